Background: an optimization exercise with open tools, aiming at small area, a short achievable clock period and few clock cycles. Do not read the settings as production practice. Where RTL was checked, it was by simulation tests only, not by an equivalence proof against the original. The runs stand in the order in which they began. Some may have run side by side, so a run need not build on the results above it, and the first need not be the original design. Not every run is shown, and edits may drop behaviour that the tests do not exercise. Function not checked in runs 2 and 4: the RTL went through the layout flow alone.

$ cat flow/design.v
module ladle_div #(
    parameter NW = 30,
    parameter DW = 14
) (
    input  wire          clk,
    input  wire          rst,
    input  wire          go,       
    input  wire [NW-1:0] num,
    input  wire [DW-1:0] den,
    output reg           busy,
    output wire [NW-1:0] q
);
    reg [NW-1:0] quo;
    reg [DW:0]   rem;
    reg [DW-1:0] d;
    reg [$clog2(NW+1)-1:0] cnt;
    wire [DW+1:0] shifted = {rem, quo[NW-1]};
    wire [DW+1:0] diff    = shifted - {2'b00, d};
    wire          ge      = ~diff[DW+1];
    assign q = quo;
    always @(posedge clk) begin
        if (rst) begin
            busy <= 1'b0;
            cnt  <= 0;
            quo  <= 0;
            rem  <= 0;
            d    <= 0;
        end else if (go) begin
            busy <= 1'b1;
            cnt  <= NW[$clog2(NW+1)-1:0];
            quo  <= num;
            rem  <= 0;
            d    <= den;
        end else if (busy) begin
            rem <= ge ? diff[DW:0] : shifted[DW:0];
            quo <= {quo[NW-2:0], ge};
            cnt <= cnt - 1'b1;
            if (cnt == 1) busy <= 1'b0;
        end
    end
endmodule
module ladle_share (
    input  wire         clk,
    input  wire         rst,           
    input  wire         start,
    output wire         ready,
    output reg          done,
    input  wire [14:0]  bud_grid,      
    input  wire [14:0]  bud_site,
    input  wire [14:0]  bud_curt,
    input  wire [14:0]  bud_t1,
    input  wire [14:0]  bud_t2,
    input  wire [7:0]   aux,           
    input  wire [9:0]   eff,           
    input  wire [7:0]   up_step,       
    input  wire [7:0]   act,           
    input  wire [7:0]   rsv,           
    input  wire [127:0] dem,           
    input  wire [15:0]  prio,          
    input  wire [87:0]  volt,          
    output reg          limited,
    output reg  [127:0] alloc,         
    output reg  [151:0] tgt            
);
    localparam S_IDLE = 3'd0, S_BUD = 3'd1, S_CHK = 3'd2, S_RANK = 3'd3,
               S_SCAN = 3'd4, S_DIVA = 3'd5, S_TGT = 3'd6, S_DIVT = 3'd7;
    reg [2:0] state;
    reg [14:0]  b_r [0:4];
    reg [7:0]   aux_r;
    reg [9:0]   eff_r;
    reg [7:0]   up_r;
    reg [7:0]   act_r, rsv_r;
    reg [15:0]  dem_r [0:7];
    reg [2:0]   w_r   [0:7];
    reg [10:0]  v_r   [0:7];
    reg [24:0]  rest;        
    reg [25:0]  sum_d;       
    reg [5:0]   ws;
    reg [2:0]   ord [0:7];   
    reg [3:0]   nact;
    reg [3:0]   k;           
    reg [2:0]   n;           
    integer i, b, r, c;
    reg [14:0] bmin;
    reg [25:0] bprod;
    reg [25:0] bres;
    reg [3:0]  nres;
    always @* begin
        bmin = b_r[0];
        for (b = 1; b < 5; b = b + 1)
            if (b_r[b] < bmin) bmin = b_r[b];
        nres = 0;
        for (b = 0; b < 8; b = b + 1)
            nres = nres + {3'd0, rsv_r[b] & ~act_r[b]};
        bprod = (bmin > {7'd0, aux_r}) ? (bmin - {7'd0, aux_r}) * eff_r : 26'd0;
        bres  = nres * 26'd5000;
    end
    reg [25:0] c_sum;
    reg [5:0]  c_ws;
    reg [3:0]  c_nact;
    integer t;
    always @* begin
        c_sum  = 0;
        c_ws   = 0;
        c_nact = 0;
        for (t = 0; t < 8; t = t + 1)
            if (act_r[t]) begin
                c_sum  = c_sum + dem_r[t] * 7'd100;
                c_ws   = c_ws + w_r[t];
                c_nact = c_nact + 1'b1;
            end
    end
    reg [3:0] rank [0:7];
    reg [18:0] lhs, rhs;
    always @* begin
        for (r = 0; r < 8; r = r + 1) begin
            rank[r] = 0;
            for (c = 0; c < 8; c = c + 1) begin
                lhs = dem_r[c] * w_r[r];
                rhs = dem_r[r] * w_r[c];
                if (c != r && act_r[c] && (lhs < rhs || (lhs == rhs && c < r)))
                    rank[r] = rank[r] + 1'b1;
            end
        end
    end
    wire [2:0]  sn    = ord[k[2:0]];
    wire [22:0] d_w   = dem_r[sn] * 7'd100;
    wire [28:0] s_lhs = d_w * ws;
    wire [27:0] s_rhs = rest * w_r[sn];
    wire        fits  = s_lhs <= {1'b0, s_rhs};
    wire [2:0]  sn1   = ord[k[2:0] + 3'd1];       
    wire [27:0] wr1   = rest * w_r[sn1];
    reg         dv_go;
    reg  [29:0] dv_num;
    reg  [13:0] dv_den;
    wire        dv_busy;
    wire [29:0] dv_q;
    ladle_div #(.NW(30), .DW(14)) u_div (
        .clk (clk),
        .rst (rst),
        .go  (dv_go),
        .num (dv_num),
        .den (dv_den),
        .busy(dv_busy),
        .q   (dv_q)
    );
    wire [10:0] vc       = (v_r[n] < 11'd150) ? 11'd150 : v_r[n];
    wire [25:0] a_mw     = alloc[n*16 +: 16] * 10'd1000;
    wire [18:0] prev     = tgt[n*19 +: 19];
    wire [19:0] prev_up  = prev + up_r * 7'd100;
    assign ready = (state == S_IDLE);
    always @(posedge clk) begin
        if (rst) begin
            state   <= S_IDLE;
            done    <= 1'b0;
            limited <= 1'b0;
            alloc   <= 0;
            tgt     <= 0;
            dv_go   <= 1'b0;
            k       <= 0;
            n       <= 0;
        end else begin
            done  <= 1'b0;
            dv_go <= 1'b0;
            case (state)
            S_IDLE: if (start) begin
                b_r[0] <= bud_grid;
                b_r[1] <= bud_site;
                b_r[2] <= bud_curt;
                b_r[3] <= bud_t1;
                b_r[4] <= bud_t2;
                aux_r  <= aux;
                eff_r  <= eff;
                up_r   <= up_step;
                act_r  <= act;
                rsv_r  <= rsv;
                for (i = 0; i < 8; i = i + 1) begin
                    dem_r[i] <= dem[i*16 +: 16];
                    w_r[i]   <= {1'b0, prio[i*2 +: 2]} + 3'd1;
                    v_r[i]   <= volt[i*11 +: 11];
                end
                state <= S_BUD;
            end
            S_BUD: begin
                rest  <= (bprod > bres) ? bprod - bres : 25'd0;
                sum_d <= c_sum;
                ws    <= c_ws;
                nact  <= c_nact;
                state <= S_CHK;
            end
            S_CHK: begin
                if (sum_d <= {1'b0, rest}) begin
                    limited <= 1'b0;
                    for (i = 0; i < 8; i = i + 1)
                        alloc[i*16 +: 16] <= act_r[i] ? dem_r[i] : 16'd0;
                    n     <= 0;
                    state <= S_TGT;
                end else begin
                    limited <= 1'b1;
                    alloc   <= 0;
                    state   <= S_RANK;
                end
            end
            S_RANK: begin
                for (i = 0; i < 8; i = i + 1)
                    if (act_r[i]) ord[rank[i][2:0]] <= i[2:0];
                k     <= 0;
                state <= S_SCAN;
            end
            S_SCAN: begin
                if (fits) begin
                    alloc[sn*16 +: 16] <= dem_r[sn];
                    rest <= rest - d_w;
                    ws   <= ws - w_r[sn];
                    k    <= k + 1'b1;
                end else begin
                    n      <= sn;
                    dv_num <= {2'b00, s_rhs};
                    dv_den <= ws * 7'd100;
                    dv_go  <= 1'b1;
                    state  <= S_DIVA;
                end
            end
            S_DIVA: if (!dv_go && !dv_busy) begin
                alloc[n*16 +: 16] <= dv_q[15:0];
                if (k + 1'b1 == nact) begin
                    n     <= 0;
                    state <= S_TGT;
                end else begin
                    k      <= k + 1'b1;
                    n      <= sn1;
                    dv_num <= {2'b00, wr1};
                    dv_go  <= 1'b1;
                end
            end
            S_TGT: begin
                if (act_r[n]) begin
                    dv_num <= {4'd0, a_mw};
                    dv_den <= {3'd0, vc};
                    dv_go  <= 1'b1;
                    state  <= S_DIVT;
                end else begin
                    tgt[n*19 +: 19] <= 19'd0;
                    if (n == 3'd7) begin
                        done  <= 1'b1;
                        state <= S_IDLE;
                    end
                    n <= n + 1'b1;
                end
            end
            S_DIVT: if (!dv_go && !dv_busy) begin
                if ({1'b0, dv_q[18:0]} > prev_up)
                    tgt[n*19 +: 19] <= prev_up[18:0];
                else
                    tgt[n*19 +: 19] <= dv_q[18:0];
                if (n == 3'd7) begin
                    done  <= 1'b1;
                    state <= S_IDLE;
                end else begin
                    state <= S_TGT;
                end
                n <= n + 1'b1;
            end
            endcase
        end
    end
endmodule
$ cat flow/run.sh
#!/bin/bash
# synth_recipe.tcl (not shown) runs the flow's synth.tcl, then flattens the netlist and writes it again
# the make line also repeats each setting of config.mk as NAME=value (left out here)
make -C /OpenROAD-flow-scripts/flow DESIGN_CONFIG=/design/flow/config.mk WORK_HOME=/design/flow/orfs CLKGATE_MAP_FILE= SYNTH_SCRIPT=/design/flow/synth_recipe.tcl finish
$ cat flow/config.mk
export PLATFORM = sky130hd
export DESIGN_NAME = ladle_share
export DESIGN_NICKNAME = ladle_share
export VERILOG_FILES = /design/flow/design.v
export SDC_FILE = /design/flow/constraint.sdc
export NUM_CORES = 8
export LEC_CHECK = 0
export CAP_MARGIN = 20
export CORE_MARGIN = 2
export CORE_UTILIZATION = 25
export SLEW_MARGIN = 20
$ cat flow/constraint.sdc
create_clock -name core_clock -period 20.0 [get_ports {clk}]
set_input_delay 4.0000 -clock core_clock [delete_from_list [all_inputs] [get_ports {clk}]]
set_output_delay 4.0000 -clock core_clock [all_outputs]
set_load 0.01 [all_outputs]
==> out/summary.md, run 1 <==
Averaged over all synthesized cells, the footprint is 7.93 µm². At the end of routability-driven placement, the weighted congestion stood at 0.999. Entering global routing, the biggest net connects 159 pins. Once detailed placement completed, the half-perimeter wirelength came to 559000 µm.

For the number of pins exceeding their max-slew limit in the final report, the log shows 0. Counting I/O delays and the setup requirement, the final critical path takes 18.49 ns. For this run, the top clock speed supported by timing is 54.1 MHz.

In this run, synthesis produced a sequential element count of 841. The via count came out at 156567. The logs give 0 for the remaining global-route overflow and 20.43 ns for the data required time of the worst path. The tree is rooted in a sky130_fd_sc_hd__clkbuf_16. The type of the worst setup path is reg -> reg. The post-synthesis instance area is 0.167 mm², and the H-tree depth is 3. After the last flow step, the layout net total stands at 25801. The buffer and inverter count on the worst path was 8; the total global routing track utilization was 20.5%. Share of final-layout standard cells stronger than drive strength 1: 4.76%. Counting flops with a built-in enable in the synthesized netlist gives 457.

The number of instances in the synthesized netlist was 21110. The flow ran to the end and the layout has no timing, DRC or antenna violations. The worst path uses 92.5% of the clock period. The delay of the slowest cell on the worst path is 0.56 ns. The worst hold-check path type was reg -> reg.

Number of design-rule violations left by the first detailed-router iteration: 17295. The final count of negative-setup-slack endpoints is 0, and the slew of the pin with the lowest slew margin is 1.27 ns. Wires add up to 720000 µm.

Data on the critical path arrives at its endpoint at 18.93 ns. Die boundary height: 822 µm. After routing the design area is 0.189 mm². The number of clock buffers inserted by TritonCTS is 94. From synthesis to final layout, the design area changed by 13.1%.

The die span in x came out at 822 µm. For this design, the sink count on the clock tree is 841. In this run, post-CTS repair resized a total of 0 instances. Once placement finished, the instance area stood at 0.186 mm².

The routed length per placed instance is 23.6 µm. The post-detailed-route DRC marker count came out at 0. In this run the deepest clock path goes through 3 buffers. Placeable core region: 0.667 mm². The quantity of I/O buffers inserted on ports is 634. Worst clock skew: 0.0690 ns. The proportion of register bits with asynchronous set or reset after synthesis works out to 0%.

Using the TritonRoute via totals, the vias-per-cell ratio works out to 5.13. Sequential cells were found to cover 12.8% of the synthesized design area. The number of global-route vias before repair came out at 148569.

The number of post-CTS setup repair buffers is 0. Grouping stages by cell kind, the critical path spends the most delay in compound AO/OA/AOI/OAI gates. In the final timing run, aggregate negative setup slack is 0 ns. The die covers 0.676 mm². Setup repair after global routing left no endpoint under its margin.

During I/O placement, the number of pins put on the boundary was 635. TritonCTS built the clock tree. Row generation in the floorplan step produced 300 rows.

In this run the worst path has a maximum fanout of 27. The count of warnings emitted by yosys is 7, and the number of antenna violations at the first check in global routing is 133. The count of final hold-check violations came out at 0. For this design, the CTS-stage hold fixing added 0 buffers.

Slowest stage cell on the critical path: sky130_fd_sc_hd__nor2_2. Leading register cell type out of synthesis: sky130_fd_sc_hd__edfxtp_1. When the netlist entered floorplanning its net count stood at 25453. The clock-pin slew of the registers on the worst-case setup and hold paths is 0.07 ns. The worst setup path is launched from a register. The run gives 0 as the max-capacitance violation count. For the worst-skew pair, the clock arrives at the later sink with an insertion delay of 0.80 ns. Count of nets left with antenna violations after detail routing: 0.

In this run the tightest slew margin relative to its limit is 14.8%. The tools report the detailed-router iteration count before antenna repair as 7. The run gives 102 as the distinct cell type count of the synthesized netlist. STA classifies the critical path endpoint as a register. For the first-pass GRT wire length, the log shows 1030000 µm. The effective utilization at floorplan came out at 25.1%.
-- sequential cells by signal, summed over array words and instances, names as in the netlist, 4 cells and up, named ones only --
signal,flops
u_div.rem,15
k,4
b_r,75
nact,4
eff_r,10
dv_den,13
v_r,88
dv_num,28
sum_d,24
w_r,24
tgt,152
ord,24
up_r,8
aux_r,8
u_div.d,13
rest,25
u_div.quo,30
alloc,128
rsv_r,8
dem_r,128
u_div.cnt,5
ws,6
act_r,8
-- final timing paths --
path / start / to / slack (ns) / cells after the start
hold reg to reg: dv_num[20] / u_div.quo[20] / 0.48 / 2
setup / recovery: b_r[0][2] / rest[24] / 1.51 / 75
setup reg to reg: b_r[0][2] / rest[24] / 1.51 / 75
hold / removal: dv_num[20] / u_div.quo[20] / 0.48 / 2
-- through the flow --
step / util, % / hold WS (ns) / setup slack [ns] / std cells
final: 28.4 / 0.482 / 1.51 / 30497
after global routing: 28.4 / 0.497 / 0.114 / 30453
after CTS: 28.4 / 0.483 / 1.47 / 30444
after detailed placement: 27.9 / 0.465 / 1.57 / 30267
after global placement: 27.9 / 0.459 / 1.49 / 30266
after floorplan: - / 0.452 / 2.45 / 21110
-- routing by layer --
metal | part of all wire (%) | GRT usage [%] | vias to the layer above | wire length [µm]
li1 | - | - | 70487 | -
met1 | 40 | 26.7 | 76668 | 288000
met2 | 41 | 30.4 | 7725 | 294000
met3 | 12 | 5.70 | 1643 | 85600
met4 | 7.1 | 12.0 | 44 | 51500
met5 | 0.039 | 0 | - | 284
-- Yosys cell counts (all sizes together), types with 67 or more instances --
library cell	count	area (µm²)
or3	67	419
a22oi	444	3330
nor2	1097	4120
nor3	122	616
nand2b	246	1540
nand4	153	957
mux2	107	1200
a21o	303	2280
a21oi	1365	6840
nand2	3212	12100
inv	3450	12900
xor2	302	2650
edfxtp	457	13700
clkbuf	893	3350
o21a	270	2030
o22ai	143	895
ha	2703	33800
nand3	162	826
a211oi	184	1390
a21boi	75	563
xnor2	957	8380
o21bai	506	3800
and2	426	2670
fa	1288	25800
mux4	84	1890
mux2i	115	1150
dfxtp	384	7690
o21ai	597	2990
nor2b	282	1760
-- logic make-up after synthesis --
group / after synthesis / share of synthesized area [%]
AOI/OAI and AO/OA: 4301 / 16.5
xor gates and xnor gates: 1283 / 6.91
adders and majority gates: 3992 / 35.6
buffers and inverters: 4413 / 9.90
DFF: 841 / 12.8
muxes: 306 / 2.54
and+or+nand+nor: 5974 / 15.8
-- cell type report --
class                           instances  area [µm²]
Antenna cell                           49         123
Clock buffer                          116        2520
Clock inverter                         61         639
Fill cell                           71949      478000
Inverter                             3466       13000
Multi-Input combinational cell      15856      130000
Sequential cell                       841       21400
Tap cell                             8909       11100
Timing Repair Buffer                 1199       10800
-- placed cells by master, fill, tap and decap left out, types with 379 or more instances in the layout --
cell                              count
sky130_fd_sc_hd__buf_4              548
sky130_fd_sc_hd__nand2_1           3211
sky130_fd_sc_hd__a21oi_1           1360
sky130_fd_sc_hd__nor2_1            1090
sky130_fd_sc_hd__edfxtp_1           457
sky130_fd_sc_hd__fa_1              1288
sky130_fd_sc_hd__inv_1             3448
sky130_fd_sc_hd__and2_1             426
sky130_fd_sc_hd__dfxtp_1            379
sky130_fd_sc_hd__o21bai_1           505
sky130_fd_sc_hd__o21ai_0            568
sky130_fd_sc_hd__clkdlybuf4s50_1    633
sky130_fd_sc_hd__xnor2_1            956
sky130_fd_sc_hd__ha_1              2701
sky130_fd_sc_hd__a22oi_1            444
-- worst min-delay path: cells and delay by family, from the launching register on --
kind,cells,cell delay (ns)
AND/OR/NAND/NOR,1,0.07
flip-flops,1,0.32
AO/OA/AOI/OAI,1,0.06
Testbench counts, summed over its fixed seeds: cycles 378,278.
Power of run 1 is not shown: default switching activity piles up to over one toggle a cycle in this logic, so the estimate is an artifact.
==> inputs of run 2 (changes only) <==
==> flow/design.v (replaced) <==
module ladle_tdiv_step #(
    parameter RT = 2,
    parameter QB = 20
) (
    input  wire [10:0]   vc,
    input  wire [12:0]   vc3,      
    input  wire [10:0]   rem_i,
    input  wire [QB-1:0] sh_i,
    output wire [10:0]   rem_o,
    output wire [QB-1:0] sh_o
);
    wire [10:0]   r [0:RT];
    wire [QB-1:0] s [0:RT];
    assign r[0] = rem_i;
    assign s[0] = sh_i;
    genvar k;
    generate
        for (k = 0; k < RT; k = k + 1) begin : g_st
            wire [12:0] t  = {r[k], s[k][QB-1:QB-2]};
            wire [13:0] d1 = {1'b0, t} - {3'b000, vc};
            wire [13:0] d2 = {1'b0, t} - {2'b00, vc, 1'b0};
            wire [13:0] d3 = {1'b0, t} - {1'b0, vc3};
            wire        g1 = ~d1[13];
            wire        g2 = ~d2[13];
            wire        g3 = ~d3[13];
            assign r[k+1] = g3 ? d3[10:0] : g2 ? d2[10:0] : g1 ? d1[10:0] : t[10:0];
            assign s[k+1] = {s[k][QB-3:0], g2, g3 | (g1 & ~g2)};
        end
    endgenerate
    assign rem_o = r[RT];
    assign sh_o  = s[RT];
endmodule
module ladle_wdiv_step #(
    parameter RW = 2
) (
    input  wire [9:0]  d,
    input  wire [11:0] d3,       
    input  wire [9:0]  rem_i,
    input  wire [19:0] sh_i,
    input  wire [1:0]  m3_i,
    input  wire [19:0] q3_i,
    output wire [9:0]  rem_o,
    output wire [19:0] sh_o,
    output wire [1:0]  m3_o,
    output wire [19:0] q3_o
);
    wire [9:0]  r [0:RW];
    wire [19:0] s [0:RW];
    wire [1:0]  m [0:RW];
    wire [19:0] q [0:RW];
    assign r[0] = rem_i;
    assign s[0] = sh_i;
    assign m[0] = m3_i;
    assign q[0] = q3_i;
    genvar k;
    generate
        for (k = 0; k < RW; k = k + 1) begin : g_st
            wire [11:0] t  = {r[k], s[k][19:18]};
            wire [12:0] e1 = {1'b0, t} - {3'b000, d};
            wire [12:0] e2 = {1'b0, t} - {2'b00, d, 1'b0};
            wire [12:0] e3 = {1'b0, t} - {1'b0, d3};
            wire        g1 = ~e1[12];
            wire        g2 = ~e2[12];
            wire        g3 = ~e3[12];
            wire [1:0]  dg = {g2, g3 | (g1 & ~g2)};
            wire [3:0]  v  = {m[k], dg};
            wire [1:0]  qd = (v >= 4'd9) ? 2'd3 : (v >= 4'd6) ? 2'd2 : (v >= 4'd3) ? 2'd1 : 2'd0;
            assign r[k+1] = g3 ? e3[9:0] : g2 ? e2[9:0] : g1 ? e1[9:0] : t[9:0];
            assign s[k+1] = {s[k][17:0], dg};
            assign m[k+1] = (v >= 4'd9) ? v[1:0] - 2'd1 : (v >= 4'd6) ? v[1:0] - 2'd2 :
                            (v >= 4'd3) ? v[1:0] - 2'd3 : v[1:0];
            assign q[k+1] = {q[k][17:0], qd};
        end
    endgenerate
    assign rem_o = r[RW];
    assign sh_o  = s[RW];
    assign m3_o  = m[RW];
    assign q3_o  = q[RW];
endmodule
module ladle_share (
    input  wire         clk,
    input  wire         rst,           
    input  wire         start,
    output wire         ready,
    output reg          done,
    input  wire [14:0]  bud_grid,      
    input  wire [14:0]  bud_site,
    input  wire [14:0]  bud_curt,
    input  wire [14:0]  bud_t1,
    input  wire [14:0]  bud_t2,
    input  wire [7:0]   aux,           
    input  wire [9:0]   eff,           
    input  wire [7:0]   up_step,       
    input  wire [7:0]   act,           
    input  wire [7:0]   rsv,           
    input  wire [127:0] dem,           
    input  wire [15:0]  prio,          
    input  wire [87:0]  volt,          
    output reg          limited,
    output reg  [127:0] alloc,         
    output reg  [151:0] tgt            
);
    localparam RT  = 2;                        
    localparam TIT = 5;                        
    localparam QB  = 2 * RT * TIT;             
    localparam RW  = 2;                        
    localparam WIT = 10 / RW;                  
    localparam S_IDLE = 3'd0, S_BUD = 3'd1, S_MUL = 3'd2, S_REST = 3'd3,
               S_WDIV = 3'd4, S_WUPD = 3'd5, S_WSUM = 3'd6, S_WLD = 3'd7;
    localparam S_TLD = 3'd0, S_TWAIT = 3'd1;   
    reg  [2:0]  state;
    reg         ph;           
    assign ready = (state == S_IDLE) && !ph;
    reg  [14:0] b_r [0:4];
    reg  [7:0]  aux_r;
    reg  [9:0]  eff_r;
    reg  [7:0]  up_r;
    reg  [7:0]  act_r;
    reg  [3:0]  nres;
    reg  [1:0]  p_r [0:7];
    reg  [10:0] v_r [0:7];
    reg  [12:0] v3_r [0:7];
    wire [3:0] nres_in = ((rsv[0] & ~act[0]) + (rsv[1] & ~act[1])) +
                         ((rsv[2] & ~act[2]) + (rsv[3] & ~act[3])) +
                         ((rsv[4] & ~act[4]) + (rsv[5] & ~act[5])) +
                         ((rsv[6] & ~act[6]) + (rsv[7] & ~act[7]));
    wire [14:0] m01  = (b_r[1] < b_r[0]) ? b_r[1] : b_r[0];
    wire [14:0] m23  = (b_r[3] < b_r[2]) ? b_r[3] : b_r[2];
    wire [14:0] m234 = (b_r[4] < m23) ? b_r[4] : m23;
    wire [14:0] bmin = (m234 < m01) ? m234 : m01;
    wire [14:0] bdif = (bmin > {7'd0, aux_r}) ? bmin - {7'd0, aux_r} : 15'd0;
    reg  [14:0] bd;           
    reg  [24:0] xw;           
    wire [24:0] bprod = bd * eff_r;
    wire [16:0] resw  = {nres, 12'd0} + {nres, 9'd0} + {nres, 8'd0} + {nres, 7'd0} + {nres, 3'd0};
    wire [24:0] rest0 = (xw > {8'd0, resw}) ? xw - {8'd0, resw} : 25'd0;
    wire [26:0] x0    = {2'b00, rest0} + {1'b0, rest0, 1'b0};
    reg  [7:0]  sat;          
    reg  [7:0]  smask;        
    reg  [18:0] ssum_r;
    reg  [18:0] ssum;
    reg  [5:0]  wsum;
    integer i;
    always @* begin
        ssum = 19'd0;
        wsum = 6'd0;
        for (i = 0; i < 8; i = i + 1) begin
            if (smask[i]) ssum = ssum + alloc[i*16 +: 16];
            if (act_r[i] & ~sat[i]) wsum = wsum + {4'd0, p_r[i]} + 6'd1;
        end
    end
    wire [9:0]  d25 = {wsum, 4'd0} + {wsum, 3'd0} + wsum;
    wire [11:0] d75 = {d25, 1'b0} + d25;
    wire [26:0] xnext;
    reg  [26:0] xr;           
    reg  [9:0]  dr;           
    reg  [11:0] dr3;          
    reg  [9:0]  wrem;
    reg  [19:0] wsh;          
    reg  [1:0]  wm3;
    reg  [19:0] wq3;          
    reg  [2:0]  wcnt;
    wire [9:0]  wrem_n;
    wire [19:0] wsh_n, wq3_n;
    wire [1:0]  wm3_n;
    ladle_wdiv_step #(.RW(RW)) u_wdiv (
        .d(dr), .d3(dr3), .rem_i(wrem), .sh_i(wsh), .m3_i(wm3), .q3_i(wq3),
        .rem_o(wrem_n), .sh_o(wsh_n), .m3_o(wm3_n), .q3_o(wq3_n)
    );
    wire [19:0] a1 = {2'd0, wq3[19:2]};       
    wire [19:0] a2 = {1'd0, wq3[19:1]};       
    wire [19:0] a3 = {2'd0, wsh[19:2]};       
    wire [19:0] a4 = wq3;                     
    reg  [19:0] aw [0:7];
    reg  [7:0]  fit;
    always @* begin
        for (i = 0; i < 8; i = i + 1) begin
            case (p_r[i])
                2'd0: aw[i] = a1;
                2'd1: aw[i] = a2;
                2'd2: aw[i] = a3;
                default: aw[i] = a4;
            endcase
            fit[i] = (aw[i][19:16] != 4'd0) || (alloc[i*16 +: 16] <= aw[i][15:0]);
        end
    end
    wire [7:0] open_n = act_r & ~sat;         
    wire [7:0] newsat = open_n & fit;
    reg  [2:0]  tcnt;
    reg         tbusy;
    reg  [7:0]  tmask;
    wire        tload  = (!ph && state == S_BUD) || (ph && state == S_TLD && !tbusy);
    wire [7:0]  tlmask = ph ? open_n : 8'hFF;
    reg  [10:0] trem [0:7];
    reg  [QB-1:0] tsh [0:7];
    wire [10:0] trem_n [0:7];
    wire [QB-1:0] tsh_n [0:7];
    wire [25:0] tnum [0:7];
    genvar g;
    generate
        for (g = 0; g < 8; g = g + 1) begin : g_t
            assign tnum[g] = {alloc[g*16 +: 16], 10'd0} - {alloc[g*16 +: 16], 4'd0} - {alloc[g*16 +: 16], 3'd0};
            ladle_tdiv_step #(.RT(RT), .QB(QB)) u_tdiv (
                .vc(v_r[g]), .vc3(v3_r[g]), .rem_i(trem[g]), .sh_i(tsh[g]),
                .rem_o(trem_n[g]), .sh_o(tsh_n[g])
            );
        end
    endgenerate
    wire tfin = tbusy && (tcnt == TIT[2:0]);
    assign xnext = xr - ({ssum_r, 8'd0} + {ssum_r, 5'd0} + {ssum_r, 3'd0} + {ssum_r, 2'd0});
    reg [19:0] pu;
    reg [10:0] vcl;
    always @(posedge clk) begin
        for (i = 0; i < 8; i = i + 1) begin
            if (tload) begin
                trem[i] <= {5'd0, tnum[i][25:QB]};
                tsh[i]  <= tnum[i][QB-1:0];
            end else begin
                trem[i] <= trem_n[i];
                tsh[i]  <= tsh_n[i];
            end
        end
        wrem <= wrem_n;
        wsh  <= wsh_n;
        wm3  <= wm3_n;
        wq3  <= wq3_n;
        if (rst) begin
            state <= S_IDLE;
            ph    <= 1'b0;
            done  <= 1'b0;
            tgt   <= 152'd0;
            tbusy <= 1'b0;
        end else begin
            done  <= 1'b0;
            if (tload) begin
                tbusy <= 1'b1;
                tcnt  <= 3'd0;
                tmask <= tlmask;
            end else if (tbusy) begin
                tcnt <= tcnt + 3'd1;
                if (tfin) begin
                    tbusy <= 1'b0;
                    for (i = 0; i < 8; i = i + 1)
                        if (tmask[i] && tsh[i][18:0] < tgt[i*19 +: 19])
                            tgt[i*19 +: 19] <= tsh[i][18:0];
                end
            end
            if (!ph) begin
            case (state)
            S_IDLE: if (start) begin
                b_r[0] <= bud_grid;
                b_r[1] <= bud_site;
                b_r[2] <= bud_curt;
                b_r[3] <= bud_t1;
                b_r[4] <= bud_t2;
                aux_r  <= aux;
                eff_r  <= eff;
                up_r   <= up_step;
                act_r  <= act;
                nres   <= nres_in;
                for (i = 0; i < 8; i = i + 1) begin
                    alloc[i*16 +: 16] <= act[i] ? dem[i*16 +: 16] : 16'd0;
                    p_r[i] <= prio[i*2 +: 2];
                    v_r[i] <= volt[i*11 +: 11];
                end
                state <= S_BUD;
            end
            S_BUD: begin
                bd <= bdif;
                for (i = 0; i < 8; i = i + 1) begin
                    vcl = (v_r[i] < 11'd150) ? 11'd150 : v_r[i];
                    v_r[i] <= vcl;
                    v3_r[i] <= {2'b00, vcl} + {1'b0, vcl, 1'b0};
                    pu = {1'b0, tgt[i*19 +: 19]} + {up_r, 6'd0} + {up_r, 5'd0} + {up_r, 2'd0};
                    if (!act_r[i])
                        tgt[i*19 +: 19] <= 19'd0;
                    else if (pu[19])
                        tgt[i*19 +: 19] <= 19'h7FFFF;
                    else
                        tgt[i*19 +: 19] <= pu[18:0];
                end
                sat    <= 8'd0;
                smask  <= act_r;
                state  <= S_MUL;
            end
            S_MUL: begin
                xw     <= bprod;
                ssum_r <= ssum;
                state  <= S_REST;
            end
            S_REST: begin
                xr   <= x0;
                dr   <= d25;
                dr3  <= d75;
                wrem <= {3'd0, x0[26:20]};
                wsh  <= x0[19:0];
                wm3  <= 2'd0;
                wcnt <= 3'd0;
                if ({ssum_r, 6'd0} + {ssum_r, 5'd0} + {ssum_r, 2'd0} <= {1'b0, rest0}) begin
                    limited <= 1'b0;
                    ph      <= 1'b1;
                    state   <= S_TWAIT;
                end else begin
                    limited <= 1'b1;
                    state   <= S_WDIV;
                end
            end
            S_WDIV: begin
                wcnt <= wcnt + 3'd1;
                if (wcnt == WIT[2:0] - 3'd1) state <= S_WUPD;
            end
            S_WUPD: begin
                if (newsat == 8'd0) begin
                    for (i = 0; i < 8; i = i + 1)
                        if (open_n[i]) alloc[i*16 +: 16] <= aw[i][15:0];
                    ph    <= 1'b1;
                    state <= S_TLD;
                end else begin
                    sat   <= sat | newsat;
                    smask <= newsat;
                    state <= S_WSUM;
                end
            end
            S_WSUM: begin
                ssum_r <= ssum;
                dr     <= d25;
                dr3    <= d75;
                state  <= S_WLD;
            end
            S_WLD: begin
                xr   <= xnext;
                wrem <= {3'd0, xnext[26:20]};
                wsh  <= xnext[19:0];
                wm3  <= 2'd0;
                wcnt <= 3'd0;
                state <= S_WDIV;
            end
            endcase
            end else begin
            case (state)
            S_TLD: begin
                if (!tbusy) state <= S_TWAIT;
            end
            S_TWAIT: begin
                if (tfin) begin
                    done  <= 1'b1;
                    ph    <= 1'b0;
                    state <= S_IDLE;
                end
            end
            endcase
            end
        end
    end
endmodule
--- a/flow/config.mk
+++ b/flow/config.mk
@@ -8,4 +8,4 @@
 export CAP_MARGIN = 20
 export CORE_MARGIN = 2
-export CORE_UTILIZATION = 25
+export CORE_UTILIZATION = 50
 export SLEW_MARGIN = 20
==> run 2 against run 1 <==
  * Largest cell class unchanged
  * First-iteration DRC count shrank 45%
  * Synthesized area shrank 28%
  * Die area shrank 64%
==> out/summary.md, run 2 <==
The logs give 20.55 ns (+0.12 ns) for the data required time of the worst path and 179 (-40%) for the placement row count. The register bank with the most flops was tsh. Leaving out fill and tap cells, the most frequent cells in the layout are sky130_fd_sc_hd__ha_1, sky130_fd_sc_hd__inv_1, sky130_fd_sc_hd__o21ai_0. Worst setup slack after placement: 7.73 ns (+6.16 ns).

Yosys attributes the largest share of cell area to sky130_fd_sc_hd__ha_1, sky130_fd_sc_hd__edfxtp_1, sky130_fd_sc_hd__dfxtp_1, sky130_fd_sc_hd__fa_1, sky130_fd_sc_hd__inv_1. The synthesized net count was 16329 (-36%); the number of synthesized flops with an enable pin was 587 (+28%). The logs give 0 (unchanged) for the post-detailed-route DRC marker count and 0.238 mm² (-64%) for the placeable core region. The area enclosed by the die boundary came out at 0.243 mm² (-64%). The number of post-CTS setup repair buffers is 0 (unchanged), and the final clock period utilization by the worst path is 62.8% (-30 points). The top-level I/O count was 635 (unchanged); the area share of the largest cell type after synthesis was 19.3% (-0.88 points). The final net count was 16871 (-35%).

Count of nets left with antenna violations after detail routing: 0 (unchanged). Worst slew slack as a fraction of its limit: 16.3% (+1.6 points). The run finished with no timing, DRC or antenna violations.

Number of instances in the synthesized netlist: 13692 (-35%). The run gives 0 (unchanged) as the number of pins exceeding their max-slew limit in the final report. The logs give 45.3% (+19 points) for the met1 usage in global routing and 13.11 ns (-5.82 ns) for the worst path arrival time. The run gives 22.4% (+9.6 points) as the portion of the post-synthesis area used by sequential elements.

The routed length per placed instance is 25.0 µm (+6.0%), and the estimated wirelength of the detail-placed design is 356000 µm (-36%). For the number of clock buffers inserted by TritonCTS, the log shows 136 (+45%). Setup repair after global routing left no endpoint under its margin. The tools report the type of element launching the critical path as a register. The run gives 0 ns (unchanged) as the total negative setup slack. The proportion of register bits with asynchronous set or reset after synthesis came out at 0% (unchanged).

In the final layout, the registers with the most flip-flops are tsh: 160 flops, tgt: 152 flops, alloc: 128 flops. The routability-driven placement congestion ratio was 1.02 (+2.0%); the post-synthesis area per instance was 8.75 µm² (+10%). The cell sitting at the root of the clock tree is a sky130_fd_sc_hd__clkbuf_16.

STA classifies the critical path endpoint as a register. Cell taking the most area after synthesis: sky130_fd_sc_hd__ha_1. The count of final hold-check violations was 0 (unchanged).

TritonCTS built the clock tree. The number of buffers on the longest clock path came out at 3 (unchanged). The number of buffers inserted by hold repair at cts came out at 0 (unchanged). In the synthesized netlist, the cells that appear most often are sky130_fd_sc_hd__ha_1, sky130_fd_sc_hd__inv_1, sky130_fd_sc_hd__o21ai_0. The number of global-route vias before repair came out at 103406 (-30%). The worst clock skew was 0.0322 ns (-0.0368 ns); the clock-pin slew of the registers on the worst-case setup and hold paths was 0.06 ns (about the same).

The leading cell type by number of instances after synthesis was sky130_fd_sc_hd__ha_1. For the global routing met3 resource utilization, the log shows 6.23% (+0.53 points). For the max-capacitance violation count, the log shows 0 (unchanged).

The slowest stage of the critical path belongs to the cell sky130_fd_sc_hd__edfxtp_1. The logs give 440000 µm (-39%) for the overall routed net length and 79.6 MHz (+47%) for the maximum frequency from static timing analysis. The maximum net fanout on the critical path was 20 (-26%); the die span in x was 493 µm (-40%). The leading register cell type out of synthesis was sky130_fd_sc_hd__edfxtp_1. The distinct cell type count of the synthesized netlist was 111 (+8.8%); the met2 routing resource usage after global routing was 55.4% (+25 points).

The via count is 105925 (-32%), and the TritonCTS sink count is 1045 (+24%). The tightest min-delay check is of the reg -> reg type. The average vias per placed instance was 6.03 (+17%); the number of resized instances in the post-cts repair step was 0 (unchanged). The worst hold slack across all endpoints came out at 0.445 ns (-0.0375 ns). The synthesis-stage register bit count works out to 1045 (+24%). Layout overhead on the synthesized area: 12.5%. The count of warnings emitted by yosys was 17 (+10); the number of design-rule violations left by the first detailed-router iteration was 9430 (-45%).

The flip-flop count of the largest register after layout came out at 160 (+5.3%). The peak-usage layer in the global routing report is met2. The clock latency reported for the late side of the worst-skew pair was 0.81 ns (about the same). The final critical-path setup slack is 7.43 ns (+5.93 ns), and the time the final worst path needs with I/O delays and setup is 12.57 ns (-5.93 ns). The effective utilization at floorplan is 50.3% (+25 points).

The maximum number of pins on one net before global-route repair was 96 (-40%). The share of final-layout standard cells stronger than drive strength 1 is 5.57% (+0.81 points). The die boundary height was 493 µm (-40%). The type of the worst setup path was reg -> reg. The H-tree depth came out at 4 (+1).

Quantity of I/O buffers inserted on ports: 634 (unchanged). The number of antenna violations at the first check in global routing came out at 44 (-67%). The final count of negative-setup-slack endpoints was 0 (unchanged). The total global routing track utilization is 35.3% (+15 points). Delay of the slowest cell on the worst path: 0.77 ns (+0.21 ns). The remaining global-route overflow is 0 (unchanged), and the detailed-router iteration count before antenna repair is 9 (+2). The commonest non-fill, non-tap cell in the layout was sky130_fd_sc_hd__ha_1.

The slew of the pin with the lowest slew margin works out to 1.26 ns (-0.00997 ns). The first-pass GRT wire length was 651000 µm (-37%). The post-synthesis instance area is 0.120 mm² (-28%).
run 2: per-layer routing:
layer | part of all wire [%] | up-vias
li1 | - | 50080
met3 | 7.7 | 830
met1 | 41 | 51110
met5 | 0.018 | -
met4 | 6.8 | 12
met2 | 44 | 3893
run 2: through the flow:
step | std cells | cell area (µm²) | utilization (%)
after floorplan | 13692 | 120000 | -
after global placement | 17260 | 130000 | 54.6
after detailed placement | 17262 | 130000 | 54.6
after CTS | 17512 | 135000 | 56.5
after global routing | 17550 | 135000 | 56.6
final | 17561 | 135000 | 56.6
run 2: logic make-up (layout without fill, tap and decap cells):
| logic type | count (synthesis) | after routing | share of synthesized area (%) |
|---|---|---|---|
| mux | 532 | 532 | 5.77 |
| fa+ha+maj | 2290 | 2290 | 26.7 |
| simple gates | 3315 | 3315 | 13.0 |
| xor+xnor | 834 | 834 | 6.11 |
| flops | 1045 | 1045 | 22.4 |
| other cells | 0 | 48 | 0 |
| compound gates | 3819 | 3819 | 20.2 |
| buf+inv | 1857 | 2511 | 5.84 |
run 2: layout make-up:
class | instances | area (µm²)
diodes | 48 | 120
clock buffers | 179 | 3750
clock inverters | 71 | 706
fillers | 21520 | 103000
inverters | 1442 | 5410
multi-input cells | 10790 | 86200
flip-flops and latches | 1045 | 26800
well taps | 3167 | 3960
repair buffers | 819 | 7760
run 2: path summary, 6_finish.rpt:
path / end / cells past startpoint / slack [ns] / start
max: ssum_r[18] / 52 / 7.43 / smask[0]
min: wsh[5] / 2 / 0.44 / wsh[1]
max reg2reg: ssum_r[18] / 52 / 7.43 / smask[0]
min reg2reg: wsh[5] / 2 / 0.44 / wsh[1]
run 2: worst max-delay path: cells and delay by family, from the launching register on:
| family | cells | cell delay, ns |
|---|---|---|
| compound gates | 21 | 4.99 |
| fa+ha+maj | 10 | 3.34 |
| simple gates | 12 | 1.54 |
| mux | 3 | 0.78 |
| flops | 1 | 0.77 |
| xor+xnor | 5 | 0.75 |
| buf+inv | 1 | 0.13 |
Power of run 2 is left out for the same reason.
==> inputs of run 3 (changes only) <==
--- a/flow/design.v
+++ b/flow/design.v
@@ -1,8 +1,7 @@
 module ladle_tdiv_step #(
-    parameter RT = 2,
+    parameter RT = 4,
     parameter QB = 20
 ) (
     input  wire [10:0]   vc,
-    input  wire [12:0]   vc3,      
     input  wire [10:0]   rem_i,
     input  wire [QB-1:0] sh_i,
@@ -17,13 +16,9 @@
     generate
         for (k = 0; k < RT; k = k + 1) begin : g_st
-            wire [12:0] t  = {r[k], s[k][QB-1:QB-2]};
-            wire [13:0] d1 = {1'b0, t} - {3'b000, vc};
-            wire [13:0] d2 = {1'b0, t} - {2'b00, vc, 1'b0};
-            wire [13:0] d3 = {1'b0, t} - {1'b0, vc3};
-            wire        g1 = ~d1[13];
-            wire        g2 = ~d2[13];
-            wire        g3 = ~d3[13];
-            assign r[k+1] = g3 ? d3[10:0] : g2 ? d2[10:0] : g1 ? d1[10:0] : t[10:0];
-            assign s[k+1] = {s[k][QB-3:0], g2, g3 | (g1 & ~g2)};
+            wire [11:0] t  = {r[k], s[k][QB-1]};
+            wire [12:0] df = {1'b0, t} - {2'b00, vc};
+            wire        ge = ~df[12];
+            assign r[k+1] = ge ? df[10:0] : t[10:0];
+            assign s[k+1] = {s[k][QB-2:0], ge};
         end
     endgenerate
@@ -32,8 +27,7 @@
 endmodule
 module ladle_wdiv_step #(
-    parameter RW = 2
+    parameter RW = 4
 ) (
     input  wire [9:0]  d,
-    input  wire [11:0] d3,       
     input  wire [9:0]  rem_i,
     input  wire [19:0] sh_i,
@@ -56,19 +50,13 @@
     generate
         for (k = 0; k < RW; k = k + 1) begin : g_st
-            wire [11:0] t  = {r[k], s[k][19:18]};
-            wire [12:0] e1 = {1'b0, t} - {3'b000, d};
-            wire [12:0] e2 = {1'b0, t} - {2'b00, d, 1'b0};
-            wire [12:0] e3 = {1'b0, t} - {1'b0, d3};
-            wire        g1 = ~e1[12];
-            wire        g2 = ~e2[12];
-            wire        g3 = ~e3[12];
-            wire [1:0]  dg = {g2, g3 | (g1 & ~g2)};
-            wire [3:0]  v  = {m[k], dg};
-            wire [1:0]  qd = (v >= 4'd9) ? 2'd3 : (v >= 4'd6) ? 2'd2 : (v >= 4'd3) ? 2'd1 : 2'd0;
-            assign r[k+1] = g3 ? e3[9:0] : g2 ? e2[9:0] : g1 ? e1[9:0] : t[9:0];
-            assign s[k+1] = {s[k][17:0], dg};
-            assign m[k+1] = (v >= 4'd9) ? v[1:0] - 2'd1 : (v >= 4'd6) ? v[1:0] - 2'd2 :
-                            (v >= 4'd3) ? v[1:0] - 2'd3 : v[1:0];
-            assign q[k+1] = {q[k][17:0], qd};
+            wire [10:0] t  = {r[k], s[k][19]};
+            wire [11:0] df = {1'b0, t} - {2'b00, d};
+            wire        ge = ~df[11];
+            wire [2:0]  m2 = {m[k], ge};            
+            wire        qb = (m2 >= 3'd3);
+            assign r[k+1] = ge ? df[9:0] : t[9:0];
+            assign s[k+1] = {s[k][18:0], ge};
+            assign m[k+1] = qb ? m2[1:0] - 2'd3 : m2[1:0];
+            assign q[k+1] = {q[k][18:0], qb};
         end
     endgenerate
@@ -101,9 +89,9 @@
     output reg  [151:0] tgt            
 );
-    localparam RT  = 2;                        
+    localparam RT  = 4;                        
     localparam TIT = 5;                        
-    localparam QB  = 2 * RT * TIT;             
-    localparam RW  = 2;                        
-    localparam WIT = 10 / RW;                  
+    localparam QB  = RT * TIT;                 
+    localparam RW  = 4;                        
+    localparam WIT = 20 / RW;                  
     localparam S_IDLE = 3'd0, S_BUD = 3'd1, S_MUL = 3'd2, S_REST = 3'd3,
                S_WDIV = 3'd4, S_WUPD = 3'd5, S_WSUM = 3'd6, S_WLD = 3'd7;
@@ -120,5 +108,4 @@
     reg  [1:0]  p_r [0:7];
     reg  [10:0] v_r [0:7];
-    reg  [12:0] v3_r [0:7];
     wire [3:0] nres_in = ((rsv[0] & ~act[0]) + (rsv[1] & ~act[1])) +
                          ((rsv[2] & ~act[2]) + (rsv[3] & ~act[3])) +
@@ -133,7 +120,7 @@
     reg  [24:0] xw;           
     wire [24:0] bprod = bd * eff_r;
-    wire [16:0] resw  = {nres, 12'd0} + {nres, 9'd0} + {nres, 8'd0} + {nres, 7'd0} + {nres, 3'd0};
+    wire [16:0] resw  = nres * 13'd5000;
     wire [24:0] rest0 = (xw > {8'd0, resw}) ? xw - {8'd0, resw} : 25'd0;
-    wire [26:0] x0    = {2'b00, rest0} + {1'b0, rest0, 1'b0};
+    wire [26:0] x0    = rest0 * 2'd3;
     reg  [7:0]  sat;          
     reg  [7:0]  smask;        
@@ -150,10 +137,8 @@
         end
     end
-    wire [9:0]  d25 = {wsum, 4'd0} + {wsum, 3'd0} + wsum;
-    wire [11:0] d75 = {d25, 1'b0} + d25;
+    wire [9:0] d25 = wsum * 5'd25;
     wire [26:0] xnext;
     reg  [26:0] xr;           
     reg  [9:0]  dr;           
-    reg  [11:0] dr3;          
     reg  [9:0]  wrem;
     reg  [19:0] wsh;          
@@ -165,5 +150,5 @@
     wire [1:0]  wm3_n;
     ladle_wdiv_step #(.RW(RW)) u_wdiv (
-        .d(dr), .d3(dr3), .rem_i(wrem), .sh_i(wsh), .m3_i(wm3), .q3_i(wq3),
+        .d(dr), .rem_i(wrem), .sh_i(wsh), .m3_i(wm3), .q3_i(wq3),
         .rem_o(wrem_n), .sh_o(wsh_n), .m3_o(wm3_n), .q3_o(wq3_n)
     );
@@ -200,7 +185,7 @@
     generate
         for (g = 0; g < 8; g = g + 1) begin : g_t
-            assign tnum[g] = {alloc[g*16 +: 16], 10'd0} - {alloc[g*16 +: 16], 4'd0} - {alloc[g*16 +: 16], 3'd0};
+            assign tnum[g] = alloc[g*16 +: 16] * 10'd1000;
             ladle_tdiv_step #(.RT(RT), .QB(QB)) u_tdiv (
-                .vc(v_r[g]), .vc3(v3_r[g]), .rem_i(trem[g]), .sh_i(tsh[g]),
+                .vc(v_r[g]), .rem_i(trem[g]), .sh_i(tsh[g]),
                 .rem_o(trem_n[g]), .sh_o(tsh_n[g])
             );
@@ -208,5 +193,5 @@
     endgenerate
     wire tfin = tbusy && (tcnt == TIT[2:0]);
-    assign xnext = xr - ({ssum_r, 8'd0} + {ssum_r, 5'd0} + {ssum_r, 3'd0} + {ssum_r, 2'd0});
+    assign xnext = xr - ssum_r * 9'd300;
     reg [19:0] pu;
     reg [10:0] vcl;
@@ -271,6 +256,5 @@
                     vcl = (v_r[i] < 11'd150) ? 11'd150 : v_r[i];
                     v_r[i] <= vcl;
-                    v3_r[i] <= {2'b00, vcl} + {1'b0, vcl, 1'b0};
-                    pu = {1'b0, tgt[i*19 +: 19]} + {up_r, 6'd0} + {up_r, 5'd0} + {up_r, 2'd0};
+                    pu = {1'b0, tgt[i*19 +: 19]} + up_r * 7'd100;
                     if (!act_r[i])
                         tgt[i*19 +: 19] <= 19'd0;
@@ -292,10 +276,9 @@
                 xr   <= x0;
                 dr   <= d25;
-                dr3  <= d75;
                 wrem <= {3'd0, x0[26:20]};
                 wsh  <= x0[19:0];
                 wm3  <= 2'd0;
                 wcnt <= 3'd0;
-                if ({ssum_r, 6'd0} + {ssum_r, 5'd0} + {ssum_r, 2'd0} <= {1'b0, rest0}) begin
+                if (ssum_r * 7'd100 <= {1'b0, rest0}) begin
                     limited <= 1'b0;
                     ph      <= 1'b1;
@@ -325,5 +308,4 @@
                 ssum_r <= ssum;
                 dr     <= d25;
-                dr3    <= d75;
                 state  <= S_WLD;
             end
--- a/flow/config.mk
+++ b/flow/config.mk
@@ -8,4 +8,4 @@
 export CAP_MARGIN = 20
 export CORE_MARGIN = 2
-export CORE_UTILIZATION = 50
+export CORE_UTILIZATION = 25
 export SLEW_MARGIN = 20
==> run 3 against run 2 <==
  * Cell count increased by 8.0%
  * Synthesized area decreased by 7.2%
  * Flip-flop and latch count is 115 lower
  * Routed wire length is 5.2% lower
  * Synthesized cell count is 9.8% lower
  * Cell area fell by 3.7%
  * Highest routed layer unchanged
==> out/summary.md, run 3 <==
The tools report the H-tree depth as 4 (unchanged). The time the final worst path needs with I/O delays and setup came out at 12.45 ns (-0.113 ns). The portion of the post-synthesis area used by sequential elements came out at 21.0% (-1.4 points). The area enclosed by the die boundary came out at 0.450 mm² (+85%). The critical path is of the reg -> reg type. The area share of the largest cell type after synthesis was 19.6% (+0.32 points).

The synthesized net count is 15090 (-7.6%), and the proportion of register bits with asynchronous set or reset after synthesis is 0% (unchanged). In this run the worst hold path is classified as reg -> reg. Quantity of I/O buffers inserted on ports: 634 (unchanged). The distinct cell type count of the synthesized netlist is 108 (-2.7%), and the maximum net fanout on the critical path is 21 (+5.0%). Number of resized instances in the post-cts repair step: 0 (unchanged).

The placement row count is 244 (+36%). The clock-pin slew of the registers on the worst-case setup and hold paths was 0.06 ns (about the same). The flow ran to the end and the layout has no timing, DRC or antenna violations. The logs give 0 (unchanged) for the remaining global-route overflow and 12344 (-9.8%) for the number of instances in the synthesized netlist. Max-capacitance violation count: 0 (unchanged).

For the estimated wirelength of the detail-placed design, the log shows 342000 µm (-4.0%). For the worst slew slack as a fraction of its limit, the log shows 24.2% (+7.9 points). Among all stages on the critical path, the largest delay is contributed by sky130_fd_sc_hd__a311o_1. Clock tree synthesis selected as its root buffer the cell sky130_fd_sc_hd__clkbuf_16. The delay of the slowest cell on the worst path is 0.80 ns (+0.03 ns), and the layout overhead on the synthesized area is 16.8%. The number of synthesized flops with an enable pin was 472 (-20%). The maximum number of pins on one net before global-route repair came out at 185 (+93%). The count of final hold-check violations is 0 (unchanged), and the number of antenna violations at the first check in global routing is 59 (+34%). Final count of negative-setup-slack endpoints: 0 (unchanged). For the detailed-router iteration count before antenna repair, the log shows 6 (-3). Placeable core region: 0.442 mm² (+86%).

The synthesized design spends more area on one cell type than any other, namely sky130_fd_sc_hd__ha_1. The number of post-CTS setup repair buffers is 0 (unchanged), and the synthesis-stage register bit count is 930 (-11%). For this run, the leading register cell type out of synthesis is sky130_fd_sc_hd__edfxtp_1. The type of element launching the critical path was a register. The logs give 80.3 MHz (+0.90%) for the maximum frequency from static timing analysis and 0.90 ns (+0.09 ns) for the clock latency reported for the late side of the worst-skew pair.

The worst path arrival time is 13.10 ns (about the same). Number of cells on the worst hold path: 2 (unchanged). The tools report the final net count as 15691 (-7.0%). The top cell types in the final layout, fill and taps aside, are sky130_fd_sc_hd__ha_1, sky130_fd_sc_hd__inv_1, sky130_fd_sc_hd__nand2_1. The run gives 46647 (+120%) as the number of filler cells placed in the layout.

The post-synthesis instance area is 0.111 mm² (-7.2%), and the final clock period utilization by the worst path is 62.3% (-0.56 points). Slew of the pin with the lowest slew margin: 1.14 ns (-0.119 ns). The die boundary height is 671 µm (+36%).

The flip-flop count of the largest register after layout is 160 (unchanged). Setup repair after global routing left no endpoint under its margin. The worst clock skew came out at 0.120 ns (+0.0874 ns).

For the post-detailed-route DRC marker count, the log shows 0 (unchanged). Top-level I/O count: 635 (unchanged). The first-pass GRT wire length was 606000 µm (-6.8%); the effective utilization at floorplan was 25.1% (-25 points). For the number of buffers on the longest clock path, the log shows 4 (+1).

STA classifies the critical path endpoint as a register. The die span in x was 671 µm (+36%). Yosys attributes the largest share of cell area to sky130_fd_sc_hd__ha_1, sky130_fd_sc_hd__edfxtp_1, sky130_fd_sc_hd__fa_1, sky130_fd_sc_hd__dfxtp_1, sky130_fd_sc_hd__inv_1. The TritonCTS sink count is 930 (-11%), and the number of design-rule violations left by the first detailed-router iteration is 6538 (-31%). The run gives 18.0% (-17 points) as the total global routing track utilization.

The cell depth of the worst flop-to-flop path is 48 (-7.7%), and the post-synthesis area per instance is 9.00 µm² (+2.9%). Leaving out fill and tap cells, the most frequent cell in the layout is sky130_fd_sc_hd__ha_1. Share of final-layout standard cells stronger than drive strength 1: 7.08% (+1.5 points).

For the overall routed net length, the log shows 417000 µm (-5.2%). Cell with the most instances on the worst path: sky130_fd_sc_hd__o21ai_0. For the data required time of the worst path, the log shows 20.65 ns (+0.10 ns). The commonest cells after synthesis are sky130_fd_sc_hd__ha_1, sky130_fd_sc_hd__inv_1, sky130_fd_sc_hd__nand2_1. In the final layout, the registers with the most flip-flops are tsh: 160 flops, tgt: 152 flops, alloc: 128 flops. TritonCTS built the clock tree. The tools report the number of pins exceeding their max-slew limit in the final report as 0 (unchanged).

The number of clock buffers inserted by TritonCTS is 134 (-1.5%). The number of buffers inserted by hold repair at cts is 0 (unchanged), and the count of nets left with antenna violations after detail routing is 0 (unchanged). tsh holds more flip-flops than any other register.

The via count is 92679 (-13%), and the routability-driven placement congestion ratio is 0.958 (-5.9%). The average vias per placed instance works out to 4.88 (-19%). The routed length per placed instance is 22.0 µm (-12%), and the number of global-route vias before repair is 90745 (-12%). Among all cell types in the netlist, the one instantiated most often is sky130_fd_sc_hd__ha_1.

Count of warnings emitted by yosys: 15 (-2). For the total negative setup slack, the log shows 0 ns (unchanged).
[run 3: changes by cell type in the layout (fill, tap and decap cells not counted), moves of 115 or more]
cell / previous run / this run
sky130_fd_sc_hd__a21oi_1: 898 / 705
sky130_fd_sc_hd__a21o_1: 416 / 263
sky130_fd_sc_hd__edfxtp_1: 587 / 472
sky130_fd_sc_hd__o21ai_0: 1023 / 859
sky130_fd_sc_hd__xnor2_1: 570 / 419
sky130_fd_sc_hd__fa_1: 436 / 650
[run 3: final timing paths]
check | slack (ns) | start | end
max reg2reg | 7.55 | dr[1] | wm3[0]
min | 0.43 | wsh[1] | wsh[5]
max | 7.55 | dr[1] | wm3[0]
min reg2reg | 0.43 | wsh[1] | wsh[5]
[run 3: per-stage QoR]
step	std cells	hold slack [ns]	area, µm²	setup slack, ns	util, %
6_report	18974	0.430	130000	7.55	29.4
3_5_place_dp	18710	0.415	125000	7.81	28.3
4_1_cts	18946	0.430	130000	7.70	29.3
5_1_grt	18966	0.468	130000	6.20	29.4
3_3_place_gp	18710	0.412	125000	7.80	28.3
2_1_floorplan	12344	0.385	111000	9.35	-
[run 3: layer usage]
layer,vias up,routed length [µm],track usage [%]
met2,2525,191000,29.9
met5,-,129,0
met1,44647,174000,22.2
li1,44776,-,-
met4,22,28600,10.5
met3,709,23100,2.70
[run 3: area by class of cell]
| cell class | count | area, µm² | area share (%) |
|---|---|---|---|
| clock buffer | 179 | 3880 | 2.99 |
| inverter | 1409 | 5290 | 4.08 |
| clock inverter | 57 | 642 | 0.495 |
| antenna | 25 | 62.6 | 0.0482 |
| tap | 5904 | 7390 | 5.69 |
| sequential | 930 | 23300 | 18.0 |
| timing repair buffer | 825 | 7820 | 6.02 |
| multi-input combinational | 9645 | 81400 | 62.7 |
[run 3: worst max-delay path, delay by kind of cell (launching register included)]
kind	cells	cell delay (ns)
flip-flops	1	0.48
AO/OA/AOI/OAI	28	6.49
adder cells (fa/ha/maj)	5	1.44
AND/OR/NAND/NOR	9	2.35
multiplexers	2	0.87
buffers and inverters	4	0.67
[run 3: kinds of logic (layout without fill, tap and decap cells)]
kind of cell | after synthesis | after routing | synth area share, %
buffers and inverters | 1769 | 2470 | 6.01
flip-flops | 930 | 930 | 21.0
adder cells (fa/ha/maj) | 2400 | 2400 | 31.4
AO/OA/AOI/OAI | 2907 | 2907 | 16.6
other | 0 | 25 | 0
multiplexers | 592 | 592 | 6.87
AND/OR/NAND/NOR | 3139 | 3139 | 13.3
XOR/XNOR | 607 | 607 | 4.80
Testbench counts for the RTL of run 3, summed over its fixed seeds: cycles 26,793.
Power of run 3 is left out for the same reason.
==> inputs of run 4 (changes only) <==
==> flow/design.v (replaced) <==
module ladle_tdiv_step #(
    parameter QB = 20
) (
    input  wire [10:0]   vc,
    input  wire [12:0]   vc3,      
    input  wire [10:0]   rem_i,
    input  wire [QB-1:0] sh_i,
    output wire [10:0]   rem_o,
    output wire [QB-1:0] sh_o,
    output wire          z2        
);
    assign z2 = (rem_i[10:7] == 4'd0) && ({rem_i[6:0], sh_i[QB-1:QB-4]} < vc);
    wire [12:0] t  = {rem_i, sh_i[QB-1:QB-2]};
    wire [13:0] d1 = {1'b0, t} - {3'b000, vc};
    wire [13:0] d2 = {1'b0, t} - {2'b00, vc, 1'b0};
    wire [13:0] d3 = {1'b0, t} - {1'b0, vc3};
    wire        g1 = ~d1[13];
    wire        g2 = ~d2[13];
    wire        g3 = ~d3[13];
    assign rem_o = g3 ? d3[10:0] : g2 ? d2[10:0] : g1 ? d1[10:0] : t[10:0];
    assign sh_o  = {sh_i[QB-3:0], g2, g3 | (g1 & ~g2)};
endmodule
module ladle_wdiv_step (
    input  wire [111:0] dm,
    input  wire [9:0]   rem_i,
    input  wire [19:0]  sh_i,
    output reg  [9:0]   rem_o,
    output wire [19:0]  sh_o,
    output reg  [3:0]   dg
);
    wire [13:0] t = {rem_i, sh_i[19:16]};
    wire [13:0] mk [1:15];
    genvar k;
    generate
        for (k = 0; k < 8; k = k + 1) begin : g_odd
            assign mk[2*k+1] = dm[14*k +: 14];
        end
    endgenerate
    assign mk[2]  = {mk[1][12:0], 1'b0};
    assign mk[4]  = {mk[1][11:0], 2'b0};
    assign mk[8]  = {mk[1][10:0], 3'b0};
    assign mk[6]  = {mk[3][12:0], 1'b0};
    assign mk[12] = {mk[3][11:0], 2'b0};
    assign mk[10] = {mk[5][12:0], 1'b0};
    assign mk[14] = {mk[7][12:0], 1'b0};
    wire [14:0] df [1:15];
    wire [16:1] ge;
    assign ge[16] = 1'b0;
    generate
        for (k = 1; k < 16; k = k + 1) begin : g_cmp
            assign df[k] = {1'b0, t} - {1'b0, mk[k]};
            assign ge[k] = ~df[k][14];
        end
    endgenerate
    integer i;
    always @* begin
        dg = 4'd0;
        rem_o = (ge[1] ? 10'd0 : t[9:0]);
        for (i = 1; i < 16; i = i + 1)
            if (ge[i] & ~ge[i+1]) begin
                dg = dg | i[3:0];
                rem_o = rem_o | df[i][9:0];
            end
    end
    assign sh_o = {sh_i[15:0], dg};
endmodule
module ladle_div3 (
    input  wire [1:0] m_i,
    input  wire [3:0] dg,
    output reg  [3:0] q,
    output reg  [1:0] m_o
);
    always @* begin
        case ({m_i, dg})
            6'd0: begin q = 4'd0; m_o = 2'd0; end
            6'd1: begin q = 4'd0; m_o = 2'd1; end
            6'd2: begin q = 4'd0; m_o = 2'd2; end
            6'd3: begin q = 4'd1; m_o = 2'd0; end
            6'd4: begin q = 4'd1; m_o = 2'd1; end
            6'd5: begin q = 4'd1; m_o = 2'd2; end
            6'd6: begin q = 4'd2; m_o = 2'd0; end
            6'd7: begin q = 4'd2; m_o = 2'd1; end
            6'd8: begin q = 4'd2; m_o = 2'd2; end
            6'd9: begin q = 4'd3; m_o = 2'd0; end
            6'd10: begin q = 4'd3; m_o = 2'd1; end
            6'd11: begin q = 4'd3; m_o = 2'd2; end
            6'd12: begin q = 4'd4; m_o = 2'd0; end
            6'd13: begin q = 4'd4; m_o = 2'd1; end
            6'd14: begin q = 4'd4; m_o = 2'd2; end
            6'd15: begin q = 4'd5; m_o = 2'd0; end
            6'd16: begin q = 4'd5; m_o = 2'd1; end
            6'd17: begin q = 4'd5; m_o = 2'd2; end
            6'd18: begin q = 4'd6; m_o = 2'd0; end
            6'd19: begin q = 4'd6; m_o = 2'd1; end
            6'd20: begin q = 4'd6; m_o = 2'd2; end
            6'd21: begin q = 4'd7; m_o = 2'd0; end
            6'd22: begin q = 4'd7; m_o = 2'd1; end
            6'd23: begin q = 4'd7; m_o = 2'd2; end
            6'd24: begin q = 4'd8; m_o = 2'd0; end
            6'd25: begin q = 4'd8; m_o = 2'd1; end
            6'd26: begin q = 4'd8; m_o = 2'd2; end
            6'd27: begin q = 4'd9; m_o = 2'd0; end
            6'd28: begin q = 4'd9; m_o = 2'd1; end
            6'd29: begin q = 4'd9; m_o = 2'd2; end
            6'd30: begin q = 4'd10; m_o = 2'd0; end
            6'd31: begin q = 4'd10; m_o = 2'd1; end
            6'd32: begin q = 4'd10; m_o = 2'd2; end
            6'd33: begin q = 4'd11; m_o = 2'd0; end
            6'd34: begin q = 4'd11; m_o = 2'd1; end
            6'd35: begin q = 4'd11; m_o = 2'd2; end
            6'd36: begin q = 4'd12; m_o = 2'd0; end
            6'd37: begin q = 4'd12; m_o = 2'd1; end
            6'd38: begin q = 4'd12; m_o = 2'd2; end
            6'd39: begin q = 4'd13; m_o = 2'd0; end
            6'd40: begin q = 4'd13; m_o = 2'd1; end
            6'd41: begin q = 4'd13; m_o = 2'd2; end
            6'd42: begin q = 4'd14; m_o = 2'd0; end
            6'd43: begin q = 4'd14; m_o = 2'd1; end
            6'd44: begin q = 4'd14; m_o = 2'd2; end
            6'd45: begin q = 4'd15; m_o = 2'd0; end
            6'd46: begin q = 4'd15; m_o = 2'd1; end
            6'd47: begin q = 4'd15; m_o = 2'd2; end
            default: begin q = 4'd0; m_o = 2'd0; end
        endcase
    end
endmodule
module ladle_csa8 (
    input  wire [127:0] d,
    output wire [20:0]  s,
    output wire [20:0]  c
);
    function [41:0] csa;             
        input [20:0] a, b, e;
        csa = {a ^ b ^ e, {(a & b) | (a & e) | (b & e)} << 1};
    endfunction
    wire [20:0] v [0:7];
    genvar k;
    generate
        for (k = 0; k < 8; k = k + 1) begin : g_v
            assign v[k] = {5'd0, d[16*k +: 16]};
        end
    endgenerate
    wire [20:0] s1, c1, s2, c2, s3, c3, s4, c4, s5, c5;
    assign {s1, c1} = csa(v[0], v[1], v[2]);
    assign {s2, c2} = csa(v[3], v[4], v[5]);
    assign {s3, c3} = csa(s1, c1, s2);
    assign {s4, c4} = csa(c2, v[6], v[7]);
    assign {s5, c5} = csa(s3, c3, s4);
    assign {s, c}   = csa(s5, c5, c4);
endmodule
module ladle_share (
    input  wire         clk,
    input  wire         rst,           
    input  wire         start,
    output wire         ready,
    output reg          done,
    input  wire [14:0]  bud_grid,      
    input  wire [14:0]  bud_site,
    input  wire [14:0]  bud_curt,
    input  wire [14:0]  bud_t1,
    input  wire [14:0]  bud_t2,
    input  wire [7:0]   aux,           
    input  wire [9:0]   eff,           
    input  wire [7:0]   up_step,       
    input  wire [7:0]   act,           
    input  wire [7:0]   rsv,           
    input  wire [127:0] dem,           
    input  wire [15:0]  prio,          
    input  wire [87:0]  volt,          
    output reg          limited,
    output reg  [127:0] alloc,         
    output reg  [151:0] tgt            
);
    localparam TIT = 10;                       
    localparam QB  = 2 * TIT;                  
    integer i, j;
    genvar g;
    reg s_idle, s_run, s_bud, s_mul, s_wdiv, s_wupd, s_wsum, s_wld, s_twait;
    reg tz;                   
    reg tbusy;                
    reg [3:0] tcnt;
    reg [2:0] wcnt;
    reg wfirst, wsec;         
    reg lim;
    assign ready = s_idle;
    reg  [14:0] b_r [0:2];
    reg  [7:0]  aux_r;
    reg  [11:0] e3_r;             
    reg  [7:0]  up_r;
    reg  [14:0] up100;            
    reg  [7:0]  act_r;
    reg  [7:0]  rsv_r;
    reg  [1:0]  p_r [0:7];
    reg  [10:0] v_r [0:7];        
    reg  [12:0] v3_r [0:7];       
    reg  [2:0]  bsel;
    reg  [14:0] bdif;
    wire [15:0] bsub [0:2];
    generate
        for (g = 0; g < 3; g = g + 1) begin : g_bs
            assign bsub[g] = {1'b0, b_r[g]} - {8'd0, aux_r};
        end
    endgenerate
    wire b01 = b_r[0] <= b_r[1];
    wire b02 = b_r[0] <= b_r[2];
    wire b12 = b_r[1] <= b_r[2];
    always @* begin
        bsel[0] = b01 & b02;
        bsel[1] = ~b01 & b12;
        bsel[2] = ~b02 & ~b12;
        bdif = 15'd0;
        for (i = 0; i < 3; i = i + 1)
            if (bsel[i] && !bsub[i][15]) bdif = bdif | bsub[i][14:0];
    end
    reg  [14:0] bd;           
    reg  [16:0] r15;          
    wire [27:0] x3s = bd * e3_r - r15;
    wire [26:0] x0  = x3s[27] ? 27'd0 : x3s[26:0];       
    wire [3:0]  nres = ((rsv_r[0] & ~act_r[0]) + (rsv_r[1] & ~act_r[1])) +
                       ((rsv_r[2] & ~act_r[2]) + (rsv_r[3] & ~act_r[3])) +
                       ((rsv_r[4] & ~act_r[4]) + (rsv_r[5] & ~act_r[5])) +
                       ((rsv_r[6] & ~act_r[6]) + (rsv_r[7] & ~act_r[7]));
    reg  [7:0]  sat;          
    wire [7:0]  open_n = act_r & ~sat;         
    wire [15:0] dmk [0:7];
    wire [2:0]  wk  [0:7];
    generate
        for (g = 0; g < 8; g = g + 1) begin : g_dm
            assign dmk[g] = smask[g] ? alloc[g*16 +: 16] : 16'd0;
            assign wk[g]  = open_n[g] ? {1'b0, p_r[g]} + 3'd1 : 3'd0;
        end
    endgenerate
    wire [20:0] ssv, scv;
    ladle_csa8 u_csa8 (
        .d({dmk[7], dmk[6], dmk[5], dmk[4], dmk[3], dmk[2], dmk[1], dmk[0]}),
        .s(ssv), .c(scv)
    );
    wire [5:0]  wsum = ((wk[0] + wk[1]) + (wk[2] + wk[3])) + ((wk[4] + wk[5]) + (wk[6] + wk[7]));
    reg  [18:0] s_r;          
    reg  [7:0]  smask;        
    wire [20:0] ssum = ssv + scv;
    reg  [5:0]  ws_r;         
    reg  [26:0]  xr;          
    reg  [111:0] dmul;        
    wire [111:0] dmul_n;
    generate
        for (g = 0; g < 8; g = g + 1) begin : g_dmul
            assign dmul_n[14*g +: 14] = ws_r * (25 * (2 * g + 1));
        end
    endgenerate
    reg  [9:0]  wrem;
    reg  [19:0] wsh;          
    reg  [3:0]  wdg;          
    reg         wdv;          
    reg  [1:0]  wm3;
    reg  [15:0] wq3;          
    wire [9:0]  wrem_n;
    wire [19:0] wsh_n;
    wire [3:0]  wdg_n;
    ladle_wdiv_step u_wdiv (
        .dm(dmul), .rem_i(wrem), .sh_i(wsh), .rem_o(wrem_n), .sh_o(wsh_n), .dg(wdg_n)
    );
    wire [3:0] q3d;
    wire [1:0] m3n;
    ladle_div3 u_div3 (.m_i(wm3), .dg(wdg), .q(q3d), .m_o(m3n));
    wire [26:0] xnext = xr - {s_r, 8'd0} - {s_r, 5'd0} - {s_r, 3'd0} - {s_r, 2'd0};
    wire [28:0] lchk  = {2'b00, xr} - {s_r, 8'd0} - {s_r, 5'd0} - {s_r, 3'd0} - {s_r, 2'd0};
    wire [19:0] q3  = {wq3, q3d};             
    wire [19:0] a1  = {2'd0, q3[19:2]};       
    wire [19:0] a2  = {1'd0, q3[19:1]};       
    wire [19:0] a3  = {2'd0, wsh[19:2]};      
    wire [19:0] a4  = q3;                     
    reg  [19:0] aw [0:7];
    reg  [7:0]  fit;
    always @* begin
        for (i = 0; i < 8; i = i + 1) begin
            case (p_r[i])
                2'd0: aw[i] = a1;
                2'd1: aw[i] = a2;
                2'd2: aw[i] = a3;
                default: aw[i] = a4;
            endcase
            fit[i] = (aw[i][19:16] != 4'd0) || (alloc[i*16 +: 16] <= aw[i][15:0]);
        end
    end
    wire [7:0] newsat = open_n & fit;
    reg  [7:0]  tmask;
    wire        tload  = s_bud | s_wupd;
    wire        tfin   = tbusy && (tcnt == TIT[3:0]);
    reg  [10:0] trem [0:7];
    reg  [QB-1:0] tsh [0:7];
    wire [10:0] trem_n [0:7];
    wire [QB-1:0] tsh_n [0:7];
    wire [7:0]  tz2;
    wire        tff = (&tz2) && (tcnt <= TIT[3:0] - 4'd2);
    wire [15:0] tsrc [0:7];       
    wire [25:0] tnum [0:7];
    generate
        for (g = 0; g < 8; g = g + 1) begin : g_t
            assign tsrc[g] = s_bud ? tsh[g][15:0] : open_n[g] ? aw[g][15:0] : alloc[g*16 +: 16];
            assign tnum[g] = {tsrc[g], 10'd0} - {tsrc[g], 4'd0} - {tsrc[g], 3'd0};
            ladle_tdiv_step #(.QB(QB)) u_tdiv (
                .vc(v_r[g]), .vc3(v3_r[g]), .rem_i(trem[g]), .sh_i(tsh[g]),
                .rem_o(trem_n[g]), .sh_o(tsh_n[g]), .z2(tz2[g])
            );
        end
    endgenerate
    reg [19:0] pu;
    reg [18:0] prev;
    reg [12:0] v3;
    always @(posedge clk) begin
        if (rst) begin
            s_idle <= 1'b1;
            s_run  <= 1'b0;
            {s_bud, s_mul, s_wdiv, s_wupd, s_wsum, s_wld, s_twait} <= 7'd0;
            done   <= 1'b0;
            tbusy  <= 1'b0;
            tz     <= 1'b1;
        end else begin
            done <= 1'b0;
            if (s_bud || (s_wupd && newsat == 8'd0)) tbusy <= 1'b1;
            else if (tfin || s_wupd)                 tbusy <= 1'b0;
            if (s_mul)     tz <= 1'b0;
            if (s_idle && start) begin
                s_idle <= 1'b0;
                s_run  <= 1'b1;
                s_bud  <= 1'b1;
            end
            if (s_bud) begin
                s_bud <= 1'b0;
                s_mul <= 1'b1;
            end
            if (s_mul) begin
                s_mul  <= 1'b0;
                s_wdiv <= 1'b1;
            end
            if (s_wdiv) begin
                if (wsec && !lim) begin               
                    s_wdiv  <= 1'b0;
                    s_twait <= 1'b1;
                end else if (wcnt == 3'd4) begin
                    s_wdiv <= 1'b0;
                    s_wupd <= 1'b1;
                end
            end
            if (s_wupd) begin
                s_wupd <= 1'b0;
                if (newsat == 8'd0) s_twait <= 1'b1;
                else                s_wsum <= 1'b1;
            end
            if (s_wsum) begin
                s_wsum <= 1'b0;
                s_wld  <= 1'b1;
            end
            if (s_wld) begin
                s_wld  <= 1'b0;
                s_wdiv <= 1'b1;
            end
            if (s_twait && tfin) begin
                done    <= 1'b1;
                s_twait <= 1'b0;
                s_idle  <= 1'b1;
                s_run   <= 1'b0;
            end
        end
    end
    always @(posedge clk) begin
        if (!s_run) begin
            b_r[0] <= (bud_site < bud_grid) ? bud_site : bud_grid;
            b_r[1] <= (bud_t1 < bud_curt) ? bud_t1 : bud_curt;
            b_r[2] <= bud_t2;
            aux_r  <= aux;
            e3_r   <= {2'b00, eff} + {1'b0, eff, 1'b0};
            up_r   <= up_step;
            act_r  <= act;
            rsv_r  <= rsv;
            smask  <= act;
            sat    <= 8'd0;
            for (i = 0; i < 8; i = i + 1) begin
                p_r[i] <= prio[i*2 +: 2];
                v_r[i] <= volt[i*11 +: 11];
            end
        end
        for (i = 0; i < 8; i = i + 1) begin
            if (!s_run) begin
                trem[i] <= 11'd0;
                tsh[i]  <= {4'd0, act[i] ? dem[i*16 +: 16] : 16'd0};
            end else if (tload) begin
                trem[i] <= {5'd0, tnum[i][25:QB]};
                tsh[i]  <= tnum[i][QB-1:0];
            end else if (tff) begin
                trem[i] <= {trem[i][6:0], tsh[i][QB-1:QB-4]};
                tsh[i]  <= {tsh[i][QB-5:0], 4'd0};
            end else begin
                trem[i] <= trem_n[i];
                tsh[i]  <= tsh_n[i];
            end
        end
        if (tload) begin
            tcnt  <= 4'd0;
            tmask <= act_r;
        end else begin
            tcnt  <= tcnt + (tff ? 4'd2 : 4'd1);
        end
        if (tfin)
            for (i = 0; i < 8; i = i + 1)
                if (tmask[i] && tsh[i][18:0] < tgt[i*19 +: 19])
                    tgt[i*19 +: 19] <= tsh[i][18:0];
        if (s_mul | s_wld) begin
            wrem <= {3'd0, s_mul ? x0[26:20] : xnext[26:20]};
            wsh  <= s_mul ? x0[19:0] : xnext[19:0];
            wm3  <= 2'd0;
            wcnt <= 3'd0;
        end else begin
            wrem <= wrem_n;
            wsh  <= wsh_n;
            wcnt <= wcnt + 3'd1;
            if (wdv) begin
                wm3 <= m3n;
                wq3 <= {wq3[11:0], q3d};
            end
        end
        wdg    <= wdg_n;
        wdv    <= s_wdiv;
        wfirst <= s_mul;
        wsec   <= wfirst;
        if (wfirst) lim <= lchk[28];
        if (wsec)   limited <= lim;
        if (s_bud) begin
            for (i = 0; i < 8; i = i + 1)
                alloc[i*16 +: 16] <= tsh[i][15:0];
            bd   <= bdif;
            r15  <= nres * 14'd15000;
            for (i = 0; i < 8; i = i + 1) begin
                v3 = {2'b00, v_r[i]} + {1'b0, v_r[i], 1'b0};
                if (v_r[i] < 11'd150) begin
                    v_r[i]  <= 11'd150;
                    v3_r[i] <= 13'd450;
                end else begin
                    v3_r[i] <= v3;
                end
            end
            up100 <= {up_r, 6'd0} + {up_r, 5'd0} + {up_r, 2'd0};
            ws_r  <= wsum;
        end
        if (s_mul) begin
            for (i = 0; i < 8; i = i + 1) begin
                prev = tz ? 19'd0 : tgt[i*19 +: 19];
                pu = {1'b0, prev} + {5'd0, up100};
                if (!act_r[i])
                    tgt[i*19 +: 19] <= 19'd0;
                else if (pu[19])
                    tgt[i*19 +: 19] <= 19'h7FFFF;
                else
                    tgt[i*19 +: 19] <= pu[18:0];
            end
        end
        if (s_mul) begin
            xr   <= x0;
            dmul <= dmul_n;
            s_r  <= ssum[18:0];
        end
        if (s_wupd) begin
            if (newsat == 8'd0) begin
                for (i = 0; i < 8; i = i + 1)
                    if (open_n[i]) alloc[i*16 +: 16] <= aw[i][15:0];
            end else begin
                sat   <= sat | newsat;
                smask <= newsat;
            end
        end
        if (s_wsum) begin
            s_r  <= ssum[18:0];
            ws_r <= wsum;
        end
        if (s_wld) begin
            xr   <= xnext;
            dmul <= dmul_n;
        end
    end
endmodule
==> flow/flow/run.sh (new file) <==
#!/bin/bash
# Layout flow: the standard flow (standard.sh), with repair_timing aiming
# for extra setup slack beyond the design's clock period. The constraints
# (constraint.sdc, the design's clock period) are not changed.
set -euo pipefail
MARGIN=$(cat flow/margin.txt)
bash standard.sh SETUP_SLACK_MARGIN="$MARGIN" finish > standard_flow.log 2>&1
==> flow/flow/margin.txt (new file) <==
14.2
==> flow/standard.sh (new file) <==
#!/bin/bash
# synth_recipe.tcl (not shown) runs the flow's synth.tcl, then flattens the netlist and writes it again
# the make line also repeats each setting of config.mk as NAME=value (left out here)
make -C /OpenROAD-flow-scripts/flow DESIGN_CONFIG=/design/flow/config.mk WORK_HOME=/design/flow/orfs CLKGATE_MAP_FILE= SYNTH_SCRIPT=/design/flow/synth_recipe.tcl "${@:-finish}"
--- a/flow/config.mk
+++ b/flow/config.mk
@@ -8,4 +8,4 @@
 export CAP_MARGIN = 20
 export CORE_MARGIN = 2
-export CORE_UTILIZATION = 25
+export CORE_UTILIZATION = 50
 export SLEW_MARGIN = 20
removed: flow/run.sh
==> run 4 against run 3 <==
  * Flip-flop and latch count rose by 179
  * Clock-buffer cell count is 2 higher
  * Die area decreased by 45%
  * Sequential share of layout area rose by 1.9 points
  * Via count is 26% higher
  * Utilization grew 29 points
  * Fmax increased by 110%
  * Non-clock buffer count is 246 higher
  * Critical path type unchanged
  * Highest routed layer unchanged
==> out/summary.md, run 4 <==
The top-level I/O count came out at 635 (unchanged). Signal routing reaches up to met5. The tools report the remaining global-route overflow as 0 (unchanged). The die span in x was 499 µm (-26%); the overall routed net length was 535000 µm (+28%). Area share of the largest cell type after synthesis: 18.1% (-1.5 points). TritonCTS built the clock tree. Summed over all instances, the cell type with the most area after synthesis is sky130_fd_sc_hd__ha_1. Worst clock skew: 0.0361 ns (-0.0835 ns). The tools report the maximum frequency from static timing analysis as 169 MHz (+110%). Proportion of register bits with asynchronous set or reset after synthesis: 0% (unchanged). The library cells used most frequently in the layout, excluding fill and tap cells, are sky130_fd_sc_hd__ha_1, sky130_fd_sc_hd__inv_1, sky130_fd_sc_hd__nand2_1. The number of instances in the synthesized netlist is 14413 (+17%). The detailed-router iteration count before antenna repair is 15 (+9). Wire length on met1: 214000 µm (+23%).

For the final cell count without fillers, the log shows 18432 (-2.9%). The synthesis-stage register bit count came out at 1109 (+19%). Type of element launching the critical path: a register. For the met2 wire length, the log shows 214000 µm (+12%). The path class of the tightest hold or removal check is reg -> reg. Sorting the synthesized cells by how often they occur yields sky130_fd_sc_hd__ha_1, sky130_fd_sc_hd__inv_1, sky130_fd_sc_hd__nand2_1. The synthesized net count was 17069 (+13%); the area enclosed by the die boundary was 0.249 mm² (-45%). The count of warnings emitted by yosys came out at 18 (+3). Register bank with the most flops: tsh. The maximum number of pins on one net before global-route repair was 140 (-24%); the total global routing track utilization was 41.3% (+23 points). The portion of the post-synthesis area used by sequential elements is 22.8% (+1.8 points).

The tools report the count of final hold-check violations as 0 (unchanged). Number of antenna violations at the first check in global routing: 64 (+8.5%). The number of buffers on the longest clock path is 3 (-1), and the die boundary height is 499 µm (-26%). The critical path is of the reg -> reg type.

The share of final-layout standard cells stronger than drive strength 1 came out at 8.04% (+0.96 points). Worst slew slack as a fraction of its limit: 8.01% (-16 points). The max-capacitance violation count came out at 0 (unchanged). The type of destination of the critical path is a register. Among all flip-flop cells after synthesis, the most frequent one is sky130_fd_sc_hd__edfxtp_1. The clock-pin slew of the registers on the worst-case setup and hold paths works out to 0.07 ns (about the same). The number of global-route vias before repair came out at 111253 (+23%). The run gives 17949 (-4.1%) as the cell total after placement. The maximum net fanout on the critical path was 10 (-52%); the number of clock buffers inserted by TritonCTS was 147 (+9.7%). The tools report the estimated wirelength of the detail-placed design as 423000 µm (+24%). The TritonCTS sink count is 1109 (+19%), and the average vias per placed instance is 6.36 (+30%). The post-synthesis area per instance came out at 8.50 µm² (-5.5%). For the worst path arrival time, the log shows 6.61 ns (-6.49 ns).

Quantity of I/O buffers inserted on ports: 634 (unchanged). Leading cell type by number of instances after synthesis: sky130_fd_sc_hd__ha_1. The largest registers in the layout are tsh: 160 flops, tgt: 152 flops, alloc: 128 flops.

The tools report the post-synthesis instance area as 0.123 mm² (+10%). The number of synthesized flops with an enable pin is 571 (+21%), and the final net count is 17744 (+13%). The final clock period utilization by the worst path was 29.7% (-33 points); the first-pass GRT wire length was 757000 µm (+25%). The run gives 181 (-26%) as the placement row count. The commonest non-fill, non-tap cell in the layout is sky130_fd_sc_hd__ha_1.

For the number of filler cells placed in the layout, the log shows 21846 (-53%). The time the final worst path needs with I/O delays and setup was 5.93 ns (-6.52 ns). The flip-flop count of the largest register after layout is 160 (unchanged), and the H-tree depth is 4 (unchanged). The routed length per placed instance came out at 29.0 µm (+32%). The total negative setup slack came out at 0 ns (unchanged). The run gives 0.86 ns (-0.04 ns) as the clock latency reported for the late side of the worst-skew pair.

The logs give 117161 (+26%) for the via count and 0 (unchanged) for the number of buffers inserted by hold repair at cts. The effective utilization at floorplan was 50.3% (+25 points). The slew of the pin with the lowest slew margin is 1.38 ns (+0.242 ns), and the number of pins exceeding their max-slew limit in the final report is 0 (unchanged).

The number of design-rule violations left by the first detailed-router iteration came out at 15920 (+140%). The final count of negative-setup-slack endpoints is 0 (unchanged), and the placeable core region is 0.243 mm² (-45%). The logs give 0 (unchanged) for the post-detailed-route DRC marker count and 1.09 (+14%) for the routability-driven placement congestion ratio. The clock tree root driver cell was sky130_fd_sc_hd__clkbuf_16. The flow ran to the end and the layout has no timing, DRC or antenna violations.

The distinct cell type count of the synthesized netlist was 108 (unchanged). The run gives 0 (unchanged) as the count of nets left with antenna violations after detail routing. Setup repair after global routing could not meet its margin everywhere. Yosys attributes the largest share of cell area to sky130_fd_sc_hd__ha_1, sky130_fd_sc_hd__edfxtp_1, sky130_fd_sc_hd__dfxtp_1, sky130_fd_sc_hd__fa_1, sky130_fd_sc_hd__inv_1.

The layout overhead on the synthesized area is 15.3%, and the data required time of the worst path is 20.68 ns (+0.03 ns). The routed length on met3 was 67100 µm (+190%).
[run 4: cell types whose count changed after synthesis, sizes merged, moves of 107 or more]
| cell | before | now |
|---|---|---|
| nor2 | 811 | 969 |
| mux2i | 238 | 363 |
| o211ai | 54 | 161 |
| fa | 650 | 527 |
| mux2 | 242 | 50 |
| nand2 | 948 | 1159 |
| mux4 | 112 | 0 |
| clkbuf | 315 | 475 |
| inv | 1406 | 1659 |
| o21ai | 890 | 1088 |
| a21oi | 718 | 1014 |
[run 4: stage by stage]
stage	setup WS [ns]	hold WS, ns	instance area (µm²)	util [%]
2_1_floorplan	13.57	0.329	123000	-
3_3_place_gp	12.75	0.344	133000	54.6
3_5_place_dp	12.80	0.355	133000	54.6
4_1_cts	13.93	0.366	140000	57.5
5_1_grt	13.90	0.380	141000	58.0
6_report	14.07	0.365	141000	58.0
[run 4: final timing paths]
path | startpoint | endpoint | slack [ns] | depth (start not counted)
worst max-delay path | wsh[16] | wrem[0] | 14.07 | 14
worst min-delay path | wfirst | wsec | 0.37 | 0
worst max register to register | wsh[16] | wrem[0] | 14.07 | 14
worst min register to register | wfirst | wsec | 0.37 | 0
[run 4: logic make-up after synthesis]
family,after synthesis,synth area share (%)
buf+inv,2215,6.84
mux,413,3.42
flops,1109,22.8
simple gates,3619,14.0
compound gates,4078,21.4
fa+ha+maj,2304,26.7
xor+xnor,675,4.82
[run 4: layer usage]
layer  vias to the layer above  global-route usage [%]
met5                         -                       0
met4                        30                    25.3
met3                      1359                    12.5
met2                      6613                    58.2
met1                     56692                    55.1
li1                      52467                       -
[run 4: area by class of cell]
type / count / area (µm²) / area share [%]
diodes: 17 / 42.5 / 0.0301
clock buffers: 181 / 4020 / 2.85
repair buffers: 1071 / 9790 / 6.93
multi-input cells: 11089 / 87900 / 62.2
flip-flops and latches: 1109 / 28100 / 19.9
repair inverters: 3 / 17.5 / 0.0124
inverters: 1667 / 6310 / 4.47
clock inverters: 93 / 1040 / 0.738
well taps: 3202 / 4010 / 2.84
[run 4: worst max-delay path, stage by stage, from the launching register on]
cell	delay [ns]
sky130_fd_sc_hd__dfxtp_1	0.32
sky130_fd_sc_hd__buf_4	0.28
sky130_fd_sc_hd__inv_1	0.11
sky130_fd_sc_hd__ha_1	0.40
sky130_fd_sc_hd__fa_1	0.38
sky130_fd_sc_hd__nor2b_1	0.13
sky130_fd_sc_hd__o31ai_1	0.42
sky130_fd_sc_hd__a21oi_1	0.20
sky130_fd_sc_hd__nor4_1	0.27
sky130_fd_sc_hd__o31ai_1	0.19
sky130_fd_sc_hd__a21oi_1	0.38
sky130_fd_sc_hd__nor3b_1	0.96
sky130_fd_sc_hd__nand2_1	0.65
sky130_fd_sc_hd__a221oi_2	0.87
sky130_fd_sc_hd__o22ai_2	0.16
[run 4: repair_timing]
action / 4_1_cts / 5_1_grt
gates resized for setup: 603 / 295
endpoints found under the hold margin: 0 / 0
setup endpoints to repair: 578 / 193
pin swaps: 52 / 94
gates cloned: 7 / 4
setup buffers: 152 / 29
Power of run 4 is not shown: the default activity estimate is doubtful for this run.
==> inputs of run 5 (changes only) <==
--- a/flow/design.v
+++ b/flow/design.v
@@ -3,21 +3,19 @@
 ) (
     input  wire [10:0]   vc,
-    input  wire [12:0]   vc3,      
-    input  wire [10:0]   rem_i,
+    input  wire [11:0]   rem_i,
     input  wire [QB-1:0] sh_i,
-    output wire [10:0]   rem_o,
+    output wire [11:0]   rem_o,
     output wire [QB-1:0] sh_o,
     output wire          z2        
 );
-    assign z2 = (rem_i[10:7] == 4'd0) && ({rem_i[6:0], sh_i[QB-1:QB-4]} < vc);
-    wire [12:0] t  = {rem_i, sh_i[QB-1:QB-2]};
-    wire [13:0] d1 = {1'b0, t} - {3'b000, vc};
-    wire [13:0] d2 = {1'b0, t} - {2'b00, vc, 1'b0};
-    wire [13:0] d3 = {1'b0, t} - {1'b0, vc3};
-    wire        g1 = ~d1[13];
-    wire        g2 = ~d2[13];
-    wire        g3 = ~d3[13];
-    assign rem_o = g3 ? d3[10:0] : g2 ? d2[10:0] : g1 ? d1[10:0] : t[10:0];
-    assign sh_o  = {sh_i[QB-3:0], g2, g3 | (g1 & ~g2)};
+    wire [12:0] t1 = {rem_i, sh_i[QB-1]};
+    wire [12:0] o1 = {2'b00, vc} ^ {13{~rem_i[11]}};
+    wire [12:0] r1 = t1 + o1 + {12'd0, ~rem_i[11]};
+    wire [12:0] t2 = {r1[11:0], sh_i[QB-2]};
+    wire [12:0] o2 = {2'b00, vc} ^ {13{~r1[12]}};
+    wire [12:0] r2 = t2 + o2 + {12'd0, ~r1[12]};
+    assign rem_o = r2[11:0];
+    assign sh_o  = {sh_i[QB-3:0], ~r1[12], ~r2[12]};
+    assign z2 = !rem_i[11] && (rem_i[10:7] == 4'd0) && ({rem_i[6:0], sh_i[QB-1:QB-4]} < vc);
 endmodule
 module ladle_wdiv_step (
@@ -193,5 +191,4 @@
     reg  [1:0]  p_r [0:7];
     reg  [10:0] v_r [0:7];        
-    reg  [12:0] v3_r [0:7];       
     reg  [2:0]  bsel;
     reg  [14:0] bdif;
@@ -216,5 +213,6 @@
     reg  [16:0] r15;          
     wire [27:0] x3s = bd * e3_r - r15;
-    wire [26:0] x0  = x3s[27] ? 27'd0 : x3s[26:0];       
+    wire [26:0] x0  = x3s[26:0];               
+    reg         xz;                            
     wire [3:0]  nres = ((rsv_r[0] & ~act_r[0]) + (rsv_r[1] & ~act_r[1])) +
                        ((rsv_r[2] & ~act_r[2]) + (rsv_r[3] & ~act_r[3])) +
@@ -266,9 +264,12 @@
     wire [26:0] xnext = xr - {s_r, 8'd0} - {s_r, 5'd0} - {s_r, 3'd0} - {s_r, 2'd0};
     wire [28:0] lchk  = {2'b00, xr} - {s_r, 8'd0} - {s_r, 5'd0} - {s_r, 3'd0} - {s_r, 2'd0};
-    wire [19:0] q3  = {wq3, q3d};             
-    wire [19:0] a1  = {2'd0, q3[19:2]};       
-    wire [19:0] a2  = {1'd0, q3[19:1]};       
-    wire [19:0] a3  = {2'd0, wsh[19:2]};      
-    wire [19:0] a4  = q3;                     
+    wire        wpart = s_wdiv;
+    wire [19:0] q3  = wpart ? {wq3[7:0], q3d, (m3n == 2'd1) ? 8'h55 : (m3n == 2'd2) ? 8'hAA : 8'h00}
+                            : {wq3, q3d};     
+    wire [19:0] lq  = wpart ? {wsh[11:0], 8'h00} : wsh;
+    wire [19:0] a1  = xz ? 20'd0 : {2'd0, q3[19:2]};       
+    wire [19:0] a2  = xz ? 20'd0 : {1'd0, q3[19:1]};       
+    wire [19:0] a3  = xz ? 20'd0 : {2'd0, lq[19:2]};       
+    wire [19:0] a4  = xz ? 20'd0 : q3;                     
     reg  [19:0] aw [0:7];
     reg  [7:0]  fit;
@@ -287,11 +288,12 @@
     reg  [7:0]  tmask;
     wire        tload  = s_bud | s_wupd;
-    wire        tfin   = tbusy && (tcnt == TIT[3:0]);
-    reg  [10:0] trem [0:7];
+    wire        tfin;
+    reg  [11:0] trem [0:7];
     reg  [QB-1:0] tsh [0:7];
-    wire [10:0] trem_n [0:7];
+    wire [11:0] trem_n [0:7];
     wire [QB-1:0] tsh_n [0:7];
     wire [7:0]  tz2;
     wire        tff = (&tz2) && (tcnt <= TIT[3:0] - 4'd2);
+    assign      tfin = tbusy && (tcnt == TIT[3:0] - 4'd1 || (tcnt == TIT[3:0] - 4'd2 && tff));
     wire [15:0] tsrc [0:7];       
     wire [25:0] tnum [0:7];
@@ -301,5 +303,5 @@
             assign tnum[g] = {tsrc[g], 10'd0} - {tsrc[g], 4'd0} - {tsrc[g], 3'd0};
             ladle_tdiv_step #(.QB(QB)) u_tdiv (
-                .vc(v_r[g]), .vc3(v3_r[g]), .rem_i(trem[g]), .sh_i(tsh[g]),
+                .vc(v_r[g]), .rem_i(trem[g]), .sh_i(tsh[g]),
                 .rem_o(trem_n[g]), .sh_o(tsh_n[g]), .z2(tz2[g])
             );
@@ -307,6 +309,7 @@
     endgenerate
     reg [19:0] pu;
+    reg [18:0] tq;
+    reg        thi_lt, thi_eq, tlt;
     reg [18:0] prev;
-    reg [12:0] v3;
     always @(posedge clk) begin
         if (rst) begin
@@ -339,4 +342,7 @@
                     s_wdiv  <= 1'b0;
                     s_twait <= 1'b1;
+                end else if (wcnt == 3'd3 && !wsec && newsat != 8'd0) begin
+                    s_wdiv <= 1'b0;                   
+                    s_wsum <= 1'b1;
                 end else if (wcnt == 3'd4) begin
                     s_wdiv <= 1'b0;
@@ -384,11 +390,11 @@
         for (i = 0; i < 8; i = i + 1) begin
             if (!s_run) begin
-                trem[i] <= 11'd0;
+                trem[i] <= 12'd0;
                 tsh[i]  <= {4'd0, act[i] ? dem[i*16 +: 16] : 16'd0};
             end else if (tload) begin
-                trem[i] <= {5'd0, tnum[i][25:QB]};
+                trem[i] <= {6'd0, tnum[i][25:QB]};
                 tsh[i]  <= tnum[i][QB-1:0];
             end else if (tff) begin
-                trem[i] <= {trem[i][6:0], tsh[i][QB-1:QB-4]};
+                trem[i] <= {1'b0, trem[i][6:0], tsh[i][QB-1:QB-4]};
                 tsh[i]  <= {tsh[i][QB-5:0], 4'd0};
             end else begin
@@ -404,7 +410,13 @@
         end
         if (tfin)
-            for (i = 0; i < 8; i = i + 1)
-                if (tmask[i] && tsh[i][18:0] < tgt[i*19 +: 19])
-                    tgt[i*19 +: 19] <= tsh[i][18:0];
+            for (i = 0; i < 8; i = i + 1) begin
+                tq = tff ? {tsh[i][14:0], 4'd0} : tsh_n[i][18:0];
+                thi_lt = tsh[i][16:0] < tgt[i*19+2 +: 17];
+                thi_eq = tsh[i][16:0] == tgt[i*19+2 +: 17];
+                if (tff) tlt = tq < tgt[i*19 +: 19];
+                else     tlt = thi_lt || (thi_eq && tq[1:0] < tgt[i*19 +: 2]);
+                if (tmask[i] && tlt)
+                    tgt[i*19 +: 19] <= tq;
+            end
         if (s_mul | s_wld) begin
             wrem <= {3'd0, s_mul ? x0[26:20] : xnext[26:20]};
@@ -425,5 +437,5 @@
         wfirst <= s_mul;
         wsec   <= wfirst;
-        if (wfirst) lim <= lchk[28];
+        if (wfirst) lim <= xz ? (s_r != 19'd0) : lchk[28];
         if (wsec)   limited <= lim;
         if (s_bud) begin
@@ -433,11 +445,5 @@
             r15  <= nres * 14'd15000;
             for (i = 0; i < 8; i = i + 1) begin
-                v3 = {2'b00, v_r[i]} + {1'b0, v_r[i], 1'b0};
-                if (v_r[i] < 11'd150) begin
-                    v_r[i]  <= 11'd150;
-                    v3_r[i] <= 13'd450;
-                end else begin
-                    v3_r[i] <= v3;
-                end
+                if (v_r[i] < 11'd150) v_r[i] <= 11'd150;
             end
             up100 <= {up_r, 6'd0} + {up_r, 5'd0} + {up_r, 2'd0};
@@ -458,7 +464,12 @@
         if (s_mul) begin
             xr   <= x0;
+            xz   <= x3s[27];
             dmul <= dmul_n;
             s_r  <= ssum[18:0];
         end
+        if (s_wdiv && wcnt == 3'd3 && !wsec && newsat != 8'd0) begin
+            sat   <= sat | newsat;
+            smask <= newsat;
+        end
         if (s_wupd) begin
             if (newsat == 8'd0) begin
--- a/flow/config.mk
+++ b/flow/config.mk
@@ -6,6 +6,7 @@
 export NUM_CORES = 8
 export LEC_CHECK = 0
+export ABC_AREA = 1
 export CAP_MARGIN = 20
 export CORE_MARGIN = 2
-export CORE_UTILIZATION = 50
+export CORE_UTILIZATION = 45
 export SLEW_MARGIN = 20
==> run 5 against run 4 <==
  * Still clean
  * Die area up 3.9%
  * Non-clock buffer count down 82
  * Register-to-register slack better by 0.11 ns
  * Highest routed layer unchanged
==> out/summary.md, run 5 <==
The logs give 72 (-33%) for the distinct cell type count of the synthesized netlist and 25260 (+16%) for the number of filler cells placed in the layout. The number of synthesized flops with an enable pin is 468 (-18%), and the number of instances in the synthesized netlist is 15421 (+7.0%). The detailed-router iteration count before antenna repair came out at 9 (-6). The tools report the capturing point of the worst reg2reg path as xr[25].

The TritonCTS sink count was 1014 (-8.6%); the remaining global-route overflow was 0 (unchanged). The run gives 13389 (-16%) as the number of design-rule violations left by the first detailed-router iteration. The path class of the tightest hold or removal check is reg -> reg. The worst setup path is of the in -> reg kind. The run gives 114387 (-2.4%) as the via count.

The routed length per placed instance came out at 26.5 µm (-8.6%). The commonest cells after synthesis are sky130_fd_sc_hd__nand2_1, sky130_fd_sc_hd__inv_1, sky130_fd_sc_hd__ha_1. The run gives 16 (-2) as the count of warnings emitted by yosys. The clock latency reported for the late side of the worst-skew pair is 0.85 ns (about the same), and the effective utilization at floorplan is 45.2% (-5.2 points). The number of global-route vias before repair came out at 105273 (-5.4%).

The final clock period utilization by the worst path was 29.3% (-0.39 points). The tools report the maximum number of pins on one net before global-route repair as 143 (+2.1%). The worst clock skew is 0.0442 ns (+0.00810 ns).

The cell with the most instances on the worst path is sky130_fd_sc_hd__nand2_1. Yosys attributes the largest share of cell area to sky130_fd_sc_hd__ha_1, sky130_fd_sc_hd__edfxtp_1, sky130_fd_sc_hd__nand2_1, sky130_fd_sc_hd__dfxtp_1, sky130_fd_sc_hd__fa_1. The most critical setup path has its endpoint at tsh[1][7]. The clock tree root driver cell is sky130_fd_sc_hd__clkbuf_16. Compared with the post-synthesis result, the final layout area differs by 16.2%. The delay of the slowest cell on the worst path was 0.92 ns (-0.04 ns); the final net count was 18660 (+5.2%). The number of antenna violations at the first check in global routing came out at 55 (-14%). The die boundary height works out to 509 µm (+1.9%).

The run gives 21.8% (-0.98 points) as the portion of the post-synthesis area used by sequential elements. The number of pins exceeding their max-slew limit in the final report is 0 (unchanged). Leaving out fill and tap cells, the most frequent cells in the layout are sky130_fd_sc_hd__nand2_1, sky130_fd_sc_hd__inv_1, sky130_fd_sc_hd__ha_1. Synthesis-stage register bit count: 1014 (-8.6%). The post-synthesis area per instance works out to 7.43 µm² (-13%). The quantity of I/O buffers inserted on ports is 634 (unchanged), and the data required time of the worst path is 20.68 ns (about the same).

The tools report the worst setup slack for register-to-register paths as 14.18 ns (+0.11 ns). The critical path starts at act[1]. The run finished with no timing, DRC or antenna violations.

The slew of the pin with the lowest slew margin is 1.34 ns (-0.0409 ns). The tools report the top-level I/O count as 635 (unchanged). The logs give 19608 (+6.4%) for the final cell count without fillers and 17967 (+5.3%) for the synthesized net count.

Max-capacitance violation count: 0 (unchanged). The clock-pin slew of the registers on the worst-case setup and hold paths is 0.06 ns (about the same), and the number of clock buffers inserted by TritonCTS is 135 (-8.2%). The estimated wirelength of the detail-placed design was 417000 µm (-1.3%). The tools report the number of buffers inserted by hold repair at cts as 0 (unchanged). Total negative setup slack: 0 ns (unchanged). The type of element launching the critical path was a primary input.

The H-tree depth came out at 4 (unchanged). The maximum net fanout on the critical path came out at 17 (+7). The routability-driven placement congestion ratio came out at 1.08 (-0.66%). Worst slew slack as a fraction of its limit: 10.9% (+2.8 points). The critical path goes through clkdlybuf4s50_1 -> nand2_1 -> clkinv_1 -> nand2_1 -> o221ai_1. The die span in x is 509 µm (+1.9%), and the post-detailed-route DRC marker count is 0 (unchanged). The maximum frequency from static timing analysis came out at 171 MHz (+1.3%). The largest individual stage delay along the critical path comes from the cell sky130_fd_sc_hd__clkinv_1. The tools report the worst path arrival time as 6.53 ns (-0.08 ns). The worst setup path is captured at a register. The share of final-layout standard cells stronger than drive strength 1 came out at 7.18% (-0.86 points). Area share of the largest cell type after synthesis: 18.4% (+0.22 points).

The final core area utilization is 52.5% (-5.5 points). The count of final hold-check violations was 0 (unchanged); the total global routing track utilization was 38.9% (-2.4 points). For the combined area of the multi-input logic cells, the log shows 0.0805 mm² (-8.4%). The average vias per placed instance is 5.83 (-8.2%). The area enclosed by the die boundary is 0.259 mm² (+3.9%). The run gives 0 (unchanged) as the final count of negative-setup-slack endpoints. TritonCTS built the clock tree.

For the register area, the log shows 0.0252 mm² (-10%). The flip-flop count of the largest register after layout was 160 (unchanged); the placement row count was 185 (+2.2%). The tools report the overall routed net length as 520000 µm (-2.8%). The tools report the count of nets left with antenna violations after detail routing as 0 (unchanged). Cell taking the most area after synthesis: sky130_fd_sc_hd__ha_1.

The final critical-path setup slack was 14.15 ns (+0.0776 ns). The most used flip-flop cell after synthesis is sky130_fd_sc_hd__dfxtp_1. The worst register-to-register path begins at bd[4]. The largest registers in the layout are tsh: 160 flops, tgt: 152 flops, alloc: 128 flops. The leading cell type by number of instances after synthesis was sky130_fd_sc_hd__nand2_1.

The time the final worst path needs with I/O delays and setup works out to 5.85 ns (-0.0776 ns). The register bank with the most flops was tsh. The post-synthesis instance area came out at 0.115 mm² (-6.5%). The library cell used most frequently in the layout, excluding fill and tap cells, is sky130_fd_sc_hd__nand2_1. The run gives 12.89 ns (+0.0882 ns) as the worst setup slack after placement.

The proportion of register bits with asynchronous set or reset after synthesis is 0% (unchanged). Setup repair after global routing could not meet its margin everywhere. The logs give 3 (unchanged) for the number of buffers on the longest clock path and 0.254 mm² (+4.2%) for the placeable core region. The first-pass GRT wire length is 735000 µm (-2.9%). The cell total after placement is 19127 (+6.6%). The cell depth of the worst flop-to-flop path works out to 29 (+15).
[run 5: kinds of logic after synthesis]
group	Yosys count	share of synthesized area (%)
DFF	1014	21.8
adders and majority gates	2194	27.3
buffers and inverters	2905	9.55
muxes	1	0.00873
xor gates and xnor gates	662	5.06
AOI/OAI and AO/OA	3466	17.6
and+or+nand+nor	5179	18.7
[run 5: per-stage QoR]
stage / instance area (µm²) / hold WS, ns
after floorplan: 115000 / 0.326
after global placement: 125000 / 0.342
after detailed placement: 125000 / 0.355
after CTS: 131000 / 0.382
after global routing: 133000 / 0.378
final: 133000 / 0.376
[run 5: critical path: cells and delay by family]
kind	cells	cell delay (ns)
AOI/OAI and AO/OA	1	0.19
and+or+nand+nor	2	0.83
buffers and inverters	2	1.49
[run 5: layout make-up]
type | instances | share of cell area (%)
diodes | 18 | 0.0338
clock buffers | 175 | 2.83
clock inverters | 72 | 0.669
inverters | 2465 | 7.02
multi-input cells | 11506 | 60.5
flip-flops and latches | 1014 | 18.9
well taps | 3366 | 3.16
repair buffers | 989 | 6.91
repair inverters | 3 | 0.0150
[run 5: worst min path at each step]
stage                start    to  slack, ns  cells after the start
floorplan           s_wdiv   wdv       0.33                      0
global placement    wfirst  wsec       0.34                      0
detailed placement  wfirst  wsec       0.36                      0
CTS                 wfirst  wsec       0.38                      0
global route        wfirst  wsec       0.38                      0
finish              wfirst  wsec       0.38                      0
[run 5: routing by layer]
layer  wire length [µm]  up-vias  track usage (%)
met4              29800       24             18.3
met2             206000     5922             54.6
li1                   -    53103                -
met3              62200     1020             11.0
met1             222000    54318             54.5
met5                153        -                0
[run 5: timing repair]
action	in CTS	in global routing
setup buffers	114	93
gates resized for setup	635	390
endpoints found under the setup margin	720	446
endpoints found under the hold margin	0	0
cloned	3	6
pin swaps	22	99
Testbench counts for the RTL of run 5, summed over its fixed seeds: cycles 26,479.
Power of run 5 is not shown: the default activity estimate is doubtful for this run.
==> inputs of run 6 (changes only) <==
--- a/flow/design.v
+++ b/flow/design.v
@@ -180,4 +180,5 @@
     reg [2:0] wcnt;
     reg wfirst, wsec;         
+    reg wchk;                 
     reg lim;
     assign ready = s_idle;
@@ -185,5 +186,4 @@
     reg  [7:0]  aux_r;
     reg  [11:0] e3_r;             
-    reg  [7:0]  up_r;
     reg  [14:0] up100;            
     reg  [7:0]  act_r;
@@ -244,5 +244,7 @@
     generate
         for (g = 0; g < 8; g = g + 1) begin : g_dmul
-            assign dmul_n[14*g +: 14] = ws_r * (25 * (2 * g + 1));
+            localparam integer MW = (g == 0) ? 10 : (g <= 2) ? 12 : (g <= 4) ? 13 : 14;
+            wire [13:0] m = ws_r * (25 * (2 * g + 1));
+            assign dmul_n[14*g +: 14] = {{(14-MW){1'b0}}, m[MW-1:0]};
         end
     endgenerate
@@ -262,4 +264,5 @@
     wire [1:0] m3n;
     ladle_div3 u_div3 (.m_i(wm3), .dg(wdg), .q(q3d), .m_o(m3n));
+    wire        wovf = wchk && (xr[26:16] >= {1'b0, dmul[9:0]});
     wire [26:0] xnext = xr - {s_r, 8'd0} - {s_r, 5'd0} - {s_r, 3'd0} - {s_r, 2'd0};
     wire [28:0] lchk  = {2'b00, xr} - {s_r, 8'd0} - {s_r, 5'd0} - {s_r, 3'd0} - {s_r, 2'd0};
@@ -295,4 +298,8 @@
     wire [7:0]  tz2;
     wire        tff = (&tz2) && (tcnt <= TIT[3:0] - 4'd2);
+    reg         tchk;
+    reg  [7:0]  tbig;
+    always @* for (i = 0; i < 8; i = i + 1) tbig[i] = trem[i] >= {1'b0, v_r[i]};
+    wire        tovf = tchk && (tbig != 8'd0);
     assign      tfin = tbusy && (tcnt == TIT[3:0] - 4'd1 || (tcnt == TIT[3:0] - 4'd2 && tff));
     wire [15:0] tsrc [0:7];       
@@ -378,5 +385,5 @@
             aux_r  <= aux;
             e3_r   <= {2'b00, eff} + {1'b0, eff, 1'b0};
-            up_r   <= up_step;
+            up100  <= {up_step, 6'd0} + {up_step, 5'd0} + {up_step, 2'd0};
             act_r  <= act;
             rsv_r  <= rsv;
@@ -393,6 +400,9 @@
                 tsh[i]  <= {4'd0, act[i] ? dem[i*16 +: 16] : 16'd0};
             end else if (tload) begin
-                trem[i] <= {6'd0, tnum[i][25:QB]};
-                tsh[i]  <= tnum[i][QB-1:0];
+                trem[i] <= {2'd0, tnum[i][25:16]};
+                tsh[i]  <= {tnum[i][15:0], 4'd0};
+            end else if (tovf) begin
+                trem[i] <= {6'd0, trem[i][9:4]};
+                tsh[i]  <= {trem[i][3:0], tsh[i][QB-1:4]};
             end else if (tff) begin
                 trem[i] <= {1'b0, trem[i][6:0], tsh[i][QB-1:QB-4]};
@@ -403,9 +413,10 @@
             end
         end
+        tchk <= tload;
         if (tload) begin
-            tcnt  <= 4'd0;
+            tcnt  <= 4'd2;
             tmask <= act_r;
         end else begin
-            tcnt  <= tcnt + (tff ? 4'd2 : 4'd1);
+            tcnt  <= tovf ? 4'd0 : tcnt + (tff ? 4'd2 : 4'd1);
         end
         if (tfin)
@@ -420,8 +431,18 @@
             end
         if (s_mul | s_wld) begin
-            wrem <= {3'd0, s_mul ? x0[26:20] : xnext[26:20]};
-            wsh  <= s_mul ? x0[19:0] : xnext[19:0];
+            wrem <= s_mul ? x0[25:16] : xnext[25:16];
+            wsh  <= {(s_mul ? x0[15:0] : xnext[15:0]), 4'd0};
+            wm3  <= 2'd0;
+            wcnt <= 3'd1;
+            wdg  <= 4'd0;
+            wdv  <= 1'b1;
+            wchk <= 1'b1;
+        end else if (wovf) begin
+            wrem <= {3'd0, xr[26:20]};
+            wsh  <= xr[19:0];
             wm3  <= 2'd0;
             wcnt <= 3'd0;
+            wdv  <= 1'b0;
+            wchk <= 1'b0;
         end else begin
             wrem <= wrem_n;
@@ -432,7 +453,8 @@
                 wq3 <= {wq3[11:0], q3d};
             end
+            wdg  <= wdg_n;
+            wdv  <= s_wdiv;
+            wchk <= 1'b0;
         end
-        wdg    <= wdg_n;
-        wdv    <= s_wdiv;
         wfirst <= s_mul;
         wsec   <= wfirst;
@@ -447,5 +469,4 @@
                 if (v_r[i] < 11'd150) v_r[i] <= 11'd150;
             end
-            up100 <= {up_r, 6'd0} + {up_r, 5'd0} + {up_r, 2'd0};
             ws_r  <= wsum;
         end
==> flow/flow/margin.txt (replaced) <==
14.4
==> run 6 against run 5 <==
  * Utilization increased by 1.0 points
  * Clock-buffer cell count grew 27
  * Critical endpoint is now alloc[46]
  * Highest routed layer unchanged
  * Critical path type is now reg -> reg
  * Cell count up 7.7%
  * Global-route usage up 3.3 points
==> out/summary.md, run 6 <==
Worst setup slack for register-to-register paths: 14.25 ns (+0.07 ns). The die span in x was 520 µm (+2.1%). The number of design-rule violations left by the first detailed-router iteration is 16520 (+23%), and the final clock period utilization by the worst path is 28.7% (-0.52 points). The first-pass GRT wire length came out at 827000 µm (+13%).

For the post-route standard cell area excluding fillers, the log shows 0.142 mm² (+6.4%). The distinct cell type count of the synthesized netlist is 79 (+9.7%). The proportion of register bits with asynchronous set or reset after synthesis is 0% (unchanged), and the total negative setup slack is 0 ns (unchanged). The register with the most flip-flops in the final layout is tsh. The number of clock buffers inserted by TritonCTS was 147 (+8.9%); the final critical-path setup slack was 14.25 ns (+0.103 ns). The largest registers in the layout are tsh: 160 flops, tgt: 152 flops, alloc: 128 flops.

The post-detailed-route DRC marker count is 0 (unchanged), and the effective utilization at floorplan is 45.2% (about the same). Placeable core region: 0.265 mm² (+4.4%). In the layout the commonest cells are sky130_fd_sc_hd__nand2_1, sky130_fd_sc_hd__inv_1, sky130_fd_sc_hd__ha_1. Data required time of the worst path: 20.75 ns (+0.07 ns). The commonest cells after synthesis are sky130_fd_sc_hd__nand2_1, sky130_fd_sc_hd__inv_1, sky130_fd_sc_hd__ha_1. Walking the worst path, the cells encountered are nor2_4 -> inv_2 -> o22ai_1 -> inv_1 -> o221ai_1 -> o21ai_2 -> ha_1 -> nand2_1 -> inv_1 -> nand3_1 -> o211a_1 -> o21ai_0 -> nand3_1 -> nand2_1 -> nand2_1 -> nor2_2 -> nand3_4 -> buf_12 -> nor2_4 -> inv_1 -> nor2_1 -> a21oi_1. For the clock latency reported for the late side of the worst-skew pair, the log shows 0.89 ns (+0.04 ns). Quantity of I/O buffers inserted on ports: 634 (unchanged). The total global routing track utilization is 42.2% (+3.3 points), and the max-capacitance violation count is 0 (unchanged). The time the final worst path needs with I/O delays and setup was 5.75 ns (-0.103 ns).

The worst setup path is launched from a register. The tools report the critical register-to-register path startpoint as xz. For the count of warnings emitted by yosys, the log shows 16 (unchanged). The maximum net fanout on the critical path is 27 (+10), and the number of buffers on the longest clock path is 4 (+1).

Leaving out fill and tap cells, the most frequent cell in the layout is sky130_fd_sc_hd__nand2_1. The portion of the post-synthesis area used by sequential elements is 20.6% (-1.2 points). For the final count of negative-setup-slack endpoints, the log shows 0 (unchanged).

The capturing point of the worst reg2reg path was alloc[46]. The slew of the pin with the lowest slew margin was 1.16 ns (-0.177 ns); the post-synthesis area per instance was 7.25 µm² (-2.5%). For the final net count, the log shows 20022 (+7.3%). The cell depth of the worst flop-to-flop path was 22 (-24%). The die boundary height came out at 520 µm (+2.1%). The area share of the largest cell type after synthesis is 18.3% (-0.062 points), and the maximum number of pins on one net before global-route repair is 149 (+4.2%). The count of final hold-check violations is 0 (unchanged), and the maximum frequency from static timing analysis is 174 MHz (+1.8%). The number of global-route vias before repair is 114607 (+8.9%). The type of the worst setup path was reg -> reg.

The flip-flop count of the largest register after layout is 160 (unchanged), and the synthesis-stage register bit count is 1003 (-1.1%). On the critical path, the stage with the largest delay is an instance of sky130_fd_sc_hd__edfxtp_1. The estimated wirelength of the detail-placed design is 459000 µm (+10%). The number of filler cells placed in the layout was 26209 (+3.8%); the clock-pin slew of the registers on the worst-case setup and hold paths was 0.06 ns (about the same). The area enclosed by the die boundary was 0.270 mm² (+4.3%). The worst setup path is captured at a register.

The count of nets left with antenna violations after detail routing is 0 (unchanged). The run gives 1003 (-1.1%) as the TritonCTS sink count. The tools report the worst clock skew as 0.0765 ns (+0.0323 ns). The routed length per placed instance was 28.1 µm (+6.0%); the worst path arrival time was 6.50 ns (-0.03 ns). The worst setup slack after placement was 12.93 ns (+0.0351 ns); the buffer and inverter count on the worst path was 5 (+3). The leading cell type by number of instances after synthesis is sky130_fd_sc_hd__nand2_1. The average vias per placed instance came out at 5.93 (+1.7%).

The post-place instance area was 0.130 mm² (+4.3%); the share of final-layout standard cells stronger than drive strength 1 was 10.5% (+3.3 points). The layout overhead on the synthesized area came out at 18.5%. For the placement row count, the log shows 189 (+2.2%). The number of pins exceeding their max-slew limit in the final report is 0 (unchanged).

The run gives 635 (unchanged) as the top-level I/O count. The remaining global-route overflow came out at 0 (unchanged). The tools report the detailed-router iteration count before antenna repair as 11 (+2). Yosys attributes the largest share of cell area to sky130_fd_sc_hd__ha_1, sky130_fd_sc_hd__edfxtp_1, sky130_fd_sc_hd__nand2_1, sky130_fd_sc_hd__dfxtp_1, sky130_fd_sc_hd__fa_1. The worst hold-check path type is reg -> reg. The post-synthesis instance area is 0.120 mm² (+4.3%). The run finished with no timing, DRC or antenna violations. Delay of the slowest cell on the worst path: 0.56 ns (-0.36 ns).

The number of synthesized flops with an enable pin is 455 (-2.8%), and the overall routed net length is 594000 µm (+14%). The tools report the number of antenna violations at the first check in global routing as 85 (+55%). The biggest area contributor in the post-synthesis netlist is sky130_fd_sc_hd__ha_1.

The worst slew slack as a fraction of its limit came out at 21.8% (+11 points). The clock tree root driver cell was sky130_fd_sc_hd__clkbuf_16. The number of cells on the worst hold path works out to 0 (unchanged). TritonCTS built the clock tree. For hold timing, the worst endpoint is wsec. The number of instances in the synthesized netlist was 16505 (+7.0%); the routability-driven placement congestion ratio was 1.06 (-2.0%).

H-tree depth: 4 (unchanged). Via count: 125285 (+9.5%). The start point of the worst hold path was wfirst.

The run gives 19118 (+6.4%) as the synthesized net count. Setup repair after global routing could not meet its margin everywhere. Leading register cell type out of synthesis: sky130_fd_sc_hd__dfxtp_1.

The number of buffers inserted by hold repair at cts was 0 (unchanged). Cell type group with the largest total delay on the critical path: compound AO/OA/AOI/OAI gates.
-- run 6: worst max-delay path by stage --
stage                     startpoint          to  slack [ns]  depth (start not counted)
final                             xz   alloc[46]       14.25                         22
after global routing          wdg[0]  trem[3][9]       14.26                         37
after CTS                   tgt[126]    tgt[126]       14.36                          1
after detailed placement   v_r[6][6]    tgt[100]       12.93                         26
after global placement     v_r[0][6]    tgt[100]       12.96                         25
after floorplan           up_step[6]   up100[13]       14.12                         11
-- run 6: cell families (layout without fill, tap and decap cells) --
family,count (synthesis),after routing,share of synthesized area [%]
AO/OA/AOI/OAI,3790,3792,18.4
XOR/XNOR,622,622,4.55
adder cells (fa/ha/maj),2261,2261,26.9
buffers and inverters,3007,4010,9.60
flip-flops,1003,1003,20.6
other,0,64,0
AND/OR/NAND/NOR,5822,5831,20.0
-- run 6: stage by stage --
step | hold slack [ns] | utilization [%] | instances
after floorplan | 0.339 | - | 16505
after global placement | 0.348 | 49.2 | 20360
after detailed placement | 0.351 | 49.2 | 20360
after CTS | 0.360 | 52.2 | 20893
after global routing | 0.368 | 53.5 | 21068
final | 0.363 | 53.5 | 21116
-- run 6: area by class of cell --
type	count	area [µm²]	area share (%)
antenna	64	160	0.113
timing repair inverter	7	47.5	0.0335
clock buffer	202	4240	2.99
multi-input combinational	12506	86300	60.9
tap	3533	4420	3.12
timing repair buffer	1252	11600	8.16
inverter	2492	9530	6.72
clock inverter	57	507	0.357
sequential	1003	25000	17.6
-- run 6: repair_timing --
item                       in CTS  in global routing
setup buffers                 266                143
pin swaps                      30                166
gates cloned                    8                 16
resized for setup            1403                520
setup endpoints to repair     794                463
-- run 6: layer usage --
metal  global-route usage [%]  part of all wire [%]  wire length [µm]  vias to the layer above
met5                    0.562                  0.11               667                        -
met2                     58.2                    39            231000                     7379
met3                     15.0                    14             80400                     1355
met1                     56.5                    40            240000                    59253
li1                         -                     -                 -                    57242
met4                     24.0                   7.0             41800                       56
-- run 6: worst register-to-register path, cell delays in order, from the launching register on --
cell	delay (ns)
sky130_fd_sc_hd__edfxtp_1	0.56
sky130_fd_sc_hd__nor2_4	0.32
sky130_fd_sc_hd__inv_2	0.28
sky130_fd_sc_hd__o22ai_1	0.56
sky130_fd_sc_hd__inv_1	0.44
sky130_fd_sc_hd__o221ai_1	0.34
sky130_fd_sc_hd__o21ai_2	0.15
sky130_fd_sc_hd__ha_1	0.32
sky130_fd_sc_hd__nand2_1	0.05
sky130_fd_sc_hd__inv_1	0.06
sky130_fd_sc_hd__nand3_1	0.09
sky130_fd_sc_hd__o211a_1	0.23
sky130_fd_sc_hd__o21ai_0	0.43
sky130_fd_sc_hd__nand3_1	0.19
sky130_fd_sc_hd__nand2_1	0.12
sky130_fd_sc_hd__nand2_1	0.07
sky130_fd_sc_hd__nor2_2	0.23
sky130_fd_sc_hd__nand3_4	0.26
sky130_fd_sc_hd__buf_12	0.27
sky130_fd_sc_hd__nor2_4	0.41
sky130_fd_sc_hd__inv_1	0.13
sky130_fd_sc_hd__nor2_1	0.11
sky130_fd_sc_hd__a21oi_1	0.05
Testbench counts for the RTL of run 6, summed over its fixed seeds: cycles 23,443.
Power of run 6 is not shown: the default activity estimate is doubtful for this run.
==> inputs of run 7 (changes only) <==
--- a/flow/config.mk
+++ b/flow/config.mk
@@ -10,3 +10,5 @@
 export CORE_MARGIN = 2
 export CORE_UTILIZATION = 45
+export CTS_CLUSTER_DIAMETER = 100
+export CTS_CLUSTER_SIZE = 30
 export SLEW_MARGIN = 20
==> run 7 against run 6 <==
  * Largest cell class unchanged
  * Flip-flop and latch count stayed put
  * Critical path depth is 21 lower
  * Critical endpoint is now tgt[35]
  * Still clean on timing, DRC and antenna
  * Setup slack better by 0.12 ns
  * Utilization is 0.49 points lower
  * Fmax is 2.2% higher
==> out/summary.md, run 7 <==
The flow ran to the end and the layout has no timing, DRC or antenna violations. The post-synthesis instance area is 0.120 mm² (unchanged), and the data required time of the worst path is 16.00 ns (-4.75 ns). The time the final worst path needs with I/O delays and setup works out to 5.63 ns (-0.123 ns). The signal on the critical path passes through buf_6. In this run the worst setup path terminates at tgt[35].

The count of nets left with antenna violations after detail routing is 0 (unchanged). The tools report the detailed-router iteration count before antenna repair as 9 (-2). For the distinct cell type count of the synthesized netlist, the log shows 79 (unchanged). The tools report the number of filler cells placed in the layout as 26232 (+0.088%). The average vias per placed instance came out at 5.93 (-0.13%). The tools report the routability-driven placement congestion ratio as 1.06 (unchanged). The die span in x is 520 µm (unchanged). sky130_fd_sc_hd__ha_1 takes more of the synthesized area than any other cell. The worst slew slack as a fraction of its limit was 12.5% (-9.3 points). The worst clock skew was 0.0888 ns (+0.0122 ns). The tools report the final net count as 19953 (-0.34%).

The run gives 19118 (unchanged) as the synthesized net count. In the synthesized netlist the dominant register cell turns out to be sky130_fd_sc_hd__dfxtp_1. The cell depth of the worst flop-to-flop path came out at 26 (+18%). TritonCTS sink count: 1003 (unchanged). Sorting the synthesized cells by how often they occur yields sky130_fd_sc_hd__nand2_1, sky130_fd_sc_hd__inv_1, sky130_fd_sc_hd__ha_1. The logs give 0 (unchanged) for the max-capacitance violation count and 0 (unchanged) for the final count of negative-setup-slack endpoints. The post-synthesis area per instance works out to 7.25 µm² (unchanged). Buffer and inverter count on the worst path: 1 (-4). First-pass GRT wire length: 820000 µm (-0.84%). The synthesis-stage register bit count works out to 1003 (unchanged). Flip-flop count of the largest register after layout: 160 (unchanged). Among all stages on the critical path, the largest delay is contributed by sky130_fd_sc_hd__edfxtp_1. The clock tree root driver cell is sky130_fd_sc_hd__clkbuf_16.

The tools report the number of antenna violations at the first check in global routing as 69 (-19%). The logs give 20.6% (unchanged) for the portion of the post-synthesis area used by sequential elements and 1.63 ns (-4.87 ns) for the worst path arrival time. STA classifies the critical path startpoint as a register.

The number of clock buffers inserted by TritonCTS was 85 (-42%). The logs give 0.369 ns (+0.00608 ns) for the worst hold slack across all endpoints and 45.2% (unchanged) for the effective utilization at floorplan. TritonCTS built the clock tree.

For the number of pins exceeding their max-slew limit in the final report, the log shows 0 (unchanged). The leading cell type by number of instances after synthesis was sky130_fd_sc_hd__nand2_1. Setup repair after global routing could not meet its margin everywhere. The startpoint identified for the worst register-to-register timing path is bd[4].

The critical path is of the reg -> out type. Delay of the slowest cell on the worst path: 0.58 ns (+0.02 ns). In this run the worst setup path begins at tgt[35].

The count of warnings emitted by yosys was 16 (unchanged); the proportion of register bits with asynchronous set or reset after synthesis was 0% (unchanged). The worst setup path is captured at an output port. The top-level I/O count came out at 635 (unchanged). The logic depth of the worst setup path including buffers came out at 1 (-95%). The share of final-layout standard cells stronger than drive strength 1 is 9.99% (-0.48 points), and the number of instances in the synthesized netlist is 16505 (unchanged). The area share of the largest cell type after synthesis was 18.3% (unchanged).

Estimated wirelength of the detail-placed design: 459000 µm (unchanged). The number of synthesized flops with an enable pin is 455 (unchanged). The die boundary height is 520 µm (unchanged), and the final core area utilization is 53.0% (-0.49 points). The tools report the via count as 124435 (-0.68%).

The remaining global-route overflow came out at 0 (unchanged). The area enclosed by the die boundary came out at 0.270 mm² (unchanged). The worst register-to-register path ends at xr[26]. The clock-pin slew of the registers on the worst-case setup and hold paths is 0.10 ns (+0.04 ns), and the number of global-route vias before repair is 113783 (-0.72%).

The post-detailed-route DRC marker count is 0 (unchanged). By area the synthesized netlist is led by sky130_fd_sc_hd__ha_1, sky130_fd_sc_hd__edfxtp_1, sky130_fd_sc_hd__nand2_1, sky130_fd_sc_hd__dfxtp_1, sky130_fd_sc_hd__fa_1. The maximum net fanout on the critical path works out to 2 (-93%). For the worst setup slack after placement, the log shows 12.93 ns (unchanged). The final clock period utilization by the worst path is 28.1% (-0.62 points). The maximum frequency from static timing analysis was 178 MHz (+2.2%). The routed length per placed instance works out to 28.0 µm (-0.49%). The slew of the pin with the lowest slew margin was 1.30 ns (+0.138 ns); the layout overhead on the synthesized area was 17.5%.

The placement row count is 189 (unchanged). The number of cells on the worst hold path came out at 0 (unchanged). The maximum number of pins on one net before global-route repair is 149 (unchanged). The worst setup slack for register-to-register paths was 14.40 ns (+0.15 ns); the quantity of I/O buffers inserted on ports was 634 (unchanged). Leaving out fill and tap cells, the most frequent cells in the layout are sky130_fd_sc_hd__nand2_1, sky130_fd_sc_hd__inv_1, sky130_fd_sc_hd__ha_1. The tools report the total global routing track utilization as 41.8% (-0.39 points). Grouping stages by cell kind, the critical path spends the most delay in flip-flops. The overall routed net length was 588000 µm (-1.0%); the clock latency reported for the late side of the worst-skew pair was 0.84 ns (-0.05 ns). The H-tree depth came out at 3 (-1). Register bank with the most flops: tsh. The commonest non-fill, non-tap cell in the layout was sky130_fd_sc_hd__nand2_1.

The logs give 0.265 mm² (unchanged) for the placeable core region and 16084 (-2.6%) for the number of design-rule violations left by the first detailed-router iteration. The final critical-path setup slack is 14.37 ns (+0.123 ns). The tools report the total negative setup slack as 0 ns (unchanged). The worst hold-check path type is reg -> reg. In the final layout, the registers with the most flip-flops are tsh: 160 flops, tgt: 152 flops, alloc: 128 flops. Start point of the worst hold path: wfirst. The count of final hold-check violations came out at 0 (unchanged).

Number of buffers on the longest clock path: 3 (-1).
[run 7: cell count changes in the layout (fill, tap and decap cells not counted), moves of 14 or more]
cell / previous run / this run
sky130_fd_sc_hd__clkbuf_1: 31 / 1
sky130_fd_sc_hd__clkdlybuf4s15_2: 29 / 56
sky130_fd_sc_hd__dlygate4sd2_1: 62 / 78
sky130_fd_sc_hd__a21oi_1: 1303 / 1317
sky130_fd_sc_hd__buf_2: 130 / 91
sky130_fd_sc_hd__clkinv_2: 23 / 4
sky130_fd_sc_hd__clkbuf_16: 161 / 93
sky130_fd_sc_hd__a21oi_2: 97 / 82
[run 7: worst min path at each step]
stage | to | slack, ns
global route | wsec | 0.37
floorplan | wsec | 0.34
finish | wsec | 0.37
global placement | wsec | 0.35
CTS | wsec | 0.36
detailed placement | wsec | 0.35
[run 7: layout make-up]
type	count	area (µm²)	area share [%]
multi-input combinational	12506	86200	61.3
sequential	1003	25000	17.8
timing repair buffer	1246	11800	8.38
inverter	2492	9530	6.78
tap	3533	4420	3.15
clock buffer	91	2230	1.59
clock inverter	69	1170	0.836
antenna	53	133	0.0944
timing repair inverter	6	36.3	0.0258
[run 7: stage by stage]
step	std cells	instance area [µm²]
after floorplan	16505	120000
after global placement	20360	130000
after detailed placement	20360	130000
after CTS	20791	137000
after global routing	20957	140000
final	20999	141000
[run 7: kinds of logic after synthesis]
kind of cell / share of synthesized area (%)
buf+inv: 9.60
flops: 20.6
compound gates: 18.4
xor+xnor: 4.55
fa+ha+maj: 26.9
simple gates: 20.0
[run 7: repair_timing]
item | in CTS | in global routing
setup buffers | 263 | 139
endpoints found under the setup margin | 792 | 469
endpoints found under the hold margin | 0 | 0
cloned | 8 | 16
pin swaps | 32 | 147
gates resized for setup | 1314 | 504
hold buffers | 0 | 0
[run 7: routing by layer]
metal  GRT usage, %  routed length (µm)  vias to the layer above
met5              0                 526                        -
met4           22.8               39500                       44
met3           13.9               78000                     1239
met2           58.3              231000                     7177
met1           56.5              239000                    58958
li1               -                   -                    57017
[run 7: worst register-to-register path: stages, from the launching register on]
cell and delay (ns):
sky130_fd_sc_hd__edfxtp_1 0.46, sky130_fd_sc_hd__buf_6 0.15, sky130_fd_sc_hd__nand2_4 0.04, sky130_fd_sc_hd__fa_1 0.49, sky130_fd_sc_hd__inv_1 0.05, sky130_fd_sc_hd__fa_1 0.51
sky130_fd_sc_hd__inv_2 0.04, sky130_fd_sc_hd__fa_1 0.49, sky130_fd_sc_hd__inv_2 0.04, sky130_fd_sc_hd__fa_1 0.47, sky130_fd_sc_hd__fa_1 0.54, sky130_fd_sc_hd__ha_4 0.31
sky130_fd_sc_hd__nand2_2 0.05, sky130_fd_sc_hd__o21ai_2 0.16, sky130_fd_sc_hd__nand3_1 0.12, sky130_fd_sc_hd__nand2_2 0.11, sky130_fd_sc_hd__a21oi_4 0.07, sky130_fd_sc_hd__o21ai_2 0.18
sky130_fd_sc_hd__a21oi_2 0.10, sky130_fd_sc_hd__nor2_1 0.15, sky130_fd_sc_hd__nor2_2 0.07, sky130_fd_sc_hd__o21ai_2 0.20, sky130_fd_sc_hd__a21oi_2 0.08, sky130_fd_sc_hd__o21bai_1 0.19
sky130_fd_sc_hd__a21oi_1 0.09, sky130_fd_sc_hd__o21ai_1 0.11, sky130_fd_sc_hd__nand2_1 0.06
Power of run 7 is not shown: the default activity estimate is doubtful for this run.
==> inputs of run 8 (changes only) <==
--- a/flow/design.v
+++ b/flow/design.v
@@ -6,6 +6,5 @@
     input  wire [QB-1:0] sh_i,
     output wire [11:0]   rem_o,
-    output wire [QB-1:0] sh_o,
-    output wire          z2        
+    output wire [QB-1:0] sh_o
 );
     wire [12:0] t1 = {rem_i, sh_i[QB-1]};
@@ -17,5 +16,4 @@
     assign rem_o = r2[11:0];
     assign sh_o  = {sh_i[QB-3:0], ~r1[12], ~r2[12]};
-    assign z2 = !rem_i[11] && (rem_i[10:7] == 4'd0) && ({rem_i[6:0], sh_i[QB-1:QB-4]} < vc);
 endmodule
 module ladle_wdiv_step (
@@ -296,11 +294,13 @@
     wire [11:0] trem_n [0:7];
     wire [QB-1:0] tsh_n [0:7];
-    wire [7:0]  tz2;
-    wire        tff = (&tz2) && (tcnt <= TIT[3:0] - 4'd2);
     reg         tchk;
-    reg  [7:0]  tbig;
-    always @* for (i = 0; i < 8; i = i + 1) tbig[i] = trem[i] >= {1'b0, v_r[i]};
-    wire        tovf = tchk && (tbig != 8'd0);
-    assign      tfin = tbusy && (tcnt == TIT[3:0] - 4'd1 || (tcnt == TIT[3:0] - 4'd2 && tff));
+    reg  [7:0]  tbig, tbig14;
+    always @* for (i = 0; i < 8; i = i + 1) begin
+        tbig[i]   = trem[i][11:2] >= v_r[i];           
+        tbig14[i] = trem[i] >= {1'b0, v_r[i]};         
+    end
+    wire        tovf   = tchk && (tbig != 8'd0);
+    wire        tovf14 = tchk && (tbig14 != 8'd0);
+    assign      tfin = tbusy && (tcnt == TIT[3:0] - 4'd1);
     wire [15:0] tsrc [0:7];       
     wire [25:0] tnum [0:7];
@@ -311,5 +311,5 @@
             ladle_tdiv_step #(.QB(QB)) u_tdiv (
                 .vc(v_r[g]), .rem_i(trem[g]), .sh_i(tsh[g]),
-                .rem_o(trem_n[g]), .sh_o(tsh_n[g]), .z2(tz2[g])
+                .rem_o(trem_n[g]), .sh_o(tsh_n[g])
             );
         end
@@ -400,12 +400,12 @@
                 tsh[i]  <= {4'd0, act[i] ? dem[i*16 +: 16] : 16'd0};
             end else if (tload) begin
-                trem[i] <= {2'd0, tnum[i][25:16]};
-                tsh[i]  <= {tnum[i][15:0], 4'd0};
+                trem[i] <= tnum[i][25:14];
+                tsh[i]  <= {tnum[i][13:0], 6'd0};
             end else if (tovf) begin
-                trem[i] <= {6'd0, trem[i][9:4]};
-                tsh[i]  <= {trem[i][3:0], tsh[i][QB-1:4]};
-            end else if (tff) begin
-                trem[i] <= {1'b0, trem[i][6:0], tsh[i][QB-1:QB-4]};
-                tsh[i]  <= {tsh[i][QB-5:0], 4'd0};
+                trem[i] <= {6'd0, trem[i][11:6]};
+                tsh[i]  <= {trem[i][5:0], tsh[i][QB-1:6]};
+            end else if (tovf14) begin
+                trem[i] <= {2'd0, trem[i][11:2]};
+                tsh[i]  <= {trem[i][1:0], tsh[i][QB-1:6], 4'd0};
             end else begin
                 trem[i] <= trem_n[i];
@@ -415,16 +415,15 @@
         tchk <= tload;
         if (tload) begin
-            tcnt  <= 4'd2;
+            tcnt  <= 4'd3;
             tmask <= act_r;
         end else begin
-            tcnt  <= tovf ? 4'd0 : tcnt + (tff ? 4'd2 : 4'd1);
+            tcnt  <= tovf ? 4'd0 : tovf14 ? 4'd2 : tcnt + 4'd1;
         end
         if (tfin)
             for (i = 0; i < 8; i = i + 1) begin
-                tq = tff ? {tsh[i][14:0], 4'd0} : tsh_n[i][18:0];
+                tq = tsh_n[i][18:0];
                 thi_lt = tsh[i][16:0] < tgt[i*19+2 +: 17];
                 thi_eq = tsh[i][16:0] == tgt[i*19+2 +: 17];
-                if (tff) tlt = tq < tgt[i*19 +: 19];
-                else     tlt = thi_lt || (thi_eq && tq[1:0] < tgt[i*19 +: 2]);
+                tlt = thi_lt || (thi_eq && tq[1:0] < tgt[i*19 +: 2]);
                 if (tmask[i] && tlt)
                     tgt[i*19 +: 19] <= tq;
==> run 8 against run 7 <==
  * Clock-buffer cell count decreased by 6
  * First-iteration DRC count decreased by 8.6%
  * Critical path type is now reg -> reg
  * Utilization decreased by 0.43 points
  * Still clean
==> out/summary.md, run 8 <==
The worst clock skew was 0.0833 ns (-0.00544 ns). The effective utilization at floorplan came out at 45.2% (about the same). The number of global-route vias before repair is 109735 (-3.6%). The tools report the detailed-router iteration count before antenna repair as 9 (unchanged).

The run gives 0.116 mm² (-3.3%) as the post-synthesis instance area. The type of the worst setup path is reg -> reg. The proportion of register bits with asynchronous set or reset after synthesis is 0% (unchanged), and the maximum net fanout on the critical path is 13 (+11). Flip-flop count of the largest register after layout: 160 (unchanged). The average vias per placed instance works out to 5.91 (-0.32%). The timing startpoint of the critical path was p_r[0][0]. The path class of the tightest hold or removal check is reg -> reg.

The area share of the largest cell type after synthesis is 17.4% (-0.85 points). By area the synthesized netlist is led by sky130_fd_sc_hd__ha_1, sky130_fd_sc_hd__edfxtp_1, sky130_fd_sc_hd__nand2_1, sky130_fd_sc_hd__dfxtp_1, sky130_fd_sc_hd__fa_1. The die boundary height came out at 511 µm (-1.6%). The worst setup path is launched from a register. The post-synthesis area per instance was 7.29 µm² (+0.58%); the quantity of I/O buffers inserted on ports was 634 (unchanged).

The number of clock buffers inserted by TritonCTS is 82 (-3.5%). For the worst path arrival time, the log shows 6.37 ns (+4.74 ns). The cell that appears most often on the critical path is sky130_fd_sc_hd__inv_1. The commonest non-fill, non-tap cell in the layout is sky130_fd_sc_hd__nand2_1.

The number of buffers inserted by hold repair at cts is 0 (unchanged). The delay of the slowest cell on the worst path is 0.71 ns (+0.13 ns), and the H-tree depth is 3 (unchanged). The portion of the post-synthesis area used by sequential elements came out at 21.3% (+0.70 points).

The tools report the start point of the worst hold path as wfirst. The count of warnings emitted by yosys came out at 16 (unchanged). The area enclosed by the die boundary was 0.261 mm² (-3.3%); the data required time of the worst path was 20.71 ns (+4.71 ns). Leading cell type by number of instances after synthesis: sky130_fd_sc_hd__nand2_1.

Maximum frequency from static timing analysis: 177 MHz (-0.56%). The largest registers in the layout are tsh: 160 flops, tgt: 152 flops, alloc: 128 flops. The run gives 15.7% (+3.1 points) as the worst slew slack as a fraction of its limit. The biggest area contributor in the post-synthesis netlist is sky130_fd_sc_hd__ha_1. The routed length per placed instance is 27.8 µm (-0.61%), and the number of buffers on the longest clock path is 3 (unchanged).

The number of pins exceeding their max-slew limit in the final report is 0 (unchanged). The final count of negative-setup-slack endpoints was 0 (unchanged). The slew of the pin with the lowest slew margin works out to 1.26 ns (-0.0347 ns).

The run gives 116 (-22%) as the maximum number of pins on one net before global-route repair. The run finished with no timing, DRC or antenna violations. The die span in x was 511 µm (-1.6%). The worst hold slack across all endpoints was 0.393 ns (+0.0241 ns); the TritonCTS sink count was 1003 (unchanged). The run gives 79 (unchanged) as the distinct cell type count of the synthesized netlist.

Routability-driven placement congestion ratio: 1.08 (+1.7%). The combined area of the multi-input logic cells came out at 0.0823 mm² (-4.5%). For the estimated wirelength of the detail-placed design, the log shows 434000 µm (-5.5%). Register area: 0.0250 mm² (about the same).

In the synthesized netlist, the cells that appear most often are sky130_fd_sc_hd__nand2_1, sky130_fd_sc_hd__inv_1, sky130_fd_sc_hd__ha_1. Number of synthesized flops with an enable pin: 455 (unchanged). The placement row count is 186 (-1.6%).

The library cells used most frequently in the layout, excluding fill and tap cells, are sky130_fd_sc_hd__nand2_1, sky130_fd_sc_hd__inv_1, sky130_fd_sc_hd__ha_1. Ranked by flip-flop count, first place goes to tsh. Number of instances in the synthesized netlist: 15873 (-3.8%). The leading register cell type out of synthesis was sky130_fd_sc_hd__dfxtp_1. The run gives 0 (unchanged) as the post-detailed-route DRC marker count. The tools report the count of nets left with antenna violations after detail routing as 0 (unchanged).

The tools report the synthesized net count as 18349 (-4.0%). The clock tree root driver cell was sky130_fd_sc_hd__clkbuf_16. For the number of filler cells placed in the layout, the log shows 25464 (-2.9%).

The worst setup slack for register-to-register paths is 14.34 ns (-0.06 ns). The time the final worst path needs with I/O delays and setup is 5.66 ns (+0.0319 ns), and the share of final-layout standard cells stronger than drive strength 1 is 9.31% (-0.68 points). The run gives 19112 (-4.2%) as the final net count.

The tools report the via count as 118803 (-4.5%). For the final critical-path setup slack, the log shows 14.34 ns (-0.0319 ns). The tools report the critical register-to-register path startpoint as p_r[0][0]. The final clock period utilization by the worst path is 28.3% (+0.16 points), and the clock latency reported for the late side of the worst-skew pair is 0.85 ns (about the same). The clock-pin slew of the registers on the worst-case setup and hold paths works out to 0.11 ns (about the same).

Total global routing track utilization: 41.2% (-0.64 points). The number of design-rule violations left by the first detailed-router iteration was 14708 (-8.6%). The layout overhead on the synthesized area came out at 16.5%.

The slowest stage of the critical path is the sky130_fd_sc_hd__ha_1 cell. The tools report the placeable core region as 0.256 mm² (-3.3%). The tools report the overall routed net length as 559000 µm (-4.8%).

For the final core area utilization, the log shows 52.6% (-0.43 points). The signal on the critical path passes through ha_1 -> clkinvlp_4 -> o21ai_0 -> nor2_1 -> a21boi_1 -> inv_1 -> fa_1 -> inv_1 -> ha_1 -> a21oi_1 -> inv_1 -> a31o_2 -> a21oi_2 -> o21ai_2 -> or2_2 -> a32o_1 -> nand2_1 -> nand2_1. STA classifies the critical path endpoint as a register. The count of final hold-check violations is 0 (unchanged). Total negative setup slack: 0 ns (unchanged).

Setup repair after global routing could not meet its margin everywhere. TritonCTS built the clock tree. The first-pass GRT wire length came out at 783000 µm (-4.5%). The synthesis-stage register bit count is 1003 (unchanged), and the number of antenna violations at the first check in global routing is 53 (-23%). The logs give 0 (unchanged) for the remaining global-route overflow and 635 (unchanged) for the top-level I/O count. The max-capacitance violation count was 0 (unchanged). The worst setup slack after placement came out at 13.07 ns (+0.149 ns).
run 8: kinds of logic (layout without fill, tap and decap cells):
| kind of cell | count (synthesis) | count (layout) | synth area share, % |
|---|---|---|---|
| and+or+nand+nor | 5565 | 5572 | 19.7 |
| other | 0 | 22 | 0 |
| muxes | 1 | 1 | 0.00865 |
| buffers and inverters | 2955 | 3780 | 9.76 |
| xor gates and xnor gates | 634 | 634 | 4.80 |
| adders and majority gates | 2124 | 2124 | 26.3 |
| DFF | 1003 | 1003 | 21.3 |
| AOI/OAI and AO/OA | 3591 | 3592 | 18.1 |
run 8: timing repair:
item                                    4_1_cts  5_1_grt
pin swaps                                    27      111
gates resized for setup                    1210      490
gates cloned                                  6       10
setup buffers                               235       76
endpoints found under the setup margin      834      556
run 8: worst max-delay path: cells and delay by family, from the launching register on:
kind / cells / cell delay (ns)
AO/OA/AOI/OAI: 7 / 1.99
buffers and inverters: 4 / 0.76
adder cells (fa/ha/maj): 3 / 1.64
flip-flops: 1 / 0.58
AND/OR/NAND/NOR: 4 / 0.55
run 8: metrics by stage:
step / instances / instance area (µm²)
CTS: 20004 / 133000
detailed placement: 19609 / 126000
global placement: 19608 / 126000
finish: 20112 / 135000
global route: 20093 / 135000
floorplan: 15873 / 116000
run 8: cell type report:
cell class	count	share of cell area [%]
well taps	3384	3.14
inverters	2444	6.92
clock inverters	69	0.866
repair buffers	1175	7.84
clock buffers	85	1.56
diodes	22	0.0408
repair inverters	7	0.0306
multi-input cells	11923	61.0
flip-flops and latches	1003	18.6
run 8: final timing paths:
check                             endpoint  depth (start not counted)
worst min-delay path                  wsec                          0
worst max register to register  trem[0][3]                         18
worst max-delay path            trem[0][3]                         18
worst min register to register        wsec                          0
run 8: per-layer routing:
| metal | GRT usage (%) | up-vias | part of all wire (%) |
|---|---|---|---|
| met2 | 57.8 | 6588 | 39 |
| met4 | 26.2 | 30 | 8.0 |
| li1 | - | 54716 | - |
| met3 | 12.9 | 1229 | 13 |
| met5 | 1.57 | - | 0.20 |
| met1 | 54.2 | 56240 | 40 |
Testbench counts for the RTL of run 8, summed over its fixed seeds: cycles 22,857.
Power of run 8 is not shown: the default activity estimate is doubtful for this run.
==> inputs of run 9 (changes only) <==
--- a/flow/config.mk
+++ b/flow/config.mk
@@ -11,4 +11,4 @@
 export CORE_UTILIZATION = 45
 export CTS_CLUSTER_DIAMETER = 100
-export CTS_CLUSTER_SIZE = 30
+export CTS_CLUSTER_SIZE = 20
 export SLEW_MARGIN = 20
==> run 9 against run 8 <==
  * Routed wire length decreased by 0.61%
  * Flip-flop and latch count is the same
  * Synthesized area stayed put
  * Critical path depth down 17
  * Synthesized cell count stayed put
  * Clock skew down 0.013 ns
  * Global-route usage is 0.25 points lower
  * First-iteration DRC count decreased by 0.41%
  * Clock-buffer cell count grew 14
  * Setup slack improved by 0.048 ns
  * Non-clock buffer count rose by 5
  * Critical endpoint is now alloc[14]
  * Worst hold slack got worse by 0.014 ns
==> out/summary.md, run 9 <==
The final core area utilization is 52.7% (+0.060 points), and the area enclosed by the die boundary is 0.261 mm² (unchanged). The synthesized net count is 18349 (unchanged). For the first-pass GRT wire length, the log shows 779000 µm (-0.46%).

TritonCTS built the clock tree. The number of buffers on the longest clock path is 3 (unchanged). The worst register-to-register path ends at trem[5][10]. The routed length per placed instance was 27.6 µm (-0.65%). The clock-pin slew of the registers on the worst-case setup and hold paths works out to 0.09 ns (-0.02 ns). The tools report the total negative setup slack as 0 ns (unchanged). The average vias per placed instance works out to 5.91 (about the same).

The run finished with no timing, DRC or antenna violations. The data required time of the worst path was 16.00 ns (-4.71 ns). Among all stages on the critical path, the largest delay is contributed by sky130_fd_sc_hd__dfxtp_1. The cell depth of the worst flop-to-flop path is 23 (+5), and the number of antenna violations at the first check in global routing is 66 (+25%). Placeable core region: 0.256 mm² (unchanged).

The leading register cell type out of synthesis was sky130_fd_sc_hd__dfxtp_1. The logs give 118879 (+0.064%) for the via count and 1.08 (unchanged) for the routability-driven placement congestion ratio. The worst setup slack for register-to-register paths was 14.42 ns (+0.08 ns). STA classifies the critical path startpoint as a register. The library cell used most frequently in the layout, excluding fill and tap cells, is sky130_fd_sc_hd__nand2_1. The number of design-rule violations left by the first detailed-router iteration was 14647 (-0.41%). The register bank with the most flops was tsh. By startpoint and endpoint, the worst setup path is classified as reg -> out. STA classifies the critical path endpoint as an output port. The estimated wirelength of the detail-placed design is 434000 µm (unchanged). The flip-flop count of the largest register after layout was 160 (unchanged).

The run gives 16 (unchanged) as the count of warnings emitted by yosys. The logs give 0.0706 ns (-0.0127 ns) for the worst clock skew and 0.0824 mm² (+0.11%) for the combined area of the multi-input logic cells. Number of synthesized flops with an enable pin: 455 (unchanged). For the post-synthesis instance area, the log shows 0.116 mm² (unchanged). By area the synthesized netlist is led by sky130_fd_sc_hd__ha_1, sky130_fd_sc_hd__edfxtp_1, sky130_fd_sc_hd__nand2_1, sky130_fd_sc_hd__dfxtp_1, sky130_fd_sc_hd__fa_1. The startpoint identified for the worst hold timing path is wfirst.

The logs give 0 (unchanged) for the remaining global-route overflow and 109440 (-0.27%) for the number of global-route vias before repair. The post-synthesis area per instance was 7.29 µm² (unchanged); the maximum number of pins on one net before global-route repair was 116 (unchanged). The logic depth of the worst setup path including buffers works out to 1 (-17). The run gives 1003 (unchanged) as the TritonCTS sink count. The maximum net fanout on the critical path was 5 (-8); the register area was 0.0250 mm² (about the same).

The top-level I/O count came out at 635 (unchanged). Uppermost layer routed: met5. The number of pins exceeding their max-slew limit in the final report was 0 (unchanged). Traced cell by cell, the critical path runs through clkdlybuf4s15_2.

Cell taking the most area after synthesis: sky130_fd_sc_hd__ha_1. The final clock period utilization by the worst path is 28.0% (-0.24 points), and the total global routing track utilization is 40.9% (-0.25 points). The slew of the pin with the lowest slew margin was 1.28 ns (+0.0134 ns). The share of final-layout standard cells stronger than drive strength 1 came out at 9.24% (-0.070 points). The worst hold path belongs to the class reg -> reg.

The die span in x is 511 µm (unchanged). The worst slew slack as a fraction of its limit was 14.9% (-0.80 points). Setup repair after global routing could not meet its margin everywhere.

The portion of the post-synthesis area used by sequential elements is 21.3% (unchanged). The time the final worst path needs with I/O delays and setup works out to 5.61 ns (-0.0484 ns). The distinct cell type count of the synthesized netlist is 79 (unchanged). The proportion of register bits with asynchronous set or reset after synthesis came out at 0% (unchanged). For the number of filler cells placed in the layout, the log shows 25460 (-0.016%). Routed length on met3: 70000 µm (-2.9%). The tools report the effective utilization at floorplan as 45.2% (unchanged). The critical path ends at alloc[14].

The die boundary height was 511 µm (unchanged); the count of final hold-check violations was 0 (unchanged). The detailed-router iteration count before antenna repair is 10 (+1), and the maximum frequency from static timing analysis is 178 MHz (+0.86%). The placement row count is 186 (unchanged). The run gives 3 (unchanged) as the H-tree depth. By count the netlist is led by sky130_fd_sc_hd__nand2_1, sky130_fd_sc_hd__inv_1, sky130_fd_sc_hd__ha_1. The quantity of I/O buffers inserted on ports is 634 (unchanged), and the clock latency reported for the late side of the worst-skew pair is 0.83 ns (-0.02 ns). The run gives 19119 (+0.037%) as the final net count. The wire length on met1 is 221000 µm (about the same), and the post-detailed-route DRC marker count is 0 (unchanged). By instance count, the leading cell after synthesis is sky130_fd_sc_hd__nand2_1. The buffer and inverter count on the worst path was 1 (-3); the final count of negative-setup-slack endpoints was 0 (unchanged). The critical path starts at alloc[14]. In the final layout, the registers with the most flip-flops are tsh: 160 flops, tgt: 152 flops, alloc: 128 flops. For the overall routed net length, the log shows 556000 µm (-0.61%).

In this run the clock root is driven by a sky130_fd_sc_hd__clkbuf_16. The number of clock buffers inserted by TritonCTS came out at 85 (+3.7%). The layout overhead on the synthesized area works out to 16.7%.

The run gives 0 (unchanged) as the count of nets left with antenna violations after detail routing. In the layout the commonest cells are sky130_fd_sc_hd__nand2_1, sky130_fd_sc_hd__inv_1, sky130_fd_sc_hd__ha_1. The synthesis-stage register bit count works out to 1003 (unchanged). The area share of the largest cell type after synthesis is 17.4% (unchanged). The delay of the slowest cell on the worst path was 0.47 ns (-0.24 ns). The tools report the met2 wire length as 220000 µm (+0.13%). The startpoint identified for the worst register-to-register timing path is s_wdiv. On the critical path the largest part of the delay comes from flip-flops.

The max-capacitance violation count was 0 (unchanged); the worst path arrival time was 1.61 ns (-4.76 ns). For the number of instances in the synthesized netlist, the log shows 15873 (unchanged).
## run 9: cell counts after synthesis
No cell type changed its count.
## run 9: cell type report
| type | instances | share of cell area [%] |
|---|---|---|
| multi-input combinational | 11924 | 61.0 |
| sequential | 1003 | 18.5 |
| timing repair buffer | 1180 | 7.98 |
| inverter | 2444 | 6.91 |
| tap | 3384 | 3.14 |
| clock buffer | 99 | 1.67 |
| clock inverter | 59 | 0.671 |
| antenna | 22 | 0.0408 |
| timing repair inverter | 5 | 0.0204 |
## run 9: kinds of logic (layout without fill, tap and decap cells)
family | after synthesis | in the layout | synth area share [%]
buffers and inverters | 2955 | 3787 | 9.76
other | 0 | 22 | 0
AND/OR/NAND/NOR | 5565 | 5573 | 19.7
flip-flops | 1003 | 1003 | 21.3
adder cells (fa/ha/maj) | 2124 | 2124 | 26.3
multiplexers | 1 | 1 | 0.00865
XOR/XNOR | 634 | 634 | 4.80
AO/OA/AOI/OAI | 3591 | 3592 | 18.1
## run 9: worst min path at each step
stage / cells past startpoint / endpoint
floorplan: 0 / wsec
global placement: 0 / wsec
detailed placement: 0 / wsec
CTS: 0 / wsec
global route: 0 / wsec
finish: 0 / wsec
## run 9: worst reg2reg max path, stage by stage, from the launching register on
cell and delay, ns:
sky130_fd_sc_hd__dfxtp_1 0.32, sky130_fd_sc_hd__buf_6 0.19, sky130_fd_sc_hd__inv_2 0.18, sky130_fd_sc_hd__nand2_1 0.09
sky130_fd_sc_hd__a21oi_2 0.12, sky130_fd_sc_hd__buf_4 0.38, sky130_fd_sc_hd__inv_1 0.38, sky130_fd_sc_hd__o2111ai_1 0.29
sky130_fd_sc_hd__o21a_1 0.26, sky130_fd_sc_hd__nand2_1 0.21, sky130_fd_sc_hd__o21ai_1 0.54, sky130_fd_sc_hd__inv_1 0.27
sky130_fd_sc_hd__fa_1 0.53, sky130_fd_sc_hd__ha_1 0.36, sky130_fd_sc_hd__a21oi_1 0.22, sky130_fd_sc_hd__o21ai_0 0.18
sky130_fd_sc_hd__a21oi_1 0.27, sky130_fd_sc_hd__nor2_1 0.08, sky130_fd_sc_hd__nor2_1 0.15, sky130_fd_sc_hd__nand2_1 0.07
sky130_fd_sc_hd__nand2_1 0.07, sky130_fd_sc_hd__nand2_1 0.10, sky130_fd_sc_hd__nand2_1 0.07, sky130_fd_sc_hd__a21oi_1 0.08
## run 9: metal layers
layer  global-route usage [%]  vias up
li1                         -    54750
met1                     53.9    56437
met2                     58.0     6508
met3                     12.5     1156
met4                     25.4       28
met5                        0        -
## run 9: through the flow
step / hold WS (ns) / worst slack (ns) / instance area, µm² / instances
after global routing: 0.388 / 14.20 / 135000 / 20100
final: 0.380 / 14.39 / 135000 / 20120
after CTS: 0.373 / 14.38 / 132000 / 19985
after detailed placement: 0.367 / 13.07 / 126000 / 19609
after floorplan: 0.339 / 14.12 / 116000 / 15873
after global placement: 0.344 / 13.13 / 126000 / 19608
## run 9: what timing repair did
item                       4_1_cts  5_1_grt
hold buffers                     0        0
pin swaps                       27      126
setup endpoints to repair      836      530
gates resized for setup       1172      513
cloned                           4       11
setup buffers                  214      102
Power of run 9 is not shown: the default activity estimate is doubtful for this run.
==> inputs of run 10 (changes only) <==
==> flow/flow/run.sh (replaced) <==
#!/bin/bash
# Layout flow: the standard flow (standard.sh), with repair_timing aiming
# for extra setup slack beyond the design's clock period, and the port
# buffers (every input and output still gets one) taken as buf_1, which
# repair may resize. The constraints (constraint.sdc, the design's clock
# period) are not changed.
set -euo pipefail
MARGIN=$(cat flow/margin.txt)
export BUFFER_PORTS_ARGS="-buffer_cell sky130_fd_sc_hd__buf_1"
bash standard.sh SETUP_SLACK_MARGIN="$MARGIN" finish > standard_flow.log 2>&1
==> run 10 against run 9 <==
  * Critical endpoint is now tgt[135]
  * Die area unchanged
  * Setup slack worse by 0.010 ns
  * Cell area decreased by 3.5%
  * Still clean
  * Critical path depth did not move
==> out/summary.md, run 10 <==
Commonest non-fill, non-tap cell in the layout: sky130_fd_sc_hd__nand2_1. The synthesis-stage register bit count came out at 1003 (unchanged). The xor-xnor portion of the synthesized cell area was 4.80% (unchanged); the max-capacitance violation count was 0 (unchanged).

The top-level I/O count came out at 635 (unchanged). The tools report the first-pass GRT wire length as 772000 µm (-0.93%). The critical path goes through buf_1. The share of cell area taken by muxes after synthesis is 0.00865% (unchanged), and the routed length per placed instance is 27.4 µm (-0.75%). The number of pins exceeding their max-slew limit in the final report is 0 (unchanged).

The final net count was 19009 (-0.58%); the worst clock skew was 0.0498 ns (-0.0208 ns). The share of synthesized cell area in and, or, nand and nor gates was 19.7% (unchanged). In the final layout, the registers with the most flip-flops are tsh: 160 flops, tgt: 152 flops, alloc: 128 flops. By startpoint and endpoint, the worst setup path is classified as reg -> out. The quantity of I/O buffers inserted on ports was 634 (unchanged); the delay of the slowest cell on the worst path was 0.41 ns (-0.06 ns). Final clock period utilization by the worst path: 28.1% (+0.052 points). The library cells used most frequently in the layout, excluding fill and tap cells, are sky130_fd_sc_hd__nand2_1, sky130_fd_sc_hd__inv_1, sky130_fd_sc_hd__ha_1.

The maximum frequency from static timing analysis came out at 178 MHz (-0.19%). The area share of the largest cell type after synthesis came out at 17.4% (unchanged). The number of antenna violations at the first check in global routing was 52 (-21%). The tools report the TritonCTS sink count as 1003 (unchanged).

For the number of global-route vias before repair, the log shows 108765 (-0.62%). The worst slew slack as a fraction of its limit came out at 18.0% (+3.2 points). The tools report the placement row count as 186 (unchanged). The leading register cell type out of synthesis is sky130_fd_sc_hd__dfxtp_1. STA classifies the critical path startpoint as a register.

The number of buffers inserted by hold repair at cts was 0 (unchanged); the slew of the pin with the lowest slew margin was 1.23 ns (-0.0474 ns). The data required time of the worst path is 16.00 ns (about the same). The detailed-router iteration count before antenna repair was 8 (-2); the total negative setup slack was 0 ns (unchanged). Clock-pin slew of the registers on the worst-case setup and hold paths: 0.09 ns (about the same).

The buffer and inverter count on the worst path was 1 (unchanged); the distinct cell type count of the synthesized netlist was 79 (unchanged). The logs give 18349 (unchanged) for the synthesized net count and 1.62 ns (about the same) for the worst path arrival time. The tools report the final count of negative-setup-slack endpoints as 0 (unchanged). The remaining global-route overflow is 0 (unchanged).

The share of final-layout standard cells stronger than drive strength 1 is 7.84% (-1.4 points). STA classifies the critical path endpoint as an output port. The logs give 15873 (unchanged) for the number of instances in the synthesized netlist and 549000 µm (-1.3%) for the overall routed net length.

The time the final worst path needs with I/O delays and setup came out at 5.62 ns (+0.0105 ns). Worst hold-check path type: reg -> reg. The root buffer cell chosen for the clock tree is sky130_fd_sc_hd__clkbuf_16. The die boundary height came out at 511 µm (unchanged). The placeable core region is 0.256 mm² (unchanged). Setup repair after global routing could not meet its margin everywhere.

Effective utilization at floorplan: 45.2% (unchanged). The average vias per placed instance is 5.86 (-0.85%). The fraction of the mapped netlist area in compound gates was 18.1% (unchanged); the routability-driven placement congestion ratio was 1.07 (-0.68%).

The portion of the post-synthesis area used by sequential elements came out at 21.3% (unchanged). The clock latency reported for the late side of the worst-skew pair is 0.80 ns (-0.03 ns). The register with the most flip-flops in the final layout is tsh. The logs give 25924 (+1.8%) for the number of filler cells placed in the layout and 117197 (-1.4%) for the via count. The logs give 16 (unchanged) for the count of warnings emitted by yosys and 0.261 mm² (unchanged) for the area enclosed by the die boundary.

From synthesis to final layout, the design area changed by 12.6%. TritonCTS built the clock tree. The number of design-rule violations left by the first detailed-router iteration was 13289 (-9.3%). Sorting the synthesized cells by how often they occur yields sky130_fd_sc_hd__nand2_1, sky130_fd_sc_hd__inv_1, sky130_fd_sc_hd__ha_1. The flip-flop count of the largest register after layout works out to 160 (unchanged). The count of final hold-check violations was 0 (unchanged); the die span in x was 511 µm (unchanged).

The tools report the estimated wirelength of the detail-placed design as 443000 µm (+2.2%). By area the synthesized netlist is led by sky130_fd_sc_hd__ha_1, sky130_fd_sc_hd__edfxtp_1, sky130_fd_sc_hd__nand2_1, sky130_fd_sc_hd__dfxtp_1, sky130_fd_sc_hd__fa_1. The dominant combinational cell family by area after synthesis is adder cells.

The adder-cell share of the synthesized area works out to 26.3% (unchanged). The post-detailed-route DRC marker count is 0 (unchanged), and the maximum net fanout on the critical path is 3 (-2). The post-synthesis instance area was 0.116 mm² (unchanged). By instance count, the leading cell after synthesis is sky130_fd_sc_hd__nand2_1. Broken down by cell family, the worst path's largest delay share belongs to flip-flops. Cell taking the most area after synthesis: sky130_fd_sc_hd__ha_1.

The post-synthesis area per instance is 7.29 µm² (unchanged), and the count of nets left with antenna violations after detail routing is 0 (unchanged). For the number of clock buffers inserted by TritonCTS, the log shows 80 (-5.9%). Proportion of register bits with asynchronous set or reset after synthesis: 0% (unchanged). The slowest stage cell on the critical path is sky130_fd_sc_hd__edfxtp_1. The number of synthesized flops with an enable pin was 455 (unchanged); the number of buffers on the longest clock path was 3 (unchanged). The flow ran to the end and the layout has no timing, DRC or antenna violations. The total global routing track utilization is 40.4% (-0.47 points). The tools report the maximum number of pins on one net before global-route repair as 117 (+0.86%). The tools report the H-tree depth as 3 (unchanged).
-- run 10: cell counts after synthesis --
Identical to the previous run, type by type.
-- run 10: layer usage --
layer  vias up  part of all wire (%)  global-route usage [%]
met3      1068                   9.8                    8.19
met4        18                   7.5                    24.1
li1      54508                     -                       -
met2      5637                    41                    59.9
met5         -                 0.023                       0
met1     55966                    42                    54.2
-- run 10: layout make-up --
class	instances	area, µm²	area share [%]
diodes	23	57.6	0.0442
clock buffers	97	2080	1.59
clock inverters	51	669	0.514
inverters	2444	9340	7.17
multi-input cells	11921	82500	63.4
flip-flops and latches	1003	24900	19.1
well taps	3384	4230	3.25
repair buffers	1079	6430	4.94
repair inverters	4	20.0	0.0154
-- run 10: timing repair --
action                                  4_1_cts  5_1_grt
setup buffers                               122      111
endpoints found under the setup margin      637      469
cloned                                        6        9
pin swaps                                    34      134
resized for setup                           413      479
-- run 10: logic make-up after synthesis --
| family | after synthesis |
|---|---|
| flops | 1003 |
| fa+ha+maj | 2124 |
| mux | 1 |
| xor+xnor | 634 |
| simple gates | 5565 |
| buf+inv | 2955 |
| compound gates | 3591 |
-- run 10: worst paths after layout --
kind	slack (ns)	endpoint	startpoint	depth (start not counted)
max	14.38	tgt[135]	tgt[135]	1
max reg2reg	14.45	wrem[9]	bd[6]	24
min reg2reg	0.37	wsec	wfirst	0
min	0.37	wsec	wfirst	0
-- run 10: stage by stage --
stage	utilization [%]	hold WS (ns)	setup slack (ns)	cells	instance area, µm²
after floorplan	-	0.339	14.12	15873	116000
after global placement	47.7	0.346	12.56	19587	122000
after detailed placement	47.7	0.353	12.51	19587	122000
after CTS	49.7	0.365	14.27	19863	127000
after global routing	50.8	0.371	14.23	19985	130000
final	50.8	0.367	14.38	20006	130000
Power of run 10 is not shown: the default activity estimate is doubtful for this run.
==> inputs of run 11 (changes only) <==
==> flow/flow/run.sh (replaced) <==
#!/bin/bash
# Layout flow: the standard flow (standard.sh), with repair_timing aiming
# for extra setup slack beyond the design's clock period. The constraints
# (constraint.sdc, the design's clock period) are not changed.
set -euo pipefail
MARGIN=$(cat flow/margin.txt)
bash standard.sh SETUP_SLACK_MARGIN="$MARGIN" finish > standard_flow.log 2>&1
==> flow/flow/margin.txt (replaced) <==
14.6
==> run 11 against run 10 <==
  * Register-to-register slack about the same
  * Still clean on timing, DRC and antenna
  * Clock-buffer cell count decreased by 2
  * Die area unchanged
  * Flip-flop and latch count unchanged
  * Setup slack improved by 0.014 ns
  * Utilization increased by 3.3 points
==> out/summary.md, run 11 <==
The run gives 45.2% (unchanged) as the effective utilization at floorplan. The area enclosed by the die boundary is 0.261 mm² (unchanged). The die boundary height is 511 µm (unchanged). The xor-xnor portion of the synthesized cell area works out to 4.80% (unchanged). The area share of the largest cell type after synthesis works out to 17.4% (unchanged). The logic depth of the worst setup path including buffers came out at 1 (unchanged). The placeable core region was 0.256 mm² (unchanged). The leading cell type by number of instances after synthesis is sky130_fd_sc_hd__nand2_1. The worst setup path is captured at an output port. The cell depth of the worst flop-to-flop path came out at 20 (-17%).

Flip-flop count of the largest register after layout: 160 (unchanged). The tools report the capturing point of the worst reg2reg path as xz. For the final core area utilization, the log shows 54.2% (+3.3 points). The count of nets left with antenna violations after detail routing is 0 (unchanged).

The library cell used most frequently in the layout, excluding fill and tap cells, is sky130_fd_sc_hd__nand2_1. The total negative setup slack is 0 ns (unchanged). tsh holds more flip-flops than any other register. The quantity of I/O buffers inserted on ports is 634 (unchanged).

Worst clock skew: 0.0555 ns (+0.00563 ns). The number of pins exceeding their max-slew limit in the final report is 0 (unchanged), and the number of instances in the synthesized netlist is 15873 (unchanged). The run gives 0.116 mm² (unchanged) as the post-synthesis instance area. Summed over all instances, the cell type with the most area after synthesis is sky130_fd_sc_hd__ha_1. The post-synthesis area per instance was 7.29 µm² (unchanged).

The worst hold slack across all endpoints is 0.375 ns (+0.00867 ns), and the TritonCTS sink count is 1003 (unchanged). Ranked by total cell area, the synthesized netlist is headed by sky130_fd_sc_hd__ha_1, sky130_fd_sc_hd__edfxtp_1, sky130_fd_sc_hd__nand2_1, sky130_fd_sc_hd__dfxtp_1, sky130_fd_sc_hd__fa_1. Type of the worst setup path: reg -> out. The number of antenna violations at the first check in global routing came out at 48 (-7.7%). For the total global routing track utilization, the log shows 43.3% (+2.9 points).

The tools report the portion of the post-synthesis area used by sequential elements as 21.3% (unchanged). The run finished with no timing, DRC or antenna violations. The worst hold-check path type is reg -> reg. The share of cell area taken by muxes after synthesis came out at 0.00865% (unchanged). The logs give 0 (unchanged) for the max-capacitance violation count and 14.45 ns (about the same) for the worst setup slack for register-to-register paths.

The estimated wirelength of the detail-placed design came out at 450000 µm (+1.7%). Time the final worst path needs with I/O delays and setup: 5.61 ns (-0.0139 ns). The clock latency reported for the late side of the worst-skew pair was 0.81 ns (about the same). The maximum net fanout on the critical path was 2 (-1).

The buffer and inverter count on the worst path is 1 (unchanged). The share of synthesized cell area in and, or, nand and nor gates was 19.7% (unchanged); the via count was 120253 (+2.6%). The clock tree root driver cell is sky130_fd_sc_hd__clkbuf_16. The H-tree depth is 3 (unchanged), and the proportion of register bits with asynchronous set or reset after synthesis is 0% (unchanged).

The capturing element of the worst setup path is tgt[24]. The final clock period utilization by the worst path came out at 28.0% (-0.070 points). The type of element launching the critical path is a register.

The adder-cell share of the synthesized area is 26.3% (unchanged), and the number of global-route vias before repair is 111142 (+2.2%). The clock-pin slew of the registers on the worst-case setup and hold paths is 0.09 ns (about the same), and the final net count is 19377 (+1.9%). Leading register cell type out of synthesis: sky130_fd_sc_hd__dfxtp_1. Share of final-layout standard cells stronger than drive strength 1: 12.7% (+4.9 points).

The largest registers in the layout are tsh: 160 flops, tgt: 152 flops, alloc: 128 flops. Critical register-to-register path startpoint: bd[11]. The number of synthesized flops with an enable pin is 455 (unchanged), and the number of buffers on the longest clock path is 3 (unchanged). The slowest stage cell on the critical path was sky130_fd_sc_hd__edfxtp_1. The synthesized net count was 18349 (unchanged). The top cell types in the final layout, fill and taps aside, are sky130_fd_sc_hd__nand2_1, sky130_fd_sc_hd__inv_1, sky130_fd_sc_hd__ha_1.

The run gives 0 (unchanged) as the post-detailed-route DRC marker count. Setup repair after global routing could not meet its margin everywhere. The routed length per placed instance is 28.9 µm (+5.2%). Cell type group with the largest total delay on the critical path: flip-flops.

The run gives 81 (+1.3%) as the number of clock buffers inserted by TritonCTS. The average vias per placed instance was 5.90 (+0.77%). The count of warnings emitted by yosys was 16 (unchanged); the fraction of the mapped netlist area in compound gates was 18.1% (unchanged). The placement row count was 186 (unchanged); the distinct cell type count of the synthesized netlist was 79 (unchanged). The logs give 0 (unchanged) for the final count of negative-setup-slack endpoints and 0 (unchanged) for the count of final hold-check violations. TritonCTS built the clock tree.

The first-pass GRT wire length came out at 816000 µm (+5.8%). The run gives 588000 µm (+7.1%) as the overall routed net length. After synthesis, the most frequently instantiated cells are sky130_fd_sc_hd__nand2_1, sky130_fd_sc_hd__inv_1, sky130_fd_sc_hd__ha_1. The cell total after placement is 19620 (+0.17%). The layout overhead on the synthesized area is 20.0%. The run gives 178 MHz (+0.25%) as the maximum frequency from static timing analysis.

The worst slew slack as a fraction of its limit is 15.1% (-2.9 points), and the data required time of the worst path is 16.00 ns (about the same). The number of design-rule violations left by the first detailed-router iteration was 14340 (+7.9%). The tools report the top-level I/O count as 635 (unchanged). Traced cell by cell, the critical path runs through buf_2. The final cell count without fillers is 20370 (+1.8%). The dominant combinational cell family by area after synthesis was adder cells.

The delay of the slowest cell on the worst path came out at 0.60 ns (+0.19 ns). The most critical setup path has its startpoint at tgt[24]. The die span in x is 511 µm (unchanged). The detailed-router iteration count before antenna repair was 11 (+3); the synthesis-stage register bit count was 1003 (unchanged). The remaining global-route overflow came out at 0 (unchanged).

The worst path arrival time is 1.61 ns (about the same), and the routability-driven placement congestion ratio is 1.07 (about the same). The maximum number of pins on one net before global-route repair is 110 (-6.0%). The slew of the pin with the lowest slew margin was 1.27 ns (+0.0441 ns).
run 11: cell types whose count changed in the layout (fill, tap and decap cells not counted), moves of 44 or more:
cell	previous run	this run
sky130_fd_sc_hd__buf_1	597	0
sky130_fd_sc_hd__clkdlybuf4s50_1	0	319
sky130_fd_sc_hd__buf_4	370	645
sky130_fd_sc_hd__buf_6	32	226
sky130_fd_sc_hd__buf_2	32	108
sky130_fd_sc_hd__dfxtp_4	44	92
sky130_fd_sc_hd__buf_12	30	74
run 11: metal layers:
metal / track usage (%) / vias to the layer above / part of all wire [%]
met2: 60.2 / 6318 / 39
met3: 13.9 / 1177 / 12
li1: - / 55284 / -
met1: 57.4 / 57454 / 41
met4: 28.0 / 20 / 8.1
met5: 0 / - / 0.11
run 11: worst min-delay path by stage:
stage          slack [ns]   start   end  cells after the start
3_3_place_gp         0.35  wfirst  wsec                      0
6_report             0.38  wfirst  wsec                      0
2_1_floorplan        0.34  wfirst  wsec                      0
3_5_place_dp         0.36  wfirst  wsec                      0
5_1_grt              0.39  wfirst  wsec                      0
4_1_cts              0.37  wfirst  wsec                      0
run 11: cell families after synthesis:
logic type	after synthesis
AO/OA/AOI/OAI	3591
XOR/XNOR	634
adder cells (fa/ha/maj)	2124
buffers and inverters	2955
flip-flops	1003
multiplexers	1
AND/OR/NAND/NOR	5565
run 11: timing repair:
| item | CTS | global route |
|---|---|---|
| gates cloned | 19 | 2 |
| gates resized for setup | 2214 | 611 |
| setup buffers | 401 | 160 |
| pin swaps | 119 | 171 |
| setup endpoints to repair | 874 | 705 |
| hold buffers | 0 | 0 |
run 11: through the flow:
| stage | area (µm²) | setup WS (ns) |
|---|---|---|
| CTS | 135000 | 14.39 |
| global route | 139000 | 14.30 |
| global placement | 126000 | 12.69 |
| finish | 139000 | 14.39 |
| detailed placement | 126000 | 12.58 |
| floorplan | 116000 | 14.12 |
run 11: final cells by class:
cell class,instances,area [µm²]
diodes,19,47.5
repair inverters,3,22.5
multi-input cells,11927,83700
fillers,25197,117000
inverters,2444,9370
flip-flops and latches,1003,25100
repair buffers,1441,13500
clock buffers,95,2170
well taps,3384,4230
clock inverters,54,708
run 11: worst register-to-register path, delay by kind of cell (launching register included):
family,cells,cell delay (ns)
flops,1,0.49
simple gates,3,0.31
fa+ha+maj,6,2.92
xor+xnor,1,0.32
compound gates,3,0.47
buf+inv,7,0.78
Power of run 11 is not shown: the default activity estimate is doubtful for this run.
==> inputs of run 12 (changes only) <==
==> flow/flow/run.sh (replaced) <==
#!/bin/bash
# Layout flow: the standard flow (standard.sh), with repair_timing aiming
# for extra setup slack beyond the design's clock period, and the port
# buffers (every input and output still gets one) taken as buf_1, which
# repair may resize. The constraints (constraint.sdc, the design's clock
# period) are not changed.
set -euo pipefail
MARGIN=$(cat flow/margin.txt)
export BUFFER_PORTS_ARGS="-buffer_cell sky130_fd_sc_hd__buf_1"
bash standard.sh SETUP_SLACK_MARGIN="$MARGIN" finish > standard_flow.log 2>&1
==> flow/flow/margin.txt (replaced) <==
14.4
--- a/flow/config.mk
+++ b/flow/config.mk
@@ -9,5 +9,5 @@
 export CAP_MARGIN = 20
 export CORE_MARGIN = 2
-export CORE_UTILIZATION = 45
+export CORE_UTILIZATION = 55
 export CTS_CLUSTER_DIAMETER = 100
 export CTS_CLUSTER_SIZE = 20
==> run 12 against run 11 <==
  * Worst hold slack got worse by 0.022 ns
  * Global-route usage rose by 4.8 points
  * Utilization rose by 7.4 points
  * Synthesized cell count did not move
  * Routed wire length fell by 8.7%
  * Sequential share of layout area rose by 1.2 points
  * Fmax fell by 0.65%
  * Via count rose by 0.16%
  * Clock-buffer cell count rose by 4
  * Cell area fell by 7.2%
  * Largest cell class unchanged
  * Highest routed layer unchanged
==> out/summary.md, run 12 <==
Worst clock skew: 0.0468 ns (-0.00871 ns). The number of antenna violations at the first check in global routing was 59 (+23%); the estimated wirelength of the detail-placed design was 431000 µm (-4.4%). The run gives 0.116 mm² (unchanged) as the post-synthesis instance area. STA classifies the critical path endpoint as an output port. The run gives 21.3% (unchanged) as the portion of the post-synthesis area used by sequential elements. The post-detailed-route DRC marker count is 0 (unchanged).

tsh holds more flip-flops than any other register. The number of buffers inserted by hold repair at cts was 0 (unchanged); the delay of the slowest cell on the worst path was 0.62 ns (+0.02 ns). The top-level I/O count was 635 (unchanged). The data required time of the worst path was 16.00 ns (about the same); the detailed-router iteration count before antenna repair was 7 (-4). Yosys attributes the largest share of cell area to sky130_fd_sc_hd__ha_1, sky130_fd_sc_hd__edfxtp_1, sky130_fd_sc_hd__nand2_1, sky130_fd_sc_hd__dfxtp_1, sky130_fd_sc_hd__fa_1. The run gives 79 (unchanged) as the distinct cell type count of the synthesized netlist. The number of clock buffers inserted by TritonCTS was 73 (-9.9%); the number of buffers on the longest clock path was 3 (unchanged). In this run the critical register-to-register path is captured at tsh[0][1]. The tools report the critical register-to-register path startpoint as trem[6][11].

The average vias per placed instance works out to 6.20 (+5.1%). The placeable core region is 0.209 mm² (-18%). The time the final worst path needs with I/O delays and setup is 5.64 ns (+0.0366 ns), and the max-capacitance violation count is 0 (unchanged). Counting instances in the post-synthesis netlist gives the leading cell types as sky130_fd_sc_hd__nand2_1, sky130_fd_sc_hd__inv_1, sky130_fd_sc_hd__ha_1.

The tools report the worst path arrival time as 1.64 ns (+0.03 ns). The cell depth of the worst flop-to-flop path came out at 18 (-10%). The most critical setup path has its endpoint at alloc[70]. Commonest non-fill, non-tap cell in the layout: sky130_fd_sc_hd__nand2_1.

The area share of the largest cell type after synthesis was 17.4% (unchanged). The die boundary height came out at 463 µm (-9.5%). Clock tree root driver cell: sky130_fd_sc_hd__clkbuf_16. The share of final-layout standard cells stronger than drive strength 1 works out to 7.49% (-5.3 points).

In the layout the commonest cells are sky130_fd_sc_hd__nand2_1, sky130_fd_sc_hd__inv_1, sky130_fd_sc_hd__ha_1. For the total negative setup slack, the log shows 0 ns (unchanged). Setup repair after global routing could not meet its margin everywhere.

The slew of the pin with the lowest slew margin came out at 1.37 ns (+0.0942 ns). The overall routed net length came out at 537000 µm (-8.7%). The maximum frequency from static timing analysis is 177 MHz (-0.65%), and the number of synthesized flops with an enable pin is 455 (unchanged). The logic depth of the worst setup path including buffers is 1 (unchanged), and the synthesized net count is 18349 (unchanged).

sky130_fd_sc_hd__ha_1 takes more of the synthesized area than any other cell. The logs give 0 (unchanged) for the count of nets left with antenna violations after detail routing and 17308 (+21%) for the number of design-rule violations left by the first detailed-router iteration. The die span in x works out to 463 µm (-9.5%). The proportion of register bits with asynchronous set or reset after synthesis was 0% (unchanged).

The count of final hold-check violations came out at 0 (unchanged). The run gives 199 (+81%) as the maximum number of pins on one net before global-route repair. Final count of negative-setup-slack endpoints: 0 (unchanged). The placement row count is 168 (-9.7%). The worst setup path is of the reg -> out kind.

The number of pins exceeding their max-slew limit in the final report was 0 (unchanged); the synthesis-stage register bit count was 1003 (unchanged). The largest registers in the layout are tsh: 160 flops, tgt: 152 flops, alloc: 128 flops. The signal on the critical path passes through buf_1.

The quantity of I/O buffers inserted on ports is 634 (unchanged). The run finished with no timing, DRC or antenna violations. The total global routing track utilization is 48.2% (+4.8 points), and the number of global-route vias before repair is 109022 (-1.9%). The remaining global-route overflow was 0 (unchanged); the layout overhead on the synthesized area was 11.4%.

The tools report the first-pass GRT wire length as 757000 µm (-7.2%). The most used flip-flop cell after synthesis is sky130_fd_sc_hd__dfxtp_1. The buffer and inverter count on the worst path came out at 1 (unchanged).

The maximum net fanout on the critical path is 5 (+3). The most critical setup path has its startpoint at alloc[70]. The clock latency reported for the late side of the worst-skew pair is 0.79 ns (-0.02 ns), and the routed length per placed instance is 27.7 µm (-4.1%). The post-synthesis area per instance is 7.29 µm² (unchanged), and the routability-driven placement congestion ratio is 1.11 (+3.2%). The worst setup path is launched from a register. The H-tree depth was 3 (unchanged).

The flip-flop count of the largest register after layout is 160 (unchanged), and the final net count is 18995 (-2.0%). For the worst slew slack as a fraction of its limit, the log shows 8.72% (-6.4 points). The worst hold-check path type was reg -> reg.

The count of warnings emitted by yosys was 16 (unchanged). The most common cell in the synthesized netlist is sky130_fd_sc_hd__nand2_1. Worst setup slack for register-to-register paths: 14.37 ns (-0.08 ns). The run gives 0.214 mm² (-18%) as the area enclosed by the die boundary.

The TritonCTS sink count is 1003 (unchanged). Clock-pin slew of the registers on the worst-case setup and hold paths: 0.09 ns (about the same). The final clock period utilization by the worst path was 28.2% (+0.18 points). Slowest stage cell on the critical path: sky130_fd_sc_hd__dfxtp_2. TritonCTS built the clock tree.

For the effective utilization at floorplan, the log shows 55.3% (+10 points). The tools report the via count as 120440 (+0.16%). For the number of instances in the synthesized netlist, the log shows 15873 (unchanged).

Broken down by cell family, the worst path's largest delay share belongs to flip-flops.
[run 12: cell count changes in the layout (fill, tap and decap cells not counted), sizes merged, moves of 8 or more]
cell,previous run,this run
diode,19,27
dlygate4sd2,12,0
dlymetal6s2s,8,0
clkinvlp,33,23
buf,1082,1066
clkdlybuf4s50,319,0
[run 12: repair_timing]
action	4_1_cts	5_1_grt
cloned	5	9
resized for setup	351	433
pin swaps	58	139
setup buffers	142	98
setup endpoints to repair	594	468
[run 12: layer usage]
layer / global-route usage [%] / wire [µm] / vias to the layer above
met4: 35.2 / 50400 / 38
met5: 0 / 267 / -
li1: - / - / 54471
met3: 14.3 / 73000 / 1609
met2: 66.5 / 207000 / 7795
met1: 63.5 / 206000 / 56527
[run 12: kinds of logic after synthesis]
kind of cell	Yosys count	synth area share, %
multiplexers	1	0.00865
XOR/XNOR	634	4.80
flip-flops	1003	21.3
AND/OR/NAND/NOR	5565	19.7
AO/OA/AOI/OAI	3591	18.1
buffers and inverters	2955	9.76
adder cells (fa/ha/maj)	2124	26.3
[run 12: metrics by stage]
stage	cell area (µm²)	instances	hold WS, ns	util (%)	worst slack [ns]
after floorplan	116000	15873	0.339	-	14.12
after global placement	121000	18993	0.345	58.0	12.68
after detailed placement	121000	18994	0.356	58.0	12.62
after CTS	126000	19276	0.361	60.3	14.30
after global routing	129000	19393	0.379	61.5	14.22
final	129000	19411	0.353	61.5	14.36
[run 12: worst min path at each step]
stage           end  depth (start not counted)    from  slack, ns
2_1_floorplan  wsec                          0  wfirst       0.34
3_3_place_gp   wsec                          0  wfirst       0.34
3_5_place_dp   wsec                          0  wfirst       0.36
4_1_cts        wsec                          0  wfirst       0.36
5_1_grt        wsec                          0  wfirst       0.38
6_report       wsec                          0  wfirst       0.35
[run 12: layout make-up]
| class | count | area (µm²) |
|---|---|---|
| clock buffers | 99 | 2010 |
| repair buffers | 1070 | 6220 |
| diodes | 27 | 67.6 |
| clock inverters | 36 | 459 |
| fillers | 19571 | 80500 |
| inverters | 2444 | 9330 |
| well taps | 2805 | 3510 |
| flip-flops and latches | 1003 | 24800 |
| multi-input cells | 11923 | 82400 |
| repair inverters | 4 | 27.5 |
Power of run 12 is not shown: the default activity estimate is doubtful for this run.
==> inputs of run 13 (changes only) <==
--- a/flow/design.v
+++ b/flow/design.v
@@ -263,6 +263,6 @@
     ladle_div3 u_div3 (.m_i(wm3), .dg(wdg), .q(q3d), .m_o(m3n));
     wire        wovf = wchk && (xr[26:16] >= {1'b0, dmul[9:0]});
-    wire [26:0] xnext = xr - {s_r, 8'd0} - {s_r, 5'd0} - {s_r, 3'd0} - {s_r, 2'd0};
     wire [28:0] lchk  = {2'b00, xr} - {s_r, 8'd0} - {s_r, 5'd0} - {s_r, 3'd0} - {s_r, 2'd0};
+    wire [26:0] xnext = lchk[26:0];                
     wire        wpart = s_wdiv;
     wire [19:0] q3  = wpart ? {wq3[7:0], q3d, (m3n == 2'd1) ? 8'h55 : (m3n == 2'd2) ? 8'hAA : 8'h00}
--- a/flow/config.mk
+++ b/flow/config.mk
@@ -9,5 +9,5 @@
 export CAP_MARGIN = 20
 export CORE_MARGIN = 2
-export CORE_UTILIZATION = 55
+export CORE_UTILIZATION = 45
 export CTS_CLUSTER_DIAMETER = 100
 export CTS_CLUSTER_SIZE = 20
==> run 13 against run 12 <==
  * Still clean on timing, DRC and antenna
  * Flip-flop and latch count unchanged
  * Synthesized cell count decreased by 0.43%
  * Sequential share of layout area is 0.11 points higher
  * Fmax shrank 0.36%
  * Utilization decreased by 10 points
  * Via count fell by 3.4%
  * Non-clock buffer count is 25 higher
  * Cell area decreased by 0.24%
  * Register-to-register slack lost 0.03 ns
  * Worst hold slack improved by 0.0095 ns
  * Critical endpoint is now xz
==> out/summary.md, run 13 <==
The flow ran to the end and the layout has no timing, DRC or antenna violations. The run gives 0 (unchanged) as the count of final hold-check violations. STA classifies the critical path endpoint as a register.

For this run, the leading register cell type out of synthesis is sky130_fd_sc_hd__dfxtp_1. The tools report the top-level I/O count as 635 (unchanged). The logs give 0.251 mm² (+20%) for the placeable core region and 0.0823 ns (+0.0355 ns) for the worst clock skew. The max-capacitance violation count is 0 (unchanged), and the worst path arrival time is 6.21 ns (+4.57 ns). STA classifies the critical path startpoint as a register.

The final count of negative-setup-slack endpoints was 0 (unchanged). The area share of the largest cell type after synthesis is 17.4% (-0.028 points), and the number of design-rule violations left by the first detailed-router iteration is 13989 (-19%). Flip-flop count of the largest register after layout: 160 (unchanged). The tools report the number of clock buffers inserted by TritonCTS as 84 (+15%). The register bank with the most flops was tsh. The run gives 15805 (-0.43%) as the number of instances in the synthesized netlist. The number of buffers on the longest clock path is 3 (unchanged), and the count of nets left with antenna violations after detail routing is 0 (unchanged).

The routed length per placed instance was 27.8 µm (+0.36%); the cell depth of the worst flop-to-flop path was 25 (+7). The slew of the pin with the lowest slew margin was 1.38 ns (+0.0104 ns); the die span in x was 506 µm (+9.4%). The run gives 0 (unchanged) as the remaining global-route overflow. The via count is 116335 (-3.4%), and the count of warnings emitted by yosys is 16 (unchanged). The placement row count came out at 184 (+9.5%). Number of synthesized flops with an enable pin: 455 (unchanged). After detailed routing, no signal wire sits above met5. The share of final-layout standard cells stronger than drive strength 1 came out at 8.18% (+0.69 points). For the number of filler cells placed in the layout, the log shows 25460 (+30%).

The overall routed net length was 553000 µm (+3.0%). The commonest non-fill, non-tap cell in the layout is sky130_fd_sc_hd__nand2_1. The logs give 164 (-18%) for the maximum number of pins on one net before global-route repair and 444000 µm (+3.2%) for the estimated wirelength of the detail-placed design.

The logs give 227000 µm (+9.4%) for the met2 wire length and 71 (-10%) for the distinct cell type count of the synthesized netlist. The tools report the effective utilization at floorplan as 45.2% (-10 points). The total global routing track utilization is 41.5% (-6.7 points), and the number of global-route vias before repair is 107312 (-1.6%). TritonCTS built the clock tree. The average vias per placed instance is 5.84 (-5.9%). The total negative setup slack was 0 ns (unchanged); the post-synthesis area per instance was 7.18 µm² (-1.5%). The cell taking the most area after synthesis was sky130_fd_sc_hd__ha_1.

By instance count, the leading cell after synthesis is sky130_fd_sc_hd__nand2_1. The quantity of I/O buffers inserted on ports was 634 (unchanged). The type of the worst setup path was reg -> reg.

The maximum net fanout on the critical path was 4 (-1). Setup repair after global routing could not meet its margin everywhere. The logs give 0 (unchanged) for the number of pins exceeding their max-slew limit in the final report and 55300 µm (-24%) for the routed length on met3. The data required time of the worst path is 20.55 ns (+4.55 ns), and the clock-pin slew of the registers on the worst-case setup and hold paths is 0.08 ns (about the same). CTS placed an instance of sky130_fd_sc_hd__clkbuf_16 at the clock tree root. The run gives 231000 µm (+12%) as the wire length on met1. The run gives 0.80 ns (about the same) as the clock latency reported for the late side of the worst-skew pair.

The synthesis-stage register bit count is 1003 (unchanged). The number of cells on the worst hold path was 0 (unchanged). The time the final worst path needs with I/O delays and setup was 5.66 ns (+0.0205 ns); the area enclosed by the die boundary was 0.256 mm² (+20%).

The run gives 1003 (unchanged) as the TritonCTS sink count. Worst hold slack across all endpoints: 0.363 ns (+0.00954 ns). For the post-detailed-route DRC marker count, the log shows 0 (unchanged).

The die boundary height was 506 µm (+9.4%); the H-tree depth was 3 (unchanged). The maximum frequency from static timing analysis is 177 MHz (-0.36%), and the number of antenna violations at the first check in global routing is 52 (-12%). The tools report the detailed-router iteration count before antenna repair as 7 (unchanged).

By area the synthesized netlist is led by sky130_fd_sc_hd__ha_1, sky130_fd_sc_hd__edfxtp_1, sky130_fd_sc_hd__nand2_1, sky130_fd_sc_hd__dfxtp_1, sky130_fd_sc_hd__fa_1. The layout overhead on the synthesized area is 13.3%. The proportion of register bits with asynchronous set or reset after synthesis is 0% (unchanged), and the routability-driven placement congestion ratio is 1.08 (-2.3%). The final net count is 18883 (-0.59%), and the post-synthesis instance area is 0.113 mm² (-2.0%).

The tools report the first-pass GRT wire length as 772000 µm (+1.9%). The commonest cells after synthesis are sky130_fd_sc_hd__nand2_1, sky130_fd_sc_hd__inv_1, sky130_fd_sc_hd__ha_1. The synthesized net count is 18195 (-0.84%).

The final clock period utilization by the worst path is 28.3% (+0.10 points). The library cells used most frequently in the layout, excluding fill and tap cells, are sky130_fd_sc_hd__nand2_1, sky130_fd_sc_hd__inv_1, sky130_fd_sc_hd__ha_1. The tools report the portion of the post-synthesis area used by sequential elements as 21.7% (+0.42 points). The largest registers in the layout are tsh: 160 flops, tgt: 152 flops, alloc: 128 flops.

Worst hold-check path type: reg -> reg. Worst slew slack as a fraction of its limit: 7.16% (-1.6 points).
[run 13: changes by cell type after synthesis, sizes merged, moves of 26 or more]
cell	change
o22ai	+57
a21o	+26
ha	-34
fa	-52
a31oi	+27
nand4	-38
o21ai	-111
a21oi	-33
inv	+43
nand2	+218
nor3	-37
xor2	-31
[run 13: logic make-up after synthesis]
family                     share of synthesized area, %
xor gates and xnor gates                           4.58
adders and majority gates                          25.5
buffers and inverters                              9.96
AOI/OAI and AO/OA                                  17.9
muxes                                           0.00882
DFF                                                21.7
and+or+nand+nor                                    20.3
[run 13: layer usage]
metal	global-route usage (%)	up-vias
met4	24.8	21
met5	0.796	-
met3	8.16	1038
met1	56.3	55389
met2	60.8	5822
li1	-	54065
[run 13: what timing repair did]
action                     CTS  global route
hold buffers                 0             0
resized for setup          438           565
setup endpoints to repair  697           465
gates cloned                 1             7
pin swaps                   65           162
setup buffers              146            96
[run 13: layout make-up]
cell class | instances | area, µm² | share of cell area [%]
clock inverters | 55 | 737 | 0.573
clock buffers | 100 | 2250 | 1.75
repair buffers | 1095 | 6530 | 5.08
multi-input cells | 11818 | 80400 | 62.5
flip-flops and latches | 1003 | 24900 | 19.4
well taps | 3348 | 4190 | 3.26
repair inverters | 1 | 5.00 | 0.00389
inverters | 2490 | 9520 | 7.41
diodes | 18 | 45.0 | 0.0350
[run 13: worst max-delay path, stage by stage (launching register included)]
cell and delay, ns:
sky130_fd_sc_hd__edfxtp_1 0.48, sky130_fd_sc_hd__buf_6 0.18, sky130_fd_sc_hd__buf_6 0.12, sky130_fd_sc_hd__buf_4 0.14, sky130_fd_sc_hd__nand2_1 0.09, sky130_fd_sc_hd__fa_1 0.45, sky130_fd_sc_hd__fa_1 0.52, sky130_fd_sc_hd__fa_2 0.50
sky130_fd_sc_hd__fa_1 0.52, sky130_fd_sc_hd__inv_1 0.05, sky130_fd_sc_hd__fa_1 0.48, sky130_fd_sc_hd__ha_4 0.32, sky130_fd_sc_hd__nand2_4 0.06, sky130_fd_sc_hd__buf_4 0.14, sky130_fd_sc_hd__o21bai_4 0.13, sky130_fd_sc_hd__nand2_1 0.08
sky130_fd_sc_hd__nand2_2 0.07, sky130_fd_sc_hd__nand2_2 0.05, sky130_fd_sc_hd__nand2_2 0.06, sky130_fd_sc_hd__nand2_1 0.05, sky130_fd_sc_hd__o211ai_1 0.14, sky130_fd_sc_hd__nand2_1 0.10, sky130_fd_sc_hd__nand2_2 0.12, sky130_fd_sc_hd__inv_2 0.05
sky130_fd_sc_hd__o21ai_4 0.16, sky130_fd_sc_hd__xor2_4 0.34
[run 13: final timing paths]
| kind | from | to | slack (ns) |
|---|---|---|---|
| min | wfirst | wsec | 0.36 |
| max | bd[7] | xz | 14.34 |
| max reg2reg | bd[7] | xz | 14.34 |
| min reg2reg | wfirst | wsec | 0.36 |
[run 13: metrics by stage]
step,util (%),std cells,area [µm²],setup WS [ns]
after floorplan,-,15805,114000,14.20
after global placement,47.8,19503,120000,12.40
after detailed placement,47.9,19504,120000,12.18
after CTS,50.1,19806,126000,14.32
after global routing,51.2,19911,129000,14.15
final,51.2,19928,129000,14.34
Testbench counts for the RTL of run 13, summed over its fixed seeds: cycles 22,857.
Power of run 13 is not shown: the default activity estimate is doubtful for this run.

afterwards: timing with drivers on the ports:
Ports are ideal in the flow. The routed layouts listed here were re-timed in OpenROAD. Step 1: set_driving_cell puts a clkbuf_16 on clk and a buf_2 on each other input, an assumption about the parent block. Step 2 moves the port delays by t, midway between the first and last clock arrival at a register: inputs arrive t later, outputs are due t later. That takes back most of the time a late clock gives input paths. Slacks: ideal / step 1 / step 2; pairs: ideal / step 1.
run | t (ns) | setup WS [ns] | worst setup path after step 2 | worst data-port slew with drivers (ns)
run 1 | 0.829 | 1.505 / 1.505 / 1.505 | register to register | 0.15
run 2 | 0.899 | 7.433 / 7.433 / 7.433 | register to register | 0.20
run 3 | 0.942 | 7.546 / 7.546 / 7.546 | register to register | 0.19
run 4 | 0.949 | 14.070 / 14.070 / 13.301 | input to register | 0.10
run 5 | 0.943 | 14.147 / 14.081 / 13.296 | input to register | 0.16
run 6 | 0.962 | 14.251 / 14.235 / 13.642 | input to register | 0.19
run 7 | 0.908 | 14.374 / 14.260 / 13.679 | input to register | 0.20
run 8 | 0.906 | 14.342 / 14.261 / 13.625 | input to register | 0.12
run 9 | 0.894 | 14.391 / 14.287 / 13.655 | input to register | 0.12
run 10 | 0.879 | 14.380 / 14.280 / 13.732 | input to register | 0.15
run 11 | 0.893 | 14.394 / 14.283 / 13.730 | input to register | 0.17
run 12 | 0.877 | 14.357 / 14.247 / 13.716 | input to register | 0.19
run 13 | 0.874 | 14.337 / 14.268 / 13.699 | input to register | 0.13
After both steps every run listed still meets setup and hold. The setup slack of run 5, which loses most, moves by -0.066 ns with the drivers and by -0.851 ns with both steps.
